What follows belongs to an exercise in optimizing a design on an open flow for small area, a short achievable clock period and few clock cycles per item; a production flow would make more cautious choices. The RTL was checked by simulation tests, not by an equivalence proof against the original design. The runs stand in the order in which they began. Some may have run side by side, so a run need not build on the results above it, and the first need not be the original design. Some runs may be left out. An edit can pass the tests and still lose a function that they never use.

<file path="flow/constraint.sdc">
create_clock -name core_clock -period 30.0 [get_ports {clk}]
set_input_delay 6.0000 -clock core_clock [delete_from_list [all_inputs] [get_ports {clk}]]
set_output_delay 6.0000 -clock core_clock [all_outputs]
set_load 0.01 [all_outputs]
</file>
<file path="flow/design.v">
module foc_frame (
  input  wire               clk,
  input  wire               rst,           
  input  wire               start,
  output wire               ready,
  output reg                done,
  input  wire signed [15:0] i_u,
  input  wire signed [15:0] i_v,
  input  wire        [13:0] theta_meas,
  input  wire        [13:0] theta_apply,
  input  wire signed [15:0] id_ref,
  input  wire signed [15:0] iq_ref,
  input  wire        [15:0] kp_d,          
  input  wire        [15:0] ki_d,          
  input  wire        [15:0] kp_q,
  input  wire        [15:0] ki_q,
  input  wire        [15:0] kaw,           
  input  wire signed [15:0] wld,           
  input  wire signed [15:0] wlq,           
  input  wire signed [15:0] emf,           
  input  wire        [1:0]  dmode,         
  input  wire               idx_sel,       
  input  wire signed [15:0] vbus,
  input  wire        [15:0] vlim_k,        
  input  wire               lim_mode,      
  input  wire               hold,          
  input  wire               clr_state,     
  output reg  signed [15:0] id_meas,
  output reg  signed [15:0] iq_meas,
  output reg  signed [15:0] vd_out,
  output reg  signed [15:0] vq_out,
  output reg         [15:0] duty_u,
  output reg         [15:0] duty_v,
  output reg         [15:0] duty_w,
  output reg         [2:0]  sector,
  output reg                zero_vec,
  output reg                v_limited
);
  localparam signed [31:0] XLIM = 32'sd8191 * 32'sd65536;
  function [15:0] sin_q;
    input [8:0] k;
    begin
      case (k)
      9'd0: sin_q = 16'd0;
      9'd1: sin_q = 16'd201;
      9'd2: sin_q = 16'd402;
      9'd3: sin_q = 16'd603;
      9'd4: sin_q = 16'd804;
      9'd5: sin_q = 16'd1005;
      9'd6: sin_q = 16'd1206;
      9'd7: sin_q = 16'd1407;
      9'd8: sin_q = 16'd1608;
      9'd9: sin_q = 16'd1809;
      9'd10: sin_q = 16'd2009;
      9'd11: sin_q = 16'd2210;
      9'd12: sin_q = 16'd2410;
      9'd13: sin_q = 16'd2611;
      9'd14: sin_q = 16'd2811;
      9'd15: sin_q = 16'd3012;
      9'd16: sin_q = 16'd3212;
      9'd17: sin_q = 16'd3412;
      9'd18: sin_q = 16'd3612;
      9'd19: sin_q = 16'd3811;
      9'd20: sin_q = 16'd4011;
      9'd21: sin_q = 16'd4210;
      9'd22: sin_q = 16'd4410;
      9'd23: sin_q = 16'd4609;
      9'd24: sin_q = 16'd4808;
      9'd25: sin_q = 16'd5007;
      9'd26: sin_q = 16'd5205;
      9'd27: sin_q = 16'd5404;
      9'd28: sin_q = 16'd5602;
      9'd29: sin_q = 16'd5800;
      9'd30: sin_q = 16'd5998;
      9'd31: sin_q = 16'd6195;
      9'd32: sin_q = 16'd6393;
      9'd33: sin_q = 16'd6590;
      9'd34: sin_q = 16'd6786;
      9'd35: sin_q = 16'd6983;
      9'd36: sin_q = 16'd7179;
      9'd37: sin_q = 16'd7375;
      9'd38: sin_q = 16'd7571;
      9'd39: sin_q = 16'd7767;
      9'd40: sin_q = 16'd7962;
      9'd41: sin_q = 16'd8157;
      9'd42: sin_q = 16'd8351;
      9'd43: sin_q = 16'd8545;
      9'd44: sin_q = 16'd8739;
      9'd45: sin_q = 16'd8933;
      9'd46: sin_q = 16'd9126;
      9'd47: sin_q = 16'd9319;
      9'd48: sin_q = 16'd9512;
      9'd49: sin_q = 16'd9704;
      9'd50: sin_q = 16'd9896;
      9'd51: sin_q = 16'd10087;
      9'd52: sin_q = 16'd10278;
      9'd53: sin_q = 16'd10469;
      9'd54: sin_q = 16'd10659;
      9'd55: sin_q = 16'd10849;
      9'd56: sin_q = 16'd11039;
      9'd57: sin_q = 16'd11228;
      9'd58: sin_q = 16'd11417;
      9'd59: sin_q = 16'd11605;
      9'd60: sin_q = 16'd11793;
      9'd61: sin_q = 16'd11980;
      9'd62: sin_q = 16'd12167;
      9'd63: sin_q = 16'd12353;
      9'd64: sin_q = 16'd12539;
      9'd65: sin_q = 16'd12725;
      9'd66: sin_q = 16'd12910;
      9'd67: sin_q = 16'd13094;
      9'd68: sin_q = 16'd13279;
      9'd69: sin_q = 16'd13462;
      9'd70: sin_q = 16'd13645;
      9'd71: sin_q = 16'd13828;
      9'd72: sin_q = 16'd14010;
      9'd73: sin_q = 16'd14191;
      9'd74: sin_q = 16'd14372;
      9'd75: sin_q = 16'd14553;
      9'd76: sin_q = 16'd14732;
      9'd77: sin_q = 16'd14912;
      9'd78: sin_q = 16'd15090;
      9'd79: sin_q = 16'd15269;
      9'd80: sin_q = 16'd15446;
      9'd81: sin_q = 16'd15623;
      9'd82: sin_q = 16'd15800;
      9'd83: sin_q = 16'd15976;
      9'd84: sin_q = 16'd16151;
      9'd85: sin_q = 16'd16325;
      9'd86: sin_q = 16'd16499;
      9'd87: sin_q = 16'd16673;
      9'd88: sin_q = 16'd16846;
      9'd89: sin_q = 16'd17018;
      9'd90: sin_q = 16'd17189;
      9'd91: sin_q = 16'd17360;
      9'd92: sin_q = 16'd17530;
      9'd93: sin_q = 16'd17700;
      9'd94: sin_q = 16'd17869;
      9'd95: sin_q = 16'd18037;
      9'd96: sin_q = 16'd18204;
      9'd97: sin_q = 16'd18371;
      9'd98: sin_q = 16'd18537;
      9'd99: sin_q = 16'd18703;
      9'd100: sin_q = 16'd18868;
      9'd101: sin_q = 16'd19032;
      9'd102: sin_q = 16'd19195;
      9'd103: sin_q = 16'd19357;
      9'd104: sin_q = 16'd19519;
      9'd105: sin_q = 16'd19680;
      9'd106: sin_q = 16'd19841;
      9'd107: sin_q = 16'd20000;
      9'd108: sin_q = 16'd20159;
      9'd109: sin_q = 16'd20317;
      9'd110: sin_q = 16'd20475;
      9'd111: sin_q = 16'd20631;
      9'd112: sin_q = 16'd20787;
      9'd113: sin_q = 16'd20942;
      9'd114: sin_q = 16'd21096;
      9'd115: sin_q = 16'd21250;
      9'd116: sin_q = 16'd21403;
      9'd117: sin_q = 16'd21554;
      9'd118: sin_q = 16'd21705;
      9'd119: sin_q = 16'd21856;
      9'd120: sin_q = 16'd22005;
      9'd121: sin_q = 16'd22154;
      9'd122: sin_q = 16'd22301;
      9'd123: sin_q = 16'd22448;
      9'd124: sin_q = 16'd22594;
      9'd125: sin_q = 16'd22739;
      9'd126: sin_q = 16'd22884;
      9'd127: sin_q = 16'd23027;
      9'd128: sin_q = 16'd23170;
      9'd129: sin_q = 16'd23311;
      9'd130: sin_q = 16'd23452;
      9'd131: sin_q = 16'd23592;
      9'd132: sin_q = 16'd23731;
      9'd133: sin_q = 16'd23870;
      9'd134: sin_q = 16'd24007;
      9'd135: sin_q = 16'd24143;
      9'd136: sin_q = 16'd24279;
      9'd137: sin_q = 16'd24413;
      9'd138: sin_q = 16'd24547;
      9'd139: sin_q = 16'd24680;
      9'd140: sin_q = 16'd24811;
      9'd141: sin_q = 16'd24942;
      9'd142: sin_q = 16'd25072;
      9'd143: sin_q = 16'd25201;
      9'd144: sin_q = 16'd25329;
      9'd145: sin_q = 16'd25456;
      9'd146: sin_q = 16'd25582;
      9'd147: sin_q = 16'd25708;
      9'd148: sin_q = 16'd25832;
      9'd149: sin_q = 16'd25955;
      9'd150: sin_q = 16'd26077;
      9'd151: sin_q = 16'd26198;
      9'd152: sin_q = 16'd26319;
      9'd153: sin_q = 16'd26438;
      9'd154: sin_q = 16'd26556;
      9'd155: sin_q = 16'd26674;
      9'd156: sin_q = 16'd26790;
      9'd157: sin_q = 16'd26905;
      9'd158: sin_q = 16'd27019;
      9'd159: sin_q = 16'd27133;
      9'd160: sin_q = 16'd27245;
      9'd161: sin_q = 16'd27356;
      9'd162: sin_q = 16'd27466;
      9'd163: sin_q = 16'd27575;
      9'd164: sin_q = 16'd27683;
      9'd165: sin_q = 16'd27790;
      9'd166: sin_q = 16'd27896;
      9'd167: sin_q = 16'd28001;
      9'd168: sin_q = 16'd28105;
      9'd169: sin_q = 16'd28208;
      9'd170: sin_q = 16'd28310;
      9'd171: sin_q = 16'd28411;
      9'd172: sin_q = 16'd28510;
      9'd173: sin_q = 16'd28609;
      9'd174: sin_q = 16'd28706;
      9'd175: sin_q = 16'd28803;
      9'd176: sin_q = 16'd28898;
      9'd177: sin_q = 16'd28992;
      9'd178: sin_q = 16'd29085;
      9'd179: sin_q = 16'd29177;
      9'd180: sin_q = 16'd29268;
      9'd181: sin_q = 16'd29358;
      9'd182: sin_q = 16'd29447;
      9'd183: sin_q = 16'd29534;
      9'd184: sin_q = 16'd29621;
      9'd185: sin_q = 16'd29706;
      9'd186: sin_q = 16'd29791;
      9'd187: sin_q = 16'd29874;
      9'd188: sin_q = 16'd29956;
      9'd189: sin_q = 16'd30037;
      9'd190: sin_q = 16'd30117;
      9'd191: sin_q = 16'd30195;
      9'd192: sin_q = 16'd30273;
      9'd193: sin_q = 16'd30349;
      9'd194: sin_q = 16'd30424;
      9'd195: sin_q = 16'd30498;
      9'd196: sin_q = 16'd30571;
      9'd197: sin_q = 16'd30643;
      9'd198: sin_q = 16'd30714;
      9'd199: sin_q = 16'd30783;
      9'd200: sin_q = 16'd30852;
      9'd201: sin_q = 16'd30919;
      9'd202: sin_q = 16'd30985;
      9'd203: sin_q = 16'd31050;
      9'd204: sin_q = 16'd31113;
      9'd205: sin_q = 16'd31176;
      9'd206: sin_q = 16'd31237;
      9'd207: sin_q = 16'd31297;
      9'd208: sin_q = 16'd31356;
      9'd209: sin_q = 16'd31414;
      9'd210: sin_q = 16'd31470;
      9'd211: sin_q = 16'd31526;
      9'd212: sin_q = 16'd31580;
      9'd213: sin_q = 16'd31633;
      9'd214: sin_q = 16'd31685;
      9'd215: sin_q = 16'd31736;
      9'd216: sin_q = 16'd31785;
      9'd217: sin_q = 16'd31833;
      9'd218: sin_q = 16'd31880;
      9'd219: sin_q = 16'd31926;
      9'd220: sin_q = 16'd31971;
      9'd221: sin_q = 16'd32014;
      9'd222: sin_q = 16'd32057;
      9'd223: sin_q = 16'd32098;
      9'd224: sin_q = 16'd32137;
      9'd225: sin_q = 16'd32176;
      9'd226: sin_q = 16'd32213;
      9'd227: sin_q = 16'd32250;
      9'd228: sin_q = 16'd32285;
      9'd229: sin_q = 16'd32318;
      9'd230: sin_q = 16'd32351;
      9'd231: sin_q = 16'd32382;
      9'd232: sin_q = 16'd32412;
      9'd233: sin_q = 16'd32441;
      9'd234: sin_q = 16'd32469;
      9'd235: sin_q = 16'd32495;
      9'd236: sin_q = 16'd32521;
      9'd237: sin_q = 16'd32545;
      9'd238: sin_q = 16'd32567;
      9'd239: sin_q = 16'd32589;
      9'd240: sin_q = 16'd32609;
      9'd241: sin_q = 16'd32628;
      9'd242: sin_q = 16'd32646;
      9'd243: sin_q = 16'd32663;
      9'd244: sin_q = 16'd32678;
      9'd245: sin_q = 16'd32692;
      9'd246: sin_q = 16'd32705;
      9'd247: sin_q = 16'd32717;
      9'd248: sin_q = 16'd32728;
      9'd249: sin_q = 16'd32737;
      9'd250: sin_q = 16'd32745;
      9'd251: sin_q = 16'd32752;
      9'd252: sin_q = 16'd32757;
      9'd253: sin_q = 16'd32761;
      9'd254: sin_q = 16'd32765;
      9'd255: sin_q = 16'd32766;
      9'd256: sin_q = 16'd32767;
      default: sin_q = 16'd0;
      endcase
    end
  endfunction
  function signed [16:0] sin_p;
    input [12:0] p;
    reg [8:0] i;
    reg [3:0] f;
    reg signed [16:0] a, b, d;
    reg signed [21:0] prod;
    begin
      i = p[12:4];
      f = p[3:0];
      a = {1'b0, sin_q(i)};
      if (i == 9'd256)
        b = a;
      else
        b = {1'b0, sin_q(i + 9'd1)};
      d = b - a;
      prod = d * $signed({1'b0, f}) + 22'sd8;
      sin_p = a + (prod >>> 4);
    end
  endfunction
  function [33:0] sincos;
    input [13:0] th;
    reg [12:0] p;
    reg signed [16:0] sp, sc, s, c;
    begin
      p  = {1'b0, th[11:0]};
      sp = sin_p(p);
      sc = sin_p(13'd4096 - p);
      case (th[13:12])
        2'd0: begin s =  sp; c =  sc; end
        2'd1: begin s =  sc; c = -sp; end
        2'd2: begin s = -sp; c = -sc; end
        default: begin s = -sc; c =  sp; end
      endcase
      sincos = {s, c};
    end
  endfunction
  function signed [15:0] sat16;
    input signed [47:0] x;
    begin
      if (x > 48'sd32767)       sat16 = 16'sh7fff;
      else if (x < -48'sd32768) sat16 = 16'sh8000;
      else                      sat16 = x[15:0];
    end
  endfunction
  function signed [15:0] satv;                   
    input signed [47:0] x;
    begin
      if (x > 48'sd8191)       satv = 16'sd8191;
      else if (x < -48'sd8191) satv = -16'sd8191;
      else                     satv = x[15:0];
    end
  endfunction
  localparam [3:0] S_IDLE  = 4'd0,
                   S_CLARK = 4'd1,
                   S_PARK  = 4'd2,
                   S_PI    = 4'd3,
                   S_DEC   = 4'd4,
                   S_LIM   = 4'd5,
                   S_SQRT  = 4'd6,
                   S_LIM2  = 4'd7,
                   S_DIVV  = 4'd8,
                   S_IPARK = 4'd9,
                   S_SVM   = 4'd10,
                   S_DIVD  = 4'd11,
                   S_END   = 4'd12;
  reg [3:0] state;
  assign ready = (state == S_IDLE);
  reg signed [15:0] r_iu, r_iv, r_idref, r_iqref, r_wld, r_wlq, r_emf, r_vbus;
  reg        [13:0] r_thm, r_tha;
  reg        [15:0] r_kpd, r_kid, r_kpq, r_kiq, r_kaw, r_vlimk;
  reg        [1:0]  r_dmode;
  reg               r_idxsel, r_limmode, r_hold;
  reg signed [31:0] x_d, x_q;
  reg signed [15:0] dl_d, dl_q;
  reg signed [15:0] ib;
  reg signed [16:0] sn, cs;
  reg signed [15:0] id_m, iq_m;
  reg signed [31:0] xn_d, xn_q;
  reg signed [15:0] u_d, u_q;
  reg signed [15:0] vd_c, vq_c;
  reg signed [15:0] vmax;
  reg signed [15:0] vd_l, vq_l;
  reg               lim;
  reg signed [15:0] va, vb;
  reg signed [17:0] n_u, n_v, n_w;
  reg        [1:0]  phase;         
  reg        [27:0] sq_op, sq_res, sq_one;
  reg        [33:0] dv_num;
  reg        [33:0] dv_q;
  reg        [16:0] dv_rem;
  reg        [15:0] dv_den;
  reg        [5:0]  dv_cnt;
  wire [13:0] sc_ang = (state == S_CLARK) ? r_thm : r_tha;
  wire [33:0] sc_val = sincos(sc_ang);
  reg signed [35:0] t_a, t_b;
  reg signed [17:0] e_d, e_q;
  reg signed [47:0] t_x;
  reg signed [47:0] t_u;
  reg signed [47:0] t_v;
  reg        [27:0] mag2, vmax2, vdl2;
  reg signed [15:0] vd_cl;
  reg signed [17:0] h, t, mx, mn, v0;
  reg        [16:0] dv_trial_rem;
  reg        [33:0] dv_nxt_q;
  reg        [16:0] dv_nxt_rem;
  reg        [27:0] sq_sub;
  reg        [16:0] qsat;
  reg        [15:0] code;
  reg        [16:0] absn;
  always @(posedge clk) begin
    if (rst) begin
      state     <= S_IDLE;
      done      <= 1'b0;
      x_d       <= 32'sd0;
      x_q       <= 32'sd0;
      dl_d      <= 16'sd0;
      dl_q      <= 16'sd0;
    end else begin
      done <= 1'b0;
      case (state)
        S_IDLE: begin
          if (start) begin
            r_iu      <= i_u;
            r_iv      <= i_v;
            r_thm     <= theta_meas;
            r_tha     <= theta_apply;
            r_idref   <= id_ref;
            r_iqref   <= iq_ref;
            r_kpd     <= kp_d;
            r_kid     <= ki_d;
            r_kpq     <= kp_q;
            r_kiq     <= ki_q;
            r_kaw     <= kaw;
            r_wld     <= wld;
            r_wlq     <= wlq;
            r_emf     <= emf;
            r_dmode   <= dmode;
            r_idxsel  <= idx_sel;
            r_vbus    <= vbus;
            r_vlimk   <= vlim_k;
            r_limmode <= lim_mode;
            r_hold    <= hold;
            if (clr_state) begin
              x_d  <= 32'sd0;
              x_q  <= 32'sd0;
              dl_d <= 16'sd0;
              dl_q <= 16'sd0;
            end
            state <= S_CLARK;
          end
        end
        S_CLARK: begin
          t_a = ($signed({{2{r_iu[15]}}, r_iu}) + 2 * $signed({{2{r_iv[15]}}, r_iv})) * 36'sd18919
                + 36'sd16384;
          ib <= sat16(t_a >>> 15);
          sn <= sc_val[33:17];
          cs <= sc_val[16:0];
          state <= S_PARK;
        end
        S_PARK: begin
          t_a = r_iu * cs + ib * sn + 36'sd16384;
          t_b = ib * cs - r_iu * sn + 36'sd16384;
          id_m <= sat16(t_a >>> 15);
          iq_m <= sat16(t_b >>> 15);
          state <= S_PI;
        end
        S_PI: begin
          e_d = r_idref - id_m;
          e_q = r_iqref - iq_m;
          t_u = $signed({1'b0, r_kpd}) * e_d + 48'sd128;
          t_u = (t_u >>> 8) + ((x_d + 48'sd32768) >>> 16);
          u_d <= satv(t_u);
          t_x = x_d + $signed({1'b0, r_kid}) * e_d + $signed({1'b0, r_kaw}) * dl_d;
          xn_d <= (t_x > XLIM) ? XLIM : (t_x < -XLIM) ? -XLIM : t_x[31:0];
          t_u = $signed({1'b0, r_kpq}) * e_q + 48'sd128;
          t_u = (t_u >>> 8) + ((x_q + 48'sd32768) >>> 16);
          u_q <= satv(t_u);
          t_x = x_q + $signed({1'b0, r_kiq}) * e_q + $signed({1'b0, r_kaw}) * dl_q;
          xn_q <= (t_x > XLIM) ? XLIM : (t_x < -XLIM) ? -XLIM : t_x[31:0];
          if (r_vbus <= 16'sd0)
            vmax <= 16'sd0;
          else begin
            t_v = ($signed({1'b0, r_vbus}) * $signed({1'b0, r_vlimk})) >>> 16;
            vmax <= satv(t_v);
          end
          state <= S_DEC;
        end
        S_DEC: begin
          if (r_dmode != 2'd0) begin
            t_a = r_wlq * (r_idxsel ? iq_m : r_iqref) + 36'sd2048;
            t_v = u_d - (t_a >>> 12);
            vd_c <= satv(t_v);
            t_a = r_wld * (r_idxsel ? id_m : r_idref) + 36'sd2048;
            t_v = u_q + (t_a >>> 12) + ((r_dmode[1]) ? r_emf : 16'sd0);
            vq_c <= satv(t_v);
          end else begin
            vd_c <= u_d;
            vq_c <= u_q;
          end
          state <= S_LIM;
        end
        S_LIM: begin
          mag2  = vd_c * vd_c + vq_c * vq_c;
          vmax2 = vmax * vmax;
          vd_cl = (vd_c > vmax) ? vmax : (vd_c < -vmax) ? -vmax : vd_c;
          vdl2  = vd_cl * vd_cl;
          vd_l  <= vd_c;
          vq_l  <= vq_c;
          lim   <= 1'b0;
          if (mag2 > vmax2) begin
            lim    <= 1'b1;
            sq_res <= 28'd0;
            sq_one <= 28'h4000000;
            if (r_limmode) begin
              sq_op <= mag2;
            end else begin
              vd_l  <= vd_cl;
              sq_op <= vmax2 - vdl2;
            end
            state <= S_SQRT;
          end else begin
            state <= S_IPARK;
          end
        end
        S_SQRT: begin
          sq_sub = sq_res + sq_one;
          if (sq_op >= sq_sub) begin
            sq_op  <= sq_op - sq_sub;
            sq_res <= (sq_res >> 1) + sq_one;
          end else begin
            sq_res <= sq_res >> 1;
          end
          sq_one <= sq_one >> 2;
          if (sq_one == 28'd1)
            state <= S_LIM2;
        end
        S_LIM2: begin
          if (!r_limmode) begin
            if (vq_c >= 0)
              vq_l <= (vq_c > $signed(sq_res[15:0])) ? sq_res[15:0] : vq_c;
            else
              vq_l <= (-vq_c > $signed(sq_res[15:0])) ? -sq_res[15:0] : vq_c;
            state <= S_IPARK;
          end else begin
            phase  <= 2'd0;
            dv_num <= (vd_c < 0 ? -vd_c : vd_c) * vmax;
            dv_den <= sq_res[15:0];
            dv_rem <= 17'd0;
            dv_q   <= 34'd0;
            dv_cnt <= 6'd0;
            state  <= S_DIVV;
          end
        end
        S_DIVV: begin
          dv_trial_rem = {dv_rem[15:0], dv_num[33 - dv_cnt]};
          if (dv_trial_rem >= {1'b0, dv_den}) begin
            dv_nxt_rem = dv_trial_rem - {1'b0, dv_den};
            dv_nxt_q   = {dv_q[32:0], 1'b1};
          end else begin
            dv_nxt_rem = dv_trial_rem;
            dv_nxt_q   = {dv_q[32:0], 1'b0};
          end
          dv_rem <= dv_nxt_rem;
          dv_q   <= dv_nxt_q;
          dv_cnt <= dv_cnt + 6'd1;
          if (dv_cnt == 6'd33) begin
            dv_rem <= 17'd0;
            dv_q   <= 34'd0;
            dv_cnt <= 6'd0;
            if (phase == 2'd0) begin
              vd_l   <= (vd_c < 0) ? -dv_nxt_q[15:0] : dv_nxt_q[15:0];
              dv_num <= (vq_c < 0 ? -vq_c : vq_c) * vmax;
              phase  <= 2'd1;
            end else begin
              vq_l  <= (vq_c < 0) ? -dv_nxt_q[15:0] : dv_nxt_q[15:0];
              state <= S_IPARK;
            end
          end
        end
        S_IPARK: begin
          t_a = vd_l * $signed(sc_val[16:0]) - vq_l * $signed(sc_val[33:17]) + 36'sd16384;
          t_b = vd_l * $signed(sc_val[33:17]) + vq_l * $signed(sc_val[16:0]) + 36'sd16384;
          va <= sat16(t_a >>> 15);
          vb <= sat16(t_b >>> 15);
          state <= S_SVM;
        end
        S_SVM: begin
          h = va >>> 1;
          t_a = vb * 36'sd28378 + 36'sd16384;
          t = t_a >>> 15;
          mx = va;
          if (t - h > mx)  mx = t - h;
          if (-h - t > mx) mx = -h - t;
          mn = va;
          if (t - h < mn)  mn = t - h;
          if (-h - t < mn) mn = -h - t;
          v0 = -((mx + mn) >>> 1);
          n_u <= va + v0;
          n_v <= t - h + v0;
          n_w <= -h - t + v0;
          if ((t > 0) || (t == 0 && va >= 0)) begin
            if (va > t - h)       sector <= 3'd1;
            else if (va > -h - t) sector <= 3'd2;
            else                  sector <= 3'd3;
          end else begin
            if (va < t - h)       sector <= 3'd4;
            else if (va < -h - t) sector <= 3'd5;
            else                  sector <= 3'd6;
          end
          if (r_vbus <= 16'sd0) begin
            duty_u   <= 16'd32768;
            duty_v   <= 16'd32768;
            duty_w   <= 16'd32768;
            sector   <= 3'd0;
            zero_vec <= 1'b1;
            state    <= S_END;
          end else begin
            zero_vec <= 1'b0;
            phase  <= 2'd0;
            absn   = (va + v0 < 0) ? -(va + v0) : (va + v0);
            dv_num <= absn * 34'd65535;
            dv_den <= r_vbus;
            dv_rem <= 17'd0;
            dv_q   <= 34'd0;
            dv_cnt <= 6'd0;
            state  <= S_DIVD;
          end
        end
        S_DIVD: begin
          dv_trial_rem = {dv_rem[15:0], dv_num[33 - dv_cnt]};
          if (dv_trial_rem >= {1'b0, dv_den}) begin
            dv_nxt_rem = dv_trial_rem - {1'b0, dv_den};
            dv_nxt_q   = {dv_q[32:0], 1'b1};
          end else begin
            dv_nxt_rem = dv_trial_rem;
            dv_nxt_q   = {dv_q[32:0], 1'b0};
          end
          dv_rem <= dv_nxt_rem;
          dv_q   <= dv_nxt_q;
          dv_cnt <= dv_cnt + 6'd1;
          if (dv_cnt == 6'd33) begin
            dv_rem <= 17'd0;
            dv_q   <= 34'd0;
            dv_cnt <= 6'd0;
            qsat = (dv_nxt_q > 34'd32768) ? 17'd32768 : dv_nxt_q[16:0];
            case (phase)
              2'd0: begin
                if (n_u < 0) code = (qsat >= 17'd32768) ? 16'd0 : 16'd32768 - qsat[15:0];
                else         code = (qsat >= 17'd32767) ? 16'd65535 : 16'd32768 + qsat[15:0];
                duty_u <= code;
                absn = (n_v < 0) ? -n_v : n_v;
                dv_num <= absn * 34'd65535;
                phase <= 2'd1;
              end
              2'd1: begin
                if (n_v < 0) code = (qsat >= 17'd32768) ? 16'd0 : 16'd32768 - qsat[15:0];
                else         code = (qsat >= 17'd32767) ? 16'd65535 : 16'd32768 + qsat[15:0];
                duty_v <= code;
                absn = (n_w < 0) ? -n_w : n_w;
                dv_num <= absn * 34'd65535;
                phase <= 2'd2;
              end
              default: begin
                if (n_w < 0) code = (qsat >= 17'd32768) ? 16'd0 : 16'd32768 - qsat[15:0];
                else         code = (qsat >= 17'd32767) ? 16'd65535 : 16'd32768 + qsat[15:0];
                duty_w <= code;
                state <= S_END;
              end
            endcase
          end
        end
        S_END: begin
          id_meas   <= id_m;
          iq_meas   <= iq_m;
          vd_out    <= vd_l;
          vq_out    <= vq_l;
          v_limited <= lim;
          if (r_hold) begin
            dl_d <= 16'sd0;
            dl_q <= 16'sd0;
          end else begin
            x_d  <= xn_d;
            x_q  <= xn_q;
            dl_d <= vd_l - vd_c;
            dl_q <= vq_l - vq_c;
          end
          done  <= 1'b1;
          state <= S_IDLE;
        end
        default: state <= S_IDLE;
      endcase
    end
  end
endmodule
</file>
<file path="flow/config.mk">
export PLATFORM = sky130hd
export DESIGN_NAME = foc_frame
export DESIGN_NICKNAME = foc_frame
export VERILOG_FILES = /design/flow/design.v
export SDC_FILE = /design/flow/constraint.sdc
export NUM_CORES = 4
export LEC_CHECK = 0
export CAP_MARGIN = 20
export CORE_MARGIN = 2
export CORE_UTILIZATION = 22
export PLACE_DENSITY = 0.32
export SLEW_MARGIN = 20
export SYNTH_MEMORY_MAX_BITS = 16384
</file>
<file path="flow/run.sh">
#!/bin/bash
# synth_recipe.tcl (not shown) runs the flow's synth.tcl, then flattens the netlist and writes it again
# the make line also repeats each setting of config.mk as NAME=value (left out here)
make -C /OpenROAD-flow-scripts/flow DESIGN_CONFIG=/design/flow/config.mk WORK_HOME=/design/flow/orfs CLKGATE_MAP_FILE= SYNTH_SCRIPT=/design/flow/synth_recipe.tcl finish
</file>
==> results of run 1 <==
-- stage by stage --
stage          worst slack [ns]  std cells  utilization (%)
2_1_floorplan              6.23      36800                -
3_3_place_gp               2.09      56300             24.1
3_5_place_dp               2.43      56300             24.1
4_1_cts                    2.28      56600             24.5
5_1_grt                   0.157      56700             24.5
6_report                   2.43      56800             24.5
-- cell usage after synthesis (all sizes together) (51+ instances only) --
| library cell | instances | area share [%] |
|---|---|---|
| a21o | 333 | 0.75 |
| and3 | 81 | 0.15 |
| a22oi | 70 | 0.16 |
| nor2 | 1822 | 2.1 |
| a21oi | 1186 | 1.8 |
| fa | 6967 | 42 |
| a31oi | 120 | 0.23 |
| o311ai | 93 | 0.25 |
| buf | 137 | 0.16 |
| o21a | 134 | 0.30 |
| or3 | 132 | 0.25 |
| o221ai | 52 | 0.14 |
| inv | 8422 | 9.5 |
| a311oi | 75 | 0.21 |
| o21bai | 205 | 0.47 |
| or2 | 87 | 0.16 |
| dfxtp | 101 | 0.61 |
| edfxtp | 879 | 8.0 |
| nand3 | 276 | 0.42 |
| a211oi | 207 | 0.47 |
| o211ai | 156 | 0.35 |
| mux2i | 94 | 0.28 |
| nor4 | 61 | 0.13 |
| a21boi | 57 | 0.13 |
| and2 | 1629 | 3.1 |
| o31ai | 65 | 0.16 |
| o21ai | 849 | 1.3 |
| nand2b | 245 | 0.47 |
| mux2 | 51 | 0.17 |
| nand4 | 97 | 0.18 |
| nand2 | 4380 | 5.0 |
| xor2 | 343 | 0.91 |
| o22ai | 67 | 0.13 |
| clkbuf | 1454 | 1.6 |
| nor3 | 407 | 0.61 |
| ha | 3368 | 13 |
| xnor2 | 1013 | 2.7 |
| nor2b | 266 | 0.50 |
-- routing by layer --
metal,share of wire [%],vias up,track usage [%]
met3,3.1,1034,1.40
li1,-,112000,-
met4,3.0,4,4.50
met2,47,4273,29.1
met1,46,128000,23.6
met5,0.0021,-,0
-- kinds of logic (layout without fill, tap and decap cells) --
kind of cell    count (synthesis)  count (layout)  share of synthesized area (%)
compound gates               4053            4053                           7.89
buf+inv                     10000            9888                           11.4
xor+xnor                     1356            1356                           3.59
fa+ha+maj                   10300           10300                           54.8
other cells                     2             455                        0.00226
simple gates                 9594            9594                           13.2
mux                           165             165                          0.594
flops                         980             980                           8.57
-- final cells by class --
type | count | share of cell area (%)
diodes | 154 | 0.105
clock buffers | 199 | 1.22
clock inverters | 99 | 0.277
inverters | 8440 | 8.59
multi-input cells | 25800 | 72.7
flip-flops and latches | 980 | 7.71
well taps | 19900 | 6.76
repair buffers | 1150 | 2.60
-- critical path, delay by kind of cell, from the launching register on --
kind / cells / cell delay, ns
simple gates: 22 / 4.59
buf+inv: 11 / 1.27
compound gates: 47 / 9.43
mux: 2 / 0.84
fa+ha+maj: 19 / 8.22
xor+xnor: 5 / 2.05
flops: 1 / 0.78
-- sequential cells by signal (all words and copies together) (netlist names), 17 cells and up --
register	count
n_v	18
x_q	32
sn	17
xn_d	32
x_d	32
xn_q	32
cs	17
sq_op	28
sq_res	28
dv_num	34
n_w	18
dv_q	33
-- path summary, 6_finish.rpt --
| check | start | cells after the start | to | slack (ns) |
|---|---|---|---|---|
| max | vb[15] | 106 | dv_num[31] | 2.43 |
| min | lim | 0 | v_limited | 0.45 |
| max reg2reg | vb[15] | 106 | dv_num[31] | 2.43 |
| min reg2reg | lim | 0 | v_limited | 0.45 |
==> impl_summary.log, run 1 <==
[metrics] critical path peak fanout: 18
[metrics] number of placement rows: 451
[metrics] fraction of layout instances using a drive strength above 1: 3.97%
[metrics] Tightest Hold Check Type: reg2reg
[metrics] placed cell area: 363000 sq um
[metrics] DP Wirelength: 1060000 microns
[metrics] Post-Route WL: 1300000 microns
[metrics] area of the multi-input gates: 268000 sq um
[metrics] most used flip-flop cell after synthesis: sky130_fd_sc_hd__edfxtp_1
[metrics] most used cell, CP: sky130_fd_sc_hd__a21oi_1
[metrics] post-detailed-route count of antenna-violating nets: 0
[metrics] Mapped Avg Cell Area: 9.08 sq um
[metrics] first-pass GRT wire length: 1930000 microns
[metrics] core region area: 1510000 sq um
[metrics] Tcrit/Tclk final: 91.9%
[metrics] length of the first detailed-routing pass in iterations: 6
[metrics] Cell variety after synth: 118
[metrics] area added between synthesis and finish: 11.2%
[metrics] DRC violation total after the first TritonRoute iteration: 13800
[metrics] I/O pin count: 380
[metrics] sequential standard cell area: 28400 sq um
[metrics] number of max-slew violations in the final report: 0
[metrics] category of the worst setup path launch point: register
[metrics] final setup skew: 0.169 ns
[metrics] die boundary width: 1230 microns
[metrics] Finish-stage setup viols: 0
[metrics] category of the worst setup path capture point: register
[metrics] slowest stage cell, crit path: sky130_fd_sc_hd__edfxtp_1
[metrics] post-CTS setup buffers: 0
[metrics] post-synthesis instance area: 332000 sq um
[metrics] crit path time final: 27.57 ns
[metrics] master cell of the clock root buffer: sky130_fd_sc_hd__clkbuf_16
[metrics] worst skew pair latency: 1.16 ns
[metrics] most frequent cells in the layout: sky130_fd_sc_hd__inv_1 (8398), sky130_fd_sc_hd__fa_1 (6966), sky130_fd_sc_hd__nand2_1 (4380), sky130_fd_sc_hd__ha_1 (3362), sky130_fd_sc_hd__nor2_1 (1809)
[metrics] Ys Warns: 1
[metrics] global routing usage summed across all routing layers: 17.2%
[metrics] delay of the slowest critical-path stage: 0.78 ns
[metrics] Routability Congestion: 0.856
[metrics] Async S/R FF share, synth: 0%
[metrics] Post-Syn Instances: 36500
[metrics] number of sinks on the clock net: 980
[metrics] clock buffer count from CTS: 172
[metrics] via count of the first global-routing pass: 275000
[metrics] deepest level of the CTS H-tree: 4
[metrics] number of endpoints with negative hold slack in the final report: 0
[metrics] Congestion Overflow GR: 0
[metrics] quantity of hold-fixing buffers added after cts: 0
[metrics] net count of the finished layout: 47100
[metrics] fill cell count: 163000
[metrics] maximum buffer depth of the clock tree: 5
[metrics] Fmax: 36.3 MHz
[metrics] vertical die dimension: 1230 microns
[metrics] outcome: complete, no violations
[metrics] initial core utilization: 22.0%
[metrics] Die Area: 1520000 sq um
[metrics] post-cts resize count: 0
[metrics] Design Area, Final: 369000 sq um
[metrics] Critical Setup Path Class: reg2reg
[metrics] unrepaired setup endpoints after global routing: false
[metrics] clock tree from TritonCTS: built
[metrics] average routed wire per standard cell: 22.9 microns
[metrics] total via count after detailed routing: 245000
[metrics] maximum number of pins on one net before global-route repair: 105
[metrics] Worst Hold Slack: 0.450 ns
[metrics] Worst slew margin: 5.14%
[metrics] FF+latch count, synth: 980
[metrics] endpoint required time on the critical path: 30.73 ns
[metrics] DRC violations left: 0
[metrics] most frequent standard cell in the layout excluding fill and tap cells: sky130_fd_sc_hd__inv_1
[metrics] number of synthesized flops with an enable pin: 879
[metrics] CTS clock-pin slew for the worst setup and hold paths: 0.08 ns
[metrics] vias per cell: 4.32
[metrics] number of buffer cells added on primary ports: 379
[metrics] initial antenna violation count: 138
[metrics] setup total negative slack: 0 ns
[metrics] data arrival time of the worst path: 28.29 ns
[metrics] register area share after synthesis: 8.57%
[metrics] transition time at the pin with the least slew margin: 1.42 ns
[metrics] maximum capacitance violations: 0
Testbench counts, summed over its fixed seeds: cycles 376,465, frames 3,200.
Power of run 1 is not shown: default switching activity piles up to over one toggle a cycle in this logic, so the estimate is an artifact.
==> run 2: changes to the inputs <==
==> flow/design.v (replaced) <==
module foc_frame (
  input  wire               clk,
  input  wire               rst,           
  input  wire               start,
  output wire               ready,
  output reg                done,
  input  wire signed [15:0] i_u,
  input  wire signed [15:0] i_v,
  input  wire        [13:0] theta_meas,
  input  wire        [13:0] theta_apply,
  input  wire signed [15:0] id_ref,
  input  wire signed [15:0] iq_ref,
  input  wire        [15:0] kp_d,          
  input  wire        [15:0] ki_d,          
  input  wire        [15:0] kp_q,
  input  wire        [15:0] ki_q,
  input  wire        [15:0] kaw,           
  input  wire signed [15:0] wld,           
  input  wire signed [15:0] wlq,           
  input  wire signed [15:0] emf,           
  input  wire        [1:0]  dmode,         
  input  wire               idx_sel,       
  input  wire signed [15:0] vbus,
  input  wire        [15:0] vlim_k,        
  input  wire               lim_mode,      
  input  wire               hold,          
  input  wire               clr_state,     
  output reg  signed [15:0] id_meas,
  output reg  signed [15:0] iq_meas,
  output reg  signed [15:0] vd_out,
  output reg  signed [15:0] vq_out,
  output reg         [15:0] duty_u,
  output reg         [15:0] duty_v,
  output reg         [15:0] duty_w,
  output reg         [2:0]  sector,
  output reg                zero_vec,
  output reg                v_limited
);
  function [14:0] tq;
    input [8:0] k;
    begin
      case (k)
      9'd0: tq = 15'd0;
      9'd1: tq = 15'd201;
      9'd2: tq = 15'd402;
      9'd3: tq = 15'd603;
      9'd4: tq = 15'd804;
      9'd5: tq = 15'd1005;
      9'd6: tq = 15'd1206;
      9'd7: tq = 15'd1407;
      9'd8: tq = 15'd1608;
      9'd9: tq = 15'd1809;
      9'd10: tq = 15'd2009;
      9'd11: tq = 15'd2210;
      9'd12: tq = 15'd2410;
      9'd13: tq = 15'd2611;
      9'd14: tq = 15'd2811;
      9'd15: tq = 15'd3012;
      9'd16: tq = 15'd3212;
      9'd17: tq = 15'd3412;
      9'd18: tq = 15'd3612;
      9'd19: tq = 15'd3811;
      9'd20: tq = 15'd4011;
      9'd21: tq = 15'd4210;
      9'd22: tq = 15'd4410;
      9'd23: tq = 15'd4609;
      9'd24: tq = 15'd4808;
      9'd25: tq = 15'd5007;
      9'd26: tq = 15'd5205;
      9'd27: tq = 15'd5404;
      9'd28: tq = 15'd5602;
      9'd29: tq = 15'd5800;
      9'd30: tq = 15'd5998;
      9'd31: tq = 15'd6195;
      9'd32: tq = 15'd6393;
      9'd33: tq = 15'd6590;
      9'd34: tq = 15'd6786;
      9'd35: tq = 15'd6983;
      9'd36: tq = 15'd7179;
      9'd37: tq = 15'd7375;
      9'd38: tq = 15'd7571;
      9'd39: tq = 15'd7767;
      9'd40: tq = 15'd7962;
      9'd41: tq = 15'd8157;
      9'd42: tq = 15'd8351;
      9'd43: tq = 15'd8545;
      9'd44: tq = 15'd8739;
      9'd45: tq = 15'd8933;
      9'd46: tq = 15'd9126;
      9'd47: tq = 15'd9319;
      9'd48: tq = 15'd9512;
      9'd49: tq = 15'd9704;
      9'd50: tq = 15'd9896;
      9'd51: tq = 15'd10087;
      9'd52: tq = 15'd10278;
      9'd53: tq = 15'd10469;
      9'd54: tq = 15'd10659;
      9'd55: tq = 15'd10849;
      9'd56: tq = 15'd11039;
      9'd57: tq = 15'd11228;
      9'd58: tq = 15'd11417;
      9'd59: tq = 15'd11605;
      9'd60: tq = 15'd11793;
      9'd61: tq = 15'd11980;
      9'd62: tq = 15'd12167;
      9'd63: tq = 15'd12353;
      9'd64: tq = 15'd12539;
      9'd65: tq = 15'd12725;
      9'd66: tq = 15'd12910;
      9'd67: tq = 15'd13094;
      9'd68: tq = 15'd13279;
      9'd69: tq = 15'd13462;
      9'd70: tq = 15'd13645;
      9'd71: tq = 15'd13828;
      9'd72: tq = 15'd14010;
      9'd73: tq = 15'd14191;
      9'd74: tq = 15'd14372;
      9'd75: tq = 15'd14553;
      9'd76: tq = 15'd14732;
      9'd77: tq = 15'd14912;
      9'd78: tq = 15'd15090;
      9'd79: tq = 15'd15269;
      9'd80: tq = 15'd15446;
      9'd81: tq = 15'd15623;
      9'd82: tq = 15'd15800;
      9'd83: tq = 15'd15976;
      9'd84: tq = 15'd16151;
      9'd85: tq = 15'd16325;
      9'd86: tq = 15'd16499;
      9'd87: tq = 15'd16673;
      9'd88: tq = 15'd16846;
      9'd89: tq = 15'd17018;
      9'd90: tq = 15'd17189;
      9'd91: tq = 15'd17360;
      9'd92: tq = 15'd17530;
      9'd93: tq = 15'd17700;
      9'd94: tq = 15'd17869;
      9'd95: tq = 15'd18037;
      9'd96: tq = 15'd18204;
      9'd97: tq = 15'd18371;
      9'd98: tq = 15'd18537;
      9'd99: tq = 15'd18703;
      9'd100: tq = 15'd18868;
      9'd101: tq = 15'd19032;
      9'd102: tq = 15'd19195;
      9'd103: tq = 15'd19357;
      9'd104: tq = 15'd19519;
      9'd105: tq = 15'd19680;
      9'd106: tq = 15'd19841;
      9'd107: tq = 15'd20000;
      9'd108: tq = 15'd20159;
      9'd109: tq = 15'd20317;
      9'd110: tq = 15'd20475;
      9'd111: tq = 15'd20631;
      9'd112: tq = 15'd20787;
      9'd113: tq = 15'd20942;
      9'd114: tq = 15'd21096;
      9'd115: tq = 15'd21250;
      9'd116: tq = 15'd21403;
      9'd117: tq = 15'd21554;
      9'd118: tq = 15'd21705;
      9'd119: tq = 15'd21856;
      9'd120: tq = 15'd22005;
      9'd121: tq = 15'd22154;
      9'd122: tq = 15'd22301;
      9'd123: tq = 15'd22448;
      9'd124: tq = 15'd22594;
      9'd125: tq = 15'd22739;
      9'd126: tq = 15'd22884;
      9'd127: tq = 15'd23027;
      9'd128: tq = 15'd23170;
      9'd129: tq = 15'd23311;
      9'd130: tq = 15'd23452;
      9'd131: tq = 15'd23592;
      9'd132: tq = 15'd23731;
      9'd133: tq = 15'd23870;
      9'd134: tq = 15'd24007;
      9'd135: tq = 15'd24143;
      9'd136: tq = 15'd24279;
      9'd137: tq = 15'd24413;
      9'd138: tq = 15'd24547;
      9'd139: tq = 15'd24680;
      9'd140: tq = 15'd24811;
      9'd141: tq = 15'd24942;
      9'd142: tq = 15'd25072;
      9'd143: tq = 15'd25201;
      9'd144: tq = 15'd25329;
      9'd145: tq = 15'd25456;
      9'd146: tq = 15'd25582;
      9'd147: tq = 15'd25708;
      9'd148: tq = 15'd25832;
      9'd149: tq = 15'd25955;
      9'd150: tq = 15'd26077;
      9'd151: tq = 15'd26198;
      9'd152: tq = 15'd26319;
      9'd153: tq = 15'd26438;
      9'd154: tq = 15'd26556;
      9'd155: tq = 15'd26674;
      9'd156: tq = 15'd26790;
      9'd157: tq = 15'd26905;
      9'd158: tq = 15'd27019;
      9'd159: tq = 15'd27133;
      9'd160: tq = 15'd27245;
      9'd161: tq = 15'd27356;
      9'd162: tq = 15'd27466;
      9'd163: tq = 15'd27575;
      9'd164: tq = 15'd27683;
      9'd165: tq = 15'd27790;
      9'd166: tq = 15'd27896;
      9'd167: tq = 15'd28001;
      9'd168: tq = 15'd28105;
      9'd169: tq = 15'd28208;
      9'd170: tq = 15'd28310;
      9'd171: tq = 15'd28411;
      9'd172: tq = 15'd28510;
      9'd173: tq = 15'd28609;
      9'd174: tq = 15'd28706;
      9'd175: tq = 15'd28803;
      9'd176: tq = 15'd28898;
      9'd177: tq = 15'd28992;
      9'd178: tq = 15'd29085;
      9'd179: tq = 15'd29177;
      9'd180: tq = 15'd29268;
      9'd181: tq = 15'd29358;
      9'd182: tq = 15'd29447;
      9'd183: tq = 15'd29534;
      9'd184: tq = 15'd29621;
      9'd185: tq = 15'd29706;
      9'd186: tq = 15'd29791;
      9'd187: tq = 15'd29874;
      9'd188: tq = 15'd29956;
      9'd189: tq = 15'd30037;
      9'd190: tq = 15'd30117;
      9'd191: tq = 15'd30195;
      9'd192: tq = 15'd30273;
      9'd193: tq = 15'd30349;
      9'd194: tq = 15'd30424;
      9'd195: tq = 15'd30498;
      9'd196: tq = 15'd30571;
      9'd197: tq = 15'd30643;
      9'd198: tq = 15'd30714;
      9'd199: tq = 15'd30783;
      9'd200: tq = 15'd30852;
      9'd201: tq = 15'd30919;
      9'd202: tq = 15'd30985;
      9'd203: tq = 15'd31050;
      9'd204: tq = 15'd31113;
      9'd205: tq = 15'd31176;
      9'd206: tq = 15'd31237;
      9'd207: tq = 15'd31297;
      9'd208: tq = 15'd31356;
      9'd209: tq = 15'd31414;
      9'd210: tq = 15'd31470;
      9'd211: tq = 15'd31526;
      9'd212: tq = 15'd31580;
      9'd213: tq = 15'd31633;
      9'd214: tq = 15'd31685;
      9'd215: tq = 15'd31736;
      9'd216: tq = 15'd31785;
      9'd217: tq = 15'd31833;
      9'd218: tq = 15'd31880;
      9'd219: tq = 15'd31926;
      9'd220: tq = 15'd31971;
      9'd221: tq = 15'd32014;
      9'd222: tq = 15'd32057;
      9'd223: tq = 15'd32098;
      9'd224: tq = 15'd32137;
      9'd225: tq = 15'd32176;
      9'd226: tq = 15'd32213;
      9'd227: tq = 15'd32250;
      9'd228: tq = 15'd32285;
      9'd229: tq = 15'd32318;
      9'd230: tq = 15'd32351;
      9'd231: tq = 15'd32382;
      9'd232: tq = 15'd32412;
      9'd233: tq = 15'd32441;
      9'd234: tq = 15'd32469;
      9'd235: tq = 15'd32495;
      9'd236: tq = 15'd32521;
      9'd237: tq = 15'd32545;
      9'd238: tq = 15'd32567;
      9'd239: tq = 15'd32589;
      9'd240: tq = 15'd32609;
      9'd241: tq = 15'd32628;
      9'd242: tq = 15'd32646;
      9'd243: tq = 15'd32663;
      9'd244: tq = 15'd32678;
      9'd245: tq = 15'd32692;
      9'd246: tq = 15'd32705;
      9'd247: tq = 15'd32717;
      9'd248: tq = 15'd32728;
      9'd249: tq = 15'd32737;
      9'd250: tq = 15'd32745;
      9'd251: tq = 15'd32752;
      9'd252: tq = 15'd32757;
      9'd253: tq = 15'd32761;
      9'd254: tq = 15'd32765;
      9'd255: tq = 15'd32766;
      9'd256: tq = 15'd32767;
      default: tq = 15'd0;
      endcase
    end
  endfunction
  function [7:0] td;
    input [7:0] k;
    begin
      case (k)
      8'd0: td = 8'd201;
      8'd1: td = 8'd201;
      8'd2: td = 8'd201;
      8'd3: td = 8'd201;
      8'd4: td = 8'd201;
      8'd5: td = 8'd201;
      8'd6: td = 8'd201;
      8'd7: td = 8'd201;
      8'd8: td = 8'd201;
      8'd9: td = 8'd200;
      8'd10: td = 8'd201;
      8'd11: td = 8'd200;
      8'd12: td = 8'd201;
      8'd13: td = 8'd200;
      8'd14: td = 8'd201;
      8'd15: td = 8'd200;
      8'd16: td = 8'd200;
      8'd17: td = 8'd200;
      8'd18: td = 8'd199;
      8'd19: td = 8'd200;
      8'd20: td = 8'd199;
      8'd21: td = 8'd200;
      8'd22: td = 8'd199;
      8'd23: td = 8'd199;
      8'd24: td = 8'd199;
      8'd25: td = 8'd198;
      8'd26: td = 8'd199;
      8'd27: td = 8'd198;
      8'd28: td = 8'd198;
      8'd29: td = 8'd198;
      8'd30: td = 8'd197;
      8'd31: td = 8'd198;
      8'd32: td = 8'd197;
      8'd33: td = 8'd196;
      8'd34: td = 8'd197;
      8'd35: td = 8'd196;
      8'd36: td = 8'd196;
      8'd37: td = 8'd196;
      8'd38: td = 8'd196;
      8'd39: td = 8'd195;
      8'd40: td = 8'd195;
      8'd41: td = 8'd194;
      8'd42: td = 8'd194;
      8'd43: td = 8'd194;
      8'd44: td = 8'd194;
      8'd45: td = 8'd193;
      8'd46: td = 8'd193;
      8'd47: td = 8'd193;
      8'd48: td = 8'd192;
      8'd49: td = 8'd192;
      8'd50: td = 8'd191;
      8'd51: td = 8'd191;
      8'd52: td = 8'd191;
      8'd53: td = 8'd190;
      8'd54: td = 8'd190;
      8'd55: td = 8'd190;
      8'd56: td = 8'd189;
      8'd57: td = 8'd189;
      8'd58: td = 8'd188;
      8'd59: td = 8'd188;
      8'd60: td = 8'd187;
      8'd61: td = 8'd187;
      8'd62: td = 8'd186;
      8'd63: td = 8'd186;
      8'd64: td = 8'd186;
      8'd65: td = 8'd185;
      8'd66: td = 8'd184;
      8'd67: td = 8'd185;
      8'd68: td = 8'd183;
      8'd69: td = 8'd183;
      8'd70: td = 8'd183;
      8'd71: td = 8'd182;
      8'd72: td = 8'd181;
      8'd73: td = 8'd181;
      8'd74: td = 8'd181;
      8'd75: td = 8'd179;
      8'd76: td = 8'd180;
      8'd77: td = 8'd178;
      8'd78: td = 8'd179;
      8'd79: td = 8'd177;
      8'd80: td = 8'd177;
      8'd81: td = 8'd177;
      8'd82: td = 8'd176;
      8'd83: td = 8'd175;
      8'd84: td = 8'd174;
      8'd85: td = 8'd174;
      8'd86: td = 8'd174;
      8'd87: td = 8'd173;
      8'd88: td = 8'd172;
      8'd89: td = 8'd171;
      8'd90: td = 8'd171;
      8'd91: td = 8'd170;
      8'd92: td = 8'd170;
      8'd93: td = 8'd169;
      8'd94: td = 8'd168;
      8'd95: td = 8'd167;
      8'd96: td = 8'd167;
      8'd97: td = 8'd166;
      8'd98: td = 8'd166;
      8'd99: td = 8'd165;
      8'd100: td = 8'd164;
      8'd101: td = 8'd163;
      8'd102: td = 8'd162;
      8'd103: td = 8'd162;
      8'd104: td = 8'd161;
      8'd105: td = 8'd161;
      8'd106: td = 8'd159;
      8'd107: td = 8'd159;
      8'd108: td = 8'd158;
      8'd109: td = 8'd158;
      8'd110: td = 8'd156;
      8'd111: td = 8'd156;
      8'd112: td = 8'd155;
      8'd113: td = 8'd154;
      8'd114: td = 8'd154;
      8'd115: td = 8'd153;
      8'd116: td = 8'd151;
      8'd117: td = 8'd151;
      8'd118: td = 8'd151;
      8'd119: td = 8'd149;
      8'd120: td = 8'd149;
      8'd121: td = 8'd147;
      8'd122: td = 8'd147;
      8'd123: td = 8'd146;
      8'd124: td = 8'd145;
      8'd125: td = 8'd145;
      8'd126: td = 8'd143;
      8'd127: td = 8'd143;
      8'd128: td = 8'd141;
      8'd129: td = 8'd141;
      8'd130: td = 8'd140;
      8'd131: td = 8'd139;
      8'd132: td = 8'd139;
      8'd133: td = 8'd137;
      8'd134: td = 8'd136;
      8'd135: td = 8'd136;
      8'd136: td = 8'd134;
      8'd137: td = 8'd134;
      8'd138: td = 8'd133;
      8'd139: td = 8'd131;
      8'd140: td = 8'd131;
      8'd141: td = 8'd130;
      8'd142: td = 8'd129;
      8'd143: td = 8'd128;
      8'd144: td = 8'd127;
      8'd145: td = 8'd126;
      8'd146: td = 8'd126;
      8'd147: td = 8'd124;
      8'd148: td = 8'd123;
      8'd149: td = 8'd122;
      8'd150: td = 8'd121;
      8'd151: td = 8'd121;
      8'd152: td = 8'd119;
      8'd153: td = 8'd118;
      8'd154: td = 8'd118;
      8'd155: td = 8'd116;
      8'd156: td = 8'd115;
      8'd157: td = 8'd114;
      8'd158: td = 8'd114;
      8'd159: td = 8'd112;
      8'd160: td = 8'd111;
      8'd161: td = 8'd110;
      8'd162: td = 8'd109;
      8'd163: td = 8'd108;
      8'd164: td = 8'd107;
      8'd165: td = 8'd106;
      8'd166: td = 8'd105;
      8'd167: td = 8'd104;
      8'd168: td = 8'd103;
      8'd169: td = 8'd102;
      8'd170: td = 8'd101;
      8'd171: td = 8'd99;
      8'd172: td = 8'd99;
      8'd173: td = 8'd97;
      8'd174: td = 8'd97;
      8'd175: td = 8'd95;
      8'd176: td = 8'd94;
      8'd177: td = 8'd93;
      8'd178: td = 8'd92;
      8'd179: td = 8'd91;
      8'd180: td = 8'd90;
      8'd181: td = 8'd89;
      8'd182: td = 8'd87;
      8'd183: td = 8'd87;
      8'd184: td = 8'd85;
      8'd185: td = 8'd85;
      8'd186: td = 8'd83;
      8'd187: td = 8'd82;
      8'd188: td = 8'd81;
      8'd189: td = 8'd80;
      8'd190: td = 8'd78;
      8'd191: td = 8'd78;
      8'd192: td = 8'd76;
      8'd193: td = 8'd75;
      8'd194: td = 8'd74;
      8'd195: td = 8'd73;
      8'd196: td = 8'd72;
      8'd197: td = 8'd71;
      8'd198: td = 8'd69;
      8'd199: td = 8'd69;
      8'd200: td = 8'd67;
      8'd201: td = 8'd66;
      8'd202: td = 8'd65;
      8'd203: td = 8'd63;
      8'd204: td = 8'd63;
      8'd205: td = 8'd61;
      8'd206: td = 8'd60;
      8'd207: td = 8'd59;
      8'd208: td = 8'd58;
      8'd209: td = 8'd56;
      8'd210: td = 8'd56;
      8'd211: td = 8'd54;
      8'd212: td = 8'd53;
      8'd213: td = 8'd52;
      8'd214: td = 8'd51;
      8'd215: td = 8'd49;
      8'd216: td = 8'd48;
      8'd217: td = 8'd47;
      8'd218: td = 8'd46;
      8'd219: td = 8'd45;
      8'd220: td = 8'd43;
      8'd221: td = 8'd43;
      8'd222: td = 8'd41;
      8'd223: td = 8'd39;
      8'd224: td = 8'd39;
      8'd225: td = 8'd37;
      8'd226: td = 8'd37;
      8'd227: td = 8'd35;
      8'd228: td = 8'd33;
      8'd229: td = 8'd33;
      8'd230: td = 8'd31;
      8'd231: td = 8'd30;
      8'd232: td = 8'd29;
      8'd233: td = 8'd28;
      8'd234: td = 8'd26;
      8'd235: td = 8'd26;
      8'd236: td = 8'd24;
      8'd237: td = 8'd22;
      8'd238: td = 8'd22;
      8'd239: td = 8'd20;
      8'd240: td = 8'd19;
      8'd241: td = 8'd18;
      8'd242: td = 8'd17;
      8'd243: td = 8'd15;
      8'd244: td = 8'd14;
      8'd245: td = 8'd13;
      8'd246: td = 8'd12;
      8'd247: td = 8'd11;
      8'd248: td = 8'd9;
      8'd249: td = 8'd8;
      8'd250: td = 8'd7;
      8'd251: td = 8'd5;
      8'd252: td = 8'd4;
      8'd253: td = 8'd4;
      8'd254: td = 8'd1;
      8'd255: td = 8'd1;
      default: td = 8'd0;
      endcase
    end
  endfunction
  function [15:0] sinp;
    input [8:0] i;
    input [3:0] f;
    reg [11:0] pr;
    begin
      pr   = td(i[7:0]) * f + 12'd8;
      sinp = {1'b0, tq(i)} + {8'd0, pr[11:4]};
    end
  endfunction
  function signed [15:0] sat16;
    input signed [35:0] x;
    begin
      if (x > 36'sd32767)       sat16 = 16'sh7fff;
      else if (x < -36'sd32768) sat16 = 16'sh8000;
      else                      sat16 = x[15:0];
    end
  endfunction
  function signed [13:0] satv;                   
    input signed [35:0] x;
    begin
      if (x > 36'sd8191)       satv = 14'sd8191;
      else if (x < -36'sd8191) satv = -14'sd8191;
      else                     satv = x[13:0];
    end
  endfunction
  function [30:0] r4;
    input [30:0] st;
    input [14:0] d;
    input [16:0] d3;
    reg [16:0] x;
    reg [17:0] t1, t2, t3;
    reg [1:0]  q;
    reg [16:0] r;
    begin
      x  = {st[30:16], st[15:14]};
      t1 = {1'b0, x} - {3'b0, d};
      t2 = {1'b0, x} - {2'b0, d, 1'b0};
      t3 = {1'b0, x} - {1'b0, d3};
      if (!t3[17])      begin q = 2'd3; r = t3[16:0]; end
      else if (!t2[17]) begin q = 2'd2; r = t2[16:0]; end
      else if (!t1[17]) begin q = 2'd1; r = t1[16:0]; end
      else              begin q = 2'd0; r = x;        end
      r4 = {r[14:0], st[13:0], q};
    end
  endfunction
  function [61:0] sqs;
    input [61:0] st;
    reg [17:0] rr, tr, df;
    reg [15:0] rem;
    reg [15:0] root;
    begin
      rr = {st[61:46], st[29:28]};
      tr = {st[45:30], 2'b01};
      df = rr - tr;
      if (rr >= tr) begin rem = df[15:0]; root = {st[44:30], 1'b1}; end
      else          begin rem = rr[15:0]; root = {st[44:30], 1'b0}; end
      sqs = {rem, root, st[27:0], 2'b00};
    end
  endfunction
  localparam [3:0] S_IDLE = 4'd0,
                   S_1    = 4'd1,    
                   S_2    = 4'd2,    
                   S_3    = 4'd3,    
                   S_4    = 4'd4,    
                   S_5    = 4'd5,    
                   S_6    = 4'd6,    
                   S_7    = 4'd7,    
                   S_8    = 4'd8,    
                   S_SQ   = 4'd9,    
                   S_SQF  = 4'd10,   
                   S_DV1  = 4'd11,   
                   S_DV2  = 4'd12,
                   S_DV3  = 4'd13;
  reg [3:0] state;
  reg [1:0] sq_cnt;
  assign ready = (state == S_IDLE);
  reg signed [15:0] r_iu, r_idref, r_iqref, r_wld, r_wlq, r_emf, r_vbus;
  reg signed [17:0] r_iuv2;                      
  reg        [16:0] r_vb3;                       
  reg        [13:0] r_thm, r_tha;
  reg        [15:0] r_kpd, r_kid, r_kpq, r_kiq, r_kaw, r_vlimk;
  reg               r_dmon, r_idxsel, r_limmode, r_hold, r_vbpos;
  reg signed [29:0] x_d, x_q;
  reg signed [15:0] dl_d, dl_q;
  reg signed [15:0] sn, cs, nsn;
  reg signed [15:0] ib;
  reg        [13:0] vmax;
  reg signed [33:0] xk_d, xk_q;                  
  reg signed [13:0] xr_d, xr_q;                  
  reg signed [17:0] e_d, e_q;
  reg signed [15:0] xs_d, xs_q;                  
  reg signed [25:0] ua_d, ua_q;                  
  reg signed [20:0] dc_d, dc_q;                  
  reg signed [13:0] w_d, w_q;                    
  reg signed [13:0] vd, vq, vdc, avd, avq;
  reg               spec_bad, pass2, lim;
  reg signed [15:0] va, vb;
  reg        [26:0] mag2, rad0;
  reg signed [16:0] mxr, mdr;
  reg signed [17:0] smm;
  reg        [1:0]  rk_u, rk_v, rk_w;
  reg        [2:0]  sec_r;
  reg        [15:0] qv;                          
  reg        [14:0] rv;                          
  reg        [16:0] kmin;                        
  reg        [30:0] dva, dvb;                    
  reg        [14:0] dv_d;                        
  reg        [16:0] dv_d3;                       
  reg               ovf_a, ovf_b, zro_a, zro_b, mneg, s1c;
  reg        [61:0] sqst;                        
  reg        [25:0] nd, nq;
  wire [13:0] sc_th = (state == S_1) ? r_thm : r_tha;
  wire [11:0] sc_p  = sc_th[11:0];
  wire [8:0]  sc_i2 = (sc_p[3:0] == 4'd0) ? (9'd256 - {1'b0, sc_p[11:4]})
                                          : (9'd255 - {1'b0, sc_p[11:4]});
  wire [3:0]  sc_f2 = 4'd0 - sc_p[3:0];
  wire [15:0] sc_sp = sinp({1'b0, sc_p[11:4]}, sc_p[3:0]);
  wire [15:0] sc_sc = sinp(sc_i2, sc_f2);
  wire [15:0] sc_a  = sc_th[12] ? sc_sc : sc_sp;
  wire [15:0] sc_b  = sc_th[12] ? sc_sp : sc_sc;
  wire signed [15:0] sc_s  = sc_th[13] ? -sc_a : sc_a;
  wire signed [15:0] sc_ns = sc_th[13] ? sc_a : -sc_a;
  wire signed [15:0] sc_c  = (sc_th[13] ^ sc_th[12]) ? -sc_b : sc_b;
  wire signed [13:0] op_d = pass2 ? vd_out[13:0] : w_d;
  wire signed [13:0] op_q = pass2 ? vq_out[13:0] : w_q;
  wire signed [13:0] vmx  = vmax;
  reg signed [17:0] a1, a2, a3, a4;
  reg signed [16:0] b1, b2, b3, b4;
  always @* begin
    a1 = 18'sd0; b1 = 17'sd0; a2 = 18'sd0; b2 = 17'sd0;
    a3 = 18'sd0; b3 = 17'sd0; a4 = 18'sd0; b4 = 17'sd0;
    case (state)
      S_1: begin
        a1 = r_iuv2;  b1 = 17'sd18919;
        a2 = r_vbus;  b2 = {1'b0, r_vlimk};
        a3 = dl_d;    b3 = {1'b0, r_kaw};
        a4 = dl_q;    b4 = {1'b0, r_kaw};
      end
      S_2: begin
        a1 = r_iu; b1 = cs;
        a2 = ib;   b2 = sn;
        a3 = ib;   b3 = cs;
        a4 = r_iu; b4 = nsn;
      end
      S_3: begin
        a1 = e_d;  b1 = {1'b0, r_kpd};
        a2 = e_q;  b2 = {1'b0, r_kpq};
        a3 = xs_q; b3 = r_wlq;
        a4 = xs_d; b4 = r_wld;
      end
      S_4: begin
        a1 = op_d; b1 = cs;
        a2 = op_q; b2 = nsn;
        a3 = op_d; b3 = sn;
        a4 = op_q; b4 = cs;
      end
      S_5: begin
        a1 = vd;  b1 = vd;
        a2 = vq;  b2 = vq;
        a3 = vmx; b3 = vmx;
        a4 = vdc; b4 = vdc;
      end
      S_6: begin
        a1 = e_d;  b1 = {1'b0, r_kid};
        a2 = e_q;  b2 = {1'b0, r_kiq};
      end
      S_SQ: begin
        a1 = avd; b1 = vmx;
        a2 = avq; b2 = vmx;
      end
      default: ;
    endcase
  end
  wire signed [34:0] p1 = a1 * b1;
  wire signed [34:0] p2 = a2 * b2;
  wire signed [34:0] p3 = a3 * b3;
  wire signed [34:0] p4 = a4 * b4;
  wire signed [35:0] s12 = p1 + p2 + 36'sd16384;
  wire signed [35:0] s34 = p3 + p4 + 36'sd16384;
  wire signed [20:0] rd = s12 >>> 15;
  wire signed [20:0] rq = s34 >>> 15;
  wire rd_hi = (rd > 21'sd32767), rd_lo = (rd < -21'sd32768);
  wire rq_hi = (rq > 21'sd32767), rq_lo = (rq < -21'sd32768);
  wire signed [15:0] id_n = rd_hi ? 16'sh7fff : rd_lo ? 16'sh8000 : rd[15:0];
  wire signed [15:0] iq_n = rq_hi ? 16'sh7fff : rq_lo ? 16'sh8000 : rq[15:0];
  wire signed [17:0] ed_raw = r_idref - $signed(rd[17:0]);
  wire signed [17:0] eq_raw = r_iqref - $signed(rq[17:0]);
  wire signed [17:0] ed_n = rd_hi ? (r_idref - 18'sd32767) : rd_lo ? (r_idref + 18'sd32768) : ed_raw;
  wire signed [17:0] eq_n = rq_hi ? (r_iqref - 18'sd32767) : rq_lo ? (r_iqref + 18'sd32768) : eq_raw;
  wire signed [25:0] ua_dn = ((p1 + 35'sd128) >>> 8) + xr_d;
  wire signed [25:0] ua_qn = ((p2 + 35'sd128) >>> 8) + xr_q;
  wire signed [20:0] dc_dn = r_dmon ? ((p3 + 35'sd2048) >>> 12) : 21'sd0;
  wire signed [20:0] dc_qn = r_dmon ? (((p4 + 35'sd2048) >>> 12) + r_emf) : 21'sd0;
  wire signed [13:0] u_d  = satv(ua_d);
  wire signed [13:0] u_q  = satv(ua_q);
  wire signed [13:0] vd_n = satv(u_d - dc_d);
  wire signed [13:0] vq_n = satv(u_q + dc_q);
  wire signed [13:0] vdc_n = (vd_n > vmx) ? vmx : (vd_n < -vmx) ? -vmx : vd_n;
  wire signed [35:0] lim_x = p1 + p2 - p3;
  wire signed [31:0] t_m  = vb * 32'sd28378 + 32'sd16384;
  wire signed [16:0] t    = t_m >>> 15;
  wire signed [16:0] h    = va >>> 1;
  wire signed [16:0] vU   = va;
  wire signed [16:0] vV   = t - h;
  wire signed [16:0] vW   = -h - t;
  wire geUV = (vU >= vV);
  wire geUW = (vU >= vW);
  wire geVW = (vV >= vW);
  wire [1:0] rku = {1'b0, geUV} + {1'b0, geUW};
  wire [1:0] rkv = {1'b0, ~geUV} + {1'b0, geVW};
  wire [1:0] rkw = {1'b0, ~geUW} + {1'b0, ~geVW};
  wire signed [16:0] mx = (rku == 2'd2) ? vU : (rkv == 2'd2) ? vV : vW;
  wire signed [16:0] mn = (rku == 2'd0) ? vU : (rkv == 2'd0) ? vV : vW;
  wire signed [16:0] md = (rku == 2'd1) ? vU : (rkv == 2'd1) ? vV : vW;
  reg  [2:0] sec_n;
  always @* begin
    if ((t > 0) || (t == 0 && va >= 0)) begin
      if (vU > vV)      sec_n = 3'd1;
      else if (vU > vW) sec_n = 3'd2;
      else              sec_n = 3'd3;
    end else begin
      if (vU < vV)      sec_n = 3'd4;
      else if (vU < vW) sec_n = 3'd5;
      else              sec_n = 3'd6;
    end
  end
  wire signed [16:0] hh  = smm >>> 1;            
  wire signed [16:0] hia = mxr + ~hh;            
  wire signed [16:0] yb  = mdr + ~hh;            
  wire signed [16:0] zb  = ~mdr + hh;            
  wire               mng = ~zb[16];              
  wire signed [16:0] hib = mng ? zb : yb;        
  wire               za  = hia[16];              
  wire               zbz = mng ? 1'b0 : yb[16];  
  reg [30:0] dia, dib;
  always @* begin
    case (state)
      S_1:     begin dia = {15'd0, 16'hffff}; dib = dvb; end
      S_6:     begin
                 dia = za  ? 31'd0 : {hia[14:0], ~hia[15:0]};
                 dib = zbz ? 31'd0 : {hib[14:0], ~hib[15:0]};
               end
      default: begin dia = dva;               dib = dvb; end
    endcase
  end
  wire [30:0] da1 = r4(dia, dv_d, dv_d3);
  wire [30:0] da2 = r4(da1, dv_d, dv_d3);
  wire [30:0] da3 = r4(da2, dv_d, dv_d3);
  wire [30:0] db1 = r4(dib, dv_d, dv_d3);
  wire [30:0] db2 = r4(db1, dv_d, dv_d3);
  wire [30:0] db3 = r4(db2, dv_d, dv_d3);
  wire [15:0] qmax = da2[15:0];
  wire [14:0] rmax = da2[30:16];
  wire [15:0] qmid = db2[15:0];
  wire signed [17:0] dmin_a = $signed({1'b0, kmin}) + $signed({2'b11, ~qmax}) + 18'sd1;
  wire signed [17:0] dmin_b = $signed({1'b0, kmin}) + $signed({2'b11, ~qmax}) + 18'sd2;
  wire               dmin_c = s1c & (rmax < rv);
  wire               dmin_z = dmin_c ? (dmin_b <= 18'sd0) : (dmin_a <= 18'sd0);
  wire [15:0] dmax = (ovf_a || qmax >= 16'd32767) ? 16'd65535 : {1'b1, qmax[14:0]};
  wire [15:0] dmin = (ovf_a || dmin_z) ? 16'd0 : dmin_c ? dmin_b[15:0] : dmin_a[15:0];
  wire [15:0] dmid = mneg ? ((ovf_b || qmid >= 16'd32768) ? 16'd0 : 16'd32768 - qmid)
                          : ((ovf_b || qmid >= 16'd32767) ? 16'd65535 : {1'b1, qmid[14:0]});
  wire [61:0] sq1 = sqs(sqst);
  wire [61:0] sq2 = sqs(sq1);
  wire [61:0] sq3 = sqs(sq2);
  wire [61:0] sq4 = sqs(sq3);
  wire [61:0] sq5 = sqs(sq4);
  wire [13:0] sq_r  = sqst[43:30];
  localparam signed [36:0] XLIM = 37'sd536805376;    
  wire signed [36:0] xs_dn = xk_d + p1;
  wire signed [36:0] xs_qn = xk_q + p2;
  wire signed [29:0] xn_d = (xs_dn > XLIM) ? XLIM[29:0] : (xs_dn < -XLIM) ? -XLIM[29:0] : xs_dn[29:0];
  wire signed [29:0] xn_q = (xs_qn > XLIM) ? XLIM[29:0] : (xs_qn < -XLIM) ? -XLIM[29:0] : xs_qn[29:0];
  wire signed [35:0] ib_m = (p1 + 35'sd16384) >>> 15;
  wire signed [35:0] vm_m = p2 >>> 16;
  always @(posedge clk) begin
    if (rst) begin
      state <= S_IDLE;
      done  <= 1'b0;
      x_d   <= 30'sd0;
      x_q   <= 30'sd0;
      dl_d  <= 16'sd0;
      dl_q  <= 16'sd0;
    end else begin
      done <= 1'b0;
      case (state)
        S_IDLE: begin
          if (start) begin
            r_iu      <= i_u;
            r_iuv2    <= i_u + 2 * i_v;
            r_thm     <= theta_meas;
            r_tha     <= theta_apply;
            r_idref   <= id_ref;
            r_iqref   <= iq_ref;
            r_kpd     <= kp_d;
            r_kid     <= ki_d;
            r_kpq     <= kp_q;
            r_kiq     <= ki_q;
            r_kaw     <= kaw;
            r_wld     <= wld;
            r_wlq     <= wlq;
            r_emf     <= dmode[1] ? emf : 16'sd0;
            r_dmon    <= (dmode != 2'd0);
            r_idxsel  <= idx_sel;
            r_vbus    <= vbus;
            r_vb3     <= {1'b0, vbus} + {vbus, 1'b0};
            dv_d      <= vbus[14:0];
            dv_d3     <= {1'b0, vbus} + {vbus, 1'b0};
            r_vbpos   <= (vbus > 16'sd0);
            r_vlimk   <= vlim_k;
            r_limmode <= lim_mode;
            r_hold    <= hold;
            if (clr_state) begin
              x_d  <= 30'sd0;
              x_q  <= 30'sd0;
              dl_d <= 16'sd0;
              dl_q <= 16'sd0;
            end
            pass2 <= 1'b0;
            state <= S_1;
          end
        end
        S_1: begin
          sn   <= sc_s;
          cs   <= sc_c;
          nsn  <= sc_ns;
          ib   <= sat16(ib_m);
          vmax <= r_vbpos ? satv(vm_m) : 14'd0;
          xk_d <= x_d + p3;
          xk_q <= x_q + p4;
          xr_d <= (x_d + 30'sd32768) >>> 16;
          xr_q <= (x_q + 30'sd32768) >>> 16;
          dva  <= da2;
          state <= S_2;
        end
        S_2: begin
          id_meas <= id_n;
          iq_meas <= iq_n;
          e_d  <= ed_n;
          e_q  <= eq_n;
          xs_d <= r_idxsel ? id_n : r_idref;
          xs_q <= r_idxsel ? iq_n : r_iqref;
          sn  <= sc_s;
          cs  <= sc_c;
          nsn <= sc_ns;
          dva <= da2;
          state <= S_3;
        end
        S_3: begin
          ua_d <= ua_dn;
          ua_q <= ua_qn;
          dc_d <= dc_dn;
          dc_q <= dc_qn;
          w_d  <= ua_dn[13:0] - dc_dn[13:0];
          w_q  <= ua_qn[13:0] + dc_qn[13:0];
          dva  <= da2;
          state <= S_4;
        end
        S_4: begin
          vd  <= vd_n;
          vq  <= vq_n;
          vdc <= vdc_n;
          avd <= vd_n[13] ? -vd_n : vd_n;
          avq <= vq_n[13] ? -vq_n : vq_n;
          spec_bad <= (vd_n != w_d) || (vq_n != w_q);
          va <= s12 >>> 15;
          vb <= s34 >>> 15;
          if (!pass2) dva <= da2;
          state <= S_5;
        end
        S_5: begin
          rk_u  <= rku;
          rk_v  <= rkv;
          rk_w  <= rkw;
          mxr   <= mx;
          mdr   <= md;
          smm   <= mx + mn;
          sec_r <= r_vbpos ? sec_n : 3'd0;
          if (!pass2) begin
            qv <= dva[15:0];
            rv <= dva[30:16];
          end
          if (pass2) begin
            state <= S_6;
          end else begin
            mag2 <= p1[26:0] + p2[26:0];
            rad0 <= p3[26:0] - p4[26:0];
            if (lim_x > 36'sd0) begin
              lim    <= 1'b1;
              sq_cnt <= 2'd0;
              sqst   <= {16'd0, 16'd0, 3'd0, r_limmode ? (p1[26:0] + p2[26:0]) : (p3[26:0] - p4[26:0])};
              state  <= S_SQ;
            end else begin
              lim    <= 1'b0;
              vd_out <= vd;
              vq_out <= vq;
              if (spec_bad) begin
                pass2 <= 1'b1;
                state <= S_4;
              end else begin
                state <= S_6;
              end
            end
          end
        end
        S_SQ: begin
          sqst   <= sq5;
          sq_cnt <= sq_cnt + 2'd1;
          if (sq_cnt == 2'd0) begin
            nd <= p1[25:0];
            nq <= p2[25:0];
          end
          if (sq_cnt == 2'd2)
            state <= S_SQF;
        end
        S_SQF: begin
          pass2 <= 1'b1;
          if (!r_limmode) begin
            vd_out <= vdc;
            if (avq > $signed({1'b0, sq_r}))
              vq_out <= vq[13] ? -$signed({2'b0, sq_r}) : $signed({2'b0, sq_r});
            else
              vq_out <= vq;
            state <= S_4;
          end else begin
            dv_d  <= {1'b0, sq_r};
            dv_d3 <= {3'b0, sq_r} + {2'b0, sq_r, 1'b0};
            dva   <= {5'd0, nd[25:16], nd[15:0]};
            dvb   <= {5'd0, nq[25:16], nq[15:0]};
            state <= S_DV1;
          end
        end
        S_DV1: begin
          dva   <= da3;
          dvb   <= db3;
          state <= S_DV2;
        end
        S_DV2: begin
          dva   <= da3;
          dvb   <= db3;
          state <= S_DV3;
        end
        S_DV3: begin
          vd_out <= vd[13] ? -{2'b0, da2[13:0]} : {2'b0, da2[13:0]};
          vq_out <= vq[13] ? -{2'b0, db2[13:0]} : {2'b0, db2[13:0]};
          dv_d   <= r_vbus[14:0];
          dv_d3  <= r_vb3;
          state  <= S_4;
        end
        S_6: begin
          dva   <= da3;
          dvb   <= db3;
          ovf_a <= ~za  & ($signed(hia) >= $signed({2'b0, dv_d}));
          ovf_b <= ~zbz & ($signed(hib) >= $signed({2'b0, dv_d}));
          mneg  <= mng;
          s1c   <= smm[0];
          kmin  <= smm[0] ? 17'd32768 + {1'b0, qv} : 17'd32768;
          v_limited <= lim;
          if (r_hold) begin
            dl_d <= 16'sd0;
            dl_q <= 16'sd0;
          end else begin
            x_d  <= xn_d;
            x_q  <= xn_q;
            dl_d <= vd_out - vd;
            dl_q <= vq_out - vq;
          end
          state <= S_7;
        end
        S_7: begin
          dva   <= da3;
          dvb   <= db3;
          state <= S_8;
        end
        S_8: begin
          zero_vec <= ~r_vbpos;
          sector   <= sec_r;
          if (!r_vbpos) begin
            duty_u <= 16'd32768;
            duty_v <= 16'd32768;
            duty_w <= 16'd32768;
          end else begin
            duty_u <= (rk_u == 2'd2) ? dmax : (rk_u == 2'd1) ? dmid : dmin;
            duty_v <= (rk_v == 2'd2) ? dmax : (rk_v == 2'd1) ? dmid : dmin;
            duty_w <= (rk_w == 2'd2) ? dmax : (rk_w == 2'd1) ? dmid : dmin;
          end
          done  <= 1'b1;
          state <= S_IDLE;
        end
        default: state <= S_IDLE;
      endcase
    end
  end
endmodule
--- a/flow/config.mk
+++ b/flow/config.mk
@@ -8,6 +8,6 @@
 export CAP_MARGIN = 20
 export CORE_MARGIN = 2
-export CORE_UTILIZATION = 22
-export PLACE_DENSITY = 0.32
+export CORE_UTILIZATION = 45
+export PLACE_DENSITY = 0.6
 export SLEW_MARGIN = 20
 export SYNTH_MEMORY_MAX_BITS = 16384
==> run 2 against run 1 <==
  * Critical endpoint is now sqst[3]
  * Setup slack better by 9.6 ns
  * Cell count down 55%
  * Critical path type unchanged
  * Global-route usage grew 22 points
  * Largest cell class unchanged
  * Clock-buffer cell count shrank 11
  * Hold slack got worse by 0.053 ns
  * Routed wire length shrank 40%
  * Sequential cell count is 296 higher
==> impl_summary.log, run 2 <==
[metrics] outcome: complete, no violations
[metrics] Largest register FFs: 62
[metrics] critical path peak fanout: 60
[metrics] post-cts resize count: 0
[metrics] category of the worst setup path capture point: register
[metrics] master cell of the clock root buffer: sky130_fd_sc_hd__clkbuf_16
[metrics] slowest stage cell, crit path: sky130_fd_sc_hd__xor2_1
[metrics] length of routed wiring on met1: 305000 microns
[metrics] Tcrit/Tclk final: 59.9%
[metrics] length of the first detailed-routing pass in iterations: 12
[metrics] Fmax: 55.7 MHz
[metrics] die boundary width: 621 microns
[metrics] setup total negative slack: 0 ns
[metrics] Ys Warns: 1
[metrics] most common cell in the netlist: sky130_fd_sc_hd__inv_1
[metrics] initial antenna violation count: 87
[metrics] transition time at the pin with the least slew margin: 1.24 ns
[metrics] maximum capacitance violations: 0
[metrics] vias per cell: 6.19
[metrics] clock buffer count from CTS: 162
[metrics] Post-Route WL: 776000 microns
[metrics] share of synthesized cell area in and, or, nand and nor gates: 15.9%
[metrics] Die Area: 386000 sq um
[metrics] FF+latch count, synth: 1276
[metrics] number of placement rows: 226
[metrics] area added between synthesis and finish: 10.1%
[metrics] Tightest Hold Check Type: reg2reg
[metrics] vertical die dimension: 621 microns
[metrics] Post-Route Utilization: 49.8%
[metrics] post-route non-filler standard cell count: 25300
[metrics] global routing usage summed across all routing layers: 39.1%
[metrics] share of the synthesized area in the top cell type: 20.6%
[metrics] fraction of the mapped netlist area in compound gates: 18.3%
[metrics] fraction of layout instances using a drive strength above 1: 5.86%
[metrics] xor/xnor share of the synthesized area: 6.38%
[metrics] net count of the finished layout: 23400
[metrics] Post-Syn Instances: 19700
[metrics] clock tree from TritonCTS: built
[metrics] largest registers ranked by flip-flop count: sqst: 62 flops, xk_d: 34 flops, xk_q: 34 flops
[metrics] Critical Setup Path Class: reg2reg
[metrics] crit path time final: 17.96 ns
[metrics] first-pass GRT wire length: 1090000 microns
[metrics] delay of the slowest critical-path stage: 0.94 ns
[metrics] max layer used: met5
[metrics] endpoint required time on the critical path: 30.45 ns
[metrics] top post-synthesis cells by area: sky130_fd_sc_hd__edfxtp_1 (21%), sky130_fd_sc_hd__fa_1 (16%), sky130_fd_sc_hd__ha_1 (13%), sky130_fd_sc_hd__inv_1 (5.1%), sky130_fd_sc_hd__xnor2_1 (4.4%)
[metrics] register area share after synthesis: 21.8%
[metrics] Routability Congestion: 1.06
[metrics] deepest level of the CTS H-tree: 4
[metrics] DRC violation total after the first TritonRoute iteration: 19900
[metrics] Mapped Avg Cell Area: 8.70 sq um
[metrics] number of sinks on the clock net: 1276
[metrics] unrepaired setup endpoints after global routing: false
[metrics] Worst slew margin: 17.1%
[metrics] register with the highest flop count: sqst
[metrics] CTS clock-pin slew for the worst setup and hold paths: 0.06 ns
[metrics] most used cell, CP: sky130_fd_sc_hd__fa_1
[metrics] largest area contributor in the synthesized netlist: sky130_fd_sc_hd__edfxtp_1
[metrics] most frequent standard cell in the layout excluding fill and tap cells: sky130_fd_sc_hd__inv_1
[metrics] total via count after detailed routing: 156000
[metrics] average routed wire per standard cell: 30.7 microns
[metrics] mux share of post-synthesis cell area: 1.50%
[metrics] Cell variety after synth: 133
[metrics] post-synthesis instance area: 172000 sq um
[metrics] Async S/R FF share, synth: 0%
[metrics] data arrival time of the worst path: 18.41 ns
[metrics] via count of the first global-routing pass: 148000
[metrics] DP Wirelength: 631000 microns
[metrics] number of buffer cells added on primary ports: 379
[metrics] maximum buffer depth of the clock tree: 4
[metrics] maximum number of pins on one net before global-route repair: 115
[metrics] most frequent cells in the layout: sky130_fd_sc_hd__inv_1 (2316), sky130_fd_sc_hd__nor2_1 (1854), sky130_fd_sc_hd__nand2_1 (1832), sky130_fd_sc_hd__ha_1 (1770), sky130_fd_sc_hd__fa_1 (1398)
[metrics] final setup skew: 0.0938 ns
[metrics] worst skew pair latency: 0.94 ns
[metrics] number of max-slew violations in the final report: 0
[metrics] I/O pin count: 380
[metrics] met2 wire length: 329000 microns
[metrics] number of synthesized flops with an enable pin: 1179
[metrics] dpl cells: 24900
[metrics] core region area: 379000 sq um
[metrics] commonest cells in the netlist: sky130_fd_sc_hd__inv_1 (2320), sky130_fd_sc_hd__nor2_1 (1871), sky130_fd_sc_hd__nand2_1 (1837)
[metrics] synthesized-area fraction occupied by adder cells: 29.2%
[metrics] post-CTS setup buffers: 0
[metrics] number of endpoints with negative hold slack in the final report: 0
[metrics] quantity of hold-fixing buffers added after cts: 0
[metrics] DRC violations left: 0
[metrics] category of the worst setup path launch point: register
[metrics] Finish-stage setup viols: 0
[metrics] main combinational cell family by area after synthesis: adder cells
[metrics] Congestion Overflow GR: 0
[metrics] post-detailed-route count of antenna-violating nets: 0
[metrics] initial core utilization: 45.2%
[metrics] met3 routed wirelength: 75000 microns
[metrics] fill cell count: 36300
[metrics] most used flip-flop cell after synthesis: sky130_fd_sc_hd__edfxtp_1
## run 2: cell types whose count changed after synthesis, moves of 96 or more
cell	previous run	this run
sky130_fd_sc_hd__a21oi_1	1183	1301
sky130_fd_sc_hd__ha_1	3368	1771
sky130_fd_sc_hd__nand3_1	276	443
sky130_fd_sc_hd__nand2_1	4380	1837
sky130_fd_sc_hd__a22oi_1	70	191
sky130_fd_sc_hd__clkbuf_1	1454	602
sky130_fd_sc_hd__xnor2_1	1011	853
sky130_fd_sc_hd__o21ai_0	828	982
sky130_fd_sc_hd__edfxtp_1	879	1179
sky130_fd_sc_hd__inv_1	8406	2320
sky130_fd_sc_hd__nand4_1	97	193
sky130_fd_sc_hd__and2_1	1629	173
sky130_fd_sc_hd__fa_1	6967	1398
## run 2: cells by family (layout without fill, tap and decap cells)
logic type,Yosys count,count (layout)
xor+xnor,1241,1241
other cells,1,130
mux,235,235
simple gates,5890,5890
buf+inv,3106,3515
fa+ha+maj,3170,3170
flops,1276,1276
compound gates,4801,4801
## run 2: final cells by class
type | instances | area (sq um) | area share (%)
Timing Repair Buffer | 888 | 7670 | 4.06
Antenna cell | 128 | 320 | 0.170
Clock inverter | 105 | 1250 | 0.664
Inverter | 2334 | 8760 | 4.64
Multi-Input combinational cell | 15300 | 123000 | 65.1
Clock buffer | 188 | 4220 | 2.24
Sequential cell | 1276 | 37300 | 19.8
Tap cell | 5016 | 6280 | 3.32
## run 2: routing by layer
metal / GRT usage, % / vias to the layer above
met4: 27.8 / 12
met2: 58.5 / 8234
met3: 7.17 / 1855
li1: - / 69700
met5: 0 / -
met1: 51.1 / 76700
## run 2: worst max-delay path: cells and delay by family (launching register included)
family,cells,cell delay (ns)
fa+ha+maj,9,4.30
simple gates,18,4.28
compound gates,15,3.64
buf+inv,9,2.59
xor+xnor,2,1.43
flops,1,0.89
## run 2: per-stage QoR
step / worst slack, ns / cell area [sq um] / hold WS, ns
floorplan: 11.31 / 172000 / 0.400
global placement: 12.61 / 183000 / 0.411
detailed placement: 12.69 / 183000 / 0.407
CTS: 12.54 / 189000 / 0.393
global route: 11.53 / 189000 / 0.422
finish: 12.04 / 189000 / 0.397
## run 2: worst paths after layout
path,start,endpoint,slack [ns],cells after the start
min reg2reg,dva[1],qv[1],0.40,0
max reg2reg,state[1],sqst[3],12.04,53
max,state[1],sqst[3],12.04,53
min,dva[1],qv[1],0.40,0
Testbench counts for the RTL of run 2, summed over its fixed seeds: cycles 31,776, frames 3,200.
Power of run 2 is left out for the same reason.
==> run 3: changes to the inputs <==
--- a/flow/design.v
+++ b/flow/design.v
@@ -611,16 +611,16 @@
     end
   endfunction
-  function [61:0] sqs;
-    input [61:0] st;
+  function [59:0] sqs;
+    input [59:0] st;
     reg [17:0] rr, tr, df;
     reg [15:0] rem;
     reg [15:0] root;
     begin
-      rr = {st[61:46], st[29:28]};
-      tr = {st[45:30], 2'b01};
+      rr = {st[59:44], st[27:26]};
+      tr = {st[43:28], 2'b01};
       df = rr - tr;
-      if (rr >= tr) begin rem = df[15:0]; root = {st[44:30], 1'b1}; end
-      else          begin rem = rr[15:0]; root = {st[44:30], 1'b0}; end
-      sqs = {rem, root, st[27:0], 2'b00};
+      if (rr >= tr) begin rem = df[15:0]; root = {st[42:28], 1'b1}; end
+      else          begin rem = rr[15:0]; root = {st[42:28], 1'b0}; end
+      sqs = {rem, root, st[25:0], 2'b00};
     end
   endfunction
@@ -635,47 +635,35 @@
                    S_8    = 4'd8,    
                    S_SQ   = 4'd9,    
-                   S_SQF  = 4'd10,   
-                   S_DV1  = 4'd11,   
-                   S_DV2  = 4'd12,
-                   S_DV3  = 4'd13;
+                   S_DV1  = 4'd10,   
+                   S_DV2  = 4'd11,
+                   S_DV3  = 4'd12,
+                   S_LD   = 4'd13;   
   reg [3:0] state;
   reg [1:0] sq_cnt;
   assign ready = (state == S_IDLE);
   reg signed [15:0] r_iu, r_idref, r_iqref, r_wld, r_wlq, r_emf, r_vbus;
-  reg signed [17:0] r_iuv2;                      
-  reg        [16:0] r_vb3;                       
   reg        [13:0] r_thm, r_tha;
-  reg        [15:0] r_kpd, r_kid, r_kpq, r_kiq, r_kaw, r_vlimk;
+  reg        [15:0] r_kpd, r_kid, r_kpq, r_kiq, r_kaw;
   reg               r_dmon, r_idxsel, r_limmode, r_hold, r_vbpos;
   reg signed [29:0] x_d, x_q;
   reg signed [15:0] dl_d, dl_q;
-  reg signed [15:0] sn, cs, nsn;
-  reg signed [15:0] ib;
+  reg signed [17:0] oa1, oa2, oa3, oa4;          
+  reg signed [16:0] ob1, ob2, ob3, ob4;
   reg        [13:0] vmax;
-  reg signed [33:0] xk_d, xk_q;                  
-  reg signed [13:0] xr_d, xr_q;                  
   reg signed [17:0] e_d, e_q;
-  reg signed [15:0] xs_d, xs_q;                  
-  reg signed [25:0] ua_d, ua_q;                  
+  reg signed [13:0] u_d, u_q;                    
   reg signed [20:0] dc_d, dc_q;                  
-  reg signed [13:0] w_d, w_q;                    
-  reg signed [13:0] vd, vq, vdc, avd, avq;
+  reg signed [13:0] vd, vq;
   reg               spec_bad, pass2, lim;
   reg signed [15:0] va, vb;
-  reg        [26:0] mag2, rad0;
-  reg signed [16:0] mxr, mdr;
-  reg signed [17:0] smm;
   reg        [1:0]  rk_u, rk_v, rk_w;
-  reg        [2:0]  sec_r;
   reg        [15:0] qv;                          
   reg        [14:0] rv;                          
-  reg        [16:0] kmin;                        
   reg        [30:0] dva, dvb;                    
   reg        [14:0] dv_d;                        
   reg        [16:0] dv_d3;                       
   reg               ovf_a, ovf_b, zro_a, zro_b, mneg, s1c;
-  reg        [61:0] sqst;                        
-  reg        [25:0] nd, nq;
-  wire [13:0] sc_th = (state == S_1) ? r_thm : r_tha;
+  reg        [59:0] sqst;                        
+  wire [13:0] sc_th = (state == S_1) ? r_thm : r_tha;     
   wire [11:0] sc_p  = sc_th[11:0];
   wire [8:0]  sc_i2 = (sc_p[3:0] == 4'd0) ? (9'd256 - {1'b0, sc_p[11:4]})
@@ -689,58 +677,9 @@
   wire signed [15:0] sc_ns = sc_th[13] ? sc_a : -sc_a;
   wire signed [15:0] sc_c  = (sc_th[13] ^ sc_th[12]) ? -sc_b : sc_b;
-  wire signed [13:0] op_d = pass2 ? vd_out[13:0] : w_d;
-  wire signed [13:0] op_q = pass2 ? vq_out[13:0] : w_q;
   wire signed [13:0] vmx  = vmax;
-  reg signed [17:0] a1, a2, a3, a4;
-  reg signed [16:0] b1, b2, b3, b4;
-  always @* begin
-    a1 = 18'sd0; b1 = 17'sd0; a2 = 18'sd0; b2 = 17'sd0;
-    a3 = 18'sd0; b3 = 17'sd0; a4 = 18'sd0; b4 = 17'sd0;
-    case (state)
-      S_1: begin
-        a1 = r_iuv2;  b1 = 17'sd18919;
-        a2 = r_vbus;  b2 = {1'b0, r_vlimk};
-        a3 = dl_d;    b3 = {1'b0, r_kaw};
-        a4 = dl_q;    b4 = {1'b0, r_kaw};
-      end
-      S_2: begin
-        a1 = r_iu; b1 = cs;
-        a2 = ib;   b2 = sn;
-        a3 = ib;   b3 = cs;
-        a4 = r_iu; b4 = nsn;
-      end
-      S_3: begin
-        a1 = e_d;  b1 = {1'b0, r_kpd};
-        a2 = e_q;  b2 = {1'b0, r_kpq};
-        a3 = xs_q; b3 = r_wlq;
-        a4 = xs_d; b4 = r_wld;
-      end
-      S_4: begin
-        a1 = op_d; b1 = cs;
-        a2 = op_q; b2 = nsn;
-        a3 = op_d; b3 = sn;
-        a4 = op_q; b4 = cs;
-      end
-      S_5: begin
-        a1 = vd;  b1 = vd;
-        a2 = vq;  b2 = vq;
-        a3 = vmx; b3 = vmx;
-        a4 = vdc; b4 = vdc;
-      end
-      S_6: begin
-        a1 = e_d;  b1 = {1'b0, r_kid};
-        a2 = e_q;  b2 = {1'b0, r_kiq};
-      end
-      S_SQ: begin
-        a1 = avd; b1 = vmx;
-        a2 = avq; b2 = vmx;
-      end
-      default: ;
-    endcase
-  end
-  wire signed [34:0] p1 = a1 * b1;
-  wire signed [34:0] p2 = a2 * b2;
-  wire signed [34:0] p3 = a3 * b3;
-  wire signed [34:0] p4 = a4 * b4;
+  wire signed [34:0] p1 = oa1 * ob1;
+  wire signed [34:0] p2 = oa2 * ob2;
+  wire signed [34:0] p3 = oa3 * ob3;
+  wire signed [34:0] p4 = oa4 * ob4;
   wire signed [35:0] s12 = p1 + p2 + 36'sd16384;
   wire signed [35:0] s34 = p3 + p4 + 36'sd16384;
@@ -755,15 +694,19 @@
   wire signed [17:0] ed_n = rd_hi ? (r_idref - 18'sd32767) : rd_lo ? (r_idref + 18'sd32768) : ed_raw;
   wire signed [17:0] eq_n = rq_hi ? (r_iqref - 18'sd32767) : rq_lo ? (r_iqref + 18'sd32768) : eq_raw;
-  wire signed [25:0] ua_dn = ((p1 + 35'sd128) >>> 8) + xr_d;
-  wire signed [25:0] ua_qn = ((p2 + 35'sd128) >>> 8) + xr_q;
+  wire signed [25:0] ua_dn = ((p1 + 35'sd128) >>> 8) + ((x_d + 30'sd32768) >>> 16);
+  wire signed [25:0] ua_qn = ((p2 + 35'sd128) >>> 8) + ((x_q + 30'sd32768) >>> 16);
   wire signed [20:0] dc_dn = r_dmon ? ((p3 + 35'sd2048) >>> 12) : 21'sd0;
   wire signed [20:0] dc_qn = r_dmon ? (((p4 + 35'sd2048) >>> 12) + r_emf) : 21'sd0;
-  wire signed [13:0] u_d  = satv(ua_d);
-  wire signed [13:0] u_q  = satv(ua_q);
+  wire signed [13:0] wd_n  = ua_dn[13:0] - dc_dn[13:0];     
+  wire signed [13:0] wq_n  = ua_qn[13:0] + dc_qn[13:0];
   wire signed [13:0] vd_n = satv(u_d - dc_d);
   wire signed [13:0] vq_n = satv(u_q + dc_q);
-  wire signed [13:0] vdc_n = (vd_n > vmx) ? vmx : (vd_n < -vmx) ? -vmx : vd_n;
+  wire signed [13:0] vdc  = (vd > vmx) ? vmx : (vd < -vmx) ? -vmx : vd;
+  wire signed [26:0] ndq1 = p1[26] ? -p1[26:0] : p1[26:0];    
+  wire signed [26:0] ndq2 = p2[26] ? -p2[26:0] : p2[26:0];    
   wire signed [35:0] lim_x = p1 + p2 - p3;
-  wire signed [31:0] t_m  = vb * 32'sd28378 + 32'sd16384;
+  wire signed [31:0] vbx  = vb;
+  wire signed [31:0] t_m  = (vbx <<< 15) - (vbx <<< 12) - (vbx <<< 8) - (vbx <<< 5)
+                            - (vbx <<< 2) - (vbx <<< 1) + 32'sd16384;
   wire signed [16:0] t    = t_m >>> 15;
   wire signed [16:0] h    = va >>> 1;
@@ -771,7 +714,9 @@
   wire signed [16:0] vV   = t - h;
   wire signed [16:0] vW   = -h - t;
-  wire geUV = (vU >= vV);
-  wire geUW = (vU >= vW);
-  wire geVW = (vV >= vW);
+  wire signed [17:0] g    = va + h;
+  wire signed [17:0] ng   = -g;
+  wire geUV = (g >= t);
+  wire geUW = (t >= ng);
+  wire geVW = ~t[16];
   wire [1:0] rku = {1'b0, geUV} + {1'b0, geUW};
   wire [1:0] rkv = {1'b0, ~geUV} + {1'b0, geVW};
@@ -783,32 +728,25 @@
   always @* begin
     if ((t > 0) || (t == 0 && va >= 0)) begin
-      if (vU > vV)      sec_n = 3'd1;
-      else if (vU > vW) sec_n = 3'd2;
+      if (g > t)        sec_n = 3'd1;
+      else if (t > ng)  sec_n = 3'd2;
       else              sec_n = 3'd3;
     end else begin
-      if (vU < vV)      sec_n = 3'd4;
-      else if (vU < vW) sec_n = 3'd5;
+      if (g < t)        sec_n = 3'd4;
+      else if (t < ng)  sec_n = 3'd5;
       else              sec_n = 3'd6;
     end
   end
-  wire signed [16:0] hh  = smm >>> 1;            
-  wire signed [16:0] hia = mxr + ~hh;            
-  wire signed [16:0] yb  = mdr + ~hh;            
-  wire signed [16:0] zb  = ~mdr + hh;            
-  wire               mng = ~zb[16];              
-  wire signed [16:0] hib = mng ? zb : yb;        
-  wire               za  = hia[16];              
-  wire               zbz = mng ? 1'b0 : yb[16];  
-  reg [30:0] dia, dib;
-  always @* begin
-    case (state)
-      S_1:     begin dia = {15'd0, 16'hffff}; dib = dvb; end
-      S_6:     begin
-                 dia = za  ? 31'd0 : {hia[14:0], ~hia[15:0]};
-                 dib = zbz ? 31'd0 : {hib[14:0], ~hib[15:0]};
-               end
-      default: begin dia = dva;               dib = dvb; end
-    endcase
-  end
+  wire signed [15:0] mk   = md >>> 1;
+  wire               mb   = md[0];
+  wire               mc   = md[0] & ~va[0];
+  wire signed [16:0] hia_n = mx + mk + (mc ? 17'sd0 : -17'sd1);               
+  wire signed [16:0] hpb_n = mk + (mk <<< 1) + $signed({15'd0, mb} + {15'd0, mc}) - 17'sd1;    
+  wire signed [16:0] hnb_n = ~mk + (~mk <<< 1) + (17'sd2 - $signed({15'd0, mb} + {15'd0, mc}));   
+  wire               mng_n = md[16];                                           
+  wire signed [16:0] hib_n = mng_n ? hnb_n : hpb_n;                          
+  wire               za  = hia_n[16];                                          
+  wire               zbz = ~mng_n & hib_n[16];                                 
+  wire [30:0] dia = dva;
+  wire [30:0] dib = dvb;
   wire [30:0] da1 = r4(dia, dv_d, dv_d3);
   wire [30:0] da2 = r4(da1, dv_d, dv_d3);
@@ -820,4 +758,5 @@
   wire [14:0] rmax = da2[30:16];
   wire [15:0] qmid = db2[15:0];
+  wire        [16:0] kmin = s1c ? 17'd32768 + {1'b0, qv} : 17'd32768;
   wire signed [17:0] dmin_a = $signed({1'b0, kmin}) + $signed({2'b11, ~qmax}) + 18'sd1;
   wire signed [17:0] dmin_b = $signed({1'b0, kmin}) + $signed({2'b11, ~qmax}) + 18'sd2;
@@ -828,16 +767,81 @@
   wire [15:0] dmid = mneg ? ((ovf_b || qmid >= 16'd32768) ? 16'd0 : 16'd32768 - qmid)
                           : ((ovf_b || qmid >= 16'd32767) ? 16'd65535 : {1'b1, qmid[14:0]});
-  wire [61:0] sq1 = sqs(sqst);
-  wire [61:0] sq2 = sqs(sq1);
-  wire [61:0] sq3 = sqs(sq2);
-  wire [61:0] sq4 = sqs(sq3);
-  wire [61:0] sq5 = sqs(sq4);
-  wire [13:0] sq_r  = sqst[43:30];
+  wire [59:0] sq1 = sqs(sqst);
+  wire [59:0] sq2 = sqs(sq1);
+  wire [59:0] sq3 = sqs(sq2);
+  wire [59:0] sq4 = sqs(sq3);
+  wire [59:0] sq5 = sqs(sq4);
+  wire [13:0] sq_r  = sq4[41:28];                
   localparam signed [36:0] XLIM = 37'sd536805376;    
-  wire signed [36:0] xs_dn = xk_d + p1;
-  wire signed [36:0] xs_qn = xk_q + p2;
+  wire signed [36:0] xs_dn = x_d + p1 + p3;
+  wire signed [36:0] xs_qn = x_q + p2 + p4;
   wire signed [29:0] xn_d = (xs_dn > XLIM) ? XLIM[29:0] : (xs_dn < -XLIM) ? -XLIM[29:0] : xs_dn[29:0];
   wire signed [29:0] xn_q = (xs_qn > XLIM) ? XLIM[29:0] : (xs_qn < -XLIM) ? -XLIM[29:0] : xs_qn[29:0];
   wire signed [35:0] ib_m = (p1 + 35'sd16384) >>> 15;
+  wire signed [15:0] ib_n = sat16(ib_m);
+  wire signed [13:0] vq_lim = (vq == 14'sd0) ? 14'sd0 : vq[13] ? -$signed({1'b0, sq_r[12:0]}) : $signed({1'b0, sq_r[12:0]});
+  wire signed [13:0] vdl_n  = vd[13] ? -$signed(da2[13:0]) : $signed(da2[13:0]);
+  wire signed [13:0] vql_n  = vq[13] ? -$signed(db2[13:0]) : $signed(db2[13:0]);
+  always @(posedge clk) begin
+    case (state)
+      S_IDLE: begin
+        oa1 <= i_u + 2 * i_v; ob1 <= 17'sd18919;
+        oa2 <= vbus;          ob2 <= {1'b0, vlim_k};
+      end
+      S_1: begin
+        oa1 <= r_iu; ob1 <= sc_c;
+        oa2 <= ib_n; ob2 <= sc_s;
+        oa3 <= ib_n; ob3 <= sc_c;
+        oa4 <= r_iu; ob4 <= sc_ns;
+      end
+      S_2: begin
+        oa1 <= ed_n; ob1 <= {1'b0, r_kpd};
+        oa2 <= eq_n; ob2 <= {1'b0, r_kpq};
+        oa3 <= r_idxsel ? iq_n : r_iqref; ob3 <= r_wlq;
+        oa4 <= r_idxsel ? id_n : r_idref; ob4 <= r_wld;
+      end
+      S_3: begin
+        oa1 <= wd_n; ob1 <= sc_c;
+        oa2 <= wq_n; ob2 <= sc_ns;
+        oa3 <= wd_n; ob3 <= sc_s;
+        oa4 <= wq_n; ob4 <= sc_c;
+      end
+      S_4: begin
+        oa1 <= vd_n; ob1 <= vd_n;
+        oa2 <= vq_n; ob2 <= vq_n;
+        oa3 <= vmx;  ob3 <= vmx;
+      end
+      S_5: begin
+        if (!pass2 && spec_bad) begin
+          oa1 <= vd; ob1 <= sc_c;
+          oa2 <= vq; ob2 <= sc_ns;
+          oa3 <= vd; ob3 <= sc_s;
+          oa4 <= vq; ob4 <= sc_c;
+        end else begin
+          oa1 <= e_d;  ob1 <= {1'b0, r_kid};
+          oa2 <= e_q;  ob2 <= {1'b0, r_kiq};
+          oa3 <= dl_d; ob3 <= {1'b0, r_kaw};
+          oa4 <= dl_q; ob4 <= {1'b0, r_kaw};
+        end
+      end
+      S_SQ: begin
+        oa1 <= vd; ob1 <= vmx;
+        oa2 <= vq; ob2 <= vmx;
+      end
+      S_LD: begin
+        oa1 <= $signed(vd_out[13:0]); ob1 <= sc_c;
+        oa2 <= $signed(vq_out[13:0]); ob2 <= sc_ns;
+        oa3 <= $signed(vd_out[13:0]); ob3 <= sc_s;
+        oa4 <= $signed(vq_out[13:0]); ob4 <= sc_c;
+      end
+      S_DV3: begin
+        oa1 <= vdl_n; ob1 <= sc_c;
+        oa2 <= vql_n; ob2 <= sc_ns;
+        oa3 <= vdl_n; ob3 <= sc_s;
+        oa4 <= vql_n; ob4 <= sc_c;
+      end
+      default: ;
+    endcase
+  end
   wire signed [35:0] vm_m = p2 >>> 16;
   always @(posedge clk) begin
@@ -855,5 +859,4 @@
           if (start) begin
             r_iu      <= i_u;
-            r_iuv2    <= i_u + 2 * i_v;
             r_thm     <= theta_meas;
             r_tha     <= theta_apply;
@@ -871,9 +874,8 @@
             r_idxsel  <= idx_sel;
             r_vbus    <= vbus;
-            r_vb3     <= {1'b0, vbus} + {vbus, 1'b0};
+            dva       <= {15'd0, 16'hffff};        
             dv_d      <= vbus[14:0];
             dv_d3     <= {1'b0, vbus} + {vbus, 1'b0};
             r_vbpos   <= (vbus > 16'sd0);
-            r_vlimk   <= vlim_k;
             r_limmode <= lim_mode;
             r_hold    <= hold;
@@ -889,14 +891,6 @@
         end
         S_1: begin
-          sn   <= sc_s;
-          cs   <= sc_c;
-          nsn  <= sc_ns;
-          ib   <= sat16(ib_m);
           vmax <= r_vbpos ? satv(vm_m) : 14'd0;
-          xk_d <= x_d + p3;
-          xk_q <= x_q + p4;
-          xr_d <= (x_d + 30'sd32768) >>> 16;
-          xr_q <= (x_q + 30'sd32768) >>> 16;
-          dva  <= da2;
+          dva  <= da3;
           state <= S_2;
         end
@@ -906,20 +900,14 @@
           e_d  <= ed_n;
           e_q  <= eq_n;
-          xs_d <= r_idxsel ? id_n : r_idref;
-          xs_q <= r_idxsel ? iq_n : r_iqref;
-          sn  <= sc_s;
-          cs  <= sc_c;
-          nsn <= sc_ns;
-          dva <= da2;
+          dva <= da3;
           state <= S_3;
         end
         S_3: begin
-          ua_d <= ua_dn;
-          ua_q <= ua_qn;
+          u_d  <= satv(ua_dn);
+          u_q  <= satv(ua_qn);
           dc_d <= dc_dn;
           dc_q <= dc_qn;
-          w_d  <= ua_dn[13:0] - dc_dn[13:0];
-          w_q  <= ua_qn[13:0] + dc_qn[13:0];
-          dva  <= da2;
+          qv   <= da2[15:0];
+          rv   <= da2[30:16];
           state <= S_4;
         end
@@ -927,11 +915,7 @@
           vd  <= vd_n;
           vq  <= vq_n;
-          vdc <= vdc_n;
-          avd <= vd_n[13] ? -vd_n : vd_n;
-          avq <= vq_n[13] ? -vq_n : vq_n;
-          spec_bad <= (vd_n != w_d) || (vq_n != w_q);
+          spec_bad <= (vd_n != oa1[13:0]) || (vq_n != oa2[13:0]);
           va <= s12 >>> 15;
           vb <= s34 >>> 15;
-          if (!pass2) dva <= da2;
           state <= S_5;
         end
@@ -940,26 +924,20 @@
           rk_v  <= rkv;
           rk_w  <= rkw;
-          mxr   <= mx;
-          mdr   <= md;
-          smm   <= mx + mn;
-          sec_r <= r_vbpos ? sec_n : 3'd0;
-          if (!pass2) begin
-            qv <= dva[15:0];
-            rv <= dva[30:16];
-          end
+          dva   <= za  ? 31'd0 : {hia_n[14:0], ~hia_n[15:0]};
+          dvb   <= zbz ? 31'd0 : {hib_n[14:0], ~hib_n[15:0]};
+          mneg  <= mng_n;
+          s1c   <= va[0] ^ md[0];
+          sector <= r_vbpos ? sec_n : 3'd0;
           if (pass2) begin
             state <= S_6;
           end else begin
-            mag2 <= p1[26:0] + p2[26:0];
-            rad0 <= p3[26:0] - p4[26:0];
+            sq_cnt <= 2'd0;
+            sqst   <= {16'd0, 16'd0, 1'd0, r_limmode ? (p1[26:0] + p2[26:0]) : (p3 > p1) ? (p3[26:0] - p1[26:0]) : 27'd0};
+            vd_out <= vd;
+            vq_out <= vq;
+            lim    <= (lim_x > 36'sd0);
             if (lim_x > 36'sd0) begin
-              lim    <= 1'b1;
-              sq_cnt <= 2'd0;
-              sqst   <= {16'd0, 16'd0, 3'd0, r_limmode ? (p1[26:0] + p2[26:0]) : (p3[26:0] - p4[26:0])};
               state  <= S_SQ;
             end else begin
-              lim    <= 1'b0;
-              vd_out <= vd;
-              vq_out <= vq;
               if (spec_bad) begin
                 pass2 <= 1'b1;
@@ -974,26 +952,17 @@
           sqst   <= sq5;
           sq_cnt <= sq_cnt + 2'd1;
-          if (sq_cnt == 2'd0) begin
-            nd <= p1[25:0];
-            nq <= p2[25:0];
-          end
-          if (sq_cnt == 2'd2)
-            state <= S_SQF;
-        end
-        S_SQF: begin
-          pass2 <= 1'b1;
-          if (!r_limmode) begin
-            vd_out <= vdc;
-            if (avq > $signed({1'b0, sq_r}))
-              vq_out <= vq[13] ? -$signed({2'b0, sq_r}) : $signed({2'b0, sq_r});
-            else
-              vq_out <= vq;
-            state <= S_4;
-          end else begin
-            dv_d  <= {1'b0, sq_r};
-            dv_d3 <= {3'b0, sq_r} + {2'b0, sq_r, 1'b0};
-            dva   <= {5'd0, nd[25:16], nd[15:0]};
-            dvb   <= {5'd0, nq[25:16], nq[15:0]};
-            state <= S_DV1;
+          if (sq_cnt == 2'd2) begin
+            pass2 <= 1'b1;
+            if (!r_limmode) begin
+              vd_out <= vdc;
+              vq_out <= vq_lim;
+              state  <= S_LD;
+            end else begin
+              dv_d  <= {1'b0, sq_r};
+              dv_d3 <= {3'b0, sq_r} + {2'b0, sq_r, 1'b0};
+              dva   <= {5'd0, ndq1[25:16], ndq1[15:0]};
+              dvb   <= {5'd0, ndq2[25:16], ndq2[15:0]};
+              state <= S_DV1;
+            end
           end
         end
@@ -1009,18 +978,16 @@
         end
         S_DV3: begin
-          vd_out <= vd[13] ? -{2'b0, da2[13:0]} : {2'b0, da2[13:0]};
-          vq_out <= vq[13] ? -{2'b0, db2[13:0]} : {2'b0, db2[13:0]};
+          vd_out <= vdl_n;
+          vq_out <= vql_n;
           dv_d   <= r_vbus[14:0];
-          dv_d3  <= r_vb3;
+          dv_d3  <= {2'b0, r_vbus[14:0]} + {1'b0, r_vbus[14:0], 1'b0};
           state  <= S_4;
         end
+        S_LD: state <= S_4;
         S_6: begin
           dva   <= da3;
           dvb   <= db3;
-          ovf_a <= ~za  & ($signed(hia) >= $signed({2'b0, dv_d}));
-          ovf_b <= ~zbz & ($signed(hib) >= $signed({2'b0, dv_d}));
-          mneg  <= mng;
-          s1c   <= smm[0];
-          kmin  <= smm[0] ? 17'd32768 + {1'b0, qv} : 17'd32768;
+          ovf_a <= (dva[30:16] >= dv_d);
+          ovf_b <= (dvb[30:16] >= dv_d);
           v_limited <= lim;
           if (r_hold) begin
@@ -1042,5 +1009,4 @@
         S_8: begin
           zero_vec <= ~r_vbpos;
-          sector   <= sec_r;
           if (!r_vbpos) begin
             duty_u <= 16'd32768;
--- a/flow/config.mk
+++ b/flow/config.mk
@@ -6,8 +6,9 @@
 export NUM_CORES = 4
 export LEC_CHECK = 0
-export CAP_MARGIN = 20
+export ABC_AREA = 1
+export CAP_MARGIN = 40
 export CORE_MARGIN = 2
 export CORE_UTILIZATION = 45
 export PLACE_DENSITY = 0.6
-export SLEW_MARGIN = 20
+export SLEW_MARGIN = 30
 export SYNTH_MEMORY_MAX_BITS = 16384
==> run 3 against run 2 <==
  * Still clean
  * Sequential share of layout area is 4.3 points lower
  * Core utilization is 0.27 points higher
  * Synthesized cell count is 12% higher
  * Clock-buffer cell count is 24 lower
  * Cell count is 8.2% higher
  * Area after synthesis is 6.0% lower
  * First-iteration DRC count is 7.9% lower
  * Maximum frequency is 24% higher
  * Global-route usage is 3.4 points higher
  * Critical path type unchanged
  * Critical endpoint is now sqst[52]
  * Highest routed layer unchanged
==> impl_summary.log, run 3 <==
[metrics] number of buffer cells added on primary ports: 379
[metrics] slowest stage cell, crit path: sky130_fd_sc_hd__inv_1
[metrics] endpoint required time on the critical path: 30.78 ns
[metrics] I/O pin count: 380
[metrics] Die Area: 363000 sq um
[metrics] post-CTS setup buffers: 0
[metrics] most frequent standard cell in the layout excluding fill and tap cells: sky130_fd_sc_hd__nand2_1
[metrics] unrepaired setup endpoints after global routing: false
[metrics] most used cell, CP: sky130_fd_sc_hd__nand2_1
[metrics] most frequent cells in the layout: sky130_fd_sc_hd__nand2_1 (4866), sky130_fd_sc_hd__inv_1 (4193), sky130_fd_sc_hd__ha_1 (1676), sky130_fd_sc_hd__a21oi_1 (1611), sky130_fd_sc_hd__fa_1 (1429)
[metrics] master cell of the clock root buffer: sky130_fd_sc_hd__clkbuf_16
[metrics] first-pass GRT wire length: 1110000 microns
[metrics] area of the multi-input gates: 116000 sq um
[metrics] fraction of layout instances using a drive strength above 1: 5.13%
[metrics] most common cell in the netlist: sky130_fd_sc_hd__nand2_1
[metrics] Post-Route Utilization: 50.1%
[metrics] vertical die dimension: 603 microns
[metrics] Largest register FFs: 60
[metrics] most used flip-flop cell after synthesis: sky130_fd_sc_hd__edfxtp_1
[metrics] Mapped Avg Cell Area: 7.29 sq um
[metrics] area added between synthesis and finish: 10.6%
[metrics] DRC violation total after the first TritonRoute iteration: 18300
[metrics] clock tree from TritonCTS: built
[metrics] placed cell area: 173000 sq um
[metrics] register area share after synthesis: 17.1%
[metrics] global routing usage summed across all routing layers: 42.6%
[metrics] critical path peak fanout: 25
[metrics] Design Area, Final: 178000 sq um
[metrics] number of synthesized flops with an enable pin: 852
[metrics] worst reg2reg endpoint: sqst[52]
[metrics] Tcrit/Tclk final: 48.2%
[metrics] share of the synthesized area in the top cell type: 17.7%
[metrics] Worst R2R Start: sqst[28]
[metrics] post-detailed-route count of antenna-violating nets: 0
[metrics] delay of the slowest critical-path stage: 0.72 ns
[metrics] CP startpoint: sqst[28]
[metrics] top post-synthesis cells by area: sky130_fd_sc_hd__fa_1 (18%), sky130_fd_sc_hd__edfxtp_1 (16%), sky130_fd_sc_hd__ha_1 (13%), sky130_fd_sc_hd__nand2_1 (11%), sky130_fd_sc_hd__inv_1 (9.8%)
[metrics] Fmax: 69.1 MHz
[metrics] DRC violations left: 0
[metrics] post-cts resize count: 0
[metrics] number of placement rows: 219
[metrics] Routability Congestion: 1.06
[metrics] post-synthesis instance area: 161000 sq um
[metrics] maximum buffer depth of the clock tree: 4
[metrics] Worst setup endpoint: sqst[52]
[metrics] number of max-slew violations in the final report: 0
[metrics] deepest level of the CTS H-tree: 4
[metrics] Finish-stage setup viols: 0
[metrics] Worst slew margin: 30.6%
[metrics] reg2reg setup slack: 15.53 ns
[metrics] final setup skew: 0.0603 ns
[metrics] net count of the finished layout: 25800
[metrics] Ys Warns: 1
[metrics] initial core utilization: 45.3%
[metrics] maximum capacitance violations: 0
[metrics] category of the worst setup path capture point: register
[metrics] via count of the first global-routing pass: 152000
[metrics] category of the worst setup path launch point: register
[metrics] Post-Syn Instances: 22100
[metrics] largest area contributor in the synthesized netlist: sky130_fd_sc_hd__fa_1
[metrics] crit path time final: 14.47 ns
[metrics] clock buffer count from CTS: 138
[metrics] FF+latch count, synth: 949
[metrics] quantity of hold-fixing buffers added after cts: 0
[metrics] average routed wire per standard cell: 28.7 microns
[metrics] Async S/R FF share, synth: 0%
[metrics] die boundary width: 603 microns
[metrics] worst skew pair latency: 0.94 ns
[metrics] total via count after detailed routing: 159000
[metrics] DP Wirelength: 650000 microns
[metrics] Critical Setup Path Class: reg2reg
[metrics] fill cell count: 36000
[metrics] Post-Route WL: 786000 microns
[metrics] length of the first detailed-routing pass in iterations: 7
[metrics] largest registers ranked by flip-flop count: sqst: 60 flops, dva: 31 flops, dvb: 31 flops
[metrics] number of sinks on the clock net: 949
[metrics] Tightest Hold Check Type: reg2reg
[metrics] Cell variety after synth: 85
[metrics] setup total negative slack: 0 ns
[metrics] Congestion Overflow GR: 0
[metrics] transition time at the pin with the least slew margin: 1.03 ns
[metrics] core region area: 356000 sq um
[metrics] initial antenna violation count: 90
[metrics] number of endpoints with negative hold slack in the final report: 0
[metrics] outcome: complete, no violations
[metrics] Worst Hold Slack: 0.463 ns
[metrics] commonest cells in the netlist: sky130_fd_sc_hd__nand2_1 (4872), sky130_fd_sc_hd__inv_1 (4199), sky130_fd_sc_hd__ha_1 (1676)
[metrics] sequential standard cell area: 27500 sq um
[metrics] vias per cell: 5.80
[metrics] CTS clock-pin slew for the worst setup and hold paths: 0.06 ns
[metrics] maximum number of pins on one net before global-route repair: 70
[metrics] Reg2Reg Depth: 70
[metrics] register with the highest flop count: sqst
[metrics] data arrival time of the worst path: 15.25 ns
run 3: cell types whose count changed in the layout (fill, tap and decap cells not counted), sizes merged, moves of 332 or more:
| cell | change |
|---|---|
| nand3 | +600 |
| inv | +1907 |
| xor2 | +332 |
| nor2 | -458 |
| xnor2 | -569 |
| nand2 | +3062 |
run 3: worst min path at each step:
| stage | to | from | slack (ns) | depth (start not counted) |
|---|---|---|---|---|
| floorplan | v_limited | lim | 0.40 | 0 |
| global placement | dl_d[1] | dl_d[1] | 0.45 | 2 |
| detailed placement | x_q[5] | x_q[5] | 0.46 | 2 |
| CTS | x_q[5] | x_q[5] | 0.46 | 2 |
| global route | dl_d[1] | dl_d[1] | 0.48 | 2 |
| finish | x_q[5] | x_q[5] | 0.46 | 2 |
run 3: cell type report:
cell class / instances / share of cell area [%]
Sequential cell: 949 / 15.4
Clock buffer: 164 / 2.04
Inverter: 4262 / 8.97
Tap cell: 4751 / 3.33
Multi-Input combinational cell: 16200 / 64.9
Clock inverter: 81 / 0.605
Timing Repair Buffer: 916 / 4.72
Antenna cell: 38 / 0.0533
run 3: kinds of logic after synthesis:
logic type | share of synthesized area [%]
AO/OA/AOI/OAI | 13.8
XOR/XNOR | 5.48
adder cells (fa/ha/maj) | 30.7
buffers and inverters | 11.7
flip-flops | 17.1
multiplexers | 0.0186
AND/OR/NAND/NOR | 21.2
run 3: critical path: cells and delay by family (launching register included):
family / cells / cell delay, ns
xor gates and xnor gates: 1 / 0.16
buffers and inverters: 15 / 3.09
and+or+nand+nor: 27 / 4.58
DFF: 1 / 0.44
AOI/OAI and AO/OA: 22 / 4.14
adders and majority gates: 5 / 1.93
run 3: routing by layer:
layer	share of wire, %	track usage [%]	vias up	wire length (microns)
met2	42	64.1	8283	331000
li1	-	-	72000	-
met1	38	52.8	76100	301000
met4	10	34.7	60	78600
met5	0.051	0	-	403
met3	9.4	8.77	2211	73800
run 3: metrics by stage:
stage	setup WS (ns)	cells
floorplan	7.45	22100
global placement	15.11	26900
detailed placement	15.40	27000
CTS	15.34	27300
global route	14.36	27300
finish	15.53	27300
Testbench counts for the RTL of run 3, summed over its fixed seeds: cycles 31,546, frames 3,200.
Power of run 3 is left out for the same reason.
==> run 4: changes to the inputs <==
--- a/flow/design.v
+++ b/flow/design.v
@@ -637,6 +637,5 @@
                    S_DV1  = 4'd10,   
                    S_DV2  = 4'd11,
-                   S_DV3  = 4'd12,
-                   S_LD   = 4'd13;   
+                   S_DV3  = 4'd12;
   reg [3:0] state;
   reg [1:0] sq_cnt;
@@ -663,5 +662,5 @@
   reg        [14:0] dv_d;                        
   reg        [16:0] dv_d3;                       
-  reg               ovf_a, ovf_b, zro_a, zro_b, mneg, s1c;
+  reg               ovf_a, ovf_b, zro_a, zro_b, mneg, s1c;      
   reg        [59:0] sqst;                        
   wire [13:0] sc_th = (state == S_1) ? r_thm : r_tha;     
@@ -710,4 +709,5 @@
                             - (vbx <<< 2) - (vbx <<< 1) + 32'sd16384;
   wire signed [16:0] t    = t_m >>> 15;
+  wire signed [16:0] t1   = t - 17'sd1;
   wire signed [16:0] h    = va >>> 1;
   wire signed [16:0] vU   = va;
@@ -716,13 +716,14 @@
   wire signed [17:0] g    = va + h;
   wire signed [17:0] ng   = -g;
-  wire geUV = (g >= t);
-  wire geUW = (t >= ng);
+  wire signed [17:0] dUV  = g - t;               
+  wire signed [17:0] dUW  = g + t;               
+  wire signed [17:0] dUVm = g + ~t;              
+  wire signed [17:0] dUWm = g + t - 18'sd1;      
+  wire geUV = ~dUV[17];
+  wire geUW = ~dUW[17];
   wire geVW = ~t[16];
   wire [1:0] rku = {1'b0, geUV} + {1'b0, geUW};
   wire [1:0] rkv = {1'b0, ~geUV} + {1'b0, geVW};
   wire [1:0] rkw = {1'b0, ~geUW} + {1'b0, ~geVW};
-  wire signed [16:0] mx = (rku == 2'd2) ? vU : (rkv == 2'd2) ? vV : vW;
-  wire signed [16:0] mn = (rku == 2'd0) ? vU : (rkv == 2'd0) ? vV : vW;
-  wire signed [16:0] md = (rku == 2'd1) ? vU : (rkv == 2'd1) ? vV : vW;
   reg  [2:0] sec_n;
   always @* begin
@@ -737,14 +738,25 @@
     end
   end
-  wire signed [15:0] mk   = md >>> 1;
-  wire               mb   = md[0];
-  wire               mc   = md[0] & ~va[0];
-  wire signed [16:0] hia_n = mx + mk + (mc ? 17'sd0 : -17'sd1);               
-  wire signed [16:0] hpb_n = mk + (mk <<< 1) + $signed({15'd0, mb} + {15'd0, mc}) - 17'sd1;    
-  wire signed [16:0] hnb_n = ~mk + (~mk <<< 1) + (17'sd2 - $signed({15'd0, mb} + {15'd0, mc}));   
-  wire               mng_n = md[16];                                           
-  wire signed [16:0] hib_n = mng_n ? hnb_n : hpb_n;                          
-  wire               za  = hia_n[16];                                          
-  wire               zbz = ~mng_n & hib_n[16];                                 
+  wire mxU = (rku == 2'd2), mxV = (rkv == 2'd2);
+  wire mnU = (rku == 2'd0), mnV = (rkv == 2'd0);
+  wire mdU = (rku == 2'd1), mdV = (rkv == 2'd1);
+  wire signed [17:0] hia_w = mxU ? (mnV ? dUVm : dUWm)
+                           : mxV ? (mnU ? ~dUV : {t1, 1'b1})
+                           :       (mnU ? ~dUW : {~t, 1'b1});
+  wire signed [16:0] hia_n = hia_w >>> 1;                                       
+  wire signed [18:0] xc    = -(h + (h <<< 1)) - $signed({18'd0, va[0]});        
+  wire signed [18:0] xu    = va + (va <<< 1) - $signed({18'd0, va[0]});         
+  wire signed [18:0] xup   = xu + 19'sd1;
+  wire signed [18:0] xum   = xu - 19'sd1;
+  wire signed [18:0] xvp   = t + (t <<< 1) + xc + 19'sd1;
+  wire signed [18:0] xvm   = t + (t <<< 1) + xc - 19'sd1;
+  wire signed [18:0] xwp   = xc - t - (t <<< 1) + 19'sd1;
+  wire signed [18:0] xwm   = xc - t - (t <<< 1) - 19'sd1;
+  wire signed [18:0] xp    = mdU ? xup : mdV ? xvp : xwp;                      
+  wire signed [18:0] xm    = mdU ? xum : mdV ? xvm : xwm;                      
+  wire               mng_n = xp[18];                                            
+  wire signed [16:0] hib_n = mng_n ? (~xp >>> 1) : (xm >>> 1);                  
+  wire               za  = hia_n[16];                                           
+  wire               zbz = ~mng_n & hib_n[16];                                  
   wire [30:0] dia = dva;
   wire [30:0] dib = dvb;
@@ -765,4 +777,7 @@
   wire [15:0] dmax = (ovf_a || qmax >= 16'd32767) ? 16'd65535 : {1'b1, qmax[14:0]};
   wire [15:0] dmin = (ovf_a || dmin_z) ? 16'd0 : dmin_c ? dmin_b[15:0] : dmin_a[15:0];
+  wire [15:0] dmax_f = zro_a ? 16'd32768 : dmax;
+  wire [15:0] dmin_f = zro_a ? 16'd32768 : dmin;
+  wire [15:0] dmid_f = zro_b ? 16'd32768 : dmid;
   wire [15:0] dmid = mneg ? ((ovf_b || qmid >= 16'd32768) ? 16'd0 : 16'd32768 - qmid)
                           : ((ovf_b || qmid >= 16'd32767) ? 16'd65535 : {1'b1, qmid[14:0]});
@@ -771,6 +786,5 @@
   wire [59:0] sq3 = sqs(sq2);
   wire [59:0] sq4 = sqs(sq3);
-  wire [59:0] sq5 = sqs(sq4);
-  wire [13:0] sq_r  = sq4[41:28];                
+  wire [13:0] sq_r  = sq2[41:28];                
   localparam signed [36:0] XLIM = 37'sd536805376;    
   wire signed [36:0] xs_dn = x_d + p1 + p3;
@@ -826,12 +840,13 @@
       end
       S_SQ: begin
-        oa1 <= vd; ob1 <= vmx;
-        oa2 <= vq; ob2 <= vmx;
-      end
-      S_LD: begin
-        oa1 <= $signed(vd_out[13:0]); ob1 <= sc_c;
-        oa2 <= $signed(vq_out[13:0]); ob2 <= sc_ns;
-        oa3 <= $signed(vd_out[13:0]); ob3 <= sc_s;
-        oa4 <= $signed(vq_out[13:0]); ob4 <= sc_c;
+        if (sq_cnt != 2'd3) begin
+          oa1 <= vd; ob1 <= vmx;
+          oa2 <= vq; ob2 <= vmx;
+        end else begin
+          oa1 <= vdc;    ob1 <= sc_c;
+          oa2 <= vq_lim; ob2 <= sc_ns;
+          oa3 <= vdc;    ob3 <= sc_s;
+          oa4 <= vq_lim; ob4 <= sc_c;
+        end
       end
       S_DV3: begin
@@ -924,8 +939,10 @@
           rk_v  <= rkv;
           rk_w  <= rkw;
-          dva   <= za  ? 31'd0 : {hia_n[14:0], ~hia_n[15:0]};
-          dvb   <= zbz ? 31'd0 : {hib_n[14:0], ~hib_n[15:0]};
+          dva   <= {hia_n[14:0], ~hia_n[15:0]};
+          dvb   <= {hib_n[14:0], ~hib_n[15:0]};
+          zro_a <= za;
+          zro_b <= zbz;
           mneg  <= mng_n;
-          s1c   <= va[0] ^ md[0];
+          s1c   <= ~xm[0];
           sector <= r_vbpos ? sec_n : 3'd0;
           if (pass2) begin
@@ -950,12 +967,12 @@
         end
         S_SQ: begin
-          sqst   <= sq5;
+          sqst   <= sq4;
           sq_cnt <= sq_cnt + 2'd1;
-          if (sq_cnt == 2'd2) begin
+          if (sq_cnt == 2'd3) begin
             pass2 <= 1'b1;
             if (!r_limmode) begin
               vd_out <= vdc;
               vq_out <= vq_lim;
-              state  <= S_LD;
+              state  <= S_4;
             end else begin
               dv_d  <= {1'b0, sq_r};
@@ -984,5 +1001,4 @@
           state  <= S_4;
         end
-        S_LD: state <= S_4;
         S_6: begin
           dva   <= da3;
@@ -1014,7 +1030,7 @@
             duty_w <= 16'd32768;
           end else begin
-            duty_u <= (rk_u == 2'd2) ? dmax : (rk_u == 2'd1) ? dmid : dmin;
-            duty_v <= (rk_v == 2'd2) ? dmax : (rk_v == 2'd1) ? dmid : dmin;
-            duty_w <= (rk_w == 2'd2) ? dmax : (rk_w == 2'd1) ? dmid : dmin;
+            duty_u <= (rk_u == 2'd2) ? dmax_f : (rk_u == 2'd1) ? dmid_f : dmin_f;
+            duty_v <= (rk_v == 2'd2) ? dmax_f : (rk_v == 2'd1) ? dmid_f : dmin_f;
+            duty_w <= (rk_w == 2'd2) ? dmax_f : (rk_w == 2'd1) ? dmid_f : dmin_f;
           end
           done  <= 1'b1;
==> run 4 against run 3 <==
  * Still clean on timing, DRC and antenna
  * Via count grew 8.4%
  * Routed wire length grew 8.2%
  * Global-route usage up 1.0 points
  * Sequential cell count rose by 2
  * Clock skew up 0.0080 ns
  * Critical path depth decreased by 28
  * Synthesized cell count is 6.9% higher
  * Cell count rose by 6.4%
  * Maximum frequency is 10% higher
  * Area after synthesis increased by 4.2%
  * First-iteration DRC count grew 21%
  * Die area up 4.1%
  * Critical endpoint is now ob2[6]
==> impl_summary.log, run 4 <==
[metrics] CP startpoint: state[3]
[metrics] Ys Warns: 1
[metrics] quantity of hold-fixing buffers added after cts: 0
[metrics] total via count after detailed routing: 172000
[metrics] GR met3 Demand/Resource: 11.5%
[metrics] most used flip-flop cell after synthesis: sky130_fd_sc_hd__edfxtp_1
[metrics] post-detailed-route count of antenna-violating nets: 0
[metrics] number of buffer cells added on primary ports: 379
[metrics] vertical die dimension: 615 microns
[metrics] DRC violation total after the first TritonRoute iteration: 22200
[metrics] maximum buffer depth of the clock tree: 4
[metrics] share of the synthesized area in the top cell type: 17.1%
[metrics] top post-synthesis cells by area: sky130_fd_sc_hd__fa_1 (17%), sky130_fd_sc_hd__edfxtp_1 (15%), sky130_fd_sc_hd__ha_1 (13%), sky130_fd_sc_hd__nand2_1 (12%), sky130_fd_sc_hd__inv_1 (9.8%)
[metrics] most frequent standard cell in the layout excluding fill and tap cells: sky130_fd_sc_hd__nand2_1
[metrics] layer with the highest usage after global routing: met2
[metrics] register with the highest flop count: sqst
[metrics] commonest cells in the netlist: sky130_fd_sc_hd__nand2_1 (5487), sky130_fd_sc_hd__inv_1 (4399), sky130_fd_sc_hd__a21oi_1 (1757)
[metrics] deepest level of the CTS H-tree: 4
[metrics] clock tree from TritonCTS: built
[metrics] Async S/R FF share, synth: 0%
[metrics] number of placement rows: 224
[metrics] worst reg2reg endpoint: ob2[6]
[metrics] number of max-slew violations in the final report: 0
[metrics] reg2reg setup slack: 16.89 ns
[metrics] I/O pin count: 380
[metrics] Post-Syn Instances: 23600
[metrics] register area share after synthesis: 16.4%
[metrics] final setup skew: 0.0682 ns
[metrics] Finish-stage setup viols: 0
[metrics] Post-Route WL: 850000 microns
[metrics] die boundary width: 615 microns
[metrics] Congestion Overflow GR: 0
[metrics] Fmax: 76.3 MHz
[metrics] Tcrit/Tclk final: 43.7%
[metrics] global routing usage summed across all routing layers: 43.6%
[metrics] most frequent cells in the layout: sky130_fd_sc_hd__nand2_1 (5485), sky130_fd_sc_hd__inv_1 (4395), sky130_fd_sc_hd__a21oi_1 (1749), sky130_fd_sc_hd__ha_1 (1679), sky130_fd_sc_hd__nor2_1 (1542)
[metrics] core region area: 372000 sq um
[metrics] CTS clock-pin slew for the worst setup and hold paths: 0.06 ns
[metrics] maximum capacitance violations: 0
[metrics] worst skew pair latency: 0.93 ns
[metrics] post-cts resize count: 0
[metrics] slowest stage cell, crit path: sky130_fd_sc_hd__nand2_2
[metrics] Worst setup endpoint: ob2[6]
[metrics] data arrival time of the worst path: 13.67 ns
[metrics] maximum number of pins on one net before global-route repair: 64
[metrics] DRC violations left: 0
[metrics] met2 routing resource usage after global routing: 64.8%
[metrics] clock buffer count from CTS: 136
[metrics] area added between synthesis and finish: 10.0%
[metrics] DP Wirelength: 701000 microns
[metrics] Critical Setup Path Class: reg2reg
[metrics] Mapped Avg Cell Area: 7.11 sq um
[metrics] largest registers ranked by flip-flop count: sqst: 60 flops, dva: 31 flops, dvb: 31 flops
[metrics] delay of the slowest critical-path stage: 0.78 ns
[metrics] most common cell in the netlist: sky130_fd_sc_hd__nand2_1
[metrics] category of the worst setup path capture point: register
[metrics] endpoint required time on the critical path: 30.57 ns
[metrics] setup total negative slack: 0 ns
[metrics] category of the worst setup path launch point: register
[metrics] Die Area: 378000 sq um
[metrics] master cell of the clock root buffer: sky130_fd_sc_hd__clkbuf_16
[metrics] post-CTS setup buffers: 0
[metrics] first-pass GRT wire length: 1180000 microns
[metrics] initial antenna violation count: 99
[metrics] largest area contributor in the synthesized netlist: sky130_fd_sc_hd__fa_1
[metrics] Worst slew margin: 31.5%
[metrics] number of synthesized flops with an enable pin: 854
[metrics] category of cells accounting for the largest share of critical-path delay: simple AND/OR/NAND/NOR gates
[metrics] via count of the first global-routing pass: 162000
[metrics] Worst R2R Start: state[3]
[metrics] number of sinks on the clock net: 951
[metrics] Routability Congestion: 1.14
[metrics] buffering stage count on the worst path with inverters included: 6
[metrics] net count of the finished layout: 27300
[metrics] FF+latch count, synth: 951
[metrics] Cell variety after synth: 90
[metrics] unrepaired setup endpoints after global routing: false
[metrics] length of the first detailed-routing pass in iterations: 8
[metrics] critical path depth: 42
[metrics] fraction of layout instances using a drive strength above 1: 5.06%
[metrics] post-synthesis instance area: 168000 sq um
[metrics] Tightest Hold Check Type: reg2reg
[metrics] average routed wire per standard cell: 29.2 microns
[metrics] transition time at the pin with the least slew margin: 1.02 ns
[metrics] met1 track utilization from global routing: 53.4%
[metrics] number of endpoints with negative hold slack in the final report: 0
[metrics] vias per cell: 5.91
[metrics] outcome: complete, no violations
[metrics] critical path peak fanout: 29
[metrics] Reg2Reg Depth: 42
[metrics] Largest register FFs: 60
[metrics] initial core utilization: 45.2%
[metrics] crit path time final: 13.11 ns
[run 4: layer usage]
metal,vias up,share of wire [%]
met2,10000,42
met4,32,9.7
li1,76800,-
met5,-,0.031
met3,2522,11
met1,82600,38
[run 4: cell families (layout without fill, tap and decap cells)]
logic type,count (synthesis),count (layout),share of synthesized area [%]
compound gates,4146,4146,14.0
xor+xnor,985,985,5.18
fa+ha+maj,3112,3112,29.6
buf+inv,5228,5642,11.9
flops,951,951,16.4
mux,5,5,0.0298
other cells,0,79,0
simple gates,9204,9204,22.9
[run 4: area by class of cell]
class | instances | area (sq um)
Fill cell | 37800 | 187000
Multi-Input combinational cell | 17500 | 121000
Sequential cell | 951 | 27600
Inverter | 4474 | 16800
Timing Repair Buffer | 926 | 8340
Tap cell | 4972 | 6220
Clock buffer | 156 | 3520
Clock inverter | 86 | 985
Antenna cell | 79 | 198
[run 4: how the worst min path moves through the flow]
stage | startpoint | endpoint | slack [ns] | cells after the start
floorplan | lim | v_limited | 0.40 | 0
global placement | x_q[23] | x_q[23] | 0.45 | 2
detailed placement | x_d[4] | x_d[4] | 0.46 | 2
CTS | x_d[4] | x_d[4] | 0.47 | 2
global route | lim | v_limited | 0.48 | 0
finish | lim | v_limited | 0.46 | 0
[run 4: through the flow]
step / hold slack [ns] / worst slack [ns] / instances / utilization [%] / area [sq um]
5_1_grt: 0.475 / 16.18 / 29000 / 49.7 / 185000
3_3_place_gp: 0.452 / 15.75 / 28600 / 48.0 / 178000
3_5_place_dp: 0.457 / 17.25 / 28700 / 48.4 / 180000
6_report: 0.464 / 16.89 / 29100 / 49.7 / 185000
4_1_cts: 0.466 / 17.19 / 29000 / 49.6 / 184000
2_1_floorplan: 0.400 / 13.50 / 23600 / - / 168000
Testbench counts for the RTL of run 4, summed over its fixed seeds: cycles 31,776, frames 3,200.
Power of run 4 is left out for the same reason.
==> run 5: changes to the inputs <==
--- a/flow/design.v
+++ b/flow/design.v
@@ -643,4 +643,5 @@
   reg signed [15:0] r_iu, r_idref, r_iqref, r_wld, r_wlq, r_emf, r_vbus;
   reg        [13:0] r_thm, r_tha;
+  reg               sc_sel;                      
   reg        [15:0] r_kpd, r_kid, r_kpq, r_kiq, r_kaw;
   reg               r_dmon, r_idxsel, r_limmode, r_hold, r_vbpos;
@@ -664,5 +665,5 @@
   reg               ovf_a, ovf_b, zro_a, zro_b, mneg, s1c;      
   reg        [59:0] sqst;                        
-  wire [13:0] sc_th = (state == S_1) ? r_thm : r_tha;     
+  wire [13:0] sc_th = sc_sel ? r_thm : r_tha;
   wire [11:0] sc_p  = sc_th[11:0];
   wire [8:0]  sc_i2 = (sc_p[3:0] == 4'd0) ? (9'd256 - {1'b0, sc_p[11:4]})
@@ -689,6 +690,10 @@
   wire signed [15:0] id_n = rd_hi ? 16'sh7fff : rd_lo ? 16'sh8000 : rd[15:0];
   wire signed [15:0] iq_n = rq_hi ? 16'sh7fff : rq_lo ? 16'sh8000 : rq[15:0];
-  wire signed [17:0] ed_raw = r_idref - $signed(rd[17:0]);
-  wire signed [17:0] eq_raw = r_iqref - $signed(rq[17:0]);
+  wire signed [35:0] rfd = r_idref;
+  wire signed [35:0] rfq = r_iqref;
+  wire signed [35:0] edx = (rfd <<< 15) - p1 - p2 + 36'sd16383;
+  wire signed [35:0] eqx = (rfq <<< 15) - p3 - p4 + 36'sd16383;
+  wire signed [17:0] ed_raw = edx >>> 15;
+  wire signed [17:0] eq_raw = eqx >>> 15;
   wire signed [17:0] ed_n = rd_hi ? (r_idref - 18'sd32767) : rd_lo ? (r_idref + 18'sd32768) : ed_raw;
   wire signed [17:0] eq_n = rq_hi ? (r_iqref - 18'sd32767) : rq_lo ? (r_iqref + 18'sd32768) : eq_raw;
@@ -697,6 +702,10 @@
   wire signed [20:0] dc_dn = r_dmon ? ((p3 + 35'sd2048) >>> 12) : 21'sd0;
   wire signed [20:0] dc_qn = r_dmon ? (((p4 + 35'sd2048) >>> 12) + r_emf) : 21'sd0;
-  wire signed [13:0] wd_n  = ua_dn[13:0] - dc_dn[13:0];     
-  wire signed [13:0] wq_n  = ua_qn[13:0] + dc_qn[13:0];
+  wire signed [13:0] xr_d  = (x_d + 30'sd32768) >>> 16;
+  wire signed [13:0] xr_q  = (x_q + 30'sd32768) >>> 16;
+  wire signed [13:0] wd_n  = p1[21:8] + {13'd0, p1[7]} + xr_d
+                             - (r_dmon ? p3[25:12] : 14'd0) - {13'd0, r_dmon & p3[11]};
+  wire signed [13:0] wq_n  = p2[21:8] + {13'd0, p2[7]} + xr_q
+                             + (r_dmon ? p4[25:12] : 14'd0) + {13'd0, r_dmon & p4[11]} + r_emf[13:0];
   wire signed [13:0] vd_n = satv(u_d - dc_d);
   wire signed [13:0] vq_n = satv(u_q + dc_q);
@@ -753,8 +762,10 @@
   wire signed [18:0] xwp   = xc - t - (t <<< 1) + 19'sd1;
   wire signed [18:0] xwm   = xc - t - (t <<< 1) - 19'sd1;
-  wire signed [18:0] xp    = mdU ? xup : mdV ? xvp : xwp;                      
-  wire signed [18:0] xm    = mdU ? xum : mdV ? xvm : xwm;                      
-  wire               mng_n = xp[18];                                            
-  wire signed [16:0] hib_n = mng_n ? (~xp >>> 1) : (xm >>> 1);                  
+  wire signed [16:0] hbu   = xup[18] ? (~xup >>> 1) : (xum >>> 1);
+  wire signed [16:0] hbv   = xvp[18] ? (~xvp >>> 1) : (xvm >>> 1);
+  wire signed [16:0] hbw   = xwp[18] ? (~xwp >>> 1) : (xwm >>> 1);
+  wire               mng_n = mdU ? xup[18] : mdV ? xvp[18] : xwp[18];             
+  wire signed [16:0] hib_n = mdU ? hbu : mdV ? hbv : hbw;                        
+  wire               s1_n  = mdU ? ~xum[0] : mdV ? ~xvm[0] : ~xwm[0];
   wire               za  = hia_n[16];                                           
   wire               zbz = ~mng_n & hib_n[16];                                  
@@ -875,4 +886,5 @@
             r_iu      <= i_u;
             r_thm     <= theta_meas;
+            sc_sel    <= 1'b1;
             r_tha     <= theta_apply;
             r_idref   <= id_ref;
@@ -906,4 +918,5 @@
         end
         S_1: begin
+          sc_sel <= 1'b0;
           vmax <= r_vbpos ? satv(vm_m) : 14'd0;
           dva  <= da3;
@@ -944,5 +957,5 @@
           zro_b <= zbz;
           mneg  <= mng_n;
-          s1c   <= ~xm[0];
+          s1c   <= s1_n;
           sector <= r_vbpos ? sec_n : 3'd0;
           if (pass2) begin
==> run 5 against run 4 <==
  * Still clean on timing, DRC and antenna
  * Cell area grew 2.0%
  * First-iteration DRC count grew 7.1%
  * Non-clock buffer count shrank 12
  * Hold slack lost 0.0011 ns
  * Synthesized cell count grew 1.4%
  * Clock skew grew 0.018 ns
  * Core utilization is essentially flat
  * Critical path depth grew 10
  * Cell count grew 1.2%
  * Routed wire length shrank 0.54%
  * Setup slack gained 0.43 ns
  * Global-route usage shrank 1.1 points
  * Critical path type unchanged
==> impl_summary.log, run 5 <==
[metrics] length of the first detailed-routing pass in iterations: 10
[metrics] Ys Warns: 1
[metrics] FF+latch count, synth: 952
[metrics] I/O pin count: 380
[metrics] maximum capacitance violations: 0
[metrics] core region area: 379000 sq um
[metrics] number of max-slew violations in the final report: 0
[metrics] initial antenna violation count: 64
[metrics] share of the synthesized area in the top cell type: 17.5%
[metrics] Post-Route WL: 845000 microns
[metrics] clock buffer count from CTS: 139
[metrics] maximum number of pins on one net before global-route repair: 75
[metrics] post-route non-filler standard cell count: 29400
[metrics] data arrival time of the worst path: 13.30 ns
[metrics] category of the worst setup path launch point: register
[metrics] most used cell, CP: sky130_fd_sc_hd__inv_1
[metrics] DRC violations left: 0
[metrics] vertical die dimension: 622 microns
[metrics] maximum buffer depth of the clock tree: 4
[metrics] Mapped Avg Cell Area: 7.17 sq um
[metrics] Tightest Hold Check Type: reg2reg
[metrics] post-synthesis instance area: 172000 sq um
[metrics] fraction of layout instances using a drive strength above 1: 4.94%
[metrics] delay of the slowest critical-path stage: 0.66 ns
[metrics] met1 track utilization from global routing: 54.9%
[metrics] Critical Setup Path Class: reg2reg
[metrics] Fmax: 78.9 MHz
[metrics] Congestion Overflow GR: 0
[metrics] GR met3 Demand/Resource: 9.88%
[metrics] Post-Syn Instances: 24000
[metrics] Design Area, Final: 189000 sq um
[metrics] post-cts resize count: 0
[metrics] area added between synthesis and finish: 9.81%
[metrics] Hold Path Stages: 2
[metrics] number of sinks on the clock net: 952
[metrics] fill cell count: 38500
[metrics] most frequent standard cell in the layout excluding fill and tap cells: sky130_fd_sc_hd__nand2_1
[metrics] average routed wire per standard cell: 28.7 microns
[metrics] Async S/R FF share, synth: 0%
[metrics] net count of the finished layout: 27800
[metrics] quantity of hold-fixing buffers added after cts: 0
[metrics] setup total negative slack: 0 ns
[metrics] register with the highest flop count: sqst
[metrics] Routability Congestion: 1.15
[metrics] slowest stage cell, crit path: sky130_fd_sc_hd__o21ai_0
[metrics] crit path time final: 12.68 ns
[metrics] critical path peak fanout: 18
[metrics] unrepaired setup endpoints after global routing: false
[metrics] register area share after synthesis: 16.1%
[metrics] DRC violation total after the first TritonRoute iteration: 23700
[metrics] DP Wirelength: 698000 microns
[metrics] deepest level of the CTS H-tree: 4
[metrics] die boundary width: 622 microns
[metrics] largest registers ranked by flip-flop count: sqst: 60 flops, dva: 31 flops, dvb: 31 flops
[metrics] clock tree from TritonCTS: built
[metrics] number of endpoints with negative hold slack in the final report: 0
[metrics] Reg2Reg Depth: 52
[metrics] Cell variety after synth: 89
[metrics] number of buffer cells added on primary ports: 379
[metrics] post-CTS setup buffers: 0
[metrics] number of synthesized flops with an enable pin: 855
[metrics] reg2reg setup slack: 17.32 ns
[metrics] transition time at the pin with the least slew margin: 1.10 ns
[metrics] CTS clock-pin slew for the worst setup and hold paths: 0.06 ns
[metrics] Die Area: 387000 sq um
[metrics] Worst slew margin: 26.4%
[metrics] Largest register FFs: 60
[metrics] placed cell area: 184000 sq um
[metrics] most frequent cells in the layout: sky130_fd_sc_hd__nand2_1 (5372), sky130_fd_sc_hd__inv_1 (4448), sky130_fd_sc_hd__a21oi_1 (1768), sky130_fd_sc_hd__ha_1 (1768), sky130_fd_sc_hd__nor2_1 (1515)
[metrics] number of placement rows: 226
[metrics] met2 routing resource usage after global routing: 61.3%
[metrics] worst skew pair latency: 0.93 ns
[metrics] master cell of the clock root buffer: sky130_fd_sc_hd__clkbuf_16
[metrics] largest area contributor in the synthesized netlist: sky130_fd_sc_hd__fa_1
[metrics] commonest cells in the netlist: sky130_fd_sc_hd__nand2_1 (5379), sky130_fd_sc_hd__inv_1 (4452), sky130_fd_sc_hd__a21oi_1 (1772)
[metrics] Tcrit/Tclk final: 42.3%
[metrics] most common cell in the netlist: sky130_fd_sc_hd__nand2_1
[metrics] total via count after detailed routing: 175000
[metrics] category of the worst setup path capture point: register
[metrics] final setup skew: 0.0860 ns
[metrics] via count of the first global-routing pass: 163000
[metrics] vias per cell: 5.93
[metrics] endpoint required time on the critical path: 30.62 ns
[metrics] initial core utilization: 45.3%
[metrics] first-pass GRT wire length: 1180000 microns
[metrics] post-detailed-route count of antenna-violating nets: 0
[metrics] top post-synthesis cells by area: sky130_fd_sc_hd__fa_1 (17%), sky130_fd_sc_hd__edfxtp_1 (15%), sky130_fd_sc_hd__ha_1 (13%), sky130_fd_sc_hd__nand2_1 (12%), sky130_fd_sc_hd__inv_1 (9.7%)
[metrics] outcome: complete, no violations
[metrics] Finish-stage setup viols: 0
[metrics] layer with the highest usage after global routing: met2
[metrics] dpl cells: 29100
[metrics] global routing usage summed across all routing layers: 42.5%
[metrics] most used flip-flop cell after synthesis: sky130_fd_sc_hd__edfxtp_1
[run 5: cell types whose count changed in the layout (fill, tap and decap cells not counted), moves of 20 or more]
cell	before	now
sky130_fd_sc_hd__nand2_2	48	79
sky130_fd_sc_hd__nor2_1	1542	1515
sky130_fd_sc_hd__buf_6	48	28
sky130_fd_sc_hd__fa_1	1431	1501
sky130_fd_sc_hd__ha_1	1679	1768
sky130_fd_sc_hd__inv_1	4395	4448
sky130_fd_sc_hd__xnor2_1	274	300
sky130_fd_sc_hd__xor2_1	665	691
sky130_fd_sc_hd__nand4_1	288	316
sky130_fd_sc_hd__diode_2	79	39
sky130_fd_sc_hd__nand3_1	1119	1219
sky130_fd_sc_hd__o21ai_0	1249	1271
sky130_fd_sc_hd__nand2_1	5485	5372
[run 5: layout make-up]
| cell class | count | area [sq um] | share of cell area, % |
|---|---|---|---|
| Antenna cell | 39 | 97.6 | 0.0518 |
| Clock buffer | 165 | 3650 | 1.94 |
| Clock inverter | 83 | 892 | 0.473 |
| Inverter | 4509 | 16900 | 8.98 |
| Multi-Input combinational cell | 17800 | 125000 | 66.2 |
| Sequential cell | 952 | 27600 | 14.6 |
| Tap cell | 5016 | 6280 | 3.33 |
| Timing Repair Buffer | 914 | 8340 | 4.42 |
[run 5: worst paths after layout]
path            from      end
min          x_d[14]  x_d[14]
max reg2reg   sc_sel  ob4[11]
min reg2reg  x_d[14]  x_d[14]
max           sc_sel  ob4[11]
[run 5: cells by family after synthesis]
kind of cell               share of synthesized area, %
adders and majority gates                          30.4
and+or+nand+nor                                    22.6
xor gates and xnor gates                           5.30
AOI/OAI and AO/OA                                  14.0
buffers and inverters                              11.7
muxes                                            0.0175
DFF                                                16.1
[run 5: worst max-delay path, delay by kind of cell, from the launching register on]
| family | cells | cell delay [ns] |
|---|---|---|
| buffers and inverters | 11 | 1.80 |
| and+or+nand+nor | 20 | 3.68 |
| AOI/OAI and AO/OA | 12 | 2.74 |
| adders and majority gates | 7 | 2.78 |
| DFF | 1 | 0.64 |
| xor gates and xnor gates | 2 | 0.71 |
[run 5: routing by layer]
metal / vias up / routed length, microns
li1: 78000 / -
met1: 83600 / 326000
met2: 10600 / 343000
met3: 2360 / 96000
met4: 24 / 80400
met5: - / 145
[run 5: metrics by stage]
stage	hold slack, ns	setup slack (ns)	utilization, %
after floorplan	0.400	13.68	-
after global placement	0.453	17.33	48.0
after detailed placement	0.455	17.86	48.4
after CTS	0.464	17.79	49.6
after global routing	0.476	16.87	49.7
final	0.463	17.32	49.7
Testbench counts for the RTL of run 5, summed over its fixed seeds: cycles 31,776, frames 3,200.
Power of run 5 is left out for the same reason.
==> run 6: changes to the inputs <==
--- a/flow/config.mk
+++ b/flow/config.mk
@@ -9,6 +9,6 @@
 export CAP_MARGIN = 40
 export CORE_MARGIN = 2
-export CORE_UTILIZATION = 45
-export PLACE_DENSITY = 0.6
+export CORE_UTILIZATION = 40
+export PLACE_DENSITY = 0.52
 export SLEW_MARGIN = 30
 export SYNTH_MEMORY_MAX_BITS = 16384
==> run 6 against run 5 <==
  * Setup slack improved by 0.44 ns
  * Core utilization decreased by 5.2 points
  * Die area increased by 12%
  * Area after synthesis unchanged
  * Non-clock buffer count increased by 44
  * Clock skew increased by 0.00063 ns
  * Via count decreased by 1.2%
  * First-iteration DRC count decreased by 9.1%
==> impl_summary.log, run 6 <==
[metrics] post-route non-filler standard cell count: 30200
[metrics] slowest stage cell, crit path: sky130_fd_sc_hd__o21ai_0
[metrics] dpl cells: 29800
[metrics] clock buffer count from CTS: 139
[metrics] most frequent cells in the layout: sky130_fd_sc_hd__nand2_1 (5375), sky130_fd_sc_hd__inv_1 (4448), sky130_fd_sc_hd__ha_1 (1768), sky130_fd_sc_hd__a21oi_1 (1767), sky130_fd_sc_hd__nor2_1 (1517)
[metrics] outcome: complete, no violations
[metrics] I/O pin count: 380
[metrics] most common cell in the netlist: sky130_fd_sc_hd__nand2_1
[metrics] largest registers ranked by flip-flop count: sqst: 60 flops, dva: 31 flops, dvb: 31 flops
[metrics] synthesized-area fraction occupied by adder cells: 30.4%
[metrics] Mapped Avg Cell Area: 7.17 sq um
[metrics] master cell of the clock root buffer: sky130_fd_sc_hd__clkbuf_16
[metrics] vias per cell: 5.72
[metrics] CTS clock-pin slew for the worst setup and hold paths: 0.06 ns
[metrics] quantity of hold-fixing buffers added after cts: 0
[metrics] post-cts resize count: 0
[metrics] Async S/R FF share, synth: 0%
[metrics] register area share after synthesis: 16.1%
[metrics] die boundary width: 659 microns
[metrics] crit path time final: 12.24 ns
[metrics] category of the worst setup path capture point: register
[metrics] fraction of layout instances using a drive strength above 1: 5.11%
[metrics] fraction of the mapped netlist area in compound gates: 14.0%
[metrics] worst skew pair latency: 0.92 ns
[metrics] DRC violation total after the first TritonRoute iteration: 21600
[metrics] length of the first detailed-routing pass in iterations: 7
[metrics] Reg2Reg Depth: 51
[metrics] critical path peak fanout: 23
[metrics] vertical die dimension: 659 microns
[metrics] Fmax: 81.7 MHz
[metrics] post-CTS setup buffers: 0
[metrics] number of endpoints with negative hold slack in the final report: 0
[metrics] maximum capacitance violations: 0
[metrics] Worst Hold Slack: 0.464 ns
[metrics] clock tree from TritonCTS: built
[metrics] total via count after detailed routing: 172000
[metrics] final setup skew: 0.0867 ns
[metrics] xor/xnor share of the synthesized area: 5.30%
[metrics] maximum number of pins on one net before global-route repair: 74
[metrics] average routed wire per standard cell: 29.2 microns
[metrics] main combinational cell family by area after synthesis: adder cells
[metrics] top post-synthesis cells by area: sky130_fd_sc_hd__fa_1 (17%), sky130_fd_sc_hd__edfxtp_1 (15%), sky130_fd_sc_hd__ha_1 (13%), sky130_fd_sc_hd__nand2_1 (12%), sky130_fd_sc_hd__inv_1 (9.7%)
[metrics] area of the multi-input gates: 125000 sq um
[metrics] share of the synthesized area in the top cell type: 17.5%
[metrics] Worst slew margin: 29.0%
[metrics] Congestion Overflow GR: 0
[metrics] Cell variety after synth: 89
[metrics] number of buffer cells added on primary ports: 379
[metrics] delay of the slowest critical-path stage: 0.64 ns
[metrics] Critical Setup Path Class: reg2reg
[metrics] net count of the finished layout: 27800
[metrics] Tcrit/Tclk final: 40.8%
[metrics] Ys Warns: 1
[metrics] largest area contributor in the synthesized netlist: sky130_fd_sc_hd__fa_1
[metrics] unrepaired setup endpoints after global routing: false
[metrics] Routability Congestion: 1.10
[metrics] DRC violations left: 0
[metrics] deepest level of the CTS H-tree: 4
[metrics] global routing usage summed across all routing layers: 39.6%
[metrics] via count of the first global-routing pass: 163000
[metrics] endpoint required time on the critical path: 30.60 ns
[metrics] Largest register FFs: 60
[metrics] number of synthesized flops with an enable pin: 855
[metrics] number of placement rows: 240
[metrics] commonest cells in the netlist: sky130_fd_sc_hd__nand2_1 (5379), sky130_fd_sc_hd__inv_1 (4452), sky130_fd_sc_hd__a21oi_1 (1772)
[metrics] data arrival time of the worst path: 12.84 ns
[metrics] core region area: 427000 sq um
[metrics] most frequent standard cell in the layout excluding fill and tap cells: sky130_fd_sc_hd__nand2_1
[metrics] first-pass GRT wire length: 1230000 microns
[metrics] category of the worst setup path launch point: register
[metrics] DP Wirelength: 734000 microns
[metrics] maximum buffer depth of the clock tree: 4
[metrics] initial antenna violation count: 74
[metrics] Die Area: 435000 sq um
[metrics] Finish-stage setup viols: 0
[metrics] initial core utilization: 40.2%
[metrics] fill cell count: 44600
[metrics] Post-Route WL: 881000 microns
[metrics] FF+latch count, synth: 952
[metrics] transition time at the pin with the least slew margin: 1.06 ns
[metrics] number of max-slew violations in the final report: 0
[metrics] area added between synthesis and finish: 10.6%
[metrics] Post-Syn Instances: 24000
[metrics] setup total negative slack: 0 ns
[metrics] mux share of post-synthesis cell area: 0.0175%
[metrics] number of sinks on the clock net: 952
[metrics] most used cell, CP: sky130_fd_sc_hd__inv_1
[metrics] post-detailed-route count of antenna-violating nets: 0
[metrics] Hold Path Stages: 2
[metrics] post-synthesis instance area: 172000 sq um
[metrics] Tightest Hold Check Type: reg2reg
[metrics] share of synthesized cell area in and, or, nand and nor gates: 22.6%
[metrics] most used flip-flop cell after synthesis: sky130_fd_sc_hd__edfxtp_1
[metrics] register with the highest flop count: sqst
[metrics] sequential standard cell area: 27600 sq um
run 6: changes by cell type in the layout (fill, tap and decap cells not counted), moves of 5 or more:
cell,change
sky130_fd_sc_hd__o21ai_0,-5
sky130_fd_sc_hd__buf_8,+7
sky130_fd_sc_hd__buf_4,+35
sky130_fd_sc_hd__inv_6,-5
sky130_fd_sc_hd__diode_2,+12
run 6: final timing paths:
path / startpoint / endpoint / slack (ns)
max: sc_sel / ob1[11] / 17.76
min reg2reg: x_q[2] / x_q[2] / 0.46
max reg2reg: sc_sel / ob1[11] / 17.76
min: x_q[2] / x_q[2] / 0.46
run 6: area by class of cell:
cell class                 instances  share of cell area [%]
antenna                           51                  0.0672
clock buffer                     165                    1.91
clock inverter                    82                   0.484
inverter                        4509                    8.91
multi-input combinational      17800                    65.7
sequential                       952                    14.5
tap                             5687                    3.75
timing repair buffer             958                    4.61
run 6: per-layer routing:
layer  vias to the layer above  part of all wire [%]  routed length, microns  track usage, %
li1                      78100                     -                       -               -
met1                     83500                    40                  354000            51.5
met2                      8753                    42                  368000            58.8
met3                      1988                   9.6                   84400            8.23
met4                        34                   8.5                   74500            27.2
met5                         -                 0.026                     230               0
run 6: worst max-delay path, delay by kind of cell (launching register included):
| kind | cells | cell delay, ns |
|---|---|---|
| fa+ha+maj | 7 | 2.60 |
| flops | 1 | 0.32 |
| buf+inv | 10 | 1.84 |
| compound gates | 13 | 2.98 |
| xor+xnor | 2 | 0.72 |
| simple gates | 19 | 3.47 |
run 6: cells by family (layout without fill, tap and decap cells):
kind of cell	count (synthesis)	after routing
muxes	3	3
AOI/OAI and AO/OA	4214	4214
buffers and inverters	5261	5714
other	0	51
xor gates and xnor gates	1036	1036
DFF	952	952
and+or+nand+nor	9231	9231
adders and majority gates	3269	3269
run 6: metrics by stage:
stage,utilization (%),area [sq um],setup WS (ns)
floorplan,-,172000,13.68
global placement,42.9,183000,18.06
detailed placement,43.3,185000,18.00
CTS,44.3,189000,17.95
global route,44.4,190000,17.04
finish,44.4,190000,17.76
Power of run 6 is left out for the same reason.

## afterwards: timing with drivers on the ports
In the flow no input, the clock included, has a driving cell. The finished layouts below were timed again as built, in two steps. Step 1, drivers: a clkbuf_16 drives clk and a buf_2 each remaining input, both assumed. Step 2 adds t to the input delays and takes it off the output delays; t is the mean of the earliest and latest rising clock arrival at the registers after step 1. Input paths then give back, and output paths get back, about the clock's delay inside the block. a / b / c = ideal / step 1 / step 2; a / b = the first two.
| run | t (ns) | setup WS [ns] | pins driven straight from the clock port |
|---|---|---|---|
| run 1 | 1.241 | 2.434 / 2.434 / 2.434 | 1 |
| run 2 | 1.011 | 12.041 / 12.041 / 12.041 | 1 |
| run 3 | 1.034 | 15.532 / 15.532 / 15.532 | 1 |
| run 4 | 0.995 | 16.891 / 16.891 / 16.891 | 1 |
| run 5 | 1.014 | 17.321 / 17.321 / 17.321 | 1 |
| run 6 | 1.006 | 17.758 / 17.758 / 17.758 | 1 |
After both steps setup and hold are still met in every run listed.
